This design comes from an exercise in tuning for small area and a short achievable clock period on the open sky130 flow, not from production work. At most, simulation tests tie the RTL to the original design; equivalence was not proved. Order is by start time. A run may have started before the one above it ended, and the first run may already hold edits. Not every run is shown, and edits may drop behaviour that the tests do not exercise. Function not checked in runs 3 and 4: the RTL went through the layout flow alone. Power figures rest on the tool's default switching activity, not on a simulated workload.

[design/flow/run.sh]
#!/bin/bash
# synth_recipe.tcl (not shown) runs the flow's synth.tcl, then flattens the netlist and writes it again
# the make line also repeats each setting of config.mk as NAME=value (left out here)
make -C /OpenROAD-flow-scripts/flow DESIGN_CONFIG=/design/flow/config.mk WORK_HOME=/design/flow/orfs CLKGATE_MAP_FILE= SYNTH_SCRIPT=/design/flow/synth_recipe.tcl finish
[design/flow/config.mk]
export PLATFORM = sky130hd
export DESIGN_NAME = ct_time_core
export DESIGN_NICKNAME = ct_time_core
export VERILOG_FILES = /design/flow/design.v
export SDC_FILE = /design/flow/constraint.sdc
export NUM_CORES = 4
export LEC_CHECK = 0
export CAP_MARGIN = 20
export CORE_MARGIN = 2
export CORE_UTILIZATION = 30
export SLEW_MARGIN = 20
[design/flow/constraint.sdc]
create_clock -name core_clock -period 30.0 [get_ports {clk}]
set_input_delay 6.0000 -clock core_clock [delete_from_list [all_inputs] [get_ports {clk}]]
set_output_delay 6.0000 -clock core_clock [all_outputs]
set_load 0.01 [all_outputs]
[design/flow/design.v]
module ct_time_core (
  input  wire        clk,
  input  wire        rst,
  input  wire        cmd_valid,
  input  wire [2:0]  cmd_op,
  input  wire [95:0] cmd_data,
  output reg         resp_valid,
  output reg  [1:0]  resp_status,
  output wire [47:0] time_sec,
  output wire [29:0] time_ns,
  output wire [31:0] time_frac,
  output wire [63:0] linear_ns,
  output wire [15:0] linear_frac,
  output wire [47:0] rate_adj,
  output wire [47:0] rate_total,
  output wire [47:0] slew_limit,
  output wire [63:0] slew_remain,
  output wire [2:0]  status,
  output wire [3:0]  sticky,
  output wire [3:0]  cmp_armed,
  output wire [3:0]  cmp_fire
);
  localparam [2:0] OP_STICKY_CLR = 3'd0;
  localparam [2:0] OP_LOAD       = 3'd1;
  localparam [2:0] OP_RATE_SET   = 3'd2;
  localparam [2:0] OP_SLEW_LIMIT = 3'd3;
  localparam [2:0] OP_PHASE_ADJ  = 3'd4;
  localparam [2:0] OP_STEP       = 3'd5;
  localparam [2:0] OP_CMP_ARM    = 3'd6;
  localparam [2:0] OP_CMP_DISARM = 3'd7;
  localparam [1:0] ST_OK    = 2'd0;
  localparam [1:0] ST_RANGE = 2'd1;
  localparam [1:0] ST_BUSY  = 2'd2;
  localparam [29:0] NS_PER_SEC = 30'd1000000000;
  localparam signed [49:0] RMAX     = 50'sd56294995342;    
  localparam [47:0]        SL_MIN   = 48'd28147;
  localparam [47:0]        SL_MAX   = 48'd28147497671;
  localparam [47:0]        SL_RESET = 48'd2814750;
  localparam [54:0]        ONE_25   = 55'd25 << 48;        
  localparam signed [84:0] REM_MAX  = 85'sd1000000000 <<< 52;  
  localparam [79:0]        ARM_LIM  = 80'd1 << 78;          
  reg  [47:0]        sec_q;
  reg  [29:0]        ns_q;
  reg  [51:0]        sub_q;       
  reg  signed [47:0] rate_q;      
  reg  [47:0]        slim_q;      
  reg  signed [82:0] rem_q;       
  reg  [3:0]         sticky_q;    
  reg  [3:0]         armed_q;
  reg  [79:0]        tgt_q [0:3];
  wire [63:0] lin_ns = sec_q * 64'd1000000000 + {34'd0, ns_q};
  wire [79:0] now80  = {lin_ns, sub_q[51:36]};
  reg  [3:0] hit;
  integer u;
  always @* begin
    for (u = 0; u < 4; u = u + 1) begin : g_hit
      reg [79:0] d;
      d = now80 - tgt_q[u];
      hit[u] = armed_q[u] & ~d[79];
    end
  end
  wire        rem_zero = (rem_q == 83'sd0);
  wire        rem_neg  = rem_q[82];
  wire signed [49:0] s_req  = rem_zero ? 50'sd0 :
                              rem_neg  ? -$signed({2'b00, slim_q}) :
                                          $signed({2'b00, slim_q});
  wire signed [49:0] rt_raw = $signed({{2{rate_q[47]}}, rate_q}) + s_req;
  wire signed [49:0] rt_cl  = (rt_raw >  RMAX) ?  RMAX :
                              (rt_raw < -RMAX) ? -RMAX : rt_raw;
  wire               slew_clamped = (rt_cl != rt_raw);
  wire signed [49:0] s_eff  = rt_cl - $signed({{2{rate_q[47]}}, rate_q});
  wire signed [55:0] s25    = s_eff * 56'sd25;
  wire [82:0] abs_rem = rem_neg ? -rem_q : rem_q;
  wire [55:0] abs_s25 = s25[55] ? -s25 : s25;
  wire        finish  = ({27'd0, abs_s25} >= abs_rem);
  wire signed [55:0] inc_rate  = $signed({1'b0, ONE_25}) + $signed({{8{rate_q[47]}}, rate_q}) * 56'sd25;
  wire signed [55:0] inc_total = $signed({1'b0, ONE_25}) + $signed({{6{rt_cl[49]}}, rt_cl}) * 56'sd25;
  wire signed [82:0] inc_fin   = $signed({{27{inc_rate[55]}}, inc_rate}) + rem_q;
  wire [52:0]        adv_slew  = finish ? inc_fin[52:0] : inc_total[52:0];
  wire signed [82:0] rem_slew  = finish ? 83'sd0 : rem_q - $signed({{27{s25[55]}}, s25});
  function [129:0] advance;    
    input [47:0] sec;
    input [29:0] ns;
    input [51:0] sub;
    input [52:0] adv;
    reg   [53:0] s;
    reg   [31:0] n;
    begin
      s = {2'b00, sub} + {1'b0, adv};
      n = {2'b00, ns} + {30'd0, s[53:52]};
      if (n >= {2'b00, NS_PER_SEC})
        advance = {sec + 48'd1, n[29:0] - NS_PER_SEC, s[51:0]};
      else
        advance = {sec, n[29:0], s[51:0]};
    end
  endfunction
  wire [129:0] t_norm = advance(sec_q, ns_q, sub_q, adv_slew);
  wire [129:0] t_base = advance(sec_q, ns_q, sub_q, inc_rate[52:0]);
  wire is_load  = cmd_valid && (cmd_op == OP_LOAD);
  wire is_rate  = cmd_valid && (cmd_op == OP_RATE_SET);
  wire is_slim  = cmd_valid && (cmd_op == OP_SLEW_LIMIT);
  wire is_padj  = cmd_valid && (cmd_op == OP_PHASE_ADJ);
  wire is_step  = cmd_valid && (cmd_op == OP_STEP);
  wire is_arm   = cmd_valid && (cmd_op == OP_CMP_ARM);
  wire is_dis   = cmd_valid && (cmd_op == OP_CMP_DISARM);
  wire is_clr   = cmd_valid && (cmd_op == OP_STICKY_CLR);
  wire [47:0] ld_sec = cmd_data[47:0];
  wire [29:0] ld_ns  = cmd_data[77:48];
  wire        ld_ok  = (ld_ns < NS_PER_SEC);
  wire signed [49:0] rs_in  = $signed({{2{cmd_data[47]}}, cmd_data[47:0]});
  wire signed [49:0] rs_cl  = (rs_in >  RMAX) ?  RMAX :
                              (rs_in < -RMAX) ? -RMAX : rs_in;
  wire               rs_hit = (rs_cl != rs_in);
  wire [47:0] sl_in = cmd_data[47:0];
  wire        sl_ok = (sl_in >= SL_MIN) && (sl_in <= SL_MAX);
  wire signed [84:0] pa_corr = $signed({{1{cmd_data[63]}}, cmd_data[63:0], 20'd0});
  wire signed [84:0] pa_sum  = $signed({{2{rem_slew[82]}}, rem_slew}) + pa_corr;
  wire               pa_ok   = (pa_sum <= REM_MAX) && (pa_sum >= -REM_MAX);
  wire        st_neg  = cmd_data[63];
  wire [31:0] st_sec  = cmd_data[61:30];
  wire [29:0] st_ns   = cmd_data[29:0];
  wire [31:0] st_frac = cmd_data[95:64];
  wire        st_ok   = (st_ns < NS_PER_SEC);
  reg  [47:0] st_sec_n;
  reg  [29:0] st_ns_n;
  reg  [31:0] st_t;
  always @* begin
    if (!st_neg) begin
      st_t = {2'b00, t_base[81:52]} + {2'b00, st_ns};
      if (st_t >= {2'b00, NS_PER_SEC}) begin
        st_ns_n  = st_t[29:0] - NS_PER_SEC;    
        st_sec_n = t_base[129:82] + {16'd0, st_sec} + 48'd1;
      end else begin
        st_ns_n  = st_t[29:0];
        st_sec_n = t_base[129:82] + {16'd0, st_sec};
      end
    end else begin
      st_t = {2'b00, t_base[81:52]} - {2'b00, st_ns};
      if (st_t[31]) begin
        st_ns_n  = st_t[29:0] + NS_PER_SEC;
        st_sec_n = t_base[129:82] - {16'd0, st_sec} - 48'd1;
      end else begin
        st_ns_n  = st_t[29:0];
        st_sec_n = t_base[129:82] - {16'd0, st_sec};
      end
    end
  end
  wire signed [82:0] st_rem = st_neg ? -$signed({31'd0, st_frac, 20'd0})
                                     :  $signed({31'd0, st_frac, 20'd0});
  wire [1:0]  cu      = cmd_data[81:80];
  wire [79:0] arm_tgt = cmd_data[79:0];
  wire [79:0] arm_d   = arm_tgt - now80;
  wire        arm_far = arm_d[79] ? (arm_d <= (~ARM_LIM + 80'd1)) : (arm_d >= ARM_LIM);
  wire        arm_busy = armed_q[cu];
  always @(posedge clk) begin
    if (rst) begin
      sec_q       <= 48'd0;
      ns_q        <= 30'd0;
      sub_q       <= 52'd0;
      rate_q      <= 48'sd0;
      slim_q      <= SL_RESET;
      rem_q       <= 83'sd0;
      sticky_q    <= 4'd0;
      armed_q     <= 4'd0;
      tgt_q[0]    <= 80'd0;
      tgt_q[1]    <= 80'd0;
      tgt_q[2]    <= 80'd0;
      tgt_q[3]    <= 80'd0;
      resp_valid  <= 1'b0;
      resp_status <= ST_OK;
    end else begin
      resp_valid  <= cmd_valid;
      resp_status <= ST_OK;
      if (is_load && ld_ok) begin
        sec_q <= ld_sec;
        ns_q  <= ld_ns;
        sub_q <= 52'd0;
        rem_q <= 83'sd0;
      end else if (is_step && st_ok) begin
        sec_q <= st_sec_n;
        ns_q  <= st_ns_n;
        sub_q <= t_base[51:0];
        rem_q <= st_rem;
      end else begin
        sec_q <= t_norm[129:82];
        ns_q  <= t_norm[81:52];
        sub_q <= t_norm[51:0];
        if (is_padj && pa_ok)
          rem_q <= pa_sum[82:0];
        else
          rem_q <= rem_slew;
      end
      if (is_clr)
        sticky_q <= sticky_q & ~cmd_data[3:0];
      if (is_step && st_ok)
        sticky_q[0] <= 1'b1;
      if (is_rate && rs_hit)
        sticky_q[1] <= 1'b1;
      if (slew_clamped && !(is_load && ld_ok) && !(is_step && st_ok))
        sticky_q[2] <= 1'b1;
      if (is_padj && !pa_ok)
        sticky_q[3] <= 1'b1;
      if (is_rate)
        rate_q <= rs_cl[47:0];
      if (is_slim && sl_ok)
        slim_q <= sl_in;
      armed_q <= armed_q & ~hit;
      if (is_dis)
        armed_q[cmd_data[1:0]] <= 1'b0;
      if (is_arm && !arm_busy && !arm_far) begin
        armed_q[cu] <= 1'b1;
        tgt_q[cu]   <= arm_tgt;
      end
      if ((is_load && !ld_ok) || (is_slim && !sl_ok) || (is_padj && !pa_ok) ||
          (is_step && !st_ok))
        resp_status <= ST_RANGE;
      if (is_arm)
        resp_status <= arm_busy ? ST_BUSY : (arm_far ? ST_RANGE : ST_OK);
    end
  end
  wire [82:0] rem_mag = abs_rem >> 20;
  assign time_sec    = sec_q;
  assign time_ns     = ns_q;
  assign time_frac   = sub_q[51:20];
  assign linear_ns   = lin_ns;
  assign linear_frac = sub_q[51:36];
  assign rate_adj    = rate_q;
  assign rate_total  = rt_cl[47:0];
  assign slew_limit  = slim_q;
  assign slew_remain = rem_neg ? -rem_mag[63:0] : rem_mag[63:0];
  assign status      = {slew_clamped, (rate_q == RMAX[47:0]) || (rate_q == -RMAX[47:0]), !rem_zero};
  assign sticky      = sticky_q;
  assign cmp_armed   = armed_q;
  assign cmp_fire    = hit;
endmodule
==> impl_summary.log, run 1 <==
[metrics] result of the run: complete, no violations
[metrics] Mapped Area: 117,000 um2
[metrics] Initial Utilization: 30.2%
[metrics] area of all placed cells without fillers: 133,000 um2
[metrics] CTS Buf Count: 92
[metrics] share of flip-flops with an asynchronous set or reset after synthesis: 0%
[metrics] first-pass iteration count of the detailed router: 8
[metrics] crit path max fanout: 22
[metrics] cell at the root of the clock tree: clkbuf_16
[metrics] register area share after synthesis: 13.7%
[metrics] min-delay src: rate_q[20]
[metrics] via count of the first global-routing pass: 105,000
[metrics] Slew Viols, Final: 0
[metrics] crit path launch type: flip-flop
[metrics] crit-path max cell delay: 0.55 ns
[metrics] maximum number of pins on one net before global-route repair: 95
[metrics] clock-pin slew on the worst setup and hold paths: 0.06 ns
[metrics] library cells used by synthesis: 123
[metrics] data arrival time of the critical path: 29.71 ns
[metrics] via/cell ratio: 5.51
[metrics] I/O pins: 518
[metrics] number of placement rows: 228
[metrics] CTS tree: built
[metrics] number of synthesized register bits: 640
[metrics] iteration-0 DRC count of the detailed router: 12,000
[metrics] Die Outline Area: 393,000 um2
[metrics] total of warnings raised by yosys: 1
[metrics] Final HPWL DP: 444,000 um
[metrics] Max Clk Rate: 34.5 MHz
[metrics] placed instance count: 20,200
[metrics] Fin Clk Skew: 0.105 ns
[metrics] number of enable-type register cells in the synthesized netlist: 320
[metrics] hold-fix buffer count after cts: 0
[metrics] non-filler cells, final: 20,400
[metrics] Crit path required time: 30.70 ns
[metrics] antenna violations before repair: 77
[metrics] GR Util All Layers: 26.3%
[metrics] total via count in the routed design: 113,000
[metrics] flip-flop cell with the highest count after synthesis: edfxtp_1
[metrics] fraction of final layout cells sized beyond drive strength 1: 5.65%
[metrics] count of input and output buffers: 517
[metrics] Final GP Congestion: 1.05
[metrics] worst setup path start: slim_q[5]
[metrics] vertical die dimension: 627 um
[metrics] global-route wire length before repair: 754,000 um
[metrics] worst reg2reg startpoint: slim_q[5]
[metrics] synthesis-to-layout area growth: 14.0%
[metrics] antenna-violating nets left: 0
[metrics] number of hold violations in the final report: 0
[metrics] WL/cell: 26.3 um
[metrics] total overflow reported by the global router: 0
[metrics] synthesized area per cell: 7.97 um2
[metrics] final net count: 17,700
[metrics] core region area: 386,000 um2
[metrics] Clock H-tree levels: 3
[metrics] CTS Sinks: 640
[metrics] worst min path class: reg2reg
[metrics] Max Root-Sink Buffers: 4
[metrics] most frequent cell on the critical path: ha_1
[metrics] shortest clock period the worst path allows after layout: 29.01 ns
[metrics] Worst Tran Pin Value: 1.23 ns
[metrics] MaxCap Viol Count: 0
[metrics] post-detailed-route DRC marker count: 0
[metrics] slowest CP cell: or4_4
[metrics] post-detailed-placement cell area: 130,000 um2
[metrics] Final setup viols: 0
[metrics] share of the cycle needed by the critical path after routing: 96.7%
[metrics] start-to-end type of the worst setup path: reg2reg
[metrics] remaining max-slew budget at the tightest pin: 17.3%
[metrics] critical path capture point type: flip-flop
[metrics] horizontal extent of the die: 627 um
[metrics] detailed-route wire length: 537,000 um
[metrics] clock latency of the later-clocked register in the worst-skew pair: 0.88 ns
[metrics] RSZ-0062 raised after global routing: yes
[metrics] cell count after synthesis: 14,600
-- layout make-up --
type	count	area (um2)
antenna	25	62.6
sequential	640	16000
inverter	1748	6560
timing repair buffer	995	8790
tap	5175	6470
clock buffer	112	2420
clock inverter	48	464
fill	41000	253000
multi-input combinational	11700	92100
-- layout by cell type (no fill, tap or decap), types with 74 or more instances in the layout --
cell,count
o21ai_0,802
o21bai_1,139
inv_1,1740
xor2_1,504
nand2b_1,200
and2_1,403
dfxtp_1,319
a21o_1,467
nor4_1,96
xnor2_1,809
a31oi_1,122
clkdlybuf4s50_1,514
nand2_1,959
nand4_1,219
o211ai_1,109
o31ai_1,108
clkbuf_16,92
nor2_1,994
or2_2,74
nand3_1,286
edfxtp_1,320
ha_1,1865
buf_4,475
nor3_1,292
mux2i_1,74
fa_1,559
or3_1,142
a21oi_1,1027
a211oi_1,125
o21a_1,104
and3_1,123
nor2b_1,171
-- Yosys cell counts, types with 42 or more instances --
| library cell | instances | share of area [%] |
|---|---|---|
| nor2_1 | 999 | 3.2 |
| a221oi_1 | 42 | 0.32 |
| xnor2_1 | 824 | 6.2 |
| or3_1 | 144 | 0.77 |
| edfxtp_1 | 320 | 8.2 |
| fa_1 | 559 | 9.6 |
| o21bai_1 | 139 | 0.90 |
| mux2i_1 | 74 | 0.64 |
| xor2_1 | 509 | 3.8 |
| a21oi_1 | 1033 | 4.4 |
| nor3_1 | 299 | 1.3 |
| clkbuf_1 | 413 | 1.3 |
| a2111oi_0 | 43 | 0.32 |
| nor2b_1 | 172 | 0.92 |
| or2_2 | 76 | 0.41 |
| ha_1 | 1866 | 20 |
| nand3_1 | 287 | 1.2 |
| nor4_1 | 97 | 0.52 |
| a31oi_1 | 124 | 0.67 |
| a21boi_0 | 54 | 0.35 |
| o31ai_1 | 109 | 0.70 |
| and2_1 | 404 | 2.2 |
| nand4_1 | 219 | 1.2 |
| o211ai_1 | 109 | 0.70 |
| inv_1 | 1741 | 5.6 |
| nand2b_1 | 200 | 1.1 |
| o21ai_0 | 812 | 3.5 |
| a21o_1 | 467 | 3.0 |
| buf_4 | 61 | 0.39 |
| and3_1 | 123 | 0.66 |
| o21a_1 | 104 | 0.67 |
| dfxtp_1 | 320 | 5.5 |
| a211oi_1 | 126 | 0.81 |
| nand2_1 | 962 | 3.1 |
| or4_1 | 43 | 0.28 |
| o22ai_1 | 53 | 0.28 |
-- timing repair --
item / CTS / global route
endpoints found under the setup margin: 69 / 69
gates cloned: 0 / 1
setup buffers: 2 / 12
pin swaps: 1 / 6
resized for setup: 6 / 51
-- worst max-delay path: cells and delay by family, from the launching register on --
kind                     cells  cell delay (ns)
AO/OA/AOI/OAI               66            13.50
AND/OR/NAND/NOR             33             7.43
adder cells (fa/ha/maj)     13             4.06
buffers and inverters       12             2.21
XOR/XNOR                     5             0.91
flip-flops                   1             0.43
multiplexers                 1             0.28
-- registers in the layout, summed over array words and instances, names as in the netlist --
name         count
armed_q          4
ns_q            30
rate_q          48
rem_q           83
resp_status      2
resp_valid       1
sec_q           48
slim_q          48
sticky_q         4
sub_q           52
tgt_q          320
-- cells by family (layout without fill, tap and decap cells) --
logic type                 count (synthesis)  in the layout  share of synthesized area, %
and+or+nand+nor                         4216           4216                          18.2
AOI/OAI and AO/OA                       3614           3614                          19.8
adders and majority gates               2429           2429                          29.7
buffers and inverters                   2289           2903                          7.62
xor gates and xnor gates                1340           1340                          10.1
DFF                                      640            640                          13.7
muxes                                     83             84                         0.736
other                                      0             25                             0
-- final timing paths --
path                                    to  slack, ns  depth (start not counted)
worst min-delay path            rate_q[20]       0.45                          2
worst max-delay path              ns_q[25]       0.99                        130
worst max register to register    ns_q[25]       0.99                        130
worst min register to register  rate_q[20]       0.45                          2
-- layer usage --
| metal | vias up | track usage [%] | share of wire (%) |
|---|---|---|---|
| met4 | 30 | 15.0 | 6.8 |
| met3 | 1023 | 5.20 | 9.0 |
| met1 | 54400 | 34.0 | 41 |
| met5 | - | 0 | 0.036 |
| met2 | 5023 | 40.7 | 43 |
| li1 | 52200 | - | - |
-- metrics by stage --
stage	TNS [ns]	utilization, %	worst slack (ns)	hold WS [ns]
floorplan	0	-	2.13	0.481
global placement	-20.58	33.5	-0.559	0.439
detailed placement	-33.48	33.5	-0.729	0.445
CTS	0	34.3	0.0131	0.453
global route	-1.06	34.4	-0.173	0.474
finish	0	34.4	0.993	0.453
Power of run 1 is not shown: default switching activity piles up to over one toggle a cycle in this logic, so the estimate is an artifact.
==> run 2: changes to the inputs <==
==> design/flow/design.v (replaced) <==
module ct_time_core (
  input  wire        clk,
  input  wire        rst,
  input  wire        cmd_valid,
  input  wire [2:0]  cmd_op,
  input  wire [95:0] cmd_data,
  output reg         resp_valid,
  output reg  [1:0]  resp_status,
  output wire [47:0] time_sec,
  output wire [29:0] time_ns,
  output wire [31:0] time_frac,
  output wire [63:0] linear_ns,
  output wire [15:0] linear_frac,
  output wire [47:0] rate_adj,
  output wire [47:0] rate_total,
  output wire [47:0] slew_limit,
  output wire [63:0] slew_remain,
  output wire [2:0]  status,
  output wire [3:0]  sticky,
  output wire [3:0]  cmp_armed,
  output wire [3:0]  cmp_fire
);
  localparam [2:0] OP_STICKY_CLR = 3'd0;
  localparam [2:0] OP_LOAD       = 3'd1;
  localparam [2:0] OP_RATE_SET   = 3'd2;
  localparam [2:0] OP_SLEW_LIMIT = 3'd3;
  localparam [2:0] OP_PHASE_ADJ  = 3'd4;
  localparam [2:0] OP_STEP       = 3'd5;
  localparam [2:0] OP_CMP_ARM    = 3'd6;
  localparam [2:0] OP_CMP_DISARM = 3'd7;
  localparam [1:0] ST_OK    = 2'd0;
  localparam [1:0] ST_RANGE = 2'd1;
  localparam [1:0] ST_BUSY  = 2'd2;
  localparam [29:0]        NS_PER_SEC = 30'd1000000000;
  localparam signed [38:0] RMAX     = 39'sd56294995342;    
  localparam [34:0]        SL_MIN   = 35'd28147;
  localparam [34:0]        SL_MAX   = 35'd28147497671;
  localparam [34:0]        SL_RESET = 35'd2814750;
  reg  [47:0]        sec_q;
  reg  [29:0]        ns_q;
  reg  [51:0]        sub_q;       
  reg  signed [36:0] rate_q;      
  reg  [34:0]        slim_q;      
  reg  signed [82:0] rem_q;       
  reg  [3:0]         sticky_q;
  reg  [3:0]         armed_q;
  reg  [79:0]        tgt0_q, tgt1_q, tgt2_q, tgt3_q;
  wire [63:0] lin_ns = sec_q * 64'd1000000000 + {34'd0, ns_q};
  wire [79:0] now80  = {lin_ns, sub_q[51:36]};
  function fire_f;
    input [79:0] now;
    input [79:0] tgt;
    begin
      fire_f = ~(now[79] ^ tgt[79] ^ (now[78:0] < tgt[78:0]));
    end
  endfunction
  wire [3:0] hit;
  assign hit[0] = armed_q[0] & fire_f(now80, tgt0_q);
  assign hit[1] = armed_q[1] & fire_f(now80, tgt1_q);
  assign hit[2] = armed_q[2] & fire_f(now80, tgt2_q);
  assign hit[3] = armed_q[3] & fire_f(now80, tgt3_q);
  wire rem_zero = ~|rem_q;
  wire rem_neg  = rem_q[82];
  wire signed [38:0] rate_x = {{2{rate_q[36]}}, rate_q};
  wire signed [38:0] s_req  = rem_zero ? 39'sd0 :
                              rem_neg  ? -$signed({4'd0, slim_q}) : $signed({4'd0, slim_q});
  wire signed [38:0] rt_raw = rate_x + s_req;
  wire               cl_hi  = (rt_raw >  RMAX);
  wire               cl_lo  = (rt_raw < -RMAX);
  wire               slew_clamped = cl_hi | cl_lo;
  wire signed [38:0] rt     = cl_hi ? RMAX : cl_lo ? -RMAX : rt_raw;
  wire [38:0] head = rem_neg ? (RMAX + rate_x) : (RMAX - rate_x);
  wire [34:0] m    = slew_clamped ? head[34:0] : (rem_zero ? 35'd0 : slim_q);
  wire [39:0] m25  = {5'd0, m} * 40'd25;
  wire signed [82:0] dd     = rem_neg ? rem_q + $signed({43'd0, m25}) : rem_q - $signed({43'd0, m25});
  wire               finish = (dd == 83'sd0) | (dd[82] != rem_neg);
  wire signed [40:0] xs     = finish ? rem_q[40:0] :
                              (rem_neg ? -$signed({1'b0, m25}) : $signed({1'b0, m25}));
  wire signed [82:0] rem_slew = finish ? 83'sd0 : dd;
  wire [53:0] inc_rate = (54'd25 << 48) + {{17{rate_q[36]}}, rate_q} * 54'd25;
  wire [53:0] ybase = {2'b00, sub_q} + inc_rate;                     
  wire [53:0] ynorm = ybase + {{13{xs[40]}}, xs};                   
  wire [29:0] ns_p1 = ns_q + 30'd1;
  wire [29:0] ns_p2 = ns_q + 30'd2;
  wire        ns_e1 = (ns_q == NS_PER_SEC - 30'd1);
  wire        ns_e2 = (ns_q == NS_PER_SEC - 30'd2);
  wire [47:0] sec_p1 = sec_q + 48'd1;
  wire        k2n   = ynorm[53];
  wire        wrap_n = ns_e1 | (k2n & ns_e2);
  wire [29:0] ns_n   = k2n ? (ns_e1 ? 30'd1 : ns_e2 ? 30'd0 : ns_p2)
                           : (ns_e1 ? 30'd0 : ns_p1);
  wire [47:0] sec_n  = wrap_n ? sec_p1 : sec_q;
  wire        k2b   = ybase[53];
  wire        wrap_b = ns_e1 | (k2b & ns_e2);
  wire [29:0] ns_b   = k2b ? (ns_e1 ? 30'd1 : ns_e2 ? 30'd0 : ns_p2)
                           : (ns_e1 ? 30'd0 : ns_p1);
  wire [47:0] sec_b  = wrap_b ? sec_p1 : sec_q;
  wire is_load  = cmd_valid && (cmd_op == OP_LOAD);
  wire is_rate  = cmd_valid && (cmd_op == OP_RATE_SET);
  wire is_slim  = cmd_valid && (cmd_op == OP_SLEW_LIMIT);
  wire is_padj  = cmd_valid && (cmd_op == OP_PHASE_ADJ);
  wire is_step  = cmd_valid && (cmd_op == OP_STEP);
  wire is_arm   = cmd_valid && (cmd_op == OP_CMP_ARM);
  wire is_dis   = cmd_valid && (cmd_op == OP_CMP_DISARM);
  wire is_clr   = cmd_valid && (cmd_op == OP_STICKY_CLR);
  wire [29:0] ld_ns  = cmd_data[77:48];
  wire        ld_ok  = (ld_ns < NS_PER_SEC);
  wire        do_load = is_load && ld_ok;
  wire signed [47:0] rs_in  = cmd_data[47:0];
  wire               rs_hi  = (rs_in >  $signed(48'sd56294995342));
  wire               rs_lo  = (rs_in < -$signed(48'sd56294995342));
  wire               rs_hit = rs_hi | rs_lo;
  wire signed [36:0] rs_cl  = rs_hi ? RMAX[36:0] : rs_lo ? -RMAX[36:0] : rs_in[36:0];
  wire [47:0] sl_in = cmd_data[47:0];
  wire        sl_ok = (sl_in >= {13'd0, SL_MIN}) && (sl_in <= {13'd0, SL_MAX});
  wire signed [84:0] pa_sum = $signed({{2{rem_slew[82]}}, rem_slew}) +
                              $signed({cmd_data[63], cmd_data[63:0], 20'd0});
  wire               pa_ok  = (pa_sum <= $signed(85'sd1000000000 <<< 52)) &&
                              (pa_sum >= -$signed(85'sd1000000000 <<< 52));
  wire        st_neg  = cmd_data[63];
  wire [31:0] st_sec  = cmd_data[61:30];
  wire [29:0] st_ns   = cmd_data[29:0];
  wire [31:0] st_frac = cmd_data[95:64];
  wire        st_ok   = (st_ns < NS_PER_SEC);
  wire        do_step = is_step && st_ok;
  wire signed [31:0] st_a = st_neg ? $signed({2'b00, ns_b}) - $signed({2'b00, st_ns})
                                   : $signed({2'b00, ns_b}) + $signed({2'b00, st_ns});
  wire signed [31:0] st_b = st_neg ? st_a + 32'sd1000000000 : st_a - 32'sd1000000000;
  wire               st_c = st_neg ? st_a[31] : ~st_b[31];           
  wire [29:0]        st_ns_n  = st_c ? st_b[29:0] : st_a[29:0];
  wire [47:0]        st_sec_n = sec_b + (st_neg ? ~{16'd0, st_sec} : {16'd0, st_sec}) +
                                {47'd0, st_neg ^ st_c};
  wire signed [82:0] st_rem = st_neg ? -$signed({31'd0, st_frac, 20'd0})
                                     :  $signed({31'd0, st_frac, 20'd0});
  wire [1:0]  cu      = cmd_data[81:80];
  wire [79:0] arm_tgt = cmd_data[79:0];
  wire        arm_lt  = (arm_tgt[77:0] < now80[77:0]);
  wire        arm_eq  = (arm_tgt[77:0] == now80[77:0]);
  wire [1:0]  arm_hi  = arm_tgt[79:78] - now80[79:78] - {1'b0, arm_lt};
  wire        arm_far = ~((arm_hi == 2'd0) | ((arm_hi == 2'd3) & ~arm_eq));
  wire        arm_busy = armed_q[cu];
  wire        do_arm  = is_arm && !arm_busy && !arm_far;
  always @(posedge clk) begin
    if (rst) begin
      sec_q       <= 48'd0;
      ns_q        <= 30'd0;
      sub_q       <= 52'd0;
      rate_q      <= 37'sd0;
      slim_q      <= SL_RESET;
      rem_q       <= 83'sd0;
      sticky_q    <= 4'd0;
      armed_q     <= 4'd0;
      resp_valid  <= 1'b0;
      resp_status <= ST_OK;
    end else begin
      resp_valid  <= cmd_valid;
      resp_status <= ST_OK;
      if (do_load) begin
        sec_q <= cmd_data[47:0];
        ns_q  <= ld_ns;
        sub_q <= 52'd0;
        rem_q <= 83'sd0;
      end else if (do_step) begin
        sec_q <= st_sec_n;
        ns_q  <= st_ns_n;
        sub_q <= ybase[51:0];
        rem_q <= st_rem;
      end else begin
        sec_q <= sec_n;
        ns_q  <= ns_n;
        sub_q <= ynorm[51:0];
        if (is_padj && pa_ok)
          rem_q <= pa_sum[82:0];
        else
          rem_q <= rem_slew;
      end
      if (is_clr)
        sticky_q <= sticky_q & ~cmd_data[3:0];
      if (do_step)
        sticky_q[0] <= 1'b1;
      if (is_rate && rs_hit)
        sticky_q[1] <= 1'b1;
      if (slew_clamped && !do_load && !do_step)
        sticky_q[2] <= 1'b1;
      if (is_padj && !pa_ok)
        sticky_q[3] <= 1'b1;
      if (is_rate)
        rate_q <= rs_cl;
      if (is_slim && sl_ok)
        slim_q <= sl_in[34:0];
      armed_q <= armed_q & ~hit;
      if (is_dis)
        armed_q[cmd_data[1:0]] <= 1'b0;
      if (do_arm)
        armed_q[cu] <= 1'b1;
      if ((is_load && !ld_ok) || (is_slim && !sl_ok) || (is_padj && !pa_ok) ||
          (is_step && !st_ok))
        resp_status <= ST_RANGE;
      if (is_arm)
        resp_status <= arm_busy ? ST_BUSY : (arm_far ? ST_RANGE : ST_OK);
    end
  end
  always @(posedge clk) begin
    if (!rst && do_arm && cu == 2'd0) tgt0_q <= arm_tgt;
    if (!rst && do_arm && cu == 2'd1) tgt1_q <= arm_tgt;
    if (!rst && do_arm && cu == 2'd2) tgt2_q <= arm_tgt;
    if (!rst && do_arm && cu == 2'd3) tgt3_q <= arm_tgt;
  end
  wire [62:0] rem_tr = rem_q[82:20] + {62'd0, rem_neg & (|rem_q[19:0])};
  assign time_sec    = sec_q;
  assign time_ns     = ns_q;
  assign time_frac   = sub_q[51:20];
  assign linear_ns   = lin_ns;
  assign linear_frac = sub_q[51:36];
  assign rate_adj    = {{11{rate_q[36]}}, rate_q};
  assign rate_total  = {{9{rt[38]}}, rt};
  assign slew_limit  = {13'd0, slim_q};
  assign slew_remain = {rem_tr[62], rem_tr};
  assign status      = {slew_clamped, (rate_q == RMAX[36:0]) || (rate_q == -RMAX[36:0]), !rem_zero};
  assign sticky      = sticky_q;
  assign cmp_armed   = armed_q;
  assign cmp_fire    = hit;
endmodule
==> impl_summary.log, run 2 <==
[metrics] antenna-violating nets left: 0 (unchanged)
[metrics] clock network fraction of design power: 12.7%
[metrics] post-detailed-route DRC marker count: 0 (unchanged)
[metrics] I/O pins: 518 (unchanged)
[metrics] data arrival time of the critical path: 28.78 ns (-0.93 ns)
[metrics] fraction of the mapped netlist area in compound gates: 16.6% (-3.3 points)
[metrics] fraction of final layout cells sized beyond drive strength 1: 4.47% (-1.2 points)
[metrics] cell count after synthesis: 10,500 (-28%)
[metrics] core region area: 294,000 um2 (-24%)
[metrics] vertical die dimension: 547 um (-13%)
[metrics] Fin Clk Skew: 0.0454 ns (-0.0597 ns)
[metrics] min-delay src: sticky_q[0]
[metrics] Initial Utilization: 30.1% (-0.048 points)
[metrics] share of Yosys cell area claimed by the top area cell type: 20.4% (+0.40 points)
[metrics] clock-pin slew on the worst setup and hold paths: 0.06 ns (about the same)
[metrics] via/cell ratio: 5.29 (-4.1%)
[metrics] most flop-heavy register: rem_q
[metrics] total overflow reported by the global router: 0 (unchanged)
[metrics] clock latency of the later-clocked register in the worst-skew pair: 0.76 ns (-0.12 ns)
[metrics] area fraction in and, or, nand and nor cells after synthesis: 14.9% (-3.3 points)
[metrics] most frequent cell on the critical path: a21oi_1
[metrics] total via count in the routed design: 79,400 (-30%)
[metrics] share of the cycle needed by the critical path after routing: 94.0% (-2.7 points)
[metrics] internal power component: 0.00406 W
[metrics] share of flip-flops with an asynchronous set or reset after synthesis: 0% (unchanged)
[metrics] crit path max fanout: 52 (+140%)
[metrics] worst setup path start: rem_q[65]
[metrics] leading cell types in the layout, fill and taps excluded: ha_1 (1,444), inv_1 (1,431), a21oi_1 (805)
[metrics] hold-fix buffer count after cts: 0 (unchanged)
[metrics] worst min path class: reg2reg
[metrics] combinational family with the most area after synthesis: adder cells
[metrics] GR Util All Layers: 23.1% (-3.3 points)
[metrics] crit path launch type: flip-flop
[metrics] CTS Sinks: 616 (-3.8%)
[metrics] logic gate share of total power: 74.5%
[metrics] total of warnings raised by yosys: 1 (unchanged)
[metrics] total power: 0.00854 W
[metrics] Mapped Area: 88,400 um2 (-24%)
[metrics] worst reg2reg startpoint: rem_q[65]
[metrics] register area share after synthesis: 17.6% (+3.8 points)
[metrics] setup TNS: 0 ns (unchanged)
[metrics] slowest CP cell: or4b_2
[metrics] parity-gate share of the synthesized area counting xor and xnor cells: 9.18% (-0.97 points)
[metrics] detailed-route wire length: 355,000 um (-34%)
[metrics] leakage power summed over all cells: 48.0 nW
[metrics] result of the run: complete, no violations
[metrics] critical path capture point type: flip-flop
[metrics] Max Clk Rate: 35.5 MHz (+2.9%)
[metrics] fraction of the mapped netlist area in adder cells: 32.0% (+2.3 points)
[metrics] Die Outline Area: 299,000 um2 (-24%)
[metrics] VDD IR max: 0.000100 V
[metrics] Final HPWL DP: 285,000 um (-36%)
[metrics] WHS: 0.476 ns (+0.0230 ns)
[metrics] maximum number of pins on one net before global-route repair: 126 (+33%)
[metrics] cell type with the highest aggregate area in the netlist: ha_1
[metrics] Clock H-tree levels: 3 (unchanged)
[metrics] count of input and output buffers: 504 (-2.5%)
[metrics] number of hold violations in the final report: 0 (unchanged)
[metrics] CTS tree: built
[metrics] fraction of synthesized area in multiplexers: 1.60% (+0.86 points)
[metrics] iteration-0 DRC count of the detailed router: 8,028 (-33%)
[metrics] Crit path required time: 30.58 ns (-0.12 ns)
[metrics] remaining max-slew budget at the tightest pin: 17.1% (-0.17 points)
[metrics] switching share of power: 52.5%
[metrics] Final setup viols: 0 (unchanged)
[metrics] flip-flop cell with the highest count after synthesis: edfxtp_1
[metrics] most common cell after layout, fill and taps aside: ha_1
[metrics] ranking of synthesized cells by instance count: ha_1 (1,444), inv_1 (1,431), a21oi_1 (806)
[metrics] CTS Buf Count: 83 (-9.8%)
[metrics] number of enable-type register cells in the synthesized netlist: 320 (unchanged)
[metrics] cell at the root of the clock tree: clkbuf_16
[metrics] MaxCap Viol Count: 0 (unchanged)
[metrics] shortest clock period the worst path allows after layout: 28.20 ns (-0.810 ns)
[metrics] antenna violations before repair: 39 (-49%)
[metrics] via count of the first global-routing pass: 74,800 (-29%)
[metrics] final net count: 13,000 (-26%)
[metrics] sequential cell fraction of total power: 12.9%
[metrics] total setup buffers inserted after CTS: 0 (-2)
[metrics] leading cell types by total area after synthesis: ha_1 (20%), fa_1 (11%), edfxtp_1 (11%)
[metrics] global-route wire length before repair: 514,000 um (-32%)
[metrics] synthesized area per cell: 8.39 um2 (+5.2%)
[metrics] top-count cell post-synth: ha_1
[metrics] net switching component of the power: 0.00448 W
[metrics] crit-path max cell delay: 0.64 ns (+0.09 ns)
[metrics] library cells used by synthesis: 115 (-6.5%)
[metrics] synthesis-to-layout area growth: 14.8%
[metrics] WL/cell: 23.7 um (-10%)
[metrics] number of flip-flops under the largest register name: 83 (-74%)
[metrics] number of synthesized register bits: 616 (-3.8%)
[metrics] RSZ-0062 raised after global routing: no
[metrics] number of placement rows: 199 (-13%)
[metrics] Final GP Congestion: 0.990 (-5.7%)
[metrics] first-pass iteration count of the detailed router: 8 (unchanged)
[metrics] Max Root-Sink Buffers: 3 (-1)
[metrics] horizontal extent of the die: 547 um (-13%)
[metrics] power density normalized to cell area: 84.1 nW/um2
[metrics] Worst Tran Pin Value: 1.23 ns (+0.00248 ns)
[metrics] start-to-end type of the worst setup path: reg2reg
[metrics] Slew Viols, Final: 0 (unchanged)
[run 2: cell types whose count changed in the layout (fill, tap and decap cells not counted), sizes merged, moves of 244 or more]
cell	previous run	this run
buf	481	237
ha	1866	1444
inv	1750	1440
and2	405	75
xnor2	829	576
o21ai	823	559
nand2	964	671
[run 2: power by group through the flow]
stage                     clock [W]  combinational, W  sequential, W
after floorplan                   0           0.00438        0.00105
after global placement            0           0.00620        0.00111
after detailed placement          0           0.00617        0.00111
after CTS                   0.00109           0.00622        0.00109
after global routing        0.00112           0.00695        0.00110
final                       0.00108           0.00636        0.00110
[run 2: timing repair]
| item | CTS | global route |
|---|---|---|
| endpoints found under the setup margin | 0 | 127 |
| endpoints found under the hold margin | 0 | 0 |
| resized for setup | 0 | 19 |
[run 2: stage by stage]
step / instance area, um2 / setup WS [ns] / instances / utilization [%]
after CTS: 101000 / 0.982 / 15000 / 34.5
final: 101000 / 1.80 / 15000 / 34.6
after floorplan: 88500 / 6.35 / 10600 / -
after detailed placement: 98500 / 1.07 / 14800 / 33.5
after global placement: 98500 / 1.51 / 14800 / 33.5
after global routing: 101000 / 0.0103 / 15000 / 34.6
[run 2: kinds of logic (layout without fill, tap and decap cells)]
kind of cell,count (synthesis),count (layout)
and+or+nand+nor,2720,2721
AOI/OAI and AO/OA,2359,2359
adders and majority gates,1960,1960
buffers and inverters,1817,2328
xor gates and xnor gates,926,926
DFF,616,616
muxes,139,139
other,1,35
[run 2: final cells by class]
type / instances / area [um2]
Antenna cell: 22 / 55.1
Tap cell: 3919 / 4900
Inverter: 1436 / 5390
Fill cell: 30600 / 192000
Timing Repair Buffer: 739 / 6840
Multi-Input combinational cell: 8118 / 65900
Clock buffer: 107 / 2210
Clock inverter: 46 / 624
Sequential cell: 616 / 15500
[run 2: worst max-delay path, delay by kind of cell (launching register included)]
kind	cells	cell delay [ns]
adder cells (fa/ha/maj)	9	3.19
AND/OR/NAND/NOR	52	12.30
XOR/XNOR	4	0.81
buffers and inverters	8	1.91
AO/OA/AOI/OAI	43	9.42
flip-flops	1	0.36
[run 2: routing by layer]
layer,GRT usage (%),part of all wire (%)
met4,13.0,6.5
met2,34.2,42
met5,0,0.022
met1,31.2,43
met3,4.45,8.7
[run 2: worst paths after layout]
path,end,slack [ns],cells past startpoint
hold / removal,sticky_q[0],0.48,2
hold reg to reg,sticky_q[0],0.48,2
setup / recovery,rem_q[73],1.80,116
setup reg to reg,rem_q[73],1.80,116
==> run 3: changes to the inputs <==
==> design/flow/design.v (replaced) <==
module ct_time_core (
  input  wire        clk,
  input  wire        rst,
  input  wire        cmd_valid,
  input  wire [2:0]  cmd_op,
  input  wire [95:0] cmd_data,
  output reg         resp_valid,
  output reg  [1:0]  resp_status,
  output wire [47:0] time_sec,
  output wire [29:0] time_ns,
  output wire [31:0] time_frac,
  output wire [63:0] linear_ns,
  output wire [15:0] linear_frac,
  output wire [47:0] rate_adj,
  output wire [47:0] rate_total,
  output wire [47:0] slew_limit,
  output wire [63:0] slew_remain,
  output wire [2:0]  status,
  output wire [3:0]  sticky,
  output wire [3:0]  cmp_armed,
  output wire [3:0]  cmp_fire
);
  localparam [2:0] OP_STICKY_CLR = 3'd0;
  localparam [2:0] OP_LOAD       = 3'd1;
  localparam [2:0] OP_RATE_SET   = 3'd2;
  localparam [2:0] OP_SLEW_LIMIT = 3'd3;
  localparam [2:0] OP_PHASE_ADJ  = 3'd4;
  localparam [2:0] OP_STEP       = 3'd5;
  localparam [2:0] OP_CMP_ARM    = 3'd6;
  localparam [2:0] OP_CMP_DISARM = 3'd7;
  localparam [1:0] ST_OK    = 2'd0;
  localparam [1:0] ST_RANGE = 2'd1;
  localparam [1:0] ST_BUSY  = 2'd2;
  localparam [29:0] NS_PER_SEC = 30'd1000000000;
  localparam [29:0] NS_NEG     = 30'd73741824;              
  localparam [38:0] RMAX       = 39'd56294995342;           
  localparam [34:0] SL_MIN     = 35'd28147;
  localparam [34:0] SL_MAX     = 35'd28147497671;
  localparam [34:0] SL_RESET   = 35'd2814750;
  reg  [47:0] sec_q;
  reg  [29:0] ns_q;
  reg  [51:0] sub_q;       
  reg  [36:0] rate_q;      
  reg  [34:0] slim_q;      
  reg  [82:0] rem_q;       
  reg  [3:0]  sticky_q;
  reg  [3:0]  armed_q;
  reg  [79:0] tgt0_q, tgt1_q, tgt2_q, tgt3_q;
  wire [54:0] sx   = {7'd0, sec_q};
  wire [54:0] sn   = {7'd0, ~sec_q};
  wire [54:0] kconst = 55'd0
                     - ((((55'd1 << 48) - 55'd1)) << 17) - ((((55'd1 << 48) - 55'd1)) << 14)
                     - ((((55'd1 << 48) - 55'd1)) << 9)  - ((((55'd1 << 48) - 55'd1)) << 7)
                     - ((((55'd1 << 48) - 55'd1)) << 5);
  wire [54:0] m_o0 = sx << 21;
  wire [54:0] m_o1 = sn << 17;
  wire [54:0] m_o2 = sn << 14;
  wire [54:0] m_o3 = sx << 12;
  wire [54:0] m_o4 = sn << 9;
  wire [54:0] m_o5 = sn << 7;
  wire [54:0] m_o6 = sn << 5;
  wire [54:0] m_o7 = sx << 2;
  wire [54:0] m_o8 = sx;
  wire [54:0] m_o9 = {34'd0, ns_q[29:9]};
  wire [54:0] m_s0 = ((m_o0) ^ (m_o1) ^ (m_o2));
  wire [55:0] m_c0 = ({(((m_o0) & (m_o1)) | ((m_o0) & (m_o2)) | ((m_o1) & (m_o2))), 1'b0});
  wire [54:0] m_s1 = ((m_o3) ^ (m_o4) ^ (m_o5));
  wire [55:0] m_c1 = ({(((m_o3) & (m_o4)) | ((m_o3) & (m_o5)) | ((m_o4) & (m_o5))), 1'b0});
  wire [54:0] m_s2 = ((m_o6) ^ (m_o7) ^ (m_o8));
  wire [55:0] m_c2 = ({(((m_o6) & (m_o7)) | ((m_o6) & (m_o8)) | ((m_o7) & (m_o8))), 1'b0});
  wire [54:0] m_s3 = ((m_s0) ^ (m_c0[54:0]) ^ (m_s1));
  wire [55:0] m_c3 = ({(((m_s0) & (m_c0[54:0])) | ((m_s0) & (m_s1)) | ((m_c0[54:0]) & (m_s1))), 1'b0});
  wire [54:0] m_s4 = ((m_c1[54:0]) ^ (m_s2) ^ (m_c2[54:0]));
  wire [55:0] m_c4 = ({(((m_c1[54:0]) & (m_s2)) | ((m_c1[54:0]) & (m_c2[54:0])) | ((m_s2) & (m_c2[54:0]))), 1'b0});
  wire [54:0] m_s5 = ((m_s3) ^ (m_c3[54:0]) ^ (m_s4));
  wire [55:0] m_c5 = ({(((m_s3) & (m_c3[54:0])) | ((m_s3) & (m_s4)) | ((m_c3[54:0]) & (m_s4))), 1'b0});
  wire [54:0] m_s6 = ((m_c4[54:0]) ^ (m_o9) ^ (kconst));
  wire [55:0] m_c6 = ({(((m_c4[54:0]) & (m_o9)) | ((m_c4[54:0]) & (kconst)) | ((m_o9) & (kconst))), 1'b0});
  wire [54:0] m_s7 = ((m_s5) ^ (m_c5[54:0]) ^ (m_s6));
  wire [55:0] m_c7 = ({(((m_s5) & (m_c5[54:0])) | ((m_s5) & (m_s6)) | ((m_c5[54:0]) & (m_s6))), 1'b0});
  wire [54:0] m_s8 = ((m_s7) ^ (m_c7[54:0]) ^ (m_c6[54:0]));
  wire [55:0] m_c8 = ({(((m_s7) & (m_c7[54:0])) | ((m_s7) & (m_c6[54:0])) | ((m_c7[54:0]) & (m_c6[54:0]))), 1'b0});
  wire [54:0] lin_hi;
  wire        lin_co;
  ct_add #(55) u_lin (.a(m_s8), .b(m_c8[54:0]), .ci(1'b0), .s(lin_hi), .co(lin_co));
  wire [63:0] lin_ns = {lin_hi, ns_q[8:0]};
  wire [79:0] now80  = {lin_ns, sub_q[51:36]};
  function fire_f;
    input [79:0] now;
    input [79:0] tgt;
    begin
      fire_f = ~(now[79] ^ tgt[79] ^ (now[78:0] < tgt[78:0]));
    end
  endfunction
  wire [3:0] hit;
  assign hit[0] = armed_q[0] & fire_f(now80, tgt0_q);
  assign hit[1] = armed_q[1] & fire_f(now80, tgt1_q);
  assign hit[2] = armed_q[2] & fire_f(now80, tgt2_q);
  assign hit[3] = armed_q[3] & fire_f(now80, tgt3_q);
  wire        rem_zero = ~|rem_q;
  wire        rem_neg  = rem_q[82];
  wire [38:0] rate_x   = {{2{rate_q[36]}}, rate_q};
  wire [38:0] slim_x   = {4'd0, slim_q};
  wire [38:0] rt_raw;
  wire        rt_co;
  ct_add #(39) u_rt (.a(rate_x), .b(rem_zero ? 39'd0 : (rem_neg ? ~slim_x : slim_x)),
                     .ci(rem_neg), .s(rt_raw), .co(rt_co));
  wire cl_hi = ~rt_raw[38] & (rt_raw > RMAX);
  wire cl_lo =  rt_raw[38] & (rt_raw < (39'd0 - RMAX));
  wire slew_clamped = cl_hi | cl_lo;
  wire [38:0] rt = cl_hi ? RMAX : cl_lo ? (39'd0 - RMAX) : rt_raw;
  wire [39:0] sl_a = {1'b0, slim_q, 4'd0};
  wire [39:0] sl_b = {2'b0, slim_q, 3'd0};
  wire [39:0] sl_c = {5'd0, slim_q};
  wire [39:0] sl25_s = ((sl_a) ^ (sl_b) ^ (sl_c));
  wire [40:0] sl25_k = ({(((sl_a) & (sl_b)) | ((sl_a) & (sl_c)) | ((sl_b) & (sl_c))), 1'b0});
  wire [39:0] sl25;
  wire        sl25_co;
  ct_add #(40) u_sl25 (.a(sl25_s), .b(sl25_k[39:0]), .ci(1'b0), .s(sl25), .co(sl25_co));
  wire [39:0] hu   = rem_neg ? {{3{rate_q[36]}}, rate_q} : ~{{3{rate_q[36]}}, rate_q};
  wire [39:0] h_a  = hu << 4;
  wire [39:0] h_b  = hu << 3;
  wire [39:0] h_c  = hu;
  wire [39:0] h_d  = rem_neg ? (40'd25 * RMAX) : (40'd25 * RMAX + 40'd25);
  wire [39:0] h_s0 = ((h_a) ^ (h_b) ^ (h_c));
  wire [40:0] h_k0 = ({(((h_a) & (h_b)) | ((h_a) & (h_c)) | ((h_b) & (h_c))), 1'b0});
  wire [39:0] h_s1 = ((h_s0) ^ (h_k0[39:0]) ^ (h_d));
  wire [40:0] h_k1 = ({(((h_s0) & (h_k0[39:0])) | ((h_s0) & (h_d)) | ((h_k0[39:0]) & (h_d))), 1'b0});
  wire [39:0] head25;
  wire        head25_co;
  ct_add #(40) u_h25 (.a(h_s1), .b(h_k1[39:0]), .ci(1'b0), .s(head25), .co(head25_co));
  wire [39:0] m25 = slew_clamped ? head25 : sl25;
  wire        rem_hi0 = ~|rem_q[82:40];
  wire        rem_hi1 =  &rem_q[82:40];
  wire [39:0] fin_s;
  wire        fin_co;
  ct_add #(40) u_fin (.a(m25), .b(rem_neg ? rem_q[39:0] : ~rem_q[39:0]), .ci(~rem_neg),
                      .s(fin_s), .co(fin_co));
  wire        finish = rem_zero | (fin_co & (rem_neg ? rem_hi1 : rem_hi0));
  wire [82:0] dd;
  wire        dd_co;
  ct_add #(83) u_dd (.a(rem_q), .b(rem_neg ? {43'd0, m25} : ~{43'd0, m25}), .ci(~rem_neg),
                     .s(dd), .co(dd_co));
  wire [40:0] xs       = finish ? rem_q[40:0] : (rem_neg ? (41'd0 - {1'b0, m25}) : {1'b0, m25});
  wire [82:0] rem_slew = finish ? 83'd0 : dd;
  wire [53:0] rx   = {{17{rate_q[36]}}, rate_q};
  wire [53:0] y_o0 = {2'b00, sub_q};
  wire [53:0] y_o1 = rx << 4;
  wire [53:0] y_o2 = rx << 3;
  wire [53:0] y_o3 = rx;
  wire [53:0] y_o4 = 54'd25 << 48;
  wire [53:0] y_s0 = ((y_o0) ^ (y_o1) ^ (y_o2));
  wire [54:0] y_c0 = ({(((y_o0) & (y_o1)) | ((y_o0) & (y_o2)) | ((y_o1) & (y_o2))), 1'b0});
  wire [53:0] y_s1 = ((y_s0) ^ (y_c0[53:0]) ^ (y_o3));
  wire [54:0] y_c1 = ({(((y_s0) & (y_c0[53:0])) | ((y_s0) & (y_o3)) | ((y_c0[53:0]) & (y_o3))), 1'b0});
  wire [53:0] y_s2 = ((y_s1) ^ (y_c1[53:0]) ^ (y_o4));
  wire [54:0] y_c2 = ({(((y_s1) & (y_c1[53:0])) | ((y_s1) & (y_o4)) | ((y_c1[53:0]) & (y_o4))), 1'b0});
  wire [53:0] ybase;                                                
  wire        yb_co;
  ct_add #(54) u_yb (.a(y_s2), .b(y_c2[53:0]), .ci(1'b0), .s(ybase), .co(yb_co));
  wire [53:0] ynorm;                                                
  wire        yn_co;
  ct_add #(54) u_yn (.a(ybase), .b({{13{xs[40]}}, xs}), .ci(1'b0), .s(ynorm), .co(yn_co));
  wire [29:0] ns_p1 = ns_q + 30'd1;
  wire [29:0] ns_p2 = ns_q + 30'd2;
  wire        ns_e1 = (ns_q == NS_PER_SEC - 30'd1);
  wire        ns_e2 = (ns_q == NS_PER_SEC - 30'd2);
  wire [47:0] sec_p1 = sec_q + 48'd1;
  wire        k2n    = ynorm[53];
  wire        wrap_n = ns_e1 | (k2n & ns_e2);
  wire [29:0] ns_n   = k2n ? (ns_e1 ? 30'd1 : ns_e2 ? 30'd0 : ns_p2)
                           : (ns_e1 ? 30'd0 : ns_p1);
  wire [47:0] sec_n  = wrap_n ? sec_p1 : sec_q;
  wire        k2b    = ybase[53];
  wire        wrap_b = ns_e1 | (k2b & ns_e2);
  wire [29:0] ns_b   = k2b ? (ns_e1 ? 30'd1 : ns_e2 ? 30'd0 : ns_p2)
                           : (ns_e1 ? 30'd0 : ns_p1);
  wire [47:0] sec_b  = wrap_b ? sec_p1 : sec_q;
  wire is_load  = cmd_valid && (cmd_op == OP_LOAD);
  wire is_rate  = cmd_valid && (cmd_op == OP_RATE_SET);
  wire is_slim  = cmd_valid && (cmd_op == OP_SLEW_LIMIT);
  wire is_padj  = cmd_valid && (cmd_op == OP_PHASE_ADJ);
  wire is_step  = cmd_valid && (cmd_op == OP_STEP);
  wire is_arm   = cmd_valid && (cmd_op == OP_CMP_ARM);
  wire is_dis   = cmd_valid && (cmd_op == OP_CMP_DISARM);
  wire is_clr   = cmd_valid && (cmd_op == OP_STICKY_CLR);
  wire [29:0] ld_ns   = cmd_data[77:48];
  wire        ld_ok   = (ld_ns < NS_PER_SEC);
  wire        do_load = is_load && ld_ok;
  wire        rs_neg = cmd_data[47];
  wire        rs_hi  = ~rs_neg & (cmd_data[46:0] > RMAX[46:0]);
  wire        rs_lo  =  rs_neg & (cmd_data[46:0] < (47'd0 - RMAX[46:0]));
  wire        rs_hit = rs_hi | rs_lo;
  wire [36:0] rs_cl  = rs_hi ? RMAX[36:0] : rs_lo ? (37'd0 - RMAX[36:0]) : cmd_data[36:0];
  wire [47:0] sl_in = cmd_data[47:0];
  wire        sl_ok = (sl_in >= {13'd0, SL_MIN}) && (sl_in <= {13'd0, SL_MAX});
  wire [84:0] pa_r  = {{2{rem_q[82]}}, rem_q};
  wire [84:0] pa_m  = rem_neg ? {45'd0, m25} : ~{45'd0, m25};
  wire [84:0] pa_c  = {cmd_data[63], cmd_data[63:0], 20'd0};
  wire [84:0] pa_s0 = ((pa_r) ^ (pa_m) ^ (pa_c));
  wire [85:0] pa_k0 = ({(((pa_r) & (pa_m)) | ((pa_r) & (pa_c)) | ((pa_m) & (pa_c))), 1'b0});
  wire [84:0] pa_nf;
  wire        pa_co;
  ct_add #(85) u_pa (.a(pa_s0), .b(pa_k0[84:0]), .ci(~rem_neg), .s(pa_nf), .co(pa_co));
  wire [84:0] pa_sum = finish ? pa_c : pa_nf;
  wire [32:0] pa_top = pa_sum[84:52];
  wire        pa_low0 = ~|pa_sum[51:0];
  wire        pa_ok  = pa_top[32] ? (pa_top >= (33'd0 - 33'd1000000000))
                                  : ((pa_top < 33'd1000000000) | ((pa_top == 33'd1000000000) & pa_low0));
  wire        st_neg  = cmd_data[63];
  wire [31:0] st_sec  = cmd_data[61:30];
  wire [29:0] st_ns   = cmd_data[29:0];
  wire [31:0] st_frac = cmd_data[95:64];
  wire        st_ok   = (st_ns < NS_PER_SEC);
  wire        do_step = is_step && st_ok;
  wire [29:0] ns_room = NS_PER_SEC - ns_b;                          
  wire        st_c    = st_neg ? (st_ns > ns_b) : (st_ns >= ns_room);
  wire [29:0] ns_bf   = ns_b + NS_NEG;                              
  wire [29:0] ns_bb   = ns_b + NS_PER_SEC;                          
  wire [29:0] st_base = st_c ? (st_neg ? ns_bb : ns_bf) : ns_b;
  wire [29:0] st_ns_n;
  wire        st_ns_co;
  ct_add #(30) u_stn (.a(st_base), .b(st_neg ? ~st_ns : st_ns), .ci(st_neg),
                      .s(st_ns_n), .co(st_ns_co));
  wire [47:0] st_sec_n;
  wire        st_sec_co;
  ct_add #(48) u_sts (.a(sec_b), .b(st_neg ? ~{16'd0, st_sec} : {16'd0, st_sec}),
                      .ci(st_neg ^ st_c), .s(st_sec_n), .co(st_sec_co));
  wire [82:0] st_rem = st_neg ? (83'd0 - {31'd0, st_frac, 20'd0}) : {31'd0, st_frac, 20'd0};
  wire [1:0]  cu       = cmd_data[81:80];
  wire [79:0] arm_tgt  = cmd_data[79:0];
  wire        arm_lt   = (arm_tgt[77:0] < now80[77:0]);
  wire        arm_eq   = (arm_tgt[77:0] == now80[77:0]);
  wire [1:0]  arm_hi   = arm_tgt[79:78] - now80[79:78] - {1'b0, arm_lt};
  wire        arm_far  = ~((arm_hi == 2'd0) | ((arm_hi == 2'd3) & ~arm_eq));
  wire        arm_busy = armed_q[cu];
  wire        do_arm   = is_arm && !arm_busy && !arm_far;
  always @(posedge clk) begin
    if (rst) begin
      sec_q       <= 48'd0;
      ns_q        <= 30'd0;
      sub_q       <= 52'd0;
      rate_q      <= 37'd0;
      slim_q      <= SL_RESET;
      rem_q       <= 83'd0;
      sticky_q    <= 4'd0;
      armed_q     <= 4'd0;
      resp_valid  <= 1'b0;
      resp_status <= ST_OK;
    end else begin
      resp_valid  <= cmd_valid;
      resp_status <= ST_OK;
      if (do_load) begin
        sec_q <= cmd_data[47:0];
        ns_q  <= ld_ns;
        sub_q <= 52'd0;
        rem_q <= 83'd0;
      end else if (do_step) begin
        sec_q <= st_sec_n;
        ns_q  <= st_ns_n;
        sub_q <= ybase[51:0];
        rem_q <= st_rem;
      end else begin
        sec_q <= sec_n;
        ns_q  <= ns_n;
        sub_q <= ynorm[51:0];
        if (is_padj && pa_ok)
          rem_q <= pa_sum[82:0];
        else
          rem_q <= rem_slew;
      end
      if (is_clr)
        sticky_q <= sticky_q & ~cmd_data[3:0];
      if (do_step)
        sticky_q[0] <= 1'b1;
      if (is_rate && rs_hit)
        sticky_q[1] <= 1'b1;
      if (slew_clamped && !do_load && !do_step)
        sticky_q[2] <= 1'b1;
      if (is_padj && !pa_ok)
        sticky_q[3] <= 1'b1;
      if (is_rate)
        rate_q <= rs_cl;
      if (is_slim && sl_ok)
        slim_q <= sl_in[34:0];
      armed_q <= armed_q & ~hit;
      if (is_dis)
        armed_q[cmd_data[1:0]] <= 1'b0;
      if (do_arm)
        armed_q[cu] <= 1'b1;
      if ((is_load && !ld_ok) || (is_slim && !sl_ok) || (is_padj && !pa_ok) ||
          (is_step && !st_ok))
        resp_status <= ST_RANGE;
      if (is_arm)
        resp_status <= arm_busy ? ST_BUSY : (arm_far ? ST_RANGE : ST_OK);
    end
  end
  always @(posedge clk) begin
    if (!rst && do_arm && cu == 2'd0) tgt0_q <= arm_tgt;
    if (!rst && do_arm && cu == 2'd1) tgt1_q <= arm_tgt;
    if (!rst && do_arm && cu == 2'd2) tgt2_q <= arm_tgt;
    if (!rst && do_arm && cu == 2'd3) tgt3_q <= arm_tgt;
  end
  wire [62:0] rem_tr;
  wire        rem_tr_co;
  ct_add #(63) u_tr (.a(rem_q[82:20]), .b(63'd0), .ci(rem_neg & (|rem_q[19:0])),
                     .s(rem_tr), .co(rem_tr_co));
  assign time_sec    = sec_q;
  assign time_ns     = ns_q;
  assign time_frac   = sub_q[51:20];
  assign linear_ns   = lin_ns;
  assign linear_frac = sub_q[51:36];
  assign rate_adj    = {{11{rate_q[36]}}, rate_q};
  assign rate_total  = {{9{rt[38]}}, rt};
  assign slew_limit  = {13'd0, slim_q};
  assign slew_remain = {rem_tr[62], rem_tr};
  assign status      = {slew_clamped, (rate_q == RMAX[36:0]) || (rate_q == (37'd0 - RMAX[36:0])), !rem_zero};
  assign sticky      = sticky_q;
  assign cmp_armed   = armed_q;
  assign cmp_fire    = hit;
endmodule
module ct_add #(parameter N = 8) (
  input  wire [N-1:0] a,
  input  wire [N-1:0] b,
  input  wire         ci,
  output wire [N-1:0] s,
  output wire         co
);
  localparam LOG = $clog2(N);
  wire [N-1:0] p  = a ^ b;
  wire [N-1:0] g0 = a & b;
  reg  [N-1:0] G, P;
  integer i, l, d;
  always @* begin
    G = g0;
    P = p;
    G[0] = g0[0] | (p[0] & ci);
    for (l = 0; l < LOG; l = l + 1) begin
      d = 1 << l;
      for (i = 0; i < N; i = i + 1)
        if ((i % (2 * d)) == 2 * d - 1) begin
          G[i] = G[i] | (P[i] & G[i - d]);
          P[i] = P[i] & P[i - d];
        end
    end
    for (l = LOG - 2; l >= 0; l = l - 1) begin
      d = 1 << l;
      for (i = 0; i < N; i = i + 1)
        if (i >= 3 * d - 1 && ((i - (3 * d - 1)) % (2 * d)) == 0) begin
          G[i] = G[i] | (P[i] & G[i - d]);
          P[i] = P[i] & P[i - d];
        end
    end
  end
  assign s  = p ^ {G[N-2:0], ci};
  assign co = G[N-1];
endmodule
==> impl_summary.log, run 3 <==
[metrics] Clock H-tree levels: 3 (unchanged)
[metrics] number of placement rows: 193 (-3.0%)
[metrics] remaining max-slew budget at the tightest pin: 23.0% (+5.8 points)
[metrics] fraction of final layout cells sized beyond drive strength 1: 5.49% (+1.0 points)
[metrics] cell count after synthesis: 9,289 (-12%)
[metrics] hold-fix buffer count after cts: 0 (unchanged)
[metrics] crit path max fanout: 68 (+31%)
[metrics] Final HPWL DP: 278,000 um (-2.4%)
[metrics] ranking of synthesized cells by instance count: inv_1 (1,473), ha_1 (1,249), fa_1 (724)
[metrics] area of all sequential standard cells: 15,500 um2 (about the same)
[metrics] data arrival time of the critical path: 19.94 ns (-8.84 ns)
[metrics] start-to-end type of the worst setup path: reg2reg
[metrics] final net count: 11,900 (-9.2%)
[metrics] vertical die dimension: 531 um (-2.9%)
[metrics] share of Yosys cell area claimed by the top area cell type: 18.8% (-1.7 points)
[metrics] RSZ-0062 raised after global routing: no
[metrics] antenna-violating nets left: 0 (unchanged)
[metrics] total overflow reported by the global router: 0 (unchanged)
[metrics] register area share after synthesis: 18.7% (+1.1 points)
[metrics] antenna violations before repair: 44 (+13%)
[metrics] number of synthesized register bits: 616 (unchanged)
[metrics] post-detailed-route DRC marker count: 0 (unchanged)
[metrics] crit-path max cell delay: 0.81 ns (+0.17 ns)
[metrics] CTS-repair resized insts: 0 (unchanged)
[metrics] flip-flop cell with the highest count after synthesis: edfxtp_1
[metrics] pre-CTS worst setup slack: 11.26 ns (+10.18 ns)
[metrics] clock latency of the later-clocked register in the worst-skew pair: 0.78 ns (+0.02 ns)
[metrics] leading cell types by total area after synthesis: ha_1 (19%), fa_1 (17%), edfxtp_1 (12%)
[metrics] Initial Utilization: 30.1% (about the same)
[metrics] share of the cycle needed by the critical path after routing: 64.5% (-30 points)
[metrics] number of flip-flops under the largest register name: 83 (unchanged)
[metrics] via count of the first global-routing pass: 68,500 (-8.4%)
[metrics] synthesized area per cell: 8.96 um2 (+6.8%)
[metrics] top-count cell post-synth: inv_1
[metrics] most flop-heavy register: rem_q
[metrics] Final setup viols: 0 (unchanged)
[metrics] detailed-route wire length: 348,000 um (-2.0%)
[metrics] crit path launch type: flip-flop
[metrics] most common cell after layout, fill and taps aside: inv_1
[metrics] path length in cells of the critical path: 66 (-43%)
[metrics] core region area: 276,000 um2 (-5.9%)
[metrics] Fin Clk Skew: 0.0679 ns (+0.0225 ns)
[metrics] number of hold violations in the final report: 0 (unchanged)
[metrics] crit path buf inv count: 9 (+1)
[metrics] Mapped Area: 83,300 um2 (-5.8%)
[metrics] count of fill cells added during filler insertion: 28,600 (-6.6%)
[metrics] iteration-0 DRC count of the detailed router: 7,061 (-12%)
[metrics] CTS tree: built
[metrics] number of enable-type register cells in the synthesized netlist: 320 (unchanged)
[metrics] via/cell ratio: 5.25 (-0.82%)
[metrics] cell at the root of the clock tree: clkbuf_16
[metrics] WHS Path Cells: 2 (unchanged)
[metrics] CTS Sinks: 616 (unchanged)
[metrics] Die Outline Area: 282,000 um2 (-5.8%)
[metrics] horizontal extent of the die: 531 um (-2.9%)
[metrics] share of flip-flops with an asynchronous set or reset after synthesis: 0% (unchanged)
[metrics] total via count in the routed design: 71,300 (-10%)
[metrics] Max Clk Rate: 51.7 MHz (+46%)
[metrics] total of warnings raised by yosys: 10 (+9)
[metrics] fin worst setup slack: 10.66 ns (+8.86 ns)
[metrics] shortest clock period the worst path allows after layout: 19.34 ns (-8.86 ns)
[metrics] global-route wire length before repair: 495,000 um (-3.8%)
[metrics] clock-pin slew on the worst setup and hold paths: 0.06 ns (about the same)
[metrics] worst min path class: reg2reg
[metrics] first-pass iteration count of the detailed router: 8 (unchanged)
[metrics] maximum number of pins on one net before global-route repair: 161 (+28%)
[metrics] count of input and output buffers: 504 (unchanged)
[metrics] slowest CP cell: nor3_1
[metrics] cell type with the highest aggregate area in the netlist: ha_1
[metrics] critical path capture point type: flip-flop
[metrics] Worst Tran Pin Value: 1.15 ns (-0.0810 ns)
[metrics] delay-heaviest family, CP: compound AO/OA/AOI/OAI gates
[metrics] Slew Viols, Final: 0 (unchanged)
[metrics] result of the run: complete, no violations
[metrics] synthesis-to-layout area growth: 15.5%
[metrics] Crit path required time: 30.60 ns (+0.02 ns)
[metrics] worst-case reg-to-reg path depth: 66 (-43%)
[metrics] GR Util All Layers: 24.3% (+1.2 points)
[metrics] Max Root-Sink Buffers: 3 (unchanged)
[metrics] WL/cell: 25.6 um (+8.2%)
[metrics] footprint of the multi-input gates: 60,500 um2 (-8.2%)
[metrics] total setup buffers inserted after CTS: 0 (unchanged)
[metrics] MaxCap Viol Count: 0 (unchanged)
[metrics] most frequent cell on the critical path: a21oi_1
[metrics] CTS Buf Count: 83 (unchanged)
[metrics] leading cell types in the layout, fill and taps excluded: inv_1 (1,472), ha_1 (1,249), fa_1 (724)
[metrics] I/O pins: 518 (unchanged)
[metrics] setup TNS: 0 ns (unchanged)
[metrics] library cells used by synthesis: 102 (-11%)
[metrics] Final GP Congestion: 0.994 (+0.40%)
-- run 3: tightest hold or removal path, stage by stage (launching register included) --
cell	delay (ns)
dfxtp_1	0.30
nand2_1	0.05
a21oi_1	0.05
-- run 3: cell type report --
cell class | instances | area share (%)
clock inverter | 53 | 0.611
sequential | 616 | 16.2
tap | 3705 | 4.82
inverter | 1477 | 5.77
timing repair buffer | 767 | 7.33
multi-input combinational | 6832 | 62.9
clock buffer | 99 | 2.29
antenna | 31 | 0.0807
-- run 3: metal layers --
metal,vias to the layer above,global-route usage [%],wire (um)
met5,-,0,126
met4,22,14.8,24200
met3,717,5.58,31700
met2,3190,35.9,146000
met1,34600,32.1,146000
li1,32800,-,-
-- run 3: through the flow --
stage	cell area [um2]	utilization, %	cells	hold slack [ns]
floorplan	83300	-	9301	0.456
global placement	93300	33.8	13400	0.446
detailed placement	93300	33.8	13400	0.447
CTS	96100	34.8	13500	0.455
global route	96100	34.8	13600	0.477
finish	96200	34.8	13600	0.456
-- run 3: worst paths after layout --
check | startpoint | end | slack, ns
worst max-delay path | rem_q[72] | rem_q[41] | 10.66
worst min-delay path | rate_q[5] | rate_q[5] | 0.46
worst max register to register | rem_q[72] | rem_q[41] | 10.66
worst min register to register | rate_q[5] | rate_q[5] | 0.46
-- run 3: logic make-up (layout without fill, tap and decap cells) --
logic type / count (synthesis) / in the layout / share of synthesized area (%)
xor+xnor: 747 / 747 / 7.87
compound gates: 1901 / 1901 / 15.1
other cells: 1 / 44 / 0.00450
simple gates: 2132 / 2132 / 12.6
fa+ha+maj: 1973 / 1973 / 36.2
mux: 66 / 66 / 0.834
flops: 616 / 616 / 18.7
buf+inv: 1853 / 2396 / 8.86
Power of run 3 is left out: the tool's default activity adds up to more than one toggle a clock period on the data nets, which glitch-free logic cannot reach.
==> run 4: changes to the inputs <==
--- a/design/flow/config.mk
+++ b/design/flow/config.mk
@@ -8,4 +8,5 @@
 export CAP_MARGIN = 20
 export CORE_MARGIN = 2
-export CORE_UTILIZATION = 30
+export CORE_UTILIZATION = 55
+export PLACE_DENSITY = 0.7
 export SLEW_MARGIN = 20
==> impl_summary.log, run 4 <==
[metrics] most flop-heavy register: rem_q
[metrics] leading cell types by total area after synthesis: ha_1 (19%), fa_1 (17%), edfxtp_1 (12%)
[metrics] share of Yosys cell area claimed by the top area cell type: 18.8% (unchanged)
[metrics] top-count cell post-synth: inv_1
[metrics] critical path capture point type: primary output
[metrics] maximum number of pins on one net before global-route repair: 112 (-30%)
[metrics] shortest clock period the worst path allows after layout: 19.60 ns (+0.261 ns)
[metrics] Final HPWL DP: 268,000 um (-3.6%)
[metrics] count of input and output buffers: 504 (unchanged)
[metrics] setup TNS: 0 ns (unchanged)
[metrics] area of all sequential standard cells: 15,500 um2 (unchanged)
[metrics] CTS Sinks: 616 (unchanged)
[metrics] via/cell ratio: 6.28 (+20%)
[metrics] I/O pins: 518 (unchanged)
[metrics] first-pass iteration count of the detailed router: 9 (+1)
[metrics] horizontal extent of the die: 393 um (-26%)
[metrics] number of flip-flops under the largest register name: 83 (unchanged)
[metrics] CTS Buf Count: 80 (-3.6%)
[metrics] crit path launch type: flip-flop
[metrics] slowest CP cell: o211ai_1
[metrics] Mapped Area: 83,300 um2 (unchanged)
[metrics] number of enable-type register cells in the synthesized netlist: 320 (unchanged)
[metrics] Final setup viols: 0 (unchanged)
[metrics] WL/cell: 28.7 um (+12%)
[metrics] Max Root-Sink Buffers: 3 (unchanged)
[metrics] share of the cycle needed by the critical path after routing: 65.3% (+0.87 points)
[metrics] detailed-route wire length: 341,000 um (-2.0%)
[metrics] antenna violations before repair: 36 (-18%)
[metrics] final net count: 11,800 (-0.25%)
[metrics] Die Outline Area: 155,000 um2 (-45%)
[metrics] Worst Tran Pin Value: 1.23 ns (+0.0797 ns)
[metrics] Final GP Congestion: 1.08 (+8.3%)
[metrics] register area share after synthesis: 18.7% (unchanged)
[metrics] fraction of final layout cells sized beyond drive strength 1: 5.13% (-0.35 points)
[metrics] cell type with the highest aggregate area in the netlist: ha_1
[metrics] Finished Core Util: 62.5% (+28 points)
[metrics] worst min path class: reg2reg
[metrics] WHS: 0.504 ns (+0.0477 ns)
[metrics] count of fill cells added during filler insertion: 12,900 (-55%)
[metrics] total overflow reported by the global router: 0 (unchanged)
[metrics] result of the run: complete, no violations
[metrics] post-detailed-route DRC marker count: 0 (unchanged)
[metrics] total via count in the routed design: 74,500 (+4.5%)
[metrics] cell count after synthesis: 9,289 (unchanged)
[metrics] data arrival time of the critical path: 13.60 ns (-6.34 ns)
[metrics] RSZ-0062 raised after global routing: no
[metrics] Crit path required time: 24.00 ns (-6.60 ns)
[metrics] number of placement rows: 142 (-26%)
[metrics] synthesized area per cell: 8.96 um2 (unchanged)
[metrics] antenna-violating nets left: 0 (unchanged)
[metrics] iteration-0 DRC count of the detailed router: 9,188 (+30%)
[metrics] most frequent cell on the critical path: fa_1
[metrics] footprint of the multi-input gates: 60,500 um2 (about the same)
[metrics] global-route wire length before repair: 491,000 um (-0.74%)
[metrics] worst setup path start: sec_q[10]
[metrics] number of synthesized register bits: 616 (unchanged)
[metrics] leading cell types in the layout, fill and taps excluded: inv_1 (1,472), ha_1 (1,249), fa_1 (724)
[metrics] total setup buffers inserted after CTS: 0 (unchanged)
[metrics] clock latency of the later-clocked register in the worst-skew pair: 0.76 ns (-0.02 ns)
[metrics] crit path max fanout: 13 (-81%)
[metrics] hold-fix buffer count after cts: 0 (unchanged)
[metrics] number of hold violations in the final report: 0 (unchanged)
[metrics] Max Clk Rate: 51.0 MHz (-1.3%)
[metrics] CTS-repair resized insts: 0 (unchanged)
[metrics] library cells used by synthesis: 102 (unchanged)
[metrics] flip-flop cell with the highest count after synthesis: edfxtp_1
[metrics] MaxCap Viol Count: 0 (unchanged)
[metrics] Initial Utilization: 55.5% (+25 points)
[metrics] synthesis-to-layout area growth: 12.6%
[metrics] cell at the root of the clock tree: clkbuf_16
[metrics] start-to-end type of the worst setup path: reg2out
[metrics] share of flip-flops with an asynchronous set or reset after synthesis: 0% (unchanged)
[metrics] min-delay src: rate_q[5]
[metrics] Fin Clk Skew: 0.0748 ns (+0.00685 ns)
[metrics] via count of the first global-routing pass: 72,300 (+5.5%)
[metrics] Clock H-tree levels: 3 (unchanged)
[metrics] clock-pin slew on the worst setup and hold paths: 0.06 ns (about the same)
[metrics] remaining max-slew budget at the tightest pin: 15.7% (-7.2 points)
[metrics] total of warnings raised by yosys: 10 (unchanged)
[metrics] vertical die dimension: 393 um (-26%)
[metrics] crit-path max cell delay: 0.96 ns (+0.15 ns)
[metrics] ranking of synthesized cells by instance count: inv_1 (1,473), ha_1 (1,249), fa_1 (724)
[metrics] most common cell after layout, fill and taps aside: inv_1
[metrics] GR Util All Layers: 43.9% (+20 points)
[metrics] Slew Viols, Final: 0 (unchanged)
[metrics] core region area: 150,000 um2 (-46%)
[metrics] worst reg2reg startpoint: rem_q[40]
[metrics] CTS tree: built
run 4: cell counts after synthesis:
Identical to the previous run, type by type.
run 4: cell type report:
| type | instances | area share [%] |
|---|---|---|
| inverters | 1477 | 5.91 |
| clock buffers | 115 | 2.42 |
| diodes | 25 | 0.0667 |
| multi-input cells | 6832 | 64.6 |
| flip-flops and latches | 616 | 16.6 |
| well taps | 2016 | 2.69 |
| clock inverters | 35 | 0.471 |
| repair buffers | 740 | 7.31 |
run 4: worst paths after layout:
path	to	slack (ns)	cells after the start
worst max-delay path	cmp_fire[2]	10.40	32
worst min-delay path	rate_q[5]	0.50	2
worst max register to register	rem_q[44]	10.59	65
worst min register to register	rate_q[5]	0.50	2
run 4: logic make-up (layout without fill, tap and decap cells):
kind of cell / after synthesis / in the layout / synth area share, %
simple gates: 2132 / 2132 / 12.6
fa+ha+maj: 1973 / 1973 / 36.2
xor+xnor: 747 / 747 / 7.87
compound gates: 1901 / 1901 / 15.1
mux: 66 / 66 / 0.834
flops: 616 / 616 / 18.7
other cells: 1 / 38 / 0.00450
buf+inv: 1853 / 2367 / 8.86
run 4: critical path: cells and delay by family (launching register included):
family          cells  cell delay (ns)
fa+ha+maj           8             4.16
compound gates      9             3.33
simple gates        8             3.20
buf+inv             6             1.18
flops               1             0.76
xor+xnor            1             0.20
run 4: per-layer routing:
metal / global-route usage (%) / wire length, um / up-vias
li1: - / - / 32600
met1: 58.2 / 133000 / 36300
met2: 62.6 / 139000 / 4524
met3: 13.3 / 44800 / 972
met4: 27.0 / 24200 / 18
met5: 0 / 114 / -
run 4: per-stage QoR:
step                      setup slack, ns  cell area (um2)  cells
after floorplan                     12.37            83300   9301
after global placement              11.59            91000  11700
after detailed placement            11.38            91000  11700
after CTS                           10.94            93700  11800
after global routing                 9.53            93700  11800
final                               10.40            93800  11900
Power of run 4 is left out for the same reason.
==> run 5: changes to the inputs <==
--- a/design/flow/design.v
+++ b/design/flow/design.v
@@ -189,6 +189,6 @@
   wire        do_load = is_load && ld_ok;
   wire        rs_neg = cmd_data[47];
-  wire        rs_hi  = ~rs_neg & (cmd_data[46:0] > RMAX[46:0]);
-  wire        rs_lo  =  rs_neg & (cmd_data[46:0] < (47'd0 - RMAX[46:0]));
+  wire        rs_hi  = ~rs_neg & (cmd_data[46:0] > 47'd56294995342);
+  wire        rs_lo  =  rs_neg & (cmd_data[46:0] < (47'd0 - 47'd56294995342));
   wire        rs_hit = rs_hi | rs_lo;
   wire [36:0] rs_cl  = rs_hi ? RMAX[36:0] : rs_lo ? (37'd0 - RMAX[36:0]) : cmd_data[36:0];
@@ -327,5 +327,5 @@
   output wire         co
 );
-  localparam LOG = $clog2(N);
+  localparam LOG = (N > 64) ? 7 : (N > 32) ? 6 : (N > 16) ? 5 : (N > 8) ? 4 : (N > 4) ? 3 : (N > 2) ? 2 : 1;
   wire [N-1:0] p  = a ^ b;
   wire [N-1:0] g0 = a & b;
--- a/design/flow/config.mk
+++ b/design/flow/config.mk
@@ -8,5 +8,4 @@
 export CAP_MARGIN = 20
 export CORE_MARGIN = 2
-export CORE_UTILIZATION = 55
-export PLACE_DENSITY = 0.7
+export CORE_UTILIZATION = 30
 export SLEW_MARGIN = 20
==> impl_summary.log, run 5 <==
[metrics] result of the run: complete, no violations
[metrics] antenna violations before repair: 23 (-36%)
[metrics] MaxCap Viol Count: 0 (unchanged)
[metrics] number of enable-type register cells in the synthesized netlist: 320 (unchanged)
[metrics] slowest CP cell: and3_1
[metrics] Final GP Congestion: 0.995 (-7.6%)
[metrics] Worst Tran Pin Value: 1.23 ns (-0.00108 ns)
[metrics] synthesis-to-layout area growth: 15.2%
[metrics] fraction of synthesized area in multiplexers: 0.878% (+0.044 points)
[metrics] clock-pin slew on the worst setup and hold paths: 0.06 ns (about the same)
[metrics] Final HPWL DP: 280,000 um (+4.6%)
[metrics] crit path launch type: flip-flop
[metrics] detailed-route wire length: 350,000 um (+2.7%)
[metrics] cell count after synthesis: 9,357 (+0.73%)
[metrics] WHS Path Cells: 2 (unchanged)
[metrics] setup TNS: 0 ns (unchanged)
[metrics] total of warnings raised by yosys: 10 (unchanged)
[metrics] via count of the first global-routing pass: 70,800 (-2.1%)
[metrics] horizontal extent of the die: 532 um (+35%)
[metrics] vertical die dimension: 532 um (+35%)
[metrics] antenna-violating nets left: 0 (unchanged)
[metrics] combinational family with the most area after synthesis: adder cells
[metrics] count of input and output buffers: 504 (unchanged)
[metrics] shortest clock period the worst path allows after layout: 20.87 ns (+1.27 ns)
[metrics] CTS tree: built
[metrics] total via count in the routed design: 73,000 (-2.0%)
[metrics] GR Util All Layers: 24.2% (-20 points)
[metrics] area fraction in and, or, nand and nor cells after synthesis: 12.2% (-0.33 points)
[metrics] iteration-0 DRC count of the detailed router: 7,763 (-16%)
[metrics] total overflow reported by the global router: 0 (unchanged)
[metrics] post-detailed-route DRC marker count: 0 (unchanged)
[metrics] most flop-heavy register: rem_q
[metrics] number of placement rows: 194 (+37%)
[metrics] number of flip-flops under the largest register name: 83 (unchanged)
[metrics] share of the cycle needed by the critical path after routing: 69.6% (+4.2 points)
[metrics] Slew Viols, Final: 0 (unchanged)
[metrics] leading cell types in the layout, fill and taps excluded: inv_1 (1,438), ha_1 (1,249), fa_1 (724)
[metrics] synthesized area per cell: 8.95 um2 (-0.12%)
[metrics] r2r setup slk: 9.13 ns (-1.46 ns)
[metrics] number of hold violations in the final report: 0 (unchanged)
[metrics] RSZ-0062 raised after global routing: no
[metrics] CTS-repair resized insts: 0 (unchanged)
[metrics] capture endpoint of the worst hold path: sticky_q[0]
[metrics] share of flip-flops with an asynchronous set or reset after synthesis: 0% (unchanged)
[metrics] min-delay src: sticky_q[0]
[metrics] most frequent cell on the critical path: a21oi_1
[metrics] fraction of final layout cells sized beyond drive strength 1: 4.86% (-0.28 points)
[metrics] Die Outline Area: 284,000 um2 (+83%)
[metrics] start-to-end type of the worst setup path: reg2reg
[metrics] CTS Buf Count: 85 (+6.3%)
[metrics] critical path capture point type: flip-flop
[metrics] leading cell types by total area after synthesis: ha_1 (19%), fa_1 (17%), edfxtp_1 (11%)
[metrics] number of synthesized register bits: 616 (unchanged)
[metrics] Max Clk Rate: 47.9 MHz (-6.1%)
[metrics] hold-fix buffer count after cts: 0 (unchanged)
[metrics] parity-gate share of the synthesized area counting xor and xnor cells: 7.75% (-0.11 points)
[metrics] cell type with the highest aggregate area in the netlist: ha_1
[metrics] Crit path required time: 30.74 ns (+6.74 ns)
[metrics] remaining max-slew budget at the tightest pin: 15.8% (+0.074 points)
[metrics] Fin Clk Skew: 0.0902 ns (+0.0154 ns)
[metrics] first-pass iteration count of the detailed router: 9 (unchanged)
[metrics] crit path max fanout: 92 (+79)
[metrics] worst reg2reg startpoint: rem_q[48]
[metrics] clock latency of the later-clocked register in the worst-skew pair: 0.83 ns (+0.07 ns)
[metrics] core region area: 279,000 um2 (+86%)
[metrics] Initial Utilization: 30.1% (-25 points)
[metrics] destination of the worst register-to-register timing path: rem_q[32]
[metrics] maximum number of pins on one net before global-route repair: 107 (-4.5%)
[metrics] data arrival time of the critical path: 21.61 ns (+8.01 ns)
[metrics] library cells used by synthesis: 111 (+8.8%)
[metrics] WL/cell: 25.7 um (-11%)
[metrics] Final setup viols: 0 (unchanged)
[metrics] total setup buffers inserted after CTS: 0 (unchanged)
[metrics] top-count cell post-synth: inv_1
[metrics] most common cell after layout, fill and taps aside: inv_1
[metrics] flip-flop cell with the highest count after synthesis: edfxtp_1
[metrics] final net count: 11,900 (+0.51%)
[metrics] global-route wire length before repair: 502,000 um (+2.2%)
[metrics] register area share after synthesis: 18.5% (-0.11 points)
[metrics] Clock H-tree levels: 3 (unchanged)
[metrics] CTS Sinks: 616 (unchanged)
[metrics] I/O pins: 518 (unchanged)
[metrics] Mapped Area: 83,800 um2 (+0.61%)
[metrics] cell at the root of the clock tree: clkbuf_16
[metrics] worst-case reg-to-reg path depth: 66 (+1.5%)
[metrics] ranking of synthesized cells by instance count: inv_1 (1,438), ha_1 (1,249), fa_1 (724)
[metrics] Max Root-Sink Buffers: 3 (unchanged)
[metrics] fraction of the mapped netlist area in compound gates: 15.9% (+0.86 points)
[metrics] via/cell ratio: 5.36 (-15%)
[metrics] crit-path max cell delay: 0.98 ns (+0.02 ns)
[metrics] fraction of the mapped netlist area in adder cells: 36.0% (-0.22 points)
[metrics] share of Yosys cell area claimed by the top area cell type: 18.7% (-0.11 points)
[metrics] worst min path class: reg2reg
[run 5: cell count changes after synthesis, moves of 16 or more]
cell / previous run / this run
a211oi_1: 134 / 197
o211ai_1: 42 / 58
a211oi_2: 42 / 0
nand2b_1: 112 / 79
and3_1: 71 / 46
a21o_1: 291 / 379
inv_1: 1473 / 1438
nor3_1: 124 / 146
[run 5: cell type report]
cell class | instances | area (um2)
Antenna cell | 15 | 37.5
Clock buffer | 113 | 2290
Clock inverter | 45 | 622
Fill cell | 28900 | 182000
Inverter | 1443 | 5420
Multi-Input combinational cell | 6919 | 61100
Sequential cell | 616 | 15500
Tap cell | 3724 | 4660
Timing Repair Buffer | 742 | 6850
[run 5: critical path, delay by kind of cell (launching register included)]
family          cells  cell delay (ns)
xor+xnor            1             0.13
simple gates       18             6.75
mux                 1             0.47
flops               1             0.36
buf+inv             9             3.31
fa+ha+maj           6             2.32
compound gates     31             7.27
[run 5: worst max path at each step]
stage / cells past startpoint / start / to
floorplan: 65 / rem_q[82] / ns_q[19]
global route: 63 / rem_q[48] / rem_q[32]
detailed placement: 66 / rem_q[48] / rem_q[32]
global placement: 66 / rem_q[48] / rem_q[32]
CTS: 66 / rem_q[48] / rem_q[32]
finish: 66 / rem_q[48] / rem_q[32]
[run 5: stage by stage]
| stage | instance area, um2 | setup slack [ns] | hold WS (ns) | std cells | utilization [%] |
|---|---|---|---|---|---|
| after CTS | 96500 | 9.77 | 0.459 | 13600 | 34.6 |
| after global routing | 96500 | 8.15 | 0.495 | 13600 | 34.6 |
| after floorplan | 83800 | 13.14 | 0.481 | 9369 | - |
| after global placement | 93600 | 10.21 | 0.444 | 13400 | 33.6 |
| after detailed placement | 93600 | 9.89 | 0.451 | 13400 | 33.6 |
| final | 96500 | 9.13 | 0.455 | 13600 | 34.6 |
[run 5: layer usage]
metal,up-vias,global-route usage [%],routed length [um]
met3,774,6.58,36900
met1,35700,31.8,144000
met5,-,0,82
met2,3401,36.4,148000
li1,33100,-,-
met4,14,12.0,20600
[run 5: logic make-up after synthesis]
kind of cell,count (synthesis)
AO/OA/AOI/OAI,2025
XOR/XNOR,739
adder cells (fa/ha/maj),1973
buffers and inverters,1834
flip-flops,616
multiplexers,67
other,1
AND/OR/NAND/NOR,2102
Power of run 5 is left out for the same reason.
==> run 6: changes to the inputs <==
--- a/design/flow/design.v
+++ b/design/flow/design.v
@@ -42,7 +42,10 @@
   reg  [51:0] sub_q;       
   reg  [36:0] rate_q;      
+  reg  [41:0] r25_q;       
   reg  [34:0] slim_q;      
   reg  [82:0] rem_q;       
   reg  [3:0]  sticky_q;
+  reg         clq_p;       
+  reg         clq_n;       
   reg  [3:0]  armed_q;
   reg  [79:0] tgt0_q, tgt1_q, tgt2_q, tgt3_q;
@@ -86,16 +89,44 @@
   wire [63:0] lin_ns = {lin_hi, ns_q[8:0]};
   wire [79:0] now80  = {lin_ns, sub_q[51:36]};
+  wire [24:0] now_lo = {ns_q[8:0], sub_q[51:36]};
   function fire_f;
-    input [79:0] now;
+    input [54:0] hs;
+    input [54:0] hc;
+    input [24:0] lo;
     input [79:0] tgt;
+    reg   [54:0] t, fs, fc, p, g;
+    reg   [63:0] gg, pp;
+    reg          cin, c;
+    integer      i, w;
     begin
-      fire_f = ~(now[79] ^ tgt[79] ^ (now[78:0] < tgt[78:0]));
+      cin = (lo >= tgt[24:0]);
+      t   = ~tgt[79:25];
+      fs  = hs ^ hc ^ t;
+      fc  = {((hs[53:0] & hc[53:0]) | (hs[53:0] & t[53:0]) | (hc[53:0] & t[53:0])), 1'b0};
+      p = fs ^ fc;
+      g = fs & fc;
+      gg = 64'd0;
+      pp = {64{1'b1}};
+      gg[0] = cin;
+      pp[0] = 1'b0;
+      for (i = 0; i < 54; i = i + 1) begin
+        gg[i + 1] = g[i];
+        pp[i + 1] = p[i];
+      end
+      for (w = 32; w >= 1; w = w / 2)
+        for (i = 0; i < 32; i = i + 1)
+          if (i < w) begin
+            gg[i] = gg[2 * i + 1] | (pp[2 * i + 1] & gg[2 * i]);
+            pp[i] = pp[2 * i + 1] & pp[2 * i];
+          end
+      c = gg[0];
+      fire_f = ~(p[54] ^ c);
     end
   endfunction
   wire [3:0] hit;
-  assign hit[0] = armed_q[0] & fire_f(now80, tgt0_q);
-  assign hit[1] = armed_q[1] & fire_f(now80, tgt1_q);
-  assign hit[2] = armed_q[2] & fire_f(now80, tgt2_q);
-  assign hit[3] = armed_q[3] & fire_f(now80, tgt3_q);
+  assign hit[0] = armed_q[0] & fire_f(m_s8, m_c8[54:0], now_lo, tgt0_q);
+  assign hit[1] = armed_q[1] & fire_f(m_s8, m_c8[54:0], now_lo, tgt1_q);
+  assign hit[2] = armed_q[2] & fire_f(m_s8, m_c8[54:0], now_lo, tgt2_q);
+  assign hit[3] = armed_q[3] & fire_f(m_s8, m_c8[54:0], now_lo, tgt3_q);
   wire        rem_zero = ~|rem_q;
   wire        rem_neg  = rem_q[82];
@@ -104,10 +135,10 @@
   wire [38:0] rt_raw;
   wire        rt_co;
-  ct_add #(39) u_rt (.a(rate_x), .b(rem_zero ? 39'd0 : (rem_neg ? ~slim_x : slim_x)),
+  ct_add #(39) u_rt (.a(rate_x), .b(rem_neg ? ~slim_x : slim_x),
                      .ci(rem_neg), .s(rt_raw), .co(rt_co));
-  wire cl_hi = ~rt_raw[38] & (rt_raw > RMAX);
-  wire cl_lo =  rt_raw[38] & (rt_raw < (39'd0 - RMAX));
-  wire slew_clamped = cl_hi | cl_lo;
-  wire [38:0] rt = cl_hi ? RMAX : cl_lo ? (39'd0 - RMAX) : rt_raw;
+  wire cl_hi = ~rem_neg & clq_p;
+  wire cl_lo =  rem_neg & clq_n;
+  wire slew_clamped = (rem_neg ? clq_n : clq_p) & ~rem_zero;
+  wire [38:0] rt = rem_zero ? rate_x : cl_hi ? RMAX : cl_lo ? (39'd0 - RMAX) : rt_raw;
   wire [39:0] sl_a = {1'b0, slim_q, 4'd0};
   wire [39:0] sl_b = {2'b0, slim_q, 3'd0};
@@ -118,17 +149,12 @@
   wire        sl25_co;
   ct_add #(40) u_sl25 (.a(sl25_s), .b(sl25_k[39:0]), .ci(1'b0), .s(sl25), .co(sl25_co));
-  wire [39:0] hu   = rem_neg ? {{3{rate_q[36]}}, rate_q} : ~{{3{rate_q[36]}}, rate_q};
-  wire [39:0] h_a  = hu << 4;
-  wire [39:0] h_b  = hu << 3;
-  wire [39:0] h_c  = hu;
-  wire [39:0] h_d  = rem_neg ? (40'd25 * RMAX) : (40'd25 * RMAX + 40'd25);
-  wire [39:0] h_s0 = ((h_a) ^ (h_b) ^ (h_c));
-  wire [40:0] h_k0 = ({(((h_a) & (h_b)) | ((h_a) & (h_c)) | ((h_b) & (h_c))), 1'b0});
-  wire [39:0] h_s1 = ((h_s0) ^ (h_k0[39:0]) ^ (h_d));
-  wire [40:0] h_k1 = ({(((h_s0) & (h_k0[39:0])) | ((h_s0) & (h_d)) | ((h_k0[39:0]) & (h_d))), 1'b0});
-  wire [39:0] head25;
-  wire        head25_co;
-  ct_add #(40) u_h25 (.a(h_s1), .b(h_k1[39:0]), .ci(1'b0), .s(head25), .co(head25_co));
-  wire [39:0] m25 = slew_clamped ? head25 : sl25;
+  localparam [39:0] RMAX25 = 40'd25 * RMAX;                      
+  wire [39:0] h25p;
+  wire        h25p_co;
+  ct_add #(40) u_h25p (.a(RMAX25), .b(~r25_q[39:0]), .ci(1'b1), .s(h25p), .co(h25p_co));
+  wire [39:0] h25n;
+  wire        h25n_co;
+  ct_add #(40) u_h25n (.a(RMAX25), .b(r25_q[39:0]), .ci(1'b0), .s(h25n), .co(h25n_co));
+  wire [39:0] m25 = rem_neg ? (clq_n ? h25n : sl25) : (clq_p ? h25p : sl25);
   wire        rem_hi0 = ~|rem_q[82:40];
   wire        rem_hi1 =  &rem_q[82:40];
@@ -142,24 +168,15 @@
   ct_add #(83) u_dd (.a(rem_q), .b(rem_neg ? {43'd0, m25} : ~{43'd0, m25}), .ci(~rem_neg),
                      .s(dd), .co(dd_co));
-  wire [40:0] xs       = finish ? rem_q[40:0] : (rem_neg ? (41'd0 - {1'b0, m25}) : {1'b0, m25});
   wire [82:0] rem_slew = finish ? 83'd0 : dd;
-  wire [53:0] rx   = {{17{rate_q[36]}}, rate_q};
-  wire [53:0] y_o0 = {2'b00, sub_q};
-  wire [53:0] y_o1 = rx << 4;
-  wire [53:0] y_o2 = rx << 3;
-  wire [53:0] y_o3 = rx;
-  wire [53:0] y_o4 = 54'd25 << 48;
-  wire [53:0] y_s0 = ((y_o0) ^ (y_o1) ^ (y_o2));
-  wire [54:0] y_c0 = ({(((y_o0) & (y_o1)) | ((y_o0) & (y_o2)) | ((y_o1) & (y_o2))), 1'b0});
-  wire [53:0] y_s1 = ((y_s0) ^ (y_c0[53:0]) ^ (y_o3));
-  wire [54:0] y_c1 = ({(((y_s0) & (y_c0[53:0])) | ((y_s0) & (y_o3)) | ((y_c0[53:0]) & (y_o3))), 1'b0});
-  wire [53:0] y_s2 = ((y_s1) ^ (y_c1[53:0]) ^ (y_o4));
-  wire [54:0] y_c2 = ({(((y_s1) & (y_c1[53:0])) | ((y_s1) & (y_o4)) | ((y_c1[53:0]) & (y_o4))), 1'b0});
+  wire [53:0] inc_rate = {r25_q[41] ? 12'd1599 : 12'd1600, r25_q};
   wire [53:0] ybase;                                                
   wire        yb_co;
-  ct_add #(54) u_yb (.a(y_s2), .b(y_c2[53:0]), .ci(1'b0), .s(ybase), .co(yb_co));
-  wire [53:0] ynorm;                                                
-  wire        yn_co;
-  ct_add #(54) u_yn (.a(ybase), .b({{13{xs[40]}}, xs}), .ci(1'b0), .s(ynorm), .co(yn_co));
+  ct_add #(54) u_yb (.a({2'b00, sub_q}), .b(inc_rate), .ci(1'b0), .s(ybase), .co(yb_co));
+  wire [53:0] ynf, ynn;
+  wire        ynf_co, ynn_co;
+  ct_add #(54) u_ynf (.a(ybase), .b({{13{rem_q[40]}}, rem_q[40:0]}), .ci(1'b0), .s(ynf), .co(ynf_co));
+  ct_add #(54) u_ynn (.a(ybase), .b(rem_neg ? ~{14'd0, m25} : {14'd0, m25}), .ci(rem_neg),
+                      .s(ynn), .co(ynn_co));
+  wire [53:0] ynorm = finish ? ynf : ynn;
   wire [29:0] ns_p1 = ns_q + 30'd1;
   wire [29:0] ns_p2 = ns_q + 30'd2;
@@ -193,6 +210,15 @@
   wire        rs_hit = rs_hi | rs_lo;
   wire [36:0] rs_cl  = rs_hi ? RMAX[36:0] : rs_lo ? (37'd0 - RMAX[36:0]) : cmd_data[36:0];
+  wire [41:0] rs_x   = {{5{cmd_data[36]}}, cmd_data[36:0]};
+  wire [41:0] rs_s0  = ((rs_x << 4) ^ (rs_x << 3) ^ (rs_x));
+  wire [42:0] rs_k0  = ({(((rs_x << 4) & (rs_x << 3)) | ((rs_x << 4) & (rs_x)) | ((rs_x << 3) & (rs_x))), 1'b0});
+  wire [41:0] rs25_v;
+  wire        rs25_co;
+  ct_add #(42) u_rs25 (.a(rs_s0), .b(rs_k0[41:0]), .ci(1'b0), .s(rs25_v), .co(rs25_co));
+  wire [41:0] rs25   = rs_hi ? (42'd25 * 42'd56294995342) : rs_lo ? (42'd0 - 42'd25 * 42'd56294995342) : rs25_v;
   wire [47:0] sl_in = cmd_data[47:0];
   wire        sl_ok = (sl_in >= {13'd0, SL_MIN}) && (sl_in <= {13'd0, SL_MAX});
+  wire [36:0] rate_d = is_rate ? rs_cl : rate_q;
+  wire [34:0] slim_d = (is_slim && sl_ok) ? sl_in[34:0] : slim_q;
   wire [84:0] pa_r  = {{2{rem_q[82]}}, rem_q};
   wire [84:0] pa_m  = rem_neg ? {45'd0, m25} : ~{45'd0, m25};
@@ -218,13 +244,14 @@
   wire [29:0] ns_bf   = ns_b + NS_NEG;                              
   wire [29:0] ns_bb   = ns_b + NS_PER_SEC;                          
-  wire [29:0] st_base = st_c ? (st_neg ? ns_bb : ns_bf) : ns_b;
-  wire [29:0] st_ns_n;
-  wire        st_ns_co;
-  ct_add #(30) u_stn (.a(st_base), .b(st_neg ? ~st_ns : st_ns), .ci(st_neg),
-                      .s(st_ns_n), .co(st_ns_co));
-  wire [47:0] st_sec_n;
-  wire        st_sec_co;
-  ct_add #(48) u_sts (.a(sec_b), .b(st_neg ? ~{16'd0, st_sec} : {16'd0, st_sec}),
-                      .ci(st_neg ^ st_c), .s(st_sec_n), .co(st_sec_co));
+  wire [29:0] st_nsx  = st_neg ? ~st_ns : st_ns;
+  wire [29:0] st_t0, st_t1;
+  wire        st_t0_co, st_t1_co;
+  ct_add #(30) u_stn0 (.a(ns_b), .b(st_nsx), .ci(st_neg), .s(st_t0), .co(st_t0_co));
+  ct_add #(30) u_stn1 (.a(st_neg ? ns_bb : ns_bf), .b(st_nsx), .ci(st_neg), .s(st_t1), .co(st_t1_co));
+  wire [29:0] st_ns_n = st_c ? st_t1 : st_t0;
+  wire [47:0] st_s0, st_s1;
+  ct_add2 #(48) u_sts (.a(sec_b), .b(st_neg ? ~{16'd0, st_sec} : {16'd0, st_sec}),
+                       .s0(st_s0), .s1(st_s1));
+  wire [47:0] st_sec_n = (st_neg ^ st_c) ? st_s1 : st_s0;
   wire [82:0] st_rem = st_neg ? (83'd0 - {31'd0, st_frac, 20'd0}) : {31'd0, st_frac, 20'd0};
   wire [1:0]  cu       = cmd_data[81:80];
@@ -236,4 +263,17 @@
   wire        arm_busy = armed_q[cu];
   wire        do_arm   = is_arm && !arm_busy && !arm_far;
+  wire [39:0] rate_nx = {{3{rate_d[36]}}, rate_d};
+  wire [39:0] slim_nx = {5'd0, slim_d};
+  wire [39:0] kp_c    = 40'd0 - {1'b0, RMAX} - 40'd1;
+  wire [39:0] kp_s0   = ((slim_nx) ^ (rate_nx) ^ (kp_c));
+  wire [40:0] kp_k0   = ({(((slim_nx) & (rate_nx)) | ((slim_nx) & (kp_c)) | ((rate_nx) & (kp_c))), 1'b0});
+  wire [39:0] kp_sum;
+  wire        kp_co;
+  ct_add #(40) u_kp (.a(kp_s0), .b(kp_k0[39:0]), .ci(1'b0), .s(kp_sum), .co(kp_co));
+  wire [39:0] kn_s0   = ((slim_nx) ^ (~rate_nx) ^ (kp_c));
+  wire [40:0] kn_k0   = ({(((slim_nx) & (~rate_nx)) | ((slim_nx) & (kp_c)) | ((~rate_nx) & (kp_c))), 1'b0});
+  wire [39:0] kn_sum;
+  wire        kn_co;
+  ct_add #(40) u_kn (.a(kn_s0), .b(kn_k0[39:0]), .ci(1'b1), .s(kn_sum), .co(kn_co));
   always @(posedge clk) begin
     if (rst) begin
@@ -242,7 +282,10 @@
       sub_q       <= 52'd0;
       rate_q      <= 37'd0;
+      r25_q       <= 42'd0;
       slim_q      <= SL_RESET;
       rem_q       <= 83'd0;
       sticky_q    <= 4'd0;
+      clq_p       <= 1'b0;
+      clq_n       <= 1'b0;
       armed_q     <= 4'd0;
       resp_valid  <= 1'b0;
@@ -280,6 +323,10 @@
       if (is_padj && !pa_ok)
         sticky_q[3] <= 1'b1;
-      if (is_rate)
+      if (is_rate) begin
         rate_q <= rs_cl;
+        r25_q  <= rs25;
+      end
+      clq_p <= ~kp_sum[39];
+      clq_n <= ~kn_sum[39];
       if (is_slim && sl_ok)
         slim_q <= sl_in[34:0];
@@ -356,2 +403,36 @@
   assign co = G[N-1];
 endmodule
+module ct_add2 #(parameter N = 8) (
+  input  wire [N-1:0] a,
+  input  wire [N-1:0] b,
+  output wire [N-1:0] s0,
+  output wire [N-1:0] s1
+);
+  localparam LOG = (N > 64) ? 7 : (N > 32) ? 6 : (N > 16) ? 5 : (N > 8) ? 4 : (N > 4) ? 3 : (N > 2) ? 2 : 1;
+  wire [N-1:0] p  = a ^ b;
+  wire [N-1:0] g0 = a & b;
+  reg  [N-1:0] G, P;
+  integer i, l, d;
+  always @* begin
+    G = g0;
+    P = p;
+    for (l = 0; l < LOG; l = l + 1) begin
+      d = 1 << l;
+      for (i = 0; i < N; i = i + 1)
+        if ((i % (2 * d)) == 2 * d - 1) begin
+          G[i] = G[i] | (P[i] & G[i - d]);
+          P[i] = P[i] & P[i - d];
+        end
+    end
+    for (l = LOG - 2; l >= 0; l = l - 1) begin
+      d = 1 << l;
+      for (i = 0; i < N; i = i + 1)
+        if (i >= 3 * d - 1 && ((i - (3 * d - 1)) % (2 * d)) == 0) begin
+          G[i] = G[i] | (P[i] & G[i - d]);
+          P[i] = P[i] & P[i - d];
+        end
+    end
+  end
+  assign s0 = p ^ {G[N-2:0], 1'b0};
+  assign s1 = p ^ {G[N-2:0] | P[N-2:0], 1'b1};
+endmodule
==> impl_summary.log, run 6 <==
[metrics] area fraction in and, or, nand and nor cells after synthesis: 11.8% (-0.46 points)
[metrics] Final GP Congestion: 1.01 (+1.5%)
[metrics] final net count: 13,400 (+13%)
[metrics] iteration-0 DRC count of the detailed router: 8,960 (+15%)
[metrics] crit-path max cell delay: 0.79 ns (-0.19 ns)
[metrics] slowest CP cell: nor4_1
[metrics] Initial Utilization: 30.2% (+0.098 points)
[metrics] library cells used by synthesis: 101 (-9.0%)
[metrics] global-route wire length before repair: 585,000 um (+17%)
[metrics] total overflow reported by the global router: 0 (unchanged)
[metrics] most flop-heavy register: rem_q
[metrics] setup TNS: 0 ns (unchanged)
[metrics] CTS Sinks: 660 (+7.1%)
[metrics] fraction of the mapped netlist area in adder cells: 38.5% (+2.6 points)
[metrics] Clock H-tree levels: 3 (unchanged)
[metrics] Crit path required time: 24.00 ns (-6.74 ns)
[metrics] antenna violations before repair: 44 (+91%)
[metrics] fin worst setup slack: 14.48 ns (+5.35 ns)
[metrics] data arrival time of the critical path: 9.52 ns (-12.09 ns)
[metrics] number of placement rows: 205 (+5.7%)
[metrics] most common cell after layout, fill and taps aside: inv_1
[metrics] detailed-route wire length: 413,000 um (+18%)
[metrics] hold-fix buffer count after cts: 0 (unchanged)
[metrics] share of Yosys cell area claimed by the top area cell type: 20.1% (+1.4 points)
[metrics] synthesis-to-layout area growth: 14.4%
[metrics] total setup buffers inserted after CTS: 0 (unchanged)
[metrics] flip-flop cell with the highest count after synthesis: dfxtp_1
[metrics] pre-CTS worst setup slack: 14.93 ns (+5.04 ns)
[metrics] first-pass iteration count of the detailed router: 6 (-3)
[metrics] synthesized area per cell: 8.98 um2 (+0.34%)
[metrics] Final HPWL DP: 332,000 um (+19%)
[metrics] count of input and output buffers: 504 (unchanged)
[metrics] combinational family with the most area after synthesis: adder cells
[metrics] GR Util All Layers: 25.5% (+1.3 points)
[metrics] via count of the first global-routing pass: 80,600 (+14%)
[metrics] antenna-violating nets left: 0 (unchanged)
[metrics] Mapped Area: 94,200 um2 (+12%)
[metrics] fraction of the mapped netlist area in compound gates: 16.1% (+0.15 points)
[metrics] total of warnings raised by yosys: 11 (+1)
[metrics] number of hold violations in the final report: 0 (unchanged)
[metrics] total via count in the routed design: 82,200 (+13%)
[metrics] number of flip-flops under the largest register name: 83 (unchanged)
[metrics] Worst Tran Pin Value: 1.26 ns (+0.0311 ns)
[metrics] remaining max-slew budget at the tightest pin: 15.1% (-0.73 points)
[metrics] leading cell types in the layout, fill and taps excluded: inv_1 (1,655), ha_1 (1,509), fa_1 (868)
[metrics] MaxCap Viol Count: 0 (unchanged)
[metrics] Fin Clk Skew: 0.0530 ns (-0.0371 ns)
[metrics] parity-gate share of the synthesized area counting xor and xnor cells: 6.64% (-1.1 points)
[metrics] RSZ-0062 raised after global routing: no
[metrics] leading cell types by total area after synthesis: ha_1 (20%), fa_1 (18%), edfxtp_1 (10%)
[metrics] horizontal extent of the die: 564 um (+6.0%)
[metrics] Die Outline Area: 318,000 um2 (+12%)
[metrics] clock-pin slew on the worst setup and hold paths: 0.06 ns (about the same)
[metrics] placed instance count: 15,000 (+12%)
[metrics] vertical die dimension: 564 um (+6.0%)
[metrics] maximum number of pins on one net before global-route repair: 136 (+27%)
[metrics] CTS Buf Count: 88 (+3.5%)
[metrics] result of the run: complete, no violations
[metrics] register area share after synthesis: 17.4% (-1.1 points)
[metrics] Slew Viols, Final: 0 (unchanged)
[metrics] core region area: 312,000 um2 (+12%)
[metrics] CTS tree: built
[metrics] CTS-repair resized insts: 0 (unchanged)
[metrics] worst min path class: reg2reg
[metrics] I/O pins: 518 (unchanged)
[metrics] crit path buf inv count: 7 (-2)
[metrics] cell count after synthesis: 10,500 (+12%)
[metrics] crit path launch type: flip-flop
[metrics] post-detailed-route DRC marker count: 0 (unchanged)
[metrics] fraction of final layout cells sized beyond drive strength 1: 4.87% (+0.014 points)
[metrics] fraction of synthesized area in multiplexers: 1.10% (+0.22 points)
[metrics] non-filler cells, final: 15,200 (+12%)
[metrics] via/cell ratio: 5.41 (+0.97%)
[metrics] cell type with the highest aggregate area in the netlist: ha_1
[metrics] top-count cell post-synth: inv_1
[metrics] share of flip-flops with an asynchronous set or reset after synthesis: 0% (unchanged)
[metrics] Max Clk Rate: 64.5 MHz (+34%)
[metrics] WL/cell: 27.2 um (+5.8%)
[metrics] delay-heaviest family, CP: adder cells
[metrics] critical path capture point type: primary output
[metrics] Final setup viols: 0 (unchanged)
[metrics] number of enable-type register cells in the synthesized netlist: 320 (unchanged)
[metrics] share of the cycle needed by the critical path after routing: 51.7% (-18 points)
[metrics] clock latency of the later-clocked register in the worst-skew pair: 0.80 ns (-0.03 ns)
[metrics] Finished Core Util: 34.5% (-0.12 points)
[metrics] crit path max fanout: 11 (-88%)
[metrics] start-to-end type of the worst setup path: reg2out
[metrics] Max Root-Sink Buffers: 3 (unchanged)
[metrics] ranking of synthesized cells by instance count: inv_1 (1,656), ha_1 (1,509), fa_1 (868)
[metrics] cell at the root of the clock tree: clkbuf_16
[metrics] number of synthesized register bits: 660 (+7.1%)
[metrics] shortest clock period the worst path allows after layout: 15.52 ns (-5.35 ns)
## run 6: final cells by class
class                   count  area, um2
fillers                 32300     204000
inverters                1658       6230
diodes                     13       32.5
well taps                4140       5180
flip-flops and latches    660      16400
repair buffers            757       6920
multi-input cells        7805      70000
clock buffers             112       2380
clock inverters            48        572
## run 6: path summary, 6_finish.rpt
path / startpoint / endpoint / slack, ns / cells after the start
setup / recovery: sec_q[14] / cmp_fire[0] / 14.48 / 28
hold / removal: sticky_q[0] / sticky_q[0] / 0.48 / 2
setup reg to reg: slim_q[1] / rem_q[21] / 15.15 / 53
hold reg to reg: sticky_q[0] / sticky_q[0] / 0.48 / 2
## run 6: cell families after synthesis
kind of cell | after synthesis
adder cells (fa/ha/maj) | 2377
AO/OA/AOI/OAI | 2332
AND/OR/NAND/NOR | 2271
buffers and inverters | 2027
XOR/XNOR | 714
flip-flops | 660
multiplexers | 98
other | 1
## run 6: per-stage QoR
step                      cell area [um2]  hold slack (ns)
final                              108000            0.482
after global routing               108000            0.525
after CTS                          108000            0.490
after detailed placement           105000            0.481
after global placement             105000            0.474
after floorplan                     94200            0.470
## run 6: worst reg2reg max path, delay by kind of cell (launching register included)
family / cells / cell delay [ns]
multiplexers: 1 / 0.28
buffers and inverters: 3 / 0.48
flip-flops: 1 / 0.68
AO/OA/AOI/OAI: 32 / 8.24
XOR/XNOR: 1 / 0.59
adder cells (fa/ha/maj): 7 / 2.63
AND/OR/NAND/NOR: 9 / 1.87
## run 6: layer usage
layer  global-route usage, %  vias to the layer above  share of wire [%]
met5                  0.0149                        -              0.040
met4                    14.6                       26                7.0
met3                    7.09                      951                 11
met2                    39.2                     4022                 43
met1                    32.0                    40300                 39
li1                        -                    36900                  -
Power of run 6 is not shown: the default activity estimate is doubtful for this run.
==> run 7: changes to the inputs <==
--- a/design/flow/design.v
+++ b/design/flow/design.v
@@ -94,5 +94,5 @@
     input [54:0] hc;
     input [24:0] lo;
-    input [79:0] tgt;
+    input [79:0] tgt;           
     reg   [54:0] t, fs, fc, p, g;
     reg   [63:0] gg, pp;
@@ -100,6 +100,6 @@
     integer      i, w;
     begin
-      cin = (lo >= tgt[24:0]);
-      t   = ~tgt[79:25];
+      cin = (lo >= ~tgt[24:0]);
+      t   = tgt[79:25];
       fs  = hs ^ hc ^ t;
       fc  = {((hs[53:0] & hc[53:0]) | (hs[53:0] & t[53:0]) | (hc[53:0] & t[53:0])), 1'b0};
@@ -164,8 +164,16 @@
                       .s(fin_s), .co(fin_co));
   wire        finish = rem_zero | (fin_co & (rem_neg ? rem_hi1 : rem_hi0));
-  wire [82:0] dd;
-  wire        dd_co;
-  ct_add #(83) u_dd (.a(rem_q), .b(rem_neg ? {43'd0, m25} : ~{43'd0, m25}), .ci(~rem_neg),
-                     .s(dd), .co(dd_co));
+  wire [19:0] pl_s;
+  wire        pl_co;
+  ct_add #(20) u_pl (.a(rem_q[19:0]), .b(rem_neg ? m25[19:0] : ~m25[19:0]), .ci(~rem_neg),
+                     .s(pl_s), .co(pl_co));
+  wire [19:0] dm_s;
+  wire        dm_co;
+  ct_add #(20) u_dm (.a(rem_q[39:20]), .b(rem_neg ? m25[39:20] : ~m25[39:20]), .ci(pl_co),
+                     .s(dm_s), .co(dm_co));
+  wire [42:0] rh_inc = rem_q[82:40] + 43'd1;
+  wire [42:0] rh_dec = rem_q[82:40] - 43'd1;
+  wire [42:0] dd_hi  = rem_neg ? (dm_co ? rh_inc : rem_q[82:40]) : (dm_co ? rem_q[82:40] : rh_dec);
+  wire [82:0] dd     = {dd_hi, dm_s, pl_s};
   wire [82:0] rem_slew = finish ? 83'd0 : dd;
   wire [53:0] inc_rate = {r25_q[41] ? 12'd1599 : 12'd1600, r25_q};
@@ -173,10 +181,8 @@
   wire        yb_co;
   ct_add #(54) u_yb (.a({2'b00, sub_q}), .b(inc_rate), .ci(1'b0), .s(ybase), .co(yb_co));
-  wire [53:0] ynf, ynn;
-  wire        ynf_co, ynn_co;
-  ct_add #(54) u_ynf (.a(ybase), .b({{13{rem_q[40]}}, rem_q[40:0]}), .ci(1'b0), .s(ynf), .co(ynf_co));
-  ct_add #(54) u_ynn (.a(ybase), .b(rem_neg ? ~{14'd0, m25} : {14'd0, m25}), .ci(rem_neg),
-                      .s(ynn), .co(ynn_co));
-  wire [53:0] ynorm = finish ? ynf : ynn;
+  wire [40:0] xs = finish ? rem_q[40:0] : (rem_neg ? ~{1'b0, m25} : {1'b0, m25});
+  wire [53:0] ynorm;
+  wire        yn_co;
+  ct_add #(54) u_yn (.a(ybase), .b({{13{xs[40]}}, xs}), .ci(~finish & rem_neg), .s(ynorm), .co(yn_co));
   wire [29:0] ns_p1 = ns_q + 30'd1;
   wire [29:0] ns_p2 = ns_q + 30'd2;
@@ -221,15 +227,18 @@
   wire [36:0] rate_d = is_rate ? rs_cl : rate_q;
   wire [34:0] slim_d = (is_slim && sl_ok) ? sl_in[34:0] : slim_q;
-  wire [84:0] pa_r  = {{2{rem_q[82]}}, rem_q};
-  wire [84:0] pa_m  = rem_neg ? {45'd0, m25} : ~{45'd0, m25};
-  wire [84:0] pa_c  = {cmd_data[63], cmd_data[63:0], 20'd0};
-  wire [84:0] pa_s0 = ((pa_r) ^ (pa_m) ^ (pa_c));
-  wire [85:0] pa_k0 = ({(((pa_r) & (pa_m)) | ((pa_r) & (pa_c)) | ((pa_m) & (pa_c))), 1'b0});
-  wire [84:0] pa_nf;
+  wire [64:0] pa_r  = {{2{rem_q[82]}}, rem_q[82:20]};
+  wire [64:0] pa_m  = rem_neg ? {45'd0, m25[39:20]} : ~{45'd0, m25[39:20]};
+  wire [64:0] pa_c  = {cmd_data[63], cmd_data[63:0]};
+  wire [64:0] pa_s0 = ((pa_r) ^ (pa_m) ^ (pa_c));
+  wire [65:0] pa_k0 = ({(((pa_r) & (pa_m)) | ((pa_r) & (pa_c)) | ((pa_m) & (pa_c))), 1'b0});
+  wire [64:0] pa_nf;
   wire        pa_co;
-  ct_add #(85) u_pa (.a(pa_s0), .b(pa_k0[84:0]), .ci(~rem_neg), .s(pa_nf), .co(pa_co));
-  wire [84:0] pa_sum = finish ? pa_c : pa_nf;
+  ct_add #(65) u_pa (.a(pa_s0), .b(pa_k0[64:0]), .ci(pl_co), .s(pa_nf), .co(pa_co));
+  wire [84:0] pa_sum = finish ? {pa_c, 20'd0} : {pa_nf, pl_s};
   wire [32:0] pa_top = pa_sum[84:52];
-  wire        pa_low0 = ~|pa_sum[51:0];
+  wire [31:0] zp = pa_s0[31:0] ^ pa_k0[31:0];
+  wire [31:0] zc = {pa_s0[30:0] | pa_k0[30:0], pl_co};
+  wire        nf_low0 = (zp == zc) & ~|pl_s;
+  wire        pa_low0 = finish ? ~|pa_c[31:0] : nf_low0;
   wire        pa_ok  = pa_top[32] ? (pa_top >= (33'd0 - 33'd1000000000))
                                   : ((pa_top < 33'd1000000000) | ((pa_top == 33'd1000000000) & pa_low0));
@@ -240,6 +249,4 @@
   wire        st_ok   = (st_ns < NS_PER_SEC);
   wire        do_step = is_step && st_ok;
-  wire [29:0] ns_room = NS_PER_SEC - ns_b;                          
-  wire        st_c    = st_neg ? (st_ns > ns_b) : (st_ns >= ns_room);
   wire [29:0] ns_bf   = ns_b + NS_NEG;                              
   wire [29:0] ns_bb   = ns_b + NS_PER_SEC;                          
@@ -249,4 +256,5 @@
   ct_add #(30) u_stn0 (.a(ns_b), .b(st_nsx), .ci(st_neg), .s(st_t0), .co(st_t0_co));
   ct_add #(30) u_stn1 (.a(st_neg ? ns_bb : ns_bf), .b(st_nsx), .ci(st_neg), .s(st_t1), .co(st_t1_co));
+  wire        st_c    = st_neg ? ~st_t0_co : ({st_t0_co, st_t0} >= {1'b0, NS_PER_SEC});
   wire [29:0] st_ns_n = st_c ? st_t1 : st_t0;
   wire [47:0] st_s0, st_s1;
@@ -344,8 +352,8 @@
   end
   always @(posedge clk) begin
-    if (!rst && do_arm && cu == 2'd0) tgt0_q <= arm_tgt;
-    if (!rst && do_arm && cu == 2'd1) tgt1_q <= arm_tgt;
-    if (!rst && do_arm && cu == 2'd2) tgt2_q <= arm_tgt;
-    if (!rst && do_arm && cu == 2'd3) tgt3_q <= arm_tgt;
+    if (!rst && do_arm && cu == 2'd0) tgt0_q <= ~arm_tgt;
+    if (!rst && do_arm && cu == 2'd1) tgt1_q <= ~arm_tgt;
+    if (!rst && do_arm && cu == 2'd2) tgt2_q <= ~arm_tgt;
+    if (!rst && do_arm && cu == 2'd3) tgt3_q <= ~arm_tgt;
   end
   wire [62:0] rem_tr;
==> impl_summary.log, run 7 <==
[metrics] flip-flop cell with the highest count after synthesis: dfxtp_1
[metrics] Die Outline Area: 303,000 um2 (-4.7%)
[metrics] Final setup viols: 0 (unchanged)
[metrics] global-route wire length before repair: 570,000 um (-2.7%)
[metrics] capture endpoint of the worst hold path: sticky_q[0]
[metrics] start-to-end type of the worst setup path: reg2out
[metrics] ranking of synthesized cells by instance count: inv_1 (1,555), ha_1 (1,370), fa_1 (804)
[metrics] WHS Path Cells: 2 (unchanged)
[metrics] CTS-repair resized insts: 0 (unchanged)
[metrics] RSZ-0062 raised after global routing: no
[metrics] number of synthesized register bits: 660 (unchanged)
[metrics] worst min path class: reg2reg
[metrics] GR Util All Layers: 26.2% (+0.66 points)
[metrics] Mapped Area: 89,700 um2 (-4.7%)
[metrics] cell at the root of the clock tree: clkbuf_16
[metrics] Slew Viols, Final: 0 (unchanged)
[metrics] Crit path required time: 24.00 ns (about the same)
[metrics] fin worst setup slack: 14.44 ns (-0.0472 ns)
[metrics] cell count after synthesis: 10,000 (-4.4%)
[metrics] synthesized area per cell: 8.96 um2 (-0.31%)
[metrics] Worst Tran Pin Value: 1.31 ns (+0.0438 ns)
[metrics] clock-pin slew on the worst setup and hold paths: 0.07 ns (about the same)
[metrics] shortest clock period the worst path allows after layout: 15.56 ns (+0.0472 ns)
[metrics] cell type with the highest aggregate area in the netlist: ha_1
[metrics] share of Yosys cell area claimed by the top area cell type: 19.1% (-0.94 points)
[metrics] total via count in the routed design: 79,000 (-3.9%)
[metrics] worst reg2reg startpoint: slim_q[0]
[metrics] Max Root-Sink Buffers: 3 (unchanged)
[metrics] crit path max fanout: 8 (-3)
[metrics] Clock H-tree levels: 3 (unchanged)
[metrics] share of flip-flops with an asynchronous set or reset after synthesis: 0% (unchanged)
[metrics] crit path launch type: flip-flop
[metrics] share of the cycle needed by the critical path after routing: 51.9% (+0.16 points)
[metrics] leading cell types in the layout, fill and taps excluded: inv_1 (1,553), ha_1 (1,370), fa_1 (804)
[metrics] most flop-heavy register: rem_q
[metrics] register area share after synthesis: 18.3% (+0.87 points)
[metrics] result of the run: complete, no violations
[metrics] library cells used by synthesis: 104 (+3.0%)
[metrics] top-count cell post-synth: inv_1
[metrics] worst-case reg-to-reg path depth: 52 (-1.9%)
[metrics] Initial Utilization: 30.2% (about the same)
[metrics] via count of the first global-routing pass: 76,400 (-5.2%)
[metrics] Max Clk Rate: 64.3 MHz (-0.30%)
[metrics] hold-fix buffer count after cts: 0 (unchanged)
[metrics] min-delay src: sticky_q[0]
[metrics] fraction of final layout cells sized beyond drive strength 1: 4.78% (-0.094 points)
[metrics] CTS tree: built
[metrics] horizontal extent of the die: 551 um (-2.4%)
[metrics] I/O pins: 518 (unchanged)
[metrics] core region area: 297,000 um2 (-4.8%)
[metrics] Fin Clk Skew: 0.0536 ns (+0.000529 ns)
[metrics] WL/cell: 28.0 um (+3.0%)
[metrics] CTS Buf Count: 89 (+1.1%)
[metrics] WHS: 0.460 ns (-0.0215 ns)
[metrics] iteration-0 DRC count of the detailed router: 9,295 (+3.7%)
[metrics] number of flip-flops under the largest register name: 83 (unchanged)
[metrics] leading cell types by total area after synthesis: ha_1 (19%), fa_1 (18%), edfxtp_1 (11%)
[metrics] highest metal layer used by the detailed router: met5
[metrics] synthesis-to-layout area growth: 14.5%
[metrics] total setup buffers inserted after CTS: 0 (unchanged)
[metrics] maximum number of pins on one net before global-route repair: 72 (-47%)
[metrics] critical path capture point type: primary output
[metrics] met1 layer wirelength in the final routing: 164,000 um (+0.82%)
[metrics] number of placement rows: 200 (-2.4%)
[metrics] remaining max-slew budget at the tightest pin: 12.0% (-3.1 points)
[metrics] clock latency of the later-clocked register in the worst-skew pair: 0.79 ns (about the same)
[metrics] setup TNS: 0 ns (unchanged)
[metrics] destination of the worst register-to-register timing path: sec_q[5]
[metrics] antenna violations before repair: 41 (-6.8%)
[metrics] vertical die dimension: 551 um (-2.4%)
[metrics] Final GP Congestion: 1.01 (-0.43%)
[metrics] routed wl met2: 173,000 um (-2.9%)
[metrics] total overflow reported by the global router: 0 (unchanged)
[metrics] r2r setup slk: 15.81 ns (+0.66 ns)
[metrics] via/cell ratio: 5.47 (+1.1%)
[metrics] Final HPWL DP: 327,000 um (-1.5%)
[metrics] total of warnings raised by yosys: 11 (unchanged)
[metrics] number of hold violations in the final report: 0 (unchanged)
[metrics] number of enable-type register cells in the synthesized netlist: 320 (unchanged)
[metrics] post-detailed-route DRC marker count: 0 (unchanged)
[metrics] most common cell after layout, fill and taps aside: inv_1
[metrics] CTS Sinks: 660 (unchanged)
[metrics] first-pass iteration count of the detailed router: 8 (+2)
[metrics] met3 wire length: 44,600 um (+2.3%)
[metrics] data arrival time of the critical path: 9.56 ns (+0.04 ns)
[metrics] count of input and output buffers: 504 (unchanged)
[metrics] final net count: 12,700 (-5.7%)
[metrics] antenna-violating nets left: 0 (unchanged)
[metrics] detailed-route wire length: 404,000 um (-2.1%)
[metrics] pre-CTS worst setup slack: 14.40 ns (-0.530 ns)
[metrics] MaxCap Viol Count: 0 (unchanged)
run 7: cell count changes in the layout (fill, tap and decap cells not counted), moves of 40 or more:
| cell | previous run | this run |
|---|---|---|
| inv_1 | 1655 | 1553 |
| ha_1 | 1509 | 1370 |
| nand2_1 | 597 | 524 |
| fa_1 | 868 | 804 |
| a21oi_1 | 660 | 564 |
| buf_4 | 251 | 207 |
| nor4_1 | 104 | 64 |
run 7: how the worst max path moves through the flow:
| stage | start | end |
|---|---|---|
| final | sec_q[6] | cmp_fire[1] |
| after global routing | sec_q[7] | linear_ns[62] |
| after CTS | sec_q[2] | linear_ns[62] |
| after detailed placement | cmd_data[1] | rem_q[34] |
| after global placement | cmd_data[1] | rem_q[20] |
| after floorplan | cmd_data[0] | tgt0_q[0] |
run 7: critical path, stage by stage, from the launching register on:
cell and delay (ns):
dfxtp_1 0.65, inv_1 0.32, fa_1 0.67, inv_1 0.07
fa_1 0.48, inv_1 0.06, fa_1 0.54, inv_1 0.06
fa_1 0.54, fa_1 0.92, fa_1 0.54, ha_1 0.35
o21ai_0 0.09, nand2b_1 0.08, a21oi_1 0.16, nor2b_1 0.06
o21ai_0 0.17, nand2b_1 0.08, a21oi_1 0.51, nand2_1 0.30
a2111oi_4 0.69, o21ai_0 0.34, xnor2_1 0.50, nor2b_1 0.09
clkdlybuf4s50_1 0.51
run 7: cell type report:
cell class              instances  area (um2)
inverters                    1558        5850
clock inverters                51         759
fillers                     30800      195000
well taps                    3939        4930
multi-input cells            7387       65700
clock buffers                 114        2440
repair buffers                714        6630
flip-flops and latches        660       16400
diodes                         14        35.0
run 7: metrics by stage:
step                util (%)  instance area, um2  instances
global placement        33.5               99400      14300
finish                  34.6              103000      14400
detailed placement      33.5               99500      14300
floorplan                  -               89700      10000
global route            34.6              103000      14400
CTS                     34.5              103000      14400
run 7: logic make-up after synthesis:
family	synth area share (%)
and+or+nand+nor	12.2
AOI/OAI and AO/OA	15.7
adders and majority gates	37.1
buffers and inverters	8.75
xor gates and xnor gates	6.72
DFF	18.3
muxes	1.21
other	0.00418
run 7: per-layer routing:
metal  global-route usage [%]  up-vias
met5                        0        -
met4                     12.4       28
met3                     7.28      785
met2                     39.6     3999
met1                     34.3    39200
li1                         -    35000
Power of run 7 is not shown: the default activity estimate is doubtful for this run.
==> run 8: changes to the inputs <==
--- a/design/flow/design.v
+++ b/design/flow/design.v
@@ -50,38 +50,650 @@
   reg  [3:0]  armed_q;
   reg  [79:0] tgt0_q, tgt1_q, tgt2_q, tgt3_q;
-  wire [54:0] sx   = {7'd0, sec_q};
-  wire [54:0] sn   = {7'd0, ~sec_q};
-  wire [54:0] kconst = 55'd0
-                     - ((((55'd1 << 48) - 55'd1)) << 17) - ((((55'd1 << 48) - 55'd1)) << 14)
-                     - ((((55'd1 << 48) - 55'd1)) << 9)  - ((((55'd1 << 48) - 55'd1)) << 7)
-                     - ((((55'd1 << 48) - 55'd1)) << 5);
-  wire [54:0] m_o0 = sx << 21;
-  wire [54:0] m_o1 = sn << 17;
-  wire [54:0] m_o2 = sn << 14;
-  wire [54:0] m_o3 = sx << 12;
-  wire [54:0] m_o4 = sn << 9;
-  wire [54:0] m_o5 = sn << 7;
-  wire [54:0] m_o6 = sn << 5;
-  wire [54:0] m_o7 = sx << 2;
-  wire [54:0] m_o8 = sx;
-  wire [54:0] m_o9 = {34'd0, ns_q[29:9]};
-  wire [54:0] m_s0 = ((m_o0) ^ (m_o1) ^ (m_o2));
-  wire [55:0] m_c0 = ({(((m_o0) & (m_o1)) | ((m_o0) & (m_o2)) | ((m_o1) & (m_o2))), 1'b0});
-  wire [54:0] m_s1 = ((m_o3) ^ (m_o4) ^ (m_o5));
-  wire [55:0] m_c1 = ({(((m_o3) & (m_o4)) | ((m_o3) & (m_o5)) | ((m_o4) & (m_o5))), 1'b0});
-  wire [54:0] m_s2 = ((m_o6) ^ (m_o7) ^ (m_o8));
-  wire [55:0] m_c2 = ({(((m_o6) & (m_o7)) | ((m_o6) & (m_o8)) | ((m_o7) & (m_o8))), 1'b0});
-  wire [54:0] m_s3 = ((m_s0) ^ (m_c0[54:0]) ^ (m_s1));
-  wire [55:0] m_c3 = ({(((m_s0) & (m_c0[54:0])) | ((m_s0) & (m_s1)) | ((m_c0[54:0]) & (m_s1))), 1'b0});
-  wire [54:0] m_s4 = ((m_c1[54:0]) ^ (m_s2) ^ (m_c2[54:0]));
-  wire [55:0] m_c4 = ({(((m_c1[54:0]) & (m_s2)) | ((m_c1[54:0]) & (m_c2[54:0])) | ((m_s2) & (m_c2[54:0]))), 1'b0});
-  wire [54:0] m_s5 = ((m_s3) ^ (m_c3[54:0]) ^ (m_s4));
-  wire [55:0] m_c5 = ({(((m_s3) & (m_c3[54:0])) | ((m_s3) & (m_s4)) | ((m_c3[54:0]) & (m_s4))), 1'b0});
-  wire [54:0] m_s6 = ((m_c4[54:0]) ^ (m_o9) ^ (kconst));
-  wire [55:0] m_c6 = ({(((m_c4[54:0]) & (m_o9)) | ((m_c4[54:0]) & (kconst)) | ((m_o9) & (kconst))), 1'b0});
-  wire [54:0] m_s7 = ((m_s5) ^ (m_c5[54:0]) ^ (m_s6));
-  wire [55:0] m_c7 = ({(((m_s5) & (m_c5[54:0])) | ((m_s5) & (m_s6)) | ((m_c5[54:0]) & (m_s6))), 1'b0});
-  wire [54:0] m_s8 = ((m_s7) ^ (m_c7[54:0]) ^ (m_c6[54:0]));
-  wire [55:0] m_c8 = ({(((m_s7) & (m_c7[54:0])) | ((m_s7) & (m_c6[54:0])) | ((m_c7[54:0]) & (m_c6[54:0]))), 1'b0});
+  wire [47:0] secn = ~sec_q;
+  wire [20:0] nsp  = {ns_q[29:26] + 4'd1, ns_q[25:9]};
+  wire dd_w1 = secn[0] ^ secn[2];
+  wire dd_w2 = secn[0] & secn[2];
+  wire dd_w3 = secn[1] ^ secn[3];
+  wire dd_w4 = secn[1] & secn[3];
+  wire dd_w5 = secn[2] ^ secn[4];
+  wire dd_w6 = secn[2] & secn[4];
+  wire dd_w7 = sec_q[0] ^ secn[3] ^ secn[5];
+  wire dd_w8 = (sec_q[0] & secn[3]) | (sec_q[0] & secn[5]) | (secn[3] & secn[5]);
+  wire dd_w9 = sec_q[1] ^ secn[4] ^ secn[6];
+  wire dd_w10 = (sec_q[1] & secn[4]) | (sec_q[1] & secn[6]) | (secn[4] & secn[6]);
+  wire dd_w11 = secn[0] ^ sec_q[2] ^ secn[5];
+  wire dd_w12 = (secn[0] & sec_q[2]) | (secn[0] & secn[5]) | (sec_q[2] & secn[5]);
+  wire dd_w13 = secn[7] ^ secn[9] ^ sec_q[12];
+  wire dd_w14 = (secn[7] & secn[9]) | (secn[7] & sec_q[12]) | (secn[9] & sec_q[12]);
+  wire dd_w15 = secn[1] ^ sec_q[3] ^ secn[6];
+  wire dd_w16 = (secn[1] & sec_q[3]) | (secn[1] & secn[6]) | (sec_q[3] & secn[6]);
+  wire dd_w17 = secn[8] ^ secn[10] ^ sec_q[13];
+  wire dd_w18 = (secn[8] & secn[10]) | (secn[8] & sec_q[13]) | (secn[10] & sec_q[13]);
+  wire dd_w19 = secn[2] ^ sec_q[4] ^ secn[7];
+  wire dd_w20 = (secn[2] & sec_q[4]) | (secn[2] & secn[7]) | (sec_q[4] & secn[7]);
+  wire dd_w21 = secn[9] ^ secn[11] ^ sec_q[14];
+  wire dd_w22 = (secn[9] & secn[11]) | (secn[9] & sec_q[14]) | (secn[11] & sec_q[14]);
+  wire dd_w23 = secn[0] ^ secn[3] ^ sec_q[5];
+  wire dd_w24 = (secn[0] & secn[3]) | (secn[0] & sec_q[5]) | (secn[3] & sec_q[5]);
+  wire dd_w25 = secn[8] ^ secn[10] ^ secn[12];
+  wire dd_w26 = (secn[8] & secn[10]) | (secn[8] & secn[12]) | (secn[10] & secn[12]);
+  wire dd_w27 = sec_q[15] ^ sec_q[17];
+  wire dd_w28 = sec_q[15] & sec_q[17];
+  wire dd_w29 = secn[1] ^ secn[4] ^ sec_q[6];
+  wire dd_w30 = (secn[1] & secn[4]) | (secn[1] & sec_q[6]) | (secn[4] & sec_q[6]);
+  wire dd_w31 = secn[9] ^ secn[11] ^ secn[13];
+  wire dd_w32 = (secn[9] & secn[11]) | (secn[9] & secn[13]) | (secn[11] & secn[13]);
+  wire dd_w33 = sec_q[16] ^ sec_q[18] ^ nsp[18];
+  wire dd_w34 = (sec_q[16] & sec_q[18]) | (sec_q[16] & nsp[18]) | (sec_q[18] & nsp[18]);
+  wire dd_w35 = secn[2] ^ secn[5] ^ sec_q[7];
+  wire dd_w36 = (secn[2] & secn[5]) | (secn[2] & sec_q[7]) | (secn[5] & sec_q[7]);
+  wire dd_w37 = secn[10] ^ secn[12] ^ secn[14];
+  wire dd_w38 = (secn[10] & secn[12]) | (secn[10] & secn[14]) | (secn[12] & secn[14]);
+  wire dd_w39 = sec_q[17] ^ sec_q[19] ^ nsp[19];
+  wire dd_w40 = (sec_q[17] & sec_q[19]) | (sec_q[17] & nsp[19]) | (sec_q[19] & nsp[19]);
+  wire dd_w41 = secn[3] ^ secn[6] ^ sec_q[8];
+  wire dd_w42 = (secn[3] & secn[6]) | (secn[3] & sec_q[8]) | (secn[6] & sec_q[8]);
+  wire dd_w43 = secn[11] ^ secn[13] ^ secn[15];
+  wire dd_w44 = (secn[11] & secn[13]) | (secn[11] & secn[15]) | (secn[13] & secn[15]);
+  wire dd_w45 = sec_q[18] ^ sec_q[20] ^ nsp[20];
+  wire dd_w46 = (sec_q[18] & sec_q[20]) | (sec_q[18] & nsp[20]) | (sec_q[20] & nsp[20]);
+  wire dd_w47 = sec_q[0] ^ secn[4] ^ secn[7];
+  wire dd_w48 = (sec_q[0] & secn[4]) | (sec_q[0] & secn[7]) | (secn[4] & secn[7]);
+  wire dd_w49 = sec_q[9] ^ secn[12] ^ secn[14];
+  wire dd_w50 = (sec_q[9] & secn[12]) | (sec_q[9] & secn[14]) | (secn[12] & secn[14]);
+  wire dd_w51 = secn[16] ^ sec_q[19] ^ sec_q[21];
+  wire dd_w52 = (secn[16] & sec_q[19]) | (secn[16] & sec_q[21]) | (sec_q[19] & sec_q[21]);
+  wire dd_w53 = sec_q[1] ^ secn[5] ^ secn[8];
+  wire dd_w54 = (sec_q[1] & secn[5]) | (sec_q[1] & secn[8]) | (secn[5] & secn[8]);
+  wire dd_w55 = sec_q[10] ^ secn[13] ^ secn[15];
+  wire dd_w56 = (sec_q[10] & secn[13]) | (sec_q[10] & secn[15]) | (secn[13] & secn[15]);
+  wire dd_w57 = secn[17] ^ sec_q[20] ^ sec_q[22];
+  wire dd_w58 = (secn[17] & sec_q[20]) | (secn[17] & sec_q[22]) | (sec_q[20] & sec_q[22]);
+  wire dd_w59 = sec_q[2] ^ secn[6] ^ secn[9];
+  wire dd_w60 = (sec_q[2] & secn[6]) | (sec_q[2] & secn[9]) | (secn[6] & secn[9]);
+  wire dd_w61 = sec_q[11] ^ secn[14] ^ secn[16];
+  wire dd_w62 = (sec_q[11] & secn[14]) | (sec_q[11] & secn[16]) | (secn[14] & secn[16]);
+  wire dd_w63 = secn[18] ^ sec_q[21] ^ sec_q[23];
+  wire dd_w64 = (secn[18] & sec_q[21]) | (secn[18] & sec_q[23]) | (sec_q[21] & sec_q[23]);
+  wire dd_w65 = sec_q[3] ^ secn[7] ^ secn[10];
+  wire dd_w66 = (sec_q[3] & secn[7]) | (sec_q[3] & secn[10]) | (secn[7] & secn[10]);
+  wire dd_w67 = sec_q[12] ^ secn[15] ^ secn[17];
+  wire dd_w68 = (sec_q[12] & secn[15]) | (sec_q[12] & secn[17]) | (secn[15] & secn[17]);
+  wire dd_w69 = secn[19] ^ sec_q[22] ^ sec_q[24];
+  wire dd_w70 = (secn[19] & sec_q[22]) | (secn[19] & sec_q[24]) | (sec_q[22] & sec_q[24]);
+  wire dd_w71 = sec_q[4] ^ secn[8] ^ secn[11];
+  wire dd_w72 = (sec_q[4] & secn[8]) | (sec_q[4] & secn[11]) | (secn[8] & secn[11]);
+  wire dd_w73 = sec_q[13] ^ secn[16] ^ secn[18];
+  wire dd_w74 = (sec_q[13] & secn[16]) | (sec_q[13] & secn[18]) | (secn[16] & secn[18]);
+  wire dd_w75 = secn[20] ^ sec_q[23] ^ sec_q[25];
+  wire dd_w76 = (secn[20] & sec_q[23]) | (secn[20] & sec_q[25]) | (sec_q[23] & sec_q[25]);
+  wire dd_w77 = sec_q[5] ^ secn[9] ^ secn[12];
+  wire dd_w78 = (sec_q[5] & secn[9]) | (sec_q[5] & secn[12]) | (secn[9] & secn[12]);
+  wire dd_w79 = sec_q[14] ^ secn[17] ^ secn[19];
+  wire dd_w80 = (sec_q[14] & secn[17]) | (sec_q[14] & secn[19]) | (secn[17] & secn[19]);
+  wire dd_w81 = secn[21] ^ sec_q[24] ^ sec_q[26];
+  wire dd_w82 = (secn[21] & sec_q[24]) | (secn[21] & sec_q[26]) | (sec_q[24] & sec_q[26]);
+  wire dd_w83 = sec_q[6] ^ secn[10] ^ secn[13];
+  wire dd_w84 = (sec_q[6] & secn[10]) | (sec_q[6] & secn[13]) | (secn[10] & secn[13]);
+  wire dd_w85 = sec_q[15] ^ secn[18] ^ secn[20];
+  wire dd_w86 = (sec_q[15] & secn[18]) | (sec_q[15] & secn[20]) | (secn[18] & secn[20]);
+  wire dd_w87 = secn[22] ^ sec_q[25] ^ sec_q[27];
+  wire dd_w88 = (secn[22] & sec_q[25]) | (secn[22] & sec_q[27]) | (sec_q[25] & sec_q[27]);
+  wire dd_w89 = sec_q[7] ^ secn[11] ^ secn[14];
+  wire dd_w90 = (sec_q[7] & secn[11]) | (sec_q[7] & secn[14]) | (secn[11] & secn[14]);
+  wire dd_w91 = sec_q[16] ^ secn[19] ^ secn[21];
+  wire dd_w92 = (sec_q[16] & secn[19]) | (sec_q[16] & secn[21]) | (secn[19] & secn[21]);
+  wire dd_w93 = secn[23] ^ sec_q[26] ^ sec_q[28];
+  wire dd_w94 = (secn[23] & sec_q[26]) | (secn[23] & sec_q[28]) | (sec_q[26] & sec_q[28]);
+  wire dd_w95 = sec_q[8] ^ secn[12] ^ secn[15];
+  wire dd_w96 = (sec_q[8] & secn[12]) | (sec_q[8] & secn[15]) | (secn[12] & secn[15]);
+  wire dd_w97 = sec_q[17] ^ secn[20] ^ secn[22];
+  wire dd_w98 = (sec_q[17] & secn[20]) | (sec_q[17] & secn[22]) | (secn[20] & secn[22]);
+  wire dd_w99 = secn[24] ^ sec_q[27] ^ sec_q[29];
+  wire dd_w100 = (secn[24] & sec_q[27]) | (secn[24] & sec_q[29]) | (sec_q[27] & sec_q[29]);
+  wire dd_w101 = sec_q[9] ^ secn[13] ^ secn[16];
+  wire dd_w102 = (sec_q[9] & secn[13]) | (sec_q[9] & secn[16]) | (secn[13] & secn[16]);
+  wire dd_w103 = sec_q[18] ^ secn[21] ^ secn[23];
+  wire dd_w104 = (sec_q[18] & secn[21]) | (sec_q[18] & secn[23]) | (secn[21] & secn[23]);
+  wire dd_w105 = secn[25] ^ sec_q[28] ^ sec_q[30];
+  wire dd_w106 = (secn[25] & sec_q[28]) | (secn[25] & sec_q[30]) | (sec_q[28] & sec_q[30]);
+  wire dd_w107 = sec_q[10] ^ secn[14] ^ secn[17];
+  wire dd_w108 = (sec_q[10] & secn[14]) | (sec_q[10] & secn[17]) | (secn[14] & secn[17]);
+  wire dd_w109 = sec_q[19] ^ secn[22] ^ secn[24];
+  wire dd_w110 = (sec_q[19] & secn[22]) | (sec_q[19] & secn[24]) | (secn[22] & secn[24]);
+  wire dd_w111 = secn[26] ^ sec_q[29] ^ sec_q[31];
+  wire dd_w112 = (secn[26] & sec_q[29]) | (secn[26] & sec_q[31]) | (sec_q[29] & sec_q[31]);
+  wire dd_w113 = sec_q[11] ^ secn[15] ^ secn[18];
+  wire dd_w114 = (sec_q[11] & secn[15]) | (sec_q[11] & secn[18]) | (secn[15] & secn[18]);
+  wire dd_w115 = sec_q[20] ^ secn[23] ^ secn[25];
+  wire dd_w116 = (sec_q[20] & secn[23]) | (sec_q[20] & secn[25]) | (secn[23] & secn[25]);
+  wire dd_w117 = secn[27] ^ sec_q[30] ^ sec_q[32];
+  wire dd_w118 = (secn[27] & sec_q[30]) | (secn[27] & sec_q[32]) | (sec_q[30] & sec_q[32]);
+  wire dd_w119 = sec_q[12] ^ secn[16] ^ secn[19];
+  wire dd_w120 = (sec_q[12] & secn[16]) | (sec_q[12] & secn[19]) | (secn[16] & secn[19]);
+  wire dd_w121 = sec_q[21] ^ secn[24] ^ secn[26];
+  wire dd_w122 = (sec_q[21] & secn[24]) | (sec_q[21] & secn[26]) | (secn[24] & secn[26]);
+  wire dd_w123 = secn[28] ^ sec_q[31] ^ sec_q[33];
+  wire dd_w124 = (secn[28] & sec_q[31]) | (secn[28] & sec_q[33]) | (sec_q[31] & sec_q[33]);
+  wire dd_w125 = sec_q[13] ^ secn[17] ^ secn[20];
+  wire dd_w126 = (sec_q[13] & secn[17]) | (sec_q[13] & secn[20]) | (secn[17] & secn[20]);
+  wire dd_w127 = sec_q[22] ^ secn[25] ^ secn[27];
+  wire dd_w128 = (sec_q[22] & secn[25]) | (sec_q[22] & secn[27]) | (secn[25] & secn[27]);
+  wire dd_w129 = secn[29] ^ sec_q[32] ^ sec_q[34];
+  wire dd_w130 = (secn[29] & sec_q[32]) | (secn[29] & sec_q[34]) | (sec_q[32] & sec_q[34]);
+  wire dd_w131 = sec_q[14] ^ secn[18] ^ secn[21];
+  wire dd_w132 = (sec_q[14] & secn[18]) | (sec_q[14] & secn[21]) | (secn[18] & secn[21]);
+  wire dd_w133 = sec_q[23] ^ secn[26] ^ secn[28];
+  wire dd_w134 = (sec_q[23] & secn[26]) | (sec_q[23] & secn[28]) | (secn[26] & secn[28]);
+  wire dd_w135 = secn[30] ^ sec_q[33] ^ sec_q[35];
+  wire dd_w136 = (secn[30] & sec_q[33]) | (secn[30] & sec_q[35]) | (sec_q[33] & sec_q[35]);
+  wire dd_w137 = sec_q[15] ^ secn[19] ^ secn[22];
+  wire dd_w138 = (sec_q[15] & secn[19]) | (sec_q[15] & secn[22]) | (secn[19] & secn[22]);
+  wire dd_w139 = sec_q[24] ^ secn[27] ^ secn[29];
+  wire dd_w140 = (sec_q[24] & secn[27]) | (sec_q[24] & secn[29]) | (secn[27] & secn[29]);
+  wire dd_w141 = secn[31] ^ sec_q[34] ^ sec_q[36];
+  wire dd_w142 = (secn[31] & sec_q[34]) | (secn[31] & sec_q[36]) | (sec_q[34] & sec_q[36]);
+  wire dd_w143 = sec_q[16] ^ secn[20] ^ secn[23];
+  wire dd_w144 = (sec_q[16] & secn[20]) | (sec_q[16] & secn[23]) | (secn[20] & secn[23]);
+  wire dd_w145 = sec_q[25] ^ secn[28] ^ secn[30];
+  wire dd_w146 = (sec_q[25] & secn[28]) | (sec_q[25] & secn[30]) | (secn[28] & secn[30]);
+  wire dd_w147 = secn[32] ^ sec_q[35] ^ sec_q[37];
+  wire dd_w148 = (secn[32] & sec_q[35]) | (secn[32] & sec_q[37]) | (sec_q[35] & sec_q[37]);
+  wire dd_w149 = sec_q[17] ^ secn[21] ^ secn[24];
+  wire dd_w150 = (sec_q[17] & secn[21]) | (sec_q[17] & secn[24]) | (secn[21] & secn[24]);
+  wire dd_w151 = sec_q[26] ^ secn[29] ^ secn[31];
+  wire dd_w152 = (sec_q[26] & secn[29]) | (sec_q[26] & secn[31]) | (secn[29] & secn[31]);
+  wire dd_w153 = secn[33] ^ sec_q[36] ^ sec_q[38];
+  wire dd_w154 = (secn[33] & sec_q[36]) | (secn[33] & sec_q[38]) | (sec_q[36] & sec_q[38]);
+  wire dd_w155 = sec_q[18] ^ secn[22] ^ secn[25];
+  wire dd_w156 = (sec_q[18] & secn[22]) | (sec_q[18] & secn[25]) | (secn[22] & secn[25]);
+  wire dd_w157 = sec_q[27] ^ secn[30] ^ secn[32];
+  wire dd_w158 = (sec_q[27] & secn[30]) | (sec_q[27] & secn[32]) | (secn[30] & secn[32]);
+  wire dd_w159 = secn[34] ^ sec_q[37] ^ sec_q[39];
+  wire dd_w160 = (secn[34] & sec_q[37]) | (secn[34] & sec_q[39]) | (sec_q[37] & sec_q[39]);
+  wire dd_w161 = sec_q[19] ^ secn[23] ^ secn[26];
+  wire dd_w162 = (sec_q[19] & secn[23]) | (sec_q[19] & secn[26]) | (secn[23] & secn[26]);
+  wire dd_w163 = sec_q[28] ^ secn[31] ^ secn[33];
+  wire dd_w164 = (sec_q[28] & secn[31]) | (sec_q[28] & secn[33]) | (secn[31] & secn[33]);
+  wire dd_w165 = secn[35] ^ sec_q[38] ^ sec_q[40];
+  wire dd_w166 = (secn[35] & sec_q[38]) | (secn[35] & sec_q[40]) | (sec_q[38] & sec_q[40]);
+  wire dd_w167 = sec_q[20] ^ secn[24] ^ secn[27];
+  wire dd_w168 = (sec_q[20] & secn[24]) | (sec_q[20] & secn[27]) | (secn[24] & secn[27]);
+  wire dd_w169 = sec_q[29] ^ secn[32] ^ secn[34];
+  wire dd_w170 = (sec_q[29] & secn[32]) | (sec_q[29] & secn[34]) | (secn[32] & secn[34]);
+  wire dd_w171 = secn[36] ^ sec_q[39] ^ sec_q[41];
+  wire dd_w172 = (secn[36] & sec_q[39]) | (secn[36] & sec_q[41]) | (sec_q[39] & sec_q[41]);
+  wire dd_w173 = sec_q[21] ^ secn[25] ^ secn[28];
+  wire dd_w174 = (sec_q[21] & secn[25]) | (sec_q[21] & secn[28]) | (secn[25] & secn[28]);
+  wire dd_w175 = sec_q[30] ^ secn[33] ^ secn[35];
+  wire dd_w176 = (sec_q[30] & secn[33]) | (sec_q[30] & secn[35]) | (secn[33] & secn[35]);
+  wire dd_w177 = secn[37] ^ sec_q[40] ^ sec_q[42];
+  wire dd_w178 = (secn[37] & sec_q[40]) | (secn[37] & sec_q[42]) | (sec_q[40] & sec_q[42]);
+  wire dd_w179 = sec_q[22] ^ secn[26] ^ secn[29];
+  wire dd_w180 = (sec_q[22] & secn[26]) | (sec_q[22] & secn[29]) | (secn[26] & secn[29]);
+  wire dd_w181 = sec_q[31] ^ secn[34] ^ secn[36];
+  wire dd_w182 = (sec_q[31] & secn[34]) | (sec_q[31] & secn[36]) | (secn[34] & secn[36]);
+  wire dd_w183 = secn[38] ^ sec_q[41] ^ sec_q[43];
+  wire dd_w184 = (secn[38] & sec_q[41]) | (secn[38] & sec_q[43]) | (sec_q[41] & sec_q[43]);
+  wire dd_w185 = sec_q[23] ^ secn[27] ^ secn[30];
+  wire dd_w186 = (sec_q[23] & secn[27]) | (sec_q[23] & secn[30]) | (secn[27] & secn[30]);
+  wire dd_w187 = sec_q[32] ^ secn[35] ^ secn[37];
+  wire dd_w188 = (sec_q[32] & secn[35]) | (sec_q[32] & secn[37]) | (secn[35] & secn[37]);
+  wire dd_w189 = secn[39] ^ sec_q[42] ^ sec_q[44];
+  wire dd_w190 = (secn[39] & sec_q[42]) | (secn[39] & sec_q[44]) | (sec_q[42] & sec_q[44]);
+  wire dd_w191 = sec_q[24] ^ secn[28] ^ secn[31];
+  wire dd_w192 = (sec_q[24] & secn[28]) | (sec_q[24] & secn[31]) | (secn[28] & secn[31]);
+  wire dd_w193 = sec_q[33] ^ secn[36] ^ secn[38];
+  wire dd_w194 = (sec_q[33] & secn[36]) | (sec_q[33] & secn[38]) | (secn[36] & secn[38]);
+  wire dd_w195 = secn[40] ^ sec_q[43] ^ sec_q[45];
+  wire dd_w196 = (secn[40] & sec_q[43]) | (secn[40] & sec_q[45]) | (sec_q[43] & sec_q[45]);
+  wire dd_w197 = sec_q[25] ^ secn[29] ^ secn[32];
+  wire dd_w198 = (sec_q[25] & secn[29]) | (sec_q[25] & secn[32]) | (secn[29] & secn[32]);
+  wire dd_w199 = sec_q[34] ^ secn[37] ^ secn[39];
+  wire dd_w200 = (sec_q[34] & secn[37]) | (sec_q[34] & secn[39]) | (secn[37] & secn[39]);
+  wire dd_w201 = secn[41] ^ sec_q[44] ^ sec_q[46];
+  wire dd_w202 = (secn[41] & sec_q[44]) | (secn[41] & sec_q[46]) | (sec_q[44] & sec_q[46]);
+  wire dd_w203 = sec_q[26] ^ secn[30] ^ secn[33];
+  wire dd_w204 = (sec_q[26] & secn[30]) | (sec_q[26] & secn[33]) | (secn[30] & secn[33]);
+  wire dd_w205 = sec_q[35] ^ secn[38] ^ secn[40];
+  wire dd_w206 = (sec_q[35] & secn[38]) | (sec_q[35] & secn[40]) | (secn[38] & secn[40]);
+  wire dd_w207 = secn[42] ^ sec_q[45] ^ sec_q[47];
+  wire dd_w208 = (secn[42] & sec_q[45]) | (secn[42] & sec_q[47]) | (sec_q[45] & sec_q[47]);
+  wire dd_w209 = sec_q[27] ^ secn[31] ^ secn[34];
+  wire dd_w210 = (sec_q[27] & secn[31]) | (sec_q[27] & secn[34]) | (secn[31] & secn[34]);
+  wire dd_w211 = sec_q[36] ^ secn[39] ^ secn[41];
+  wire dd_w212 = (sec_q[36] & secn[39]) | (sec_q[36] & secn[41]) | (secn[39] & secn[41]);
+  wire dd_w213 = secn[43] ^ sec_q[46];
+  wire dd_w214 = secn[43] & sec_q[46];
+  wire dd_w215 = sec_q[28] ^ secn[32] ^ secn[35];
+  wire dd_w216 = (sec_q[28] & secn[32]) | (sec_q[28] & secn[35]) | (secn[32] & secn[35]);
+  wire dd_w217 = sec_q[37] ^ secn[40] ^ secn[42];
+  wire dd_w218 = (sec_q[37] & secn[40]) | (sec_q[37] & secn[42]) | (secn[40] & secn[42]);
+  wire dd_w219 = secn[44] ^ sec_q[47];
+  wire dd_w220 = secn[44] & sec_q[47];
+  wire dd_w221 = sec_q[29] ^ secn[33] ^ secn[36];
+  wire dd_w222 = (sec_q[29] & secn[33]) | (sec_q[29] & secn[36]) | (secn[33] & secn[36]);
+  wire dd_w223 = sec_q[38] ^ secn[41] ^ secn[43];
+  wire dd_w224 = (sec_q[38] & secn[41]) | (sec_q[38] & secn[43]) | (secn[41] & secn[43]);
+  wire dd_w225 = sec_q[30] ^ secn[34] ^ secn[37];
+  wire dd_w226 = (sec_q[30] & secn[34]) | (sec_q[30] & secn[37]) | (secn[34] & secn[37]);
+  wire dd_w227 = sec_q[39] ^ secn[42];
+  wire dd_w228 = sec_q[39] & secn[42];
+  wire dd_w229 = sec_q[31] ^ secn[35] ^ secn[38];
+  wire dd_w230 = (sec_q[31] & secn[35]) | (sec_q[31] & secn[38]) | (secn[35] & secn[38]);
+  wire dd_w231 = sec_q[40] ^ secn[43];
+  wire dd_w232 = sec_q[40] & secn[43];
+  wire dd_w233 = sec_q[32] ^ secn[36] ^ secn[39];
+  wire dd_w234 = (sec_q[32] & secn[36]) | (sec_q[32] & secn[39]) | (secn[36] & secn[39]);
+  wire dd_w235 = sec_q[41] ^ secn[44];
+  wire dd_w236 = sec_q[41] & secn[44];
+  wire dd_w237 = sec_q[33] ^ secn[37] ^ secn[40];
+  wire dd_w238 = (sec_q[33] & secn[37]) | (sec_q[33] & secn[40]) | (secn[37] & secn[40]);
+  wire dd_w239 = sec_q[42] ^ secn[45];
+  wire dd_w240 = sec_q[42] & secn[45];
+  wire dd_w241 = secn[0] ^ sec_q[3];
+  wire dd_w242 = secn[0] & sec_q[3];
+  wire dd_w243 = secn[1] ^ sec_q[4];
+  wire dd_w244 = secn[1] & sec_q[4];
+  wire dd_w245 = secn[0] ^ secn[2] ^ sec_q[5];
+  wire dd_w246 = (secn[0] & secn[2]) | (secn[0] & sec_q[5]) | (secn[2] & sec_q[5]);
+  wire dd_w247 = sec_q[7] ^ nsp[7];
+  wire dd_w248 = sec_q[7] & nsp[7];
+  wire dd_w249 = secn[1] ^ secn[3] ^ sec_q[6];
+  wire dd_w250 = (secn[1] & secn[3]) | (secn[1] & sec_q[6]) | (secn[3] & sec_q[6]);
+  wire dd_w251 = sec_q[8] ^ nsp[8];
+  wire dd_w252 = sec_q[8] & nsp[8];
+  wire dd_w253 = dd_w1 ^ secn[4] ^ sec_q[7];
+  wire dd_w254 = (dd_w1 & secn[4]) | (dd_w1 & sec_q[7]) | (secn[4] & sec_q[7]);
+  wire dd_w255 = sec_q[9] ^ nsp[9] ^ 1'b1;
+  wire dd_w256 = (sec_q[9] & nsp[9]) | (sec_q[9] & 1'b1) | (nsp[9] & 1'b1);
+  wire dd_w257 = dd_w3 ^ secn[5] ^ sec_q[8];
+  wire dd_w258 = (dd_w3 & secn[5]) | (dd_w3 & sec_q[8]) | (secn[5] & sec_q[8]);
+  wire dd_w259 = sec_q[10] ^ nsp[10] ^ dd_w2;
+  wire dd_w260 = (sec_q[10] & nsp[10]) | (sec_q[10] & dd_w2) | (nsp[10] & dd_w2);
+  wire dd_w261 = dd_w5 ^ secn[6] ^ sec_q[9];
+  wire dd_w262 = (dd_w5 & secn[6]) | (dd_w5 & sec_q[9]) | (secn[6] & sec_q[9]);
+  wire dd_w263 = sec_q[11] ^ nsp[11] ^ dd_w4;
+  wire dd_w264 = (sec_q[11] & nsp[11]) | (sec_q[11] & dd_w4) | (nsp[11] & dd_w4);
+  wire dd_w265 = dd_w7 ^ secn[7] ^ sec_q[10];
+  wire dd_w266 = (dd_w7 & secn[7]) | (dd_w7 & sec_q[10]) | (secn[7] & sec_q[10]);
+  wire dd_w267 = sec_q[12] ^ nsp[12] ^ dd_w6;
+  wire dd_w268 = (sec_q[12] & nsp[12]) | (sec_q[12] & dd_w6) | (nsp[12] & dd_w6);
+  wire dd_w269 = dd_w9 ^ secn[8] ^ sec_q[11];
+  wire dd_w270 = (dd_w9 & secn[8]) | (dd_w9 & sec_q[11]) | (secn[8] & sec_q[11]);
+  wire dd_w271 = sec_q[13] ^ nsp[13] ^ dd_w8;
+  wire dd_w272 = (sec_q[13] & nsp[13]) | (sec_q[13] & dd_w8) | (nsp[13] & dd_w8);
+  wire dd_w273 = dd_w11 ^ dd_w13 ^ sec_q[14];
+  wire dd_w274 = (dd_w11 & dd_w13) | (dd_w11 & sec_q[14]) | (dd_w13 & sec_q[14]);
+  wire dd_w275 = nsp[14] ^ 1'b1 ^ dd_w10;
+  wire dd_w276 = (nsp[14] & 1'b1) | (nsp[14] & dd_w10) | (1'b1 & dd_w10);
+  wire dd_w277 = dd_w15 ^ dd_w17 ^ sec_q[15];
+  wire dd_w278 = (dd_w15 & dd_w17) | (dd_w15 & sec_q[15]) | (dd_w17 & sec_q[15]);
+  wire dd_w279 = nsp[15] ^ dd_w12 ^ dd_w14;
+  wire dd_w280 = (nsp[15] & dd_w12) | (nsp[15] & dd_w14) | (dd_w12 & dd_w14);
+  wire dd_w281 = dd_w19 ^ dd_w21 ^ sec_q[16];
+  wire dd_w282 = (dd_w19 & dd_w21) | (dd_w19 & sec_q[16]) | (dd_w21 & sec_q[16]);
+  wire dd_w283 = nsp[16] ^ dd_w16 ^ dd_w18;
+  wire dd_w284 = (nsp[16] & dd_w16) | (nsp[16] & dd_w18) | (dd_w16 & dd_w18);
+  wire dd_w285 = dd_w23 ^ dd_w25 ^ dd_w27;
+  wire dd_w286 = (dd_w23 & dd_w25) | (dd_w23 & dd_w27) | (dd_w25 & dd_w27);
+  wire dd_w287 = nsp[17] ^ dd_w20 ^ dd_w22;
+  wire dd_w288 = (nsp[17] & dd_w20) | (nsp[17] & dd_w22) | (dd_w20 & dd_w22);
+  wire dd_w289 = dd_w29 ^ dd_w31 ^ dd_w33;
+  wire dd_w290 = (dd_w29 & dd_w31) | (dd_w29 & dd_w33) | (dd_w31 & dd_w33);
+  wire dd_w291 = dd_w24 ^ dd_w26 ^ dd_w28;
+  wire dd_w292 = (dd_w24 & dd_w26) | (dd_w24 & dd_w28) | (dd_w26 & dd_w28);
+  wire dd_w293 = dd_w35 ^ dd_w37 ^ dd_w39;
+  wire dd_w294 = (dd_w35 & dd_w37) | (dd_w35 & dd_w39) | (dd_w37 & dd_w39);
+  wire dd_w295 = dd_w30 ^ dd_w32 ^ dd_w34;
+  wire dd_w296 = (dd_w30 & dd_w32) | (dd_w30 & dd_w34) | (dd_w32 & dd_w34);
+  wire dd_w297 = dd_w41 ^ dd_w43 ^ dd_w45;
+  wire dd_w298 = (dd_w41 & dd_w43) | (dd_w41 & dd_w45) | (dd_w43 & dd_w45);
+  wire dd_w299 = dd_w36 ^ dd_w38 ^ dd_w40;
+  wire dd_w300 = (dd_w36 & dd_w38) | (dd_w36 & dd_w40) | (dd_w38 & dd_w40);
+  wire dd_w301 = dd_w47 ^ dd_w49 ^ dd_w51;
+  wire dd_w302 = (dd_w47 & dd_w49) | (dd_w47 & dd_w51) | (dd_w49 & dd_w51);
+  wire dd_w303 = dd_w42 ^ dd_w44 ^ dd_w46;
+  wire dd_w304 = (dd_w42 & dd_w44) | (dd_w42 & dd_w46) | (dd_w44 & dd_w46);
+  wire dd_w305 = dd_w53 ^ dd_w55 ^ dd_w57;
+  wire dd_w306 = (dd_w53 & dd_w55) | (dd_w53 & dd_w57) | (dd_w55 & dd_w57);
+  wire dd_w307 = dd_w48 ^ dd_w50 ^ dd_w52;
+  wire dd_w308 = (dd_w48 & dd_w50) | (dd_w48 & dd_w52) | (dd_w50 & dd_w52);
+  wire dd_w309 = dd_w59 ^ dd_w61 ^ dd_w63;
+  wire dd_w310 = (dd_w59 & dd_w61) | (dd_w59 & dd_w63) | (dd_w61 & dd_w63);
+  wire dd_w311 = dd_w54 ^ dd_w56 ^ dd_w58;
+  wire dd_w312 = (dd_w54 & dd_w56) | (dd_w54 & dd_w58) | (dd_w56 & dd_w58);
+  wire dd_w313 = dd_w65 ^ dd_w67 ^ dd_w69;
+  wire dd_w314 = (dd_w65 & dd_w67) | (dd_w65 & dd_w69) | (dd_w67 & dd_w69);
+  wire dd_w315 = dd_w60 ^ dd_w62 ^ dd_w64;
+  wire dd_w316 = (dd_w60 & dd_w62) | (dd_w60 & dd_w64) | (dd_w62 & dd_w64);
+  wire dd_w317 = dd_w71 ^ dd_w73 ^ dd_w75;
+  wire dd_w318 = (dd_w71 & dd_w73) | (dd_w71 & dd_w75) | (dd_w73 & dd_w75);
+  wire dd_w319 = dd_w66 ^ dd_w68 ^ dd_w70;
+  wire dd_w320 = (dd_w66 & dd_w68) | (dd_w66 & dd_w70) | (dd_w68 & dd_w70);
+  wire dd_w321 = dd_w77 ^ dd_w79 ^ dd_w81;
+  wire dd_w322 = (dd_w77 & dd_w79) | (dd_w77 & dd_w81) | (dd_w79 & dd_w81);
+  wire dd_w323 = dd_w72 ^ dd_w74 ^ dd_w76;
+  wire dd_w324 = (dd_w72 & dd_w74) | (dd_w72 & dd_w76) | (dd_w74 & dd_w76);
+  wire dd_w325 = dd_w83 ^ dd_w85 ^ dd_w87;
+  wire dd_w326 = (dd_w83 & dd_w85) | (dd_w83 & dd_w87) | (dd_w85 & dd_w87);
+  wire dd_w327 = dd_w78 ^ dd_w80 ^ dd_w82;
+  wire dd_w328 = (dd_w78 & dd_w80) | (dd_w78 & dd_w82) | (dd_w80 & dd_w82);
+  wire dd_w329 = dd_w89 ^ dd_w91 ^ dd_w93;
+  wire dd_w330 = (dd_w89 & dd_w91) | (dd_w89 & dd_w93) | (dd_w91 & dd_w93);
+  wire dd_w331 = dd_w84 ^ dd_w86 ^ dd_w88;
+  wire dd_w332 = (dd_w84 & dd_w86) | (dd_w84 & dd_w88) | (dd_w86 & dd_w88);
+  wire dd_w333 = dd_w95 ^ dd_w97 ^ dd_w99;
+  wire dd_w334 = (dd_w95 & dd_w97) | (dd_w95 & dd_w99) | (dd_w97 & dd_w99);
+  wire dd_w335 = dd_w90 ^ dd_w92 ^ dd_w94;
+  wire dd_w336 = (dd_w90 & dd_w92) | (dd_w90 & dd_w94) | (dd_w92 & dd_w94);
+  wire dd_w337 = dd_w101 ^ dd_w103 ^ dd_w105;
+  wire dd_w338 = (dd_w101 & dd_w103) | (dd_w101 & dd_w105) | (dd_w103 & dd_w105);
+  wire dd_w339 = dd_w96 ^ dd_w98 ^ dd_w100;
+  wire dd_w340 = (dd_w96 & dd_w98) | (dd_w96 & dd_w100) | (dd_w98 & dd_w100);
+  wire dd_w341 = dd_w107 ^ dd_w109 ^ dd_w111;
+  wire dd_w342 = (dd_w107 & dd_w109) | (dd_w107 & dd_w111) | (dd_w109 & dd_w111);
+  wire dd_w343 = dd_w102 ^ dd_w104 ^ dd_w106;
+  wire dd_w344 = (dd_w102 & dd_w104) | (dd_w102 & dd_w106) | (dd_w104 & dd_w106);
+  wire dd_w345 = dd_w113 ^ dd_w115 ^ dd_w117;
+  wire dd_w346 = (dd_w113 & dd_w115) | (dd_w113 & dd_w117) | (dd_w115 & dd_w117);
+  wire dd_w347 = dd_w108 ^ dd_w110 ^ dd_w112;
+  wire dd_w348 = (dd_w108 & dd_w110) | (dd_w108 & dd_w112) | (dd_w110 & dd_w112);
+  wire dd_w349 = dd_w119 ^ dd_w121 ^ dd_w123;
+  wire dd_w350 = (dd_w119 & dd_w121) | (dd_w119 & dd_w123) | (dd_w121 & dd_w123);
+  wire dd_w351 = dd_w114 ^ dd_w116 ^ dd_w118;
+  wire dd_w352 = (dd_w114 & dd_w116) | (dd_w114 & dd_w118) | (dd_w116 & dd_w118);
+  wire dd_w353 = dd_w125 ^ dd_w127 ^ dd_w129;
+  wire dd_w354 = (dd_w125 & dd_w127) | (dd_w125 & dd_w129) | (dd_w127 & dd_w129);
+  wire dd_w355 = dd_w120 ^ dd_w122 ^ dd_w124;
+  wire dd_w356 = (dd_w120 & dd_w122) | (dd_w120 & dd_w124) | (dd_w122 & dd_w124);
+  wire dd_w357 = dd_w131 ^ dd_w133 ^ dd_w135;
+  wire dd_w358 = (dd_w131 & dd_w133) | (dd_w131 & dd_w135) | (dd_w133 & dd_w135);
+  wire dd_w359 = dd_w126 ^ dd_w128 ^ dd_w130;
+  wire dd_w360 = (dd_w126 & dd_w128) | (dd_w126 & dd_w130) | (dd_w128 & dd_w130);
+  wire dd_w361 = dd_w137 ^ dd_w139 ^ dd_w141;
+  wire dd_w362 = (dd_w137 & dd_w139) | (dd_w137 & dd_w141) | (dd_w139 & dd_w141);
+  wire dd_w363 = dd_w132 ^ dd_w134 ^ dd_w136;
+  wire dd_w364 = (dd_w132 & dd_w134) | (dd_w132 & dd_w136) | (dd_w134 & dd_w136);
+  wire dd_w365 = dd_w143 ^ dd_w145 ^ dd_w147;
+  wire dd_w366 = (dd_w143 & dd_w145) | (dd_w143 & dd_w147) | (dd_w145 & dd_w147);
+  wire dd_w367 = dd_w138 ^ dd_w140 ^ dd_w142;
+  wire dd_w368 = (dd_w138 & dd_w140) | (dd_w138 & dd_w142) | (dd_w140 & dd_w142);
+  wire dd_w369 = dd_w149 ^ dd_w151 ^ dd_w153;
+  wire dd_w370 = (dd_w149 & dd_w151) | (dd_w149 & dd_w153) | (dd_w151 & dd_w153);
+  wire dd_w371 = dd_w144 ^ dd_w146 ^ dd_w148;
+  wire dd_w372 = (dd_w144 & dd_w146) | (dd_w144 & dd_w148) | (dd_w146 & dd_w148);
+  wire dd_w373 = dd_w155 ^ dd_w157 ^ dd_w159;
+  wire dd_w374 = (dd_w155 & dd_w157) | (dd_w155 & dd_w159) | (dd_w157 & dd_w159);
+  wire dd_w375 = dd_w150 ^ dd_w152 ^ dd_w154;
+  wire dd_w376 = (dd_w150 & dd_w152) | (dd_w150 & dd_w154) | (dd_w152 & dd_w154);
+  wire dd_w377 = dd_w161 ^ dd_w163 ^ dd_w165;
+  wire dd_w378 = (dd_w161 & dd_w163) | (dd_w161 & dd_w165) | (dd_w163 & dd_w165);
+  wire dd_w379 = dd_w156 ^ dd_w158 ^ dd_w160;
+  wire dd_w380 = (dd_w156 & dd_w158) | (dd_w156 & dd_w160) | (dd_w158 & dd_w160);
+  wire dd_w381 = dd_w167 ^ dd_w169 ^ dd_w171;
+  wire dd_w382 = (dd_w167 & dd_w169) | (dd_w167 & dd_w171) | (dd_w169 & dd_w171);
+  wire dd_w383 = dd_w162 ^ dd_w164 ^ dd_w166;
+  wire dd_w384 = (dd_w162 & dd_w164) | (dd_w162 & dd_w166) | (dd_w164 & dd_w166);
+  wire dd_w385 = dd_w173 ^ dd_w175 ^ dd_w177;
+  wire dd_w386 = (dd_w173 & dd_w175) | (dd_w173 & dd_w177) | (dd_w175 & dd_w177);
+  wire dd_w387 = dd_w168 ^ dd_w170 ^ dd_w172;
+  wire dd_w388 = (dd_w168 & dd_w170) | (dd_w168 & dd_w172) | (dd_w170 & dd_w172);
+  wire dd_w389 = dd_w179 ^ dd_w181 ^ dd_w183;
+  wire dd_w390 = (dd_w179 & dd_w181) | (dd_w179 & dd_w183) | (dd_w181 & dd_w183);
+  wire dd_w391 = dd_w174 ^ dd_w176 ^ dd_w178;
+  wire dd_w392 = (dd_w174 & dd_w176) | (dd_w174 & dd_w178) | (dd_w176 & dd_w178);
+  wire dd_w393 = dd_w185 ^ dd_w187 ^ dd_w189;
+  wire dd_w394 = (dd_w185 & dd_w187) | (dd_w185 & dd_w189) | (dd_w187 & dd_w189);
+  wire dd_w395 = dd_w180 ^ dd_w182 ^ dd_w184;
+  wire dd_w396 = (dd_w180 & dd_w182) | (dd_w180 & dd_w184) | (dd_w182 & dd_w184);
+  wire dd_w397 = dd_w191 ^ dd_w193 ^ dd_w195;
+  wire dd_w398 = (dd_w191 & dd_w193) | (dd_w191 & dd_w195) | (dd_w193 & dd_w195);
+  wire dd_w399 = dd_w186 ^ dd_w188 ^ dd_w190;
+  wire dd_w400 = (dd_w186 & dd_w188) | (dd_w186 & dd_w190) | (dd_w188 & dd_w190);
+  wire dd_w401 = dd_w197 ^ dd_w199 ^ dd_w201;
+  wire dd_w402 = (dd_w197 & dd_w199) | (dd_w197 & dd_w201) | (dd_w199 & dd_w201);
+  wire dd_w403 = dd_w192 ^ dd_w194 ^ dd_w196;
+  wire dd_w404 = (dd_w192 & dd_w194) | (dd_w192 & dd_w196) | (dd_w194 & dd_w196);
+  wire dd_w405 = dd_w203 ^ dd_w205 ^ dd_w207;
+  wire dd_w406 = (dd_w203 & dd_w205) | (dd_w203 & dd_w207) | (dd_w205 & dd_w207);
+  wire dd_w407 = dd_w198 ^ dd_w200 ^ dd_w202;
+  wire dd_w408 = (dd_w198 & dd_w200) | (dd_w198 & dd_w202) | (dd_w200 & dd_w202);
+  wire dd_w409 = dd_w209 ^ dd_w211 ^ dd_w213;
+  wire dd_w410 = (dd_w209 & dd_w211) | (dd_w209 & dd_w213) | (dd_w211 & dd_w213);
+  wire dd_w411 = dd_w204 ^ dd_w206 ^ dd_w208;
+  wire dd_w412 = (dd_w204 & dd_w206) | (dd_w204 & dd_w208) | (dd_w206 & dd_w208);
+  wire dd_w413 = dd_w215 ^ dd_w217 ^ dd_w219;
+  wire dd_w414 = (dd_w215 & dd_w217) | (dd_w215 & dd_w219) | (dd_w217 & dd_w219);
+  wire dd_w415 = dd_w210 ^ dd_w212 ^ dd_w214;
+  wire dd_w416 = (dd_w210 & dd_w212) | (dd_w210 & dd_w214) | (dd_w212 & dd_w214);
+  wire dd_w417 = dd_w221 ^ dd_w223 ^ secn[45];
+  wire dd_w418 = (dd_w221 & dd_w223) | (dd_w221 & secn[45]) | (dd_w223 & secn[45]);
+  wire dd_w419 = dd_w216 ^ dd_w218 ^ dd_w220;
+  wire dd_w420 = (dd_w216 & dd_w218) | (dd_w216 & dd_w220) | (dd_w218 & dd_w220);
+  wire dd_w421 = dd_w225 ^ dd_w227 ^ secn[44];
+  wire dd_w422 = (dd_w225 & dd_w227) | (dd_w225 & secn[44]) | (dd_w227 & secn[44]);
+  wire dd_w423 = secn[46] ^ dd_w222 ^ dd_w224;
+  wire dd_w424 = (secn[46] & dd_w222) | (secn[46] & dd_w224) | (dd_w222 & dd_w224);
+  wire dd_w425 = dd_w229 ^ dd_w231 ^ secn[45];
+  wire dd_w426 = (dd_w229 & dd_w231) | (dd_w229 & secn[45]) | (dd_w231 & secn[45]);
+  wire dd_w427 = secn[47] ^ dd_w226 ^ dd_w228;
+  wire dd_w428 = (secn[47] & dd_w226) | (secn[47] & dd_w228) | (dd_w226 & dd_w228);
+  wire dd_w429 = dd_w233 ^ dd_w235 ^ secn[46];
+  wire dd_w430 = (dd_w233 & dd_w235) | (dd_w233 & secn[46]) | (dd_w235 & secn[46]);
+  wire dd_w431 = 1'b1 ^ dd_w230 ^ dd_w232;
+  wire dd_w432 = (1'b1 & dd_w230) | (1'b1 & dd_w232) | (dd_w230 & dd_w232);
+  wire dd_w433 = dd_w237 ^ dd_w239 ^ secn[47];
+  wire dd_w434 = (dd_w237 & dd_w239) | (dd_w237 & secn[47]) | (dd_w239 & secn[47]);
+  wire dd_w435 = 1'b1 ^ dd_w234 ^ dd_w236;
+  wire dd_w436 = (1'b1 & dd_w234) | (1'b1 & dd_w236) | (dd_w234 & dd_w236);
+  wire dd_w437 = dd_w241 ^ sec_q[5];
+  wire dd_w438 = dd_w241 & sec_q[5];
+  wire dd_w439 = dd_w243 ^ sec_q[6] ^ nsp[6];
+  wire dd_w440 = (dd_w243 & sec_q[6]) | (dd_w243 & nsp[6]) | (sec_q[6] & nsp[6]);
+  wire dd_w441 = dd_w245 ^ dd_w247 ^ 1'b1;
+  wire dd_w442 = (dd_w245 & dd_w247) | (dd_w245 & 1'b1) | (dd_w247 & 1'b1);
+  wire dd_w443 = dd_w249 ^ dd_w251 ^ dd_w246;
+  wire dd_w444 = (dd_w249 & dd_w251) | (dd_w249 & dd_w246) | (dd_w251 & dd_w246);
+  wire dd_w445 = dd_w253 ^ dd_w255 ^ dd_w250;
+  wire dd_w446 = (dd_w253 & dd_w255) | (dd_w253 & dd_w250) | (dd_w255 & dd_w250);
+  wire dd_w447 = dd_w257 ^ dd_w259 ^ dd_w254;
+  wire dd_w448 = (dd_w257 & dd_w259) | (dd_w257 & dd_w254) | (dd_w259 & dd_w254);
+  wire dd_w449 = dd_w261 ^ dd_w263 ^ dd_w258;
+  wire dd_w450 = (dd_w261 & dd_w263) | (dd_w261 & dd_w258) | (dd_w263 & dd_w258);
+  wire dd_w451 = dd_w265 ^ dd_w267 ^ dd_w262;
+  wire dd_w452 = (dd_w265 & dd_w267) | (dd_w265 & dd_w262) | (dd_w267 & dd_w262);
+  wire dd_w453 = dd_w269 ^ dd_w271 ^ dd_w266;
+  wire dd_w454 = (dd_w269 & dd_w271) | (dd_w269 & dd_w266) | (dd_w271 & dd_w266);
+  wire dd_w455 = dd_w273 ^ dd_w275 ^ dd_w270;
+  wire dd_w456 = (dd_w273 & dd_w275) | (dd_w273 & dd_w270) | (dd_w275 & dd_w270);
+  wire dd_w457 = dd_w277 ^ dd_w279 ^ dd_w274;
+  wire dd_w458 = (dd_w277 & dd_w279) | (dd_w277 & dd_w274) | (dd_w279 & dd_w274);
+  wire dd_w459 = dd_w281 ^ dd_w283 ^ dd_w278;
+  wire dd_w460 = (dd_w281 & dd_w283) | (dd_w281 & dd_w278) | (dd_w283 & dd_w278);
+  wire dd_w461 = dd_w285 ^ dd_w287 ^ dd_w282;
+  wire dd_w462 = (dd_w285 & dd_w287) | (dd_w285 & dd_w282) | (dd_w287 & dd_w282);
+  wire dd_w463 = dd_w289 ^ dd_w291 ^ dd_w286;
+  wire dd_w464 = (dd_w289 & dd_w291) | (dd_w289 & dd_w286) | (dd_w291 & dd_w286);
+  wire dd_w465 = dd_w293 ^ dd_w295 ^ dd_w290;
+  wire dd_w466 = (dd_w293 & dd_w295) | (dd_w293 & dd_w290) | (dd_w295 & dd_w290);
+  wire dd_w467 = dd_w297 ^ dd_w299 ^ dd_w294;
+  wire dd_w468 = (dd_w297 & dd_w299) | (dd_w297 & dd_w294) | (dd_w299 & dd_w294);
+  wire dd_w469 = dd_w301 ^ dd_w303 ^ dd_w298;
+  wire dd_w470 = (dd_w301 & dd_w303) | (dd_w301 & dd_w298) | (dd_w303 & dd_w298);
+  wire dd_w471 = dd_w305 ^ dd_w307 ^ dd_w302;
+  wire dd_w472 = (dd_w305 & dd_w307) | (dd_w305 & dd_w302) | (dd_w307 & dd_w302);
+  wire dd_w473 = dd_w309 ^ dd_w311 ^ dd_w306;
+  wire dd_w474 = (dd_w309 & dd_w311) | (dd_w309 & dd_w306) | (dd_w311 & dd_w306);
+  wire dd_w475 = dd_w313 ^ dd_w315 ^ dd_w310;
+  wire dd_w476 = (dd_w313 & dd_w315) | (dd_w313 & dd_w310) | (dd_w315 & dd_w310);
+  wire dd_w477 = dd_w317 ^ dd_w319 ^ dd_w314;
+  wire dd_w478 = (dd_w317 & dd_w319) | (dd_w317 & dd_w314) | (dd_w319 & dd_w314);
+  wire dd_w479 = dd_w321 ^ dd_w323 ^ dd_w318;
+  wire dd_w480 = (dd_w321 & dd_w323) | (dd_w321 & dd_w318) | (dd_w323 & dd_w318);
+  wire dd_w481 = dd_w325 ^ dd_w327 ^ dd_w322;
+  wire dd_w482 = (dd_w325 & dd_w327) | (dd_w325 & dd_w322) | (dd_w327 & dd_w322);
+  wire dd_w483 = dd_w329 ^ dd_w331 ^ dd_w326;
+  wire dd_w484 = (dd_w329 & dd_w331) | (dd_w329 & dd_w326) | (dd_w331 & dd_w326);
+  wire dd_w485 = dd_w333 ^ dd_w335 ^ dd_w330;
+  wire dd_w486 = (dd_w333 & dd_w335) | (dd_w333 & dd_w330) | (dd_w335 & dd_w330);
+  wire dd_w487 = dd_w337 ^ dd_w339 ^ dd_w334;
+  wire dd_w488 = (dd_w337 & dd_w339) | (dd_w337 & dd_w334) | (dd_w339 & dd_w334);
+  wire dd_w489 = dd_w341 ^ dd_w343 ^ dd_w338;
+  wire dd_w490 = (dd_w341 & dd_w343) | (dd_w341 & dd_w338) | (dd_w343 & dd_w338);
+  wire dd_w491 = dd_w345 ^ dd_w347 ^ dd_w342;
+  wire dd_w492 = (dd_w345 & dd_w347) | (dd_w345 & dd_w342) | (dd_w347 & dd_w342);
+  wire dd_w493 = dd_w349 ^ dd_w351 ^ dd_w346;
+  wire dd_w494 = (dd_w349 & dd_w351) | (dd_w349 & dd_w346) | (dd_w351 & dd_w346);
+  wire dd_w495 = dd_w353 ^ dd_w355 ^ dd_w350;
+  wire dd_w496 = (dd_w353 & dd_w355) | (dd_w353 & dd_w350) | (dd_w355 & dd_w350);
+  wire dd_w497 = dd_w357 ^ dd_w359 ^ dd_w354;
+  wire dd_w498 = (dd_w357 & dd_w359) | (dd_w357 & dd_w354) | (dd_w359 & dd_w354);
+  wire dd_w499 = dd_w361 ^ dd_w363 ^ dd_w358;
+  wire dd_w500 = (dd_w361 & dd_w363) | (dd_w361 & dd_w358) | (dd_w363 & dd_w358);
+  wire dd_w501 = dd_w365 ^ dd_w367 ^ dd_w362;
+  wire dd_w502 = (dd_w365 & dd_w367) | (dd_w365 & dd_w362) | (dd_w367 & dd_w362);
+  wire dd_w503 = dd_w369 ^ dd_w371 ^ dd_w366;
+  wire dd_w504 = (dd_w369 & dd_w371) | (dd_w369 & dd_w366) | (dd_w371 & dd_w366);
+  wire dd_w505 = dd_w373 ^ dd_w375 ^ dd_w370;
+  wire dd_w506 = (dd_w373 & dd_w375) | (dd_w373 & dd_w370) | (dd_w375 & dd_w370);
+  wire dd_w507 = dd_w377 ^ dd_w379 ^ dd_w374;
+  wire dd_w508 = (dd_w377 & dd_w379) | (dd_w377 & dd_w374) | (dd_w379 & dd_w374);
+  wire dd_w509 = dd_w381 ^ dd_w383 ^ dd_w378;
+  wire dd_w510 = (dd_w381 & dd_w383) | (dd_w381 & dd_w378) | (dd_w383 & dd_w378);
+  wire dd_w511 = dd_w385 ^ dd_w387 ^ dd_w382;
+  wire dd_w512 = (dd_w385 & dd_w387) | (dd_w385 & dd_w382) | (dd_w387 & dd_w382);
+  wire dd_w513 = dd_w389 ^ dd_w391 ^ dd_w386;
+  wire dd_w514 = (dd_w389 & dd_w391) | (dd_w389 & dd_w386) | (dd_w391 & dd_w386);
+  wire dd_w515 = dd_w393 ^ dd_w395 ^ dd_w390;
+  wire dd_w516 = (dd_w393 & dd_w395) | (dd_w393 & dd_w390) | (dd_w395 & dd_w390);
+  wire dd_w517 = dd_w397 ^ dd_w399 ^ dd_w394;
+  wire dd_w518 = (dd_w397 & dd_w399) | (dd_w397 & dd_w394) | (dd_w399 & dd_w394);
+  wire dd_w519 = dd_w401 ^ dd_w403 ^ dd_w398;
+  wire dd_w520 = (dd_w401 & dd_w403) | (dd_w401 & dd_w398) | (dd_w403 & dd_w398);
+  wire dd_w521 = dd_w405 ^ dd_w407 ^ dd_w402;
+  wire dd_w522 = (dd_w405 & dd_w407) | (dd_w405 & dd_w402) | (dd_w407 & dd_w402);
+  wire dd_w523 = dd_w409 ^ dd_w411 ^ dd_w406;
+  wire dd_w524 = (dd_w409 & dd_w411) | (dd_w409 & dd_w406) | (dd_w411 & dd_w406);
+  wire dd_w525 = dd_w413 ^ dd_w415 ^ dd_w410;
+  wire dd_w526 = (dd_w413 & dd_w415) | (dd_w413 & dd_w410) | (dd_w415 & dd_w410);
+  wire dd_w527 = dd_w417 ^ dd_w419 ^ dd_w414;
+  wire dd_w528 = (dd_w417 & dd_w419) | (dd_w417 & dd_w414) | (dd_w419 & dd_w414);
+  wire dd_w529 = dd_w421 ^ dd_w423 ^ dd_w418;
+  wire dd_w530 = (dd_w421 & dd_w423) | (dd_w421 & dd_w418) | (dd_w423 & dd_w418);
+  wire dd_w531 = dd_w425 ^ dd_w427 ^ dd_w422;
+  wire dd_w532 = (dd_w425 & dd_w427) | (dd_w425 & dd_w422) | (dd_w427 & dd_w422);
+  wire dd_w533 = dd_w429 ^ dd_w431 ^ dd_w426;
+  wire dd_w534 = (dd_w429 & dd_w431) | (dd_w429 & dd_w426) | (dd_w431 & dd_w426);
+  wire dd_w535 = dd_w433 ^ dd_w435 ^ dd_w430;
+  wire dd_w536 = (dd_w433 & dd_w435) | (dd_w433 & dd_w430) | (dd_w435 & dd_w430);
+  wire dd_w537 = sec_q[0] ^ sec_q[2];
+  wire dd_w538 = sec_q[0] & sec_q[2];
+  wire dd_w539 = sec_q[1] ^ sec_q[3] ^ nsp[3];
+  wire dd_w540 = (sec_q[1] & sec_q[3]) | (sec_q[1] & nsp[3]) | (sec_q[3] & nsp[3]);
+  wire dd_w541 = sec_q[2] ^ sec_q[4] ^ nsp[4];
+  wire dd_w542 = (sec_q[2] & sec_q[4]) | (sec_q[2] & nsp[4]) | (sec_q[4] & nsp[4]);
+  wire dd_w543 = dd_w437 ^ nsp[5] ^ 1'b1;
+  wire dd_w544 = (dd_w437 & nsp[5]) | (dd_w437 & 1'b1) | (nsp[5] & 1'b1);
+  wire dd_w545 = dd_w439 ^ dd_w242 ^ dd_w438;
+  wire dd_w546 = (dd_w439 & dd_w242) | (dd_w439 & dd_w438) | (dd_w242 & dd_w438);
+  wire dd_w547 = dd_w441 ^ dd_w244 ^ dd_w440;
+  wire dd_w548 = (dd_w441 & dd_w244) | (dd_w441 & dd_w440) | (dd_w244 & dd_w440);
+  wire dd_w549 = dd_w443 ^ dd_w248 ^ dd_w442;
+  wire dd_w550 = (dd_w443 & dd_w248) | (dd_w443 & dd_w442) | (dd_w248 & dd_w442);
+  wire dd_w551 = dd_w445 ^ dd_w252 ^ dd_w444;
+  wire dd_w552 = (dd_w445 & dd_w252) | (dd_w445 & dd_w444) | (dd_w252 & dd_w444);
+  wire dd_w553 = dd_w447 ^ dd_w256 ^ dd_w446;
+  wire dd_w554 = (dd_w447 & dd_w256) | (dd_w447 & dd_w446) | (dd_w256 & dd_w446);
+  wire dd_w555 = dd_w449 ^ dd_w260 ^ dd_w448;
+  wire dd_w556 = (dd_w449 & dd_w260) | (dd_w449 & dd_w448) | (dd_w260 & dd_w448);
+  wire dd_w557 = dd_w451 ^ dd_w264 ^ dd_w450;
+  wire dd_w558 = (dd_w451 & dd_w264) | (dd_w451 & dd_w450) | (dd_w264 & dd_w450);
+  wire dd_w559 = dd_w453 ^ dd_w268 ^ dd_w452;
+  wire dd_w560 = (dd_w453 & dd_w268) | (dd_w453 & dd_w452) | (dd_w268 & dd_w452);
+  wire dd_w561 = dd_w455 ^ dd_w272 ^ dd_w454;
+  wire dd_w562 = (dd_w455 & dd_w272) | (dd_w455 & dd_w454) | (dd_w272 & dd_w454);
+  wire dd_w563 = dd_w457 ^ dd_w276 ^ dd_w456;
+  wire dd_w564 = (dd_w457 & dd_w276) | (dd_w457 & dd_w456) | (dd_w276 & dd_w456);
+  wire dd_w565 = dd_w459 ^ dd_w280 ^ dd_w458;
+  wire dd_w566 = (dd_w459 & dd_w280) | (dd_w459 & dd_w458) | (dd_w280 & dd_w458);
+  wire dd_w567 = dd_w461 ^ dd_w284 ^ dd_w460;
+  wire dd_w568 = (dd_w461 & dd_w284) | (dd_w461 & dd_w460) | (dd_w284 & dd_w460);
+  wire dd_w569 = dd_w463 ^ dd_w288 ^ dd_w462;
+  wire dd_w570 = (dd_w463 & dd_w288) | (dd_w463 & dd_w462) | (dd_w288 & dd_w462);
+  wire dd_w571 = dd_w465 ^ dd_w292 ^ dd_w464;
+  wire dd_w572 = (dd_w465 & dd_w292) | (dd_w465 & dd_w464) | (dd_w292 & dd_w464);
+  wire dd_w573 = dd_w467 ^ dd_w296 ^ dd_w466;
+  wire dd_w574 = (dd_w467 & dd_w296) | (dd_w467 & dd_w466) | (dd_w296 & dd_w466);
+  wire dd_w575 = dd_w469 ^ dd_w300 ^ dd_w468;
+  wire dd_w576 = (dd_w469 & dd_w300) | (dd_w469 & dd_w468) | (dd_w300 & dd_w468);
+  wire dd_w577 = dd_w471 ^ dd_w304 ^ dd_w470;
+  wire dd_w578 = (dd_w471 & dd_w304) | (dd_w471 & dd_w470) | (dd_w304 & dd_w470);
+  wire dd_w579 = dd_w473 ^ dd_w308 ^ dd_w472;
+  wire dd_w580 = (dd_w473 & dd_w308) | (dd_w473 & dd_w472) | (dd_w308 & dd_w472);
+  wire dd_w581 = dd_w475 ^ dd_w312 ^ dd_w474;
+  wire dd_w582 = (dd_w475 & dd_w312) | (dd_w475 & dd_w474) | (dd_w312 & dd_w474);
+  wire dd_w583 = dd_w477 ^ dd_w316 ^ dd_w476;
+  wire dd_w584 = (dd_w477 & dd_w316) | (dd_w477 & dd_w476) | (dd_w316 & dd_w476);
+  wire dd_w585 = dd_w479 ^ dd_w320 ^ dd_w478;
+  wire dd_w586 = (dd_w479 & dd_w320) | (dd_w479 & dd_w478) | (dd_w320 & dd_w478);
+  wire dd_w587 = dd_w481 ^ dd_w324 ^ dd_w480;
+  wire dd_w588 = (dd_w481 & dd_w324) | (dd_w481 & dd_w480) | (dd_w324 & dd_w480);
+  wire dd_w589 = dd_w483 ^ dd_w328 ^ dd_w482;
+  wire dd_w590 = (dd_w483 & dd_w328) | (dd_w483 & dd_w482) | (dd_w328 & dd_w482);
+  wire dd_w591 = dd_w485 ^ dd_w332 ^ dd_w484;
+  wire dd_w592 = (dd_w485 & dd_w332) | (dd_w485 & dd_w484) | (dd_w332 & dd_w484);
+  wire dd_w593 = dd_w487 ^ dd_w336 ^ dd_w486;
+  wire dd_w594 = (dd_w487 & dd_w336) | (dd_w487 & dd_w486) | (dd_w336 & dd_w486);
+  wire dd_w595 = dd_w489 ^ dd_w340 ^ dd_w488;
+  wire dd_w596 = (dd_w489 & dd_w340) | (dd_w489 & dd_w488) | (dd_w340 & dd_w488);
+  wire dd_w597 = dd_w491 ^ dd_w344 ^ dd_w490;
+  wire dd_w598 = (dd_w491 & dd_w344) | (dd_w491 & dd_w490) | (dd_w344 & dd_w490);
+  wire dd_w599 = dd_w493 ^ dd_w348 ^ dd_w492;
+  wire dd_w600 = (dd_w493 & dd_w348) | (dd_w493 & dd_w492) | (dd_w348 & dd_w492);
+  wire dd_w601 = dd_w495 ^ dd_w352 ^ dd_w494;
+  wire dd_w602 = (dd_w495 & dd_w352) | (dd_w495 & dd_w494) | (dd_w352 & dd_w494);
+  wire dd_w603 = dd_w497 ^ dd_w356 ^ dd_w496;
+  wire dd_w604 = (dd_w497 & dd_w356) | (dd_w497 & dd_w496) | (dd_w356 & dd_w496);
+  wire dd_w605 = dd_w499 ^ dd_w360 ^ dd_w498;
+  wire dd_w606 = (dd_w499 & dd_w360) | (dd_w499 & dd_w498) | (dd_w360 & dd_w498);
+  wire dd_w607 = dd_w501 ^ dd_w364 ^ dd_w500;
+  wire dd_w608 = (dd_w501 & dd_w364) | (dd_w501 & dd_w500) | (dd_w364 & dd_w500);
+  wire dd_w609 = dd_w503 ^ dd_w368 ^ dd_w502;
+  wire dd_w610 = (dd_w503 & dd_w368) | (dd_w503 & dd_w502) | (dd_w368 & dd_w502);
+  wire dd_w611 = dd_w505 ^ dd_w372 ^ dd_w504;
+  wire dd_w612 = (dd_w505 & dd_w372) | (dd_w505 & dd_w504) | (dd_w372 & dd_w504);
+  wire dd_w613 = dd_w507 ^ dd_w376 ^ dd_w506;
+  wire dd_w614 = (dd_w507 & dd_w376) | (dd_w507 & dd_w506) | (dd_w376 & dd_w506);
+  wire dd_w615 = dd_w509 ^ dd_w380 ^ dd_w508;
+  wire dd_w616 = (dd_w509 & dd_w380) | (dd_w509 & dd_w508) | (dd_w380 & dd_w508);
+  wire dd_w617 = dd_w511 ^ dd_w384 ^ dd_w510;
+  wire dd_w618 = (dd_w511 & dd_w384) | (dd_w511 & dd_w510) | (dd_w384 & dd_w510);
+  wire dd_w619 = dd_w513 ^ dd_w388 ^ dd_w512;
+  wire dd_w620 = (dd_w513 & dd_w388) | (dd_w513 & dd_w512) | (dd_w388 & dd_w512);
+  wire dd_w621 = dd_w515 ^ dd_w392 ^ dd_w514;
+  wire dd_w622 = (dd_w515 & dd_w392) | (dd_w515 & dd_w514) | (dd_w392 & dd_w514);
+  wire dd_w623 = dd_w517 ^ dd_w396 ^ dd_w516;
+  wire dd_w624 = (dd_w517 & dd_w396) | (dd_w517 & dd_w516) | (dd_w396 & dd_w516);
+  wire dd_w625 = dd_w519 ^ dd_w400 ^ dd_w518;
+  wire dd_w626 = (dd_w519 & dd_w400) | (dd_w519 & dd_w518) | (dd_w400 & dd_w518);
+  wire dd_w627 = dd_w521 ^ dd_w404 ^ dd_w520;
+  wire dd_w628 = (dd_w521 & dd_w404) | (dd_w521 & dd_w520) | (dd_w404 & dd_w520);
+  wire dd_w629 = dd_w523 ^ dd_w408 ^ dd_w522;
+  wire dd_w630 = (dd_w523 & dd_w408) | (dd_w523 & dd_w522) | (dd_w408 & dd_w522);
+  wire dd_w631 = dd_w525 ^ dd_w412 ^ dd_w524;
+  wire dd_w632 = (dd_w525 & dd_w412) | (dd_w525 & dd_w524) | (dd_w412 & dd_w524);
+  wire dd_w633 = dd_w527 ^ dd_w416 ^ dd_w526;
+  wire dd_w634 = (dd_w527 & dd_w416) | (dd_w527 & dd_w526) | (dd_w416 & dd_w526);
+  wire dd_w635 = dd_w529 ^ dd_w420 ^ dd_w528;
+  wire dd_w636 = (dd_w529 & dd_w420) | (dd_w529 & dd_w528) | (dd_w420 & dd_w528);
+  wire dd_w637 = dd_w531 ^ dd_w424 ^ dd_w530;
+  wire dd_w638 = (dd_w531 & dd_w424) | (dd_w531 & dd_w530) | (dd_w424 & dd_w530);
+  wire dd_w639 = dd_w533 ^ dd_w428 ^ dd_w532;
+  wire dd_w640 = (dd_w533 & dd_w428) | (dd_w533 & dd_w532) | (dd_w428 & dd_w532);
+  wire dd_w641 = dd_w535 ^ dd_w432 ^ dd_w534;
+  wire dd_w642 = (dd_w535 & dd_w432) | (dd_w535 & dd_w534) | (dd_w432 & dd_w534);
+  wire [54:0] m_s8 = {dd_w641, dd_w639, dd_w637, dd_w635, dd_w633, dd_w631, dd_w629, dd_w627, dd_w625, dd_w623, dd_w621, dd_w619, dd_w617, dd_w615, dd_w613, dd_w611, dd_w609, dd_w607, dd_w605, dd_w603, dd_w601, dd_w599, dd_w597, dd_w595, dd_w593, dd_w591, dd_w589, dd_w587, dd_w585, dd_w583, dd_w581, dd_w579, dd_w577, dd_w575, dd_w573, dd_w571, dd_w569, dd_w567, dd_w565, dd_w563, dd_w561, dd_w559, dd_w557, dd_w555, dd_w553, dd_w551, dd_w549, dd_w547, dd_w545, dd_w543, dd_w541, dd_w539, dd_w537, sec_q[1], sec_q[0]};
+  wire [55:0] m_c8 = {1'b0, dd_w640, dd_w638, dd_w636, dd_w634, dd_w632, dd_w630, dd_w628, dd_w626, dd_w624, dd_w622, dd_w620, dd_w618, dd_w616, dd_w614, dd_w612, dd_w610, dd_w608, dd_w606, dd_w604, dd_w602, dd_w600, dd_w598, dd_w596, dd_w594, dd_w592, dd_w590, dd_w588, dd_w586, dd_w584, dd_w582, dd_w580, dd_w578, dd_w576, dd_w574, dd_w572, dd_w570, dd_w568, dd_w566, dd_w564, dd_w562, dd_w560, dd_w558, dd_w556, dd_w554, dd_w552, dd_w550, dd_w548, dd_w546, dd_w544, dd_w542, dd_w540, dd_w538, nsp[2], nsp[1], nsp[0]};
   wire [54:0] lin_hi;
   wire        lin_co;
==> design/flow/flow/run.sh (new file) <==
#!/bin/bash
# Layout flow: the standard ORFS flow (standard synthesis unchanged), with
# the setup repair of floorplan, CTS and global routing asked to leave 17 ns of
# setup slack at the design's 30 ns clock, so that it works on the paths that
# set the achieved period. The clock, constraints and all other settings are
# the standard flow's. make's full output goes to flow_make.log; ORFS keeps each step's
# own log under orfs/logs/.
set -euo pipefail
bash standard.sh SETUP_SLACK_MARGIN=17 finish > flow_make.log 2>&1
==> design/flow/standard.sh (new file) <==
#!/bin/bash
# synth_recipe.tcl (not shown) runs the flow's synth.tcl, then flattens the netlist and writes it again
# the make line also repeats each setting of config.mk as NAME=value (left out here)
make -C /OpenROAD-flow-scripts/flow DESIGN_CONFIG=/design/flow/config.mk WORK_HOME=/design/flow/orfs CLKGATE_MAP_FILE= SYNTH_SCRIPT=/design/flow/synth_recipe.tcl "${@:-finish}"
removed: design/flow/run.sh
==> impl_summary.log, run 8 <==
[metrics] GR peak layer: met2
[metrics] Crit path required time: 24.00 ns (about the same)
[metrics] horizontal extent of the die: 546 um (-0.85%)
[metrics] number of placement rows: 199 (-0.50%)
[metrics] global-route wire length before repair: 568,000 um (-0.30%)
[metrics] Mapped Area: 88,200 um2 (-1.7%)
[metrics] MaxCap Viol Count: 0 (unchanged)
[metrics] RSZ-0062 raised after global routing: yes
[metrics] via/cell ratio: 5.58 (+2.0%)
[metrics] area of all sequential standard cells: 16,500 um2 (+0.70%)
[metrics] worst min path class: reg2reg
[metrics] total via count in the routed design: 79,900 (+1.2%)
[metrics] CTS Buf Count: 85 (-4.5%)
[metrics] total of warnings raised by yosys: 11 (unchanged)
[metrics] CTS Sinks: 660 (unchanged)
[metrics] cell type with the highest aggregate area in the netlist: fa_1
[metrics] library cells used by synthesis: 96 (-7.7%)
[metrics] number of flip-flops under the largest register name: 83 (unchanged)
[metrics] number of enable-type register cells in the synthesized netlist: 320 (unchanged)
[metrics] number of hold violations in the final report: 0 (unchanged)
[metrics] post-detailed-route DRC marker count: 0 (unchanged)
[metrics] result of the run: complete, no violations
[metrics] setup TNS: 0 ns (unchanged)
[metrics] Worst Tran Pin Value: 1.21 ns (-0.0936 ns)
[metrics] remaining max-slew budget at the tightest pin: 18.3% (+6.3 points)
[metrics] leading cell types in the layout, fill and taps excluded: ha_1 (1,283), inv_1 (1,053), fa_1 (768)
[metrics] destination of the worst register-to-register timing path: rem_q[81]
[metrics] met1 usage: 33.0% (-1.3 points)
[metrics] Initial Utilization: 30.1% (-0.086 points)
[metrics] r2r setup slk: 17.82 ns (+2.01 ns)
[metrics] Clock H-tree levels: 3 (unchanged)
[metrics] most flop-heavy register: rem_q
[metrics] most common cell after layout, fill and taps aside: ha_1
[metrics] register area share after synthesis: 18.6% (+0.32 points)
[metrics] share of the cycle needed by the critical path after routing: 44.6% (-7.3 points)
[metrics] number of synthesized register bits: 660 (unchanged)
[metrics] core region area: 293,000 um2 (-1.4%)
[metrics] leading cell types by total area after synthesis: fa_1 (19%), ha_1 (18%), edfxtp_1 (11%)
[metrics] GR Util All Layers: 26.3% (+0.13 points)
[metrics] shortest clock period the worst path allows after layout: 13.38 ns (-2.18 ns)
[metrics] Fin Clk Skew: 0.0398 ns (-0.0138 ns)
[metrics] synthesis-to-layout area growth: 19.4%
[metrics] via count of the first global-routing pass: 77,000 (+0.75%)
[metrics] final net count: 12,500 (-1.2%)
[metrics] met3 global-route usage: 7.95% (+0.67 points)
[metrics] Slew Viols, Final: 0 (unchanged)
[metrics] CTS tree: built
[metrics] crit path launch type: flip-flop
[metrics] start-to-end type of the worst setup path: reg2out
[metrics] clock latency of the later-clocked register in the worst-skew pair: 0.76 ns (-0.03 ns)
[metrics] I/O pins: 518 (unchanged)
[metrics] share of Yosys cell area claimed by the top area cell type: 18.8% (-0.27 points)
[metrics] Final HPWL DP: 312,000 um (-4.7%)
[metrics] footprint of the multi-input gates: 66,900 um2 (+1.9%)
[metrics] Final setup viols: 0 (unchanged)
[metrics] count of fill cells added during filler insertion: 29,900 (-2.7%)
[metrics] iteration-0 DRC count of the detailed router: 9,185 (-1.2%)
[metrics] ranking of synthesized cells by instance count: ha_1 (1,299), inv_1 (1,164), fa_1 (830)
[metrics] worst setup path start: sec_q[19]
[metrics] critical path capture point type: primary output
[metrics] hold-fix buffer count after cts: 0 (unchanged)
[metrics] crit path capture: cmp_fire[1]
[metrics] synthesized area per cell: 9.16 um2 (+2.2%)
[metrics] cell count after synthesis: 9,628 (-3.9%)
[metrics] detailed-route wire length: 406,000 um (+0.34%)
[metrics] WL/cell: 28.3 um (+1.2%)
[metrics] flip-flop cell with the highest count after synthesis: dfxtp_1
[metrics] Die Outline Area: 298,000 um2 (-1.7%)
[metrics] antenna violations before repair: 37 (-9.8%)
[metrics] worst reg2reg startpoint: slim_q[1]
[metrics] crit path max fanout: 5 (-3)
[metrics] vertical die dimension: 546 um (-0.85%)
[metrics] share of flip-flops with an asynchronous set or reset after synthesis: 0% (unchanged)
[metrics] maximum number of pins on one net before global-route repair: 91 (+26%)
[metrics] first-pass iteration count of the detailed router: 6 (-2)
[metrics] clock-pin slew on the worst setup and hold paths: 0.06 ns (about the same)
[metrics] worst-case reg-to-reg path depth: 51 (-1.9%)
[metrics] antenna-violating nets left: 0 (unchanged)
[metrics] fraction of final layout cells sized beyond drive strength 1: 11.2% (+6.4 points)
[metrics] met2 global-route usage: 39.8% (+0.15 points)
[metrics] Max Root-Sink Buffers: 3 (unchanged)
[metrics] total overflow reported by the global router: 0 (unchanged)
[metrics] count of input and output buffers: 504 (unchanged)
[metrics] Final GP Congestion: 0.995 (-1.0%)
[metrics] Max Clk Rate: 74.7 MHz (+16%)
[metrics] cell at the root of the clock tree: clkbuf_16
[metrics] data arrival time of the critical path: 7.38 ns (-2.18 ns)
[metrics] top-count cell post-synth: ha_1
[run 8: cells by family after synthesis]
family / Yosys count / share of synthesized area (%)
flops: 660 / 18.6
mux: 90 / 1.09
simple gates: 2235 / 12.4
fa+ha+maj: 2129 / 37.3
xor+xnor: 700 / 6.95
other cells: 1 / 0.00425
compound gates: 2210 / 16.4
buf+inv: 1603 / 7.27
[run 8: repair_timing]
action                                  in CTS  in global routing
endpoints found under the setup margin     423                364
pin swaps                                   94                133
gates resized for setup                    397                234
setup buffers                              170                127
gates cloned                                 6                  3
[run 8: metal layers]
metal  vias to the layer above  routed length, um
met1                     39200             155000
met3                       996              49400
met4                        22              27400
met5                         -                138
met2                      4741             174000
li1                      34900                  -
[run 8: worst max-delay path, stage by stage, from the launching register on]
cell        delay (ns)
dfxtp_2           0.32
buf_8             0.13
buf_6             0.14
fa_1              0.49
fa_1              0.60
fa_2              0.49
fa_2              0.66
clkinvlp_4        0.19
fa_1              0.52
ha_1              0.30
nand4_1           0.14
nor4_4            0.41
nand2_1           0.15
or3_4             0.35
or3_4             0.42
a211oi_4          0.35
nand3_1           0.13
o211ai_1          0.28
xnor2_2           0.15
buf_6             0.14
and2_1            0.11
buf_2             0.12
[run 8: cell type report]
cell class / count / share of cell area [%]
multi-input combinational: 7383 / 63.6
sequential: 660 / 15.7
timing repair buffer: 1014 / 8.95
tap: 3919 / 4.66
inverter: 1165 / 4.41
clock buffer: 101 / 2.14
clock inverter: 55 / 0.524
antenna: 19 / 0.0452
[run 8: worst min-delay path by stage]
stage                              to  cells after the start   startpoint  slack [ns]
final                     sticky_q[0]                      2  sticky_q[0]        0.46
after global placement    sticky_q[0]                      2  sticky_q[0]        0.45
after detailed placement  sticky_q[0]                      2  sticky_q[0]        0.45
after global routing      sticky_q[0]                      2  sticky_q[0]        0.48
after floorplan           sticky_q[0]                      2  sticky_q[0]        0.48
after CTS                 sticky_q[0]                      2  sticky_q[0]        0.46
[run 8: through the flow]
stage               std cells  hold slack [ns]  area (um2)  setup WS (ns)  util [%]
floorplan                9640            0.481       88200          16.45         -
global placement        13800            0.452       97900          15.00      33.4
detailed placement      13800            0.452       97900          14.89      33.4
CTS                     14200            0.460      103000          16.59      35.3
global route            14300            0.484      105000          16.57      35.9
finish                  14300            0.460      105000          16.62      35.9
Power of run 8 is not shown: the default activity estimate is doubtful for this run.
==> run 9: changes to the inputs <==
==> design/flow/run.sh (new file) <==
#!/bin/bash
# synth_recipe.tcl (not shown) runs the flow's synth.tcl, then flattens the netlist and writes it again
# the make line also repeats each setting of config.mk as NAME=value (left out here)
make -C /OpenROAD-flow-scripts/flow DESIGN_CONFIG=/design/flow/config.mk WORK_HOME=/design/flow/orfs CLKGATE_MAP_FILE= SYNTH_SCRIPT=/design/flow/synth_recipe.tcl finish
removed: design/flow/flow/run.sh
removed: design/flow/standard.sh
==> impl_summary.log, run 9 <==
[metrics] capture endpoint of the worst hold path: sticky_q[1]
[metrics] total overflow reported by the global router: 0 (unchanged)
[metrics] number of synthesized register bits: 660 (unchanged)
[metrics] shortest clock period the worst path allows after layout: 15.37 ns (+1.99 ns)
[metrics] crit path buf inv count: 4 (-1)
[metrics] count of fill cells added during filler insertion: 30,100 (+0.63%)
[metrics] number of placement rows: 199 (unchanged)
[metrics] first-pass iteration count of the detailed router: 8 (+2)
[metrics] fin worst setup slack: 14.63 ns (-1.99 ns)
[metrics] synthesis-to-layout area growth: 14.8%
[metrics] cell type with the highest aggregate area in the netlist: fa_1
[metrics] Fin Clk Skew: 0.0458 ns (+0.00604 ns)
[metrics] synthesized area per cell: 9.16 um2 (unchanged)
[metrics] worst setup path start: sec_q[34]
[metrics] CTS-repair resized insts: 0 (-100%)
[metrics] GR Util All Layers: 25.9% (-0.41 points)
[metrics] final net count: 12,300 (-2.3%)
[metrics] most frequent cell on the critical path: fa_1
[metrics] most flop-heavy register: rem_q
[metrics] fraction of final layout cells sized beyond drive strength 1: 5.22% (-6.0 points)
[metrics] Worst Tran Pin Value: 1.50 ns (+0.284 ns)
[metrics] total of warnings raised by yosys: 11 (unchanged)
[metrics] iteration-0 DRC count of the detailed router: 8,745 (-4.8%)
[metrics] total setup buffers inserted after CTS: 0 (-100%)
[metrics] clock-pin slew on the worst setup and hold paths: 0.06 ns (about the same)
[metrics] ranking of synthesized cells by instance count: ha_1 (1,299), inv_1 (1,164), fa_1 (830)
[metrics] leading cell types by total area after synthesis: fa_1 (19%), ha_1 (18%), edfxtp_1 (11%)
[metrics] data arrival time of the critical path: 9.37 ns (+1.99 ns)
[metrics] detailed-route wire length: 396,000 um (-2.3%)
[metrics] min-delay src: sticky_q[1]
[metrics] library cells used by synthesis: 96 (unchanged)
[metrics] slowest CP cell: a21oi_1
[metrics] cell at the root of the clock tree: clkbuf_16
[metrics] post-detailed-route DRC marker count: 0 (unchanged)
[metrics] setup TNS: 0 ns (unchanged)
[metrics] total via count in the routed design: 78,200 (-2.2%)
[metrics] register area share after synthesis: 18.6% (unchanged)
[metrics] antenna violations before repair: 43 (+16%)
[metrics] share of the cycle needed by the critical path after routing: 51.2% (+6.6 points)
[metrics] worst-case reg-to-reg path depth: 42 (-18%)
[metrics] Die Outline Area: 298,000 um2 (unchanged)
[metrics] clock latency of the later-clocked register in the worst-skew pair: 0.76 ns (about the same)
[metrics] via count of the first global-routing pass: 75,600 (-1.8%)
[metrics] RSZ-0062 raised after global routing: no
[metrics] global-route wire length before repair: 559,000 um (-1.5%)
[metrics] start-to-end type of the worst setup path: reg2out
[metrics] ordered cell list for the critical path: inv_1 > fa_1 > inv_1 > fa_1 > fa_1 > fa_1 > inv_1 > fa_1 > ha_1 > a21o_1 > a21o_1 > a21o_1 > a21oi_1 > nor2b_1 > o21ai_0 > nand2b_1 > a21oi_1 > o31ai_1 > a21oi_1 > o211ai_1 > xnor2_1 > and2_1 > clkdlybuf4s50_1
[metrics] horizontal extent of the die: 546 um (unchanged)
[metrics] cell count after synthesis: 9,628 (unchanged)
[metrics] Final HPWL DP: 315,000 um (+0.87%)
[metrics] via/cell ratio: 5.57 (-0.20%)
[metrics] antenna-violating nets left: 0 (unchanged)
[metrics] hold-fix buffer count after cts: 0 (unchanged)
[metrics] result of the run: failed layout checks
[metrics] Crit path required time: 24.00 ns (about the same)
[metrics] most common cell after layout, fill and taps aside: ha_1
[metrics] critical path capture point type: primary output
[metrics] Max Clk Rate: 65.1 MHz (-13%)
[metrics] top-count cell post-synth: ha_1
[metrics] remaining max-slew budget at the tightest pin: -0.470% (-19 points)
[metrics] r2r setup slk: 15.74 ns (-2.08 ns)
[metrics] CTS Buf Count: 87 (+2.4%)
[metrics] share of Yosys cell area claimed by the top area cell type: 18.8% (unchanged)
[metrics] count of input and output buffers: 504 (unchanged)
[metrics] checks that blocked a clean result: capacitance limit, slew limit
[metrics] I/O pins: 518 (unchanged)
[metrics] number of hold violations in the final report: 0 (unchanged)
[metrics] vertical die dimension: 546 um (unchanged)
[metrics] Slew Viols, Final: 1 (+1)
[metrics] Final GP Congestion: 1.00 (+0.54%)
[metrics] crit-path max cell delay: 0.81 ns (+0.15 ns)
[metrics] WHS Path Cells: 2 (unchanged)
[metrics] worst min path class: reg2reg
[metrics] Mapped Area: 88,200 um2 (unchanged)
[metrics] WHS: 0.457 ns (-0.00312 ns)
[metrics] core region area: 293,000 um2 (unchanged)
[metrics] number of enable-type register cells in the synthesized netlist: 320 (unchanged)
[metrics] share of flip-flops with an asynchronous set or reset after synthesis: 0% (unchanged)
[metrics] delay-heaviest family, CP: adder cells
[metrics] Max Root-Sink Buffers: 3 (unchanged)
[metrics] Final setup viols: 0 (unchanged)
[metrics] destination of the worst register-to-register timing path: tgt3_q[69]
[metrics] leading cell types in the layout, fill and taps excluded: ha_1 (1,299), inv_1 (1,162), fa_1 (830)
[metrics] maximum number of pins on one net before global-route repair: 89 (-2.2%)
[metrics] CTS Sinks: 660 (unchanged)
[metrics] CTS tree: built
[metrics] Initial Utilization: 30.1% (unchanged)
[metrics] crit path max fanout: 9 (+4)
[metrics] pre-CTS worst setup slack: 14.59 ns (-0.299 ns)
[metrics] Clock H-tree levels: 3 (unchanged)
[metrics] worst reg2reg startpoint: sec_q[1]
[metrics] MaxCap Viol Count: 1 (+1)
[metrics] number of flip-flops under the largest register name: 83 (unchanged)
[metrics] flip-flop cell with the highest count after synthesis: dfxtp_1
[metrics] WL/cell: 28.3 um (-0.28%)
[metrics] crit path launch type: flip-flop
==> run 9: how the worst max path moves through the flow <==
stage | to | slack (ns) | depth (start not counted)
final | cmp_fire[1] | 14.63 | 23
after global routing | cmp_fire[1] | 14.42 | 21
after CTS | cmp_fire[1] | 14.56 | 21
after detailed placement | rem_q[22] | 14.59 | 30
after global placement | rem_q[24] | 14.78 | 33
after floorplan | tgt1_q[0] | 13.97 | 23
==> run 9: stage by stage <==
stage	util, %	instance area, um2	cells
after floorplan	-	88200	9640
after global placement	33.4	98000	13800
after detailed placement	33.4	98000	13900
after CTS	34.5	101000	14000
after global routing	34.5	101000	14000
final	34.5	101000	14000
==> run 9: area by class of cell <==
class                           count  area [um2]  area share (%)
Antenna cell                       17        42.5          0.0420
Clock buffer                      101        2290            2.26
Clock inverter                     60         897           0.886
Inverter                         1165        4370            4.32
Multi-Input combinational cell   7377       65600            64.8
Sequential cell                   660       16400            16.2
Tap cell                         3919        4900            4.84
Timing Repair Buffer              730        6690            6.61
==> run 9: cell families (layout without fill, tap and decap cells) <==
| family | Yosys count | count (layout) | synth area share (%) |
|---|---|---|---|
| and+or+nand+nor | 2235 | 2235 | 12.4 |
| AOI/OAI and AO/OA | 2210 | 2210 | 16.4 |
| adders and majority gates | 2129 | 2129 | 37.3 |
| buffers and inverters | 1603 | 2056 | 7.27 |
| xor gates and xnor gates | 700 | 700 | 6.95 |
| DFF | 660 | 660 | 18.6 |
| muxes | 90 | 90 | 1.09 |
| other | 1 | 30 | 0.00425 |
==> run 9: layer usage <==
layer | up-vias | GRT usage (%) | part of all wire (%)
li1 | 34300 | - | -
met5 | - | 0 | 0.041
met4 | 26 | 13.2 | 5.9
met2 | 4452 | 39.4 | 43
met3 | 923 | 8.10 | 12
met1 | 38400 | 32.8 | 39
==> run 9: worst reg2reg max path, delay by kind of cell (launching register included) <==
family                   cells  cell delay, ns
adder cells (fa/ha/maj)      9            4.10
XOR/XNOR                     3            0.99
multiplexers                 1            0.50
buffers and inverters       10            2.54
AND/OR/NAND/NOR             12            2.44
flip-flops                   1            0.31
AO/OA/AOI/OAI                7            2.82
Power of run 9 is not shown: the default activity estimate is doubtful for this run.
==> run 10: changes to the inputs <==
==> design/flow/flow/run.sh (new file) <==
#!/bin/bash
# Layout flow: the standard ORFS flow (standard synthesis unchanged), with
# the setup repair of floorplan, CTS and global routing asked to leave 17 ns of
# setup slack at the design's 30 ns clock, so that it works on the paths that
# set the achieved period. The clock, constraints and all other settings are
# the standard flow's. make's full output goes to flow_make.log; ORFS keeps each step's
# own log under orfs/logs/.
set -euo pipefail
bash standard.sh SETUP_SLACK_MARGIN=17 finish > flow_make.log 2>&1
==> design/flow/standard.sh (new file) <==
#!/bin/bash
# synth_recipe.tcl (not shown) runs the flow's synth.tcl, then flattens the netlist and writes it again
# the make line also repeats each setting of config.mk as NAME=value (left out here)
make -C /OpenROAD-flow-scripts/flow DESIGN_CONFIG=/design/flow/config.mk WORK_HOME=/design/flow/orfs CLKGATE_MAP_FILE= SYNTH_SCRIPT=/design/flow/synth_recipe.tcl "${@:-finish}"
--- a/design/flow/config.mk
+++ b/design/flow/config.mk
@@ -8,4 +8,5 @@
 export CAP_MARGIN = 20
 export CORE_MARGIN = 2
-export CORE_UTILIZATION = 30
+export CORE_UTILIZATION = 45
+export PLACE_DENSITY = 0.75
 export SLEW_MARGIN = 20
removed: design/flow/run.sh
==> impl_summary.log, run 10 <==
[metrics] cell at the root of the clock tree: clkbuf_16
[metrics] iteration-0 DRC count of the detailed router: 9,464 (+8.2%)
[metrics] number of flip-flops under the largest register name: 83 (unchanged)
[metrics] maximum number of pins on one net before global-route repair: 95 (+6.7%)
[metrics] fraction of final layout cells sized beyond drive strength 1: 11.3% (+6.1 points)
[metrics] leading cell types in the layout, fill and taps excluded: ha_1 (1,280), inv_1 (1,029), fa_1 (762)
[metrics] met3 wire length: 46,300 um (-3.0%)
[metrics] RSZ-0062 raised after global routing: yes
[metrics] crit-path max cell delay: 0.61 ns (-0.20 ns)
[metrics] footprint of the multi-input gates: 66,900 um2 (+1.9%)
[metrics] crit path launch type: flip-flop
[metrics] cell count after synthesis: 9,628 (unchanged)
[metrics] routed wl met2: 173,000 um (+1.9%)
[metrics] met1 layer wirelength in the final routing: 139,000 um (-10%)
[metrics] crit path max fanout: 8 (-1)
[metrics] Finished Core Util: 53.4% (+19 points)
[metrics] Final setup viols: 0 (unchanged)
[metrics] clock latency of the later-clocked register in the worst-skew pair: 0.77 ns (about the same)
[metrics] total via count in the routed design: 82,300 (+5.3%)
[metrics] Worst Tran Pin Value: 1.25 ns (-0.248 ns)
[metrics] count of fill cells added during filler insertion: 17,400 (-42%)
[metrics] worst min path class: reg2reg
[metrics] result of the run: complete, no violations
[metrics] Final GP Congestion: 1.05 (+4.8%)
[metrics] library cells used by synthesis: 96 (unchanged)
[metrics] synthesized area per cell: 9.16 um2 (unchanged)
[metrics] CTS Buf Count: 85 (-2.3%)
[metrics] delay-heaviest family, CP: adder cells
[metrics] shortest clock period the worst path allows after layout: 13.28 ns (-2.09 ns)
[metrics] setup TNS: 0 ns (unchanged)
[metrics] CTS tree: built
[metrics] highest metal layer used by the detailed router: met5
[metrics] area of all sequential standard cells: 16,500 um2 (+0.70%)
[metrics] share of the cycle needed by the critical path after routing: 44.3% (-7.0 points)
[metrics] final net count: 12,500 (+2.4%)
[metrics] slowest CP cell: fa_2
[metrics] Clock H-tree levels: 3 (unchanged)
[metrics] total overflow reported by the global router: 0 (unchanged)
[metrics] vertical die dimension: 447 um (-18%)
[metrics] critical path capture point type: primary output
[metrics] most frequent cell on the critical path: fa_1
[metrics] antenna-violating nets left: 0 (unchanged)
[metrics] count of input and output buffers: 504 (unchanged)
[metrics] MaxCap Viol Count: 0 (-1)
[metrics] antenna violations before repair: 21 (-51%)
[metrics] share of flip-flops with an asynchronous set or reset after synthesis: 0% (unchanged)
[metrics] CTS Sinks: 660 (unchanged)
[metrics] Initial Utilization: 45.3% (+15 points)
[metrics] non-filler cells, final: 13,000 (-7.2%)
[metrics] number of placement rows: 162 (-19%)
[metrics] Max Root-Sink Buffers: 3 (unchanged)
[metrics] remaining max-slew budget at the tightest pin: 16.7% (+17 points)
[metrics] number of synthesized register bits: 660 (unchanged)
[metrics] share of Yosys cell area claimed by the top area cell type: 18.8% (unchanged)
[metrics] number of enable-type register cells in the synthesized netlist: 320 (unchanged)
[metrics] via count of the first global-routing pass: 81,900 (+8.4%)
[metrics] ordered cell list for the critical path: buf_4 > fa_1 > inv_1 > fa_1 > fa_1 > fa_2 > inv_4 > fa_1 > ha_1 > nand4_1 > nor4_2 > nand2_2 > or3_4 > or3_4 > o22ai_4 > nor2_1 > o211ai_1 > a21oi_4 > o211ai_1 > xnor2_2 > buf_6 > and2_4 > buf_6
[metrics] via/cell ratio: 6.32 (+14%)
[metrics] GR Util All Layers: 39.2% (+13 points)
[metrics] Max Clk Rate: 75.3 MHz (+16%)
[metrics] post-detailed-route DRC marker count: 0 (unchanged)
[metrics] core region area: 195,000 um2 (-34%)
[metrics] I/O pins: 518 (unchanged)
[metrics] crit path buf inv count: 5 (+1)
[metrics] WL/cell: 30.8 um (+9.0%)
[metrics] clock-pin slew on the worst setup and hold paths: 0.07 ns (about the same)
[metrics] Crit path required time: 24.00 ns (about the same)
[metrics] most common cell after layout, fill and taps aside: ha_1
[metrics] synthesis-to-layout area growth: 17.9%
[metrics] detailed-route wire length: 401,000 um (+1.1%)
[metrics] Die Outline Area: 199,000 um2 (-33%)
[metrics] leading cell types by total area after synthesis: fa_1 (19%), ha_1 (18%), edfxtp_1 (11%)
[metrics] data arrival time of the critical path: 7.28 ns (-2.09 ns)
[metrics] placed instance count: 12,500 (-9.4%)
[metrics] start-to-end type of the worst setup path: reg2out
[metrics] ranking of synthesized cells by instance count: ha_1 (1,299), inv_1 (1,164), fa_1 (830)
[metrics] Mapped Area: 88,200 um2 (unchanged)
[metrics] first-pass iteration count of the detailed router: 8 (unchanged)
[metrics] register area share after synthesis: 18.6% (unchanged)
[metrics] number of hold violations in the final report: 0 (unchanged)
[metrics] Fin Clk Skew: 0.0748 ns (+0.0290 ns)
[metrics] top-count cell post-synth: ha_1
[metrics] horizontal extent of the die: 447 um (-18%)
[metrics] Final HPWL DP: 305,000 um (-3.1%)
[metrics] most flop-heavy register: rem_q
[metrics] cell type with the highest aggregate area in the netlist: fa_1
[metrics] Slew Viols, Final: 0 (-1)
[metrics] flip-flop cell with the highest count after synthesis: dfxtp_1
[metrics] global-route wire length before repair: 567,000 um (+1.5%)
[metrics] total of warnings raised by yosys: 11 (unchanged)
## run 10: changes by cell type in the layout (fill, tap and decap cells not counted), sizes merged, moves of 5 or more
cell	previous run	this run
buf	242	514
inv	1171	1102
clkinvlp	13	80
dlymetal6s2s	0	18
clkdlybuf4s50	488	472
bufinv	16	5
clkbuf	101	112
clkinv	25	30
## run 10: cell families after synthesis
group	count (synthesis)	share of synthesized area (%)
mux	90	1.09
fa+ha+maj	2129	37.3
flops	660	18.6
xor+xnor	700	6.95
buf+inv	1603	7.27
simple gates	2235	12.4
other cells	1	0.00425
compound gates	2210	16.4
## run 10: final cells by class
type / instances / area share [%]
repair buffers: 1016 / 9.38
inverters: 1165 / 4.51
diodes: 14 / 0.0337
multi-input cells: 7381 / 64.3
clock inverters: 52 / 0.541
clock buffers: 107 / 2.19
flip-flops and latches: 660 / 15.9
well taps: 2624 / 3.16
## run 10: what timing repair did
action	CTS	global route
endpoints found under the setup margin	522	365
setup buffers	208	82
hold buffers	0	0
endpoints found under the hold margin	0	0
cloned	6	3
pin swaps	154	99
gates resized for setup	496	188
## run 10: metal layers
layer | global-route usage [%] | vias to the layer above
met4 | 32.8 | 20
met2 | 60.4 | 5489
li1 | - | 34900
met1 | 45.4 | 40200
met3 | 10.5 | 1726
met5 | 0 | -
## run 10: through the flow
stage                     hold slack, ns  setup slack, ns  instance area, um2
after global routing               0.491            16.60              104000
after CTS                          0.458            16.74              103000
after global placement             0.447            14.84               96400
after floorplan                    0.481            16.45               88200
after detailed placement           0.450            14.64               96400
final                              0.458            16.72              104000
## run 10: path summary, 6_finish.rpt
path	depth (start not counted)	from	end	slack, ns
worst max-delay path	23	sec_q[38]	cmp_fire[1]	16.72
worst min-delay path	2	sticky_q[0]	sticky_q[0]	0.46
worst max register to register	47	sec_q[1]	tgt1_q[64]	17.32
worst min register to register	2	sticky_q[0]	sticky_q[0]	0.46
## run 10: worst min-delay path: stages, from the launching register on
cell and delay [ns]:
dfxtp_1 0.31, nand2_1 0.05, a21oi_1 0.05
Power of run 10 is not shown: the default activity estimate is doubtful for this run.
==> run 11: changes to the inputs <==
==> design/flow/flow/run.sh (replaced) <==
#!/bin/bash
# Layout flow: the standard ORFS flow (standard synthesis unchanged), with
# the setup repair of floorplan, CTS and global routing asked to leave 17.5 ns of
# setup slack at the design's 30 ns clock, so that it works on the paths that
# set the achieved period. The clock, constraints and all other settings are
# the standard flow's. make's full output goes to flow_make.log; ORFS keeps each step's
# own log under orfs/logs/.
set -euo pipefail
bash standard.sh SETUP_SLACK_MARGIN=17.5 finish > flow_make.log 2>&1
==> impl_summary.log, run 11 <==
[metrics] count of input and output buffers: 504 (unchanged)
[metrics] top-count cell post-synth: ha_1
[metrics] iteration-0 DRC count of the detailed router: 9,531 (+0.71%)
[metrics] Final HPWL DP: 309,000 um (+1.3%)
[metrics] Mapped Area: 88,200 um2 (unchanged)
[metrics] ordered cell list for the critical path: buf_8 > clkinvlp_4 > buf_4 > fa_2 > fa_1 > fa_1 > fa_2 > inv_4 > fa_1 > ha_1 > nand4_1 > nor4_4 > nand2_1 > or3_4 > or3_4 > o22ai_2 > nor2_1 > o211ai_1 > a21oi_4 > o211ai_1 > xnor2_2 > buf_6 > and2_4 > buf_6
[metrics] slowest CP cell: fa_2
[metrics] Crit path required time: 24.00 ns (about the same)
[metrics] fraction of the mapped netlist area in adder cells: 37.3% (unchanged)
[metrics] vertical die dimension: 447 um (unchanged)
[metrics] MaxCap Viol Count: 0 (unchanged)
[metrics] flip-flop cell with the highest count after synthesis: dfxtp_1
[metrics] result of the run: complete, no violations
[metrics] horizontal extent of the die: 447 um (unchanged)
[metrics] cell at the root of the clock tree: clkbuf_16
[metrics] Slew Viols, Final: 0 (unchanged)
[metrics] number of placement rows: 162 (unchanged)
[metrics] crit-path max cell delay: 0.63 ns (+0.02 ns)
[metrics] via count of the first global-routing pass: 82,400 (+0.60%)
[metrics] fraction of synthesized area in multiplexers: 1.09% (unchanged)
[metrics] worst reg2reg startpoint: sec_q[0]
[metrics] total overflow reported by the global router: 0 (unchanged)
[metrics] CTS Buf Count: 86 (+1.2%)
[metrics] core region area: 195,000 um2 (unchanged)
[metrics] r2r setup slk: 17.41 ns (+0.09 ns)
[metrics] share of the cycle needed by the critical path after routing: 44.1% (-0.14 points)
[metrics] via/cell ratio: 6.30 (-0.44%)
[metrics] cell count after synthesis: 9,628 (unchanged)
[metrics] maximum number of pins on one net before global-route repair: 73 (-23%)
[metrics] CTS tree: built
[metrics] leading cell types by total area after synthesis: fa_1 (19%), ha_1 (18%), edfxtp_1 (11%)
[metrics] total via count in the routed design: 83,000 (+0.81%)
[metrics] final net count: 12,700 (+1.3%)
[metrics] worst min path class: reg2reg
[metrics] remaining max-slew budget at the tightest pin: 16.5% (-0.26 points)
[metrics] antenna-violating nets left: 0 (unchanged)
[metrics] crit path launch type: flip-flop
[metrics] detailed-route wire length: 414,000 um (+3.3%)
[metrics] WL/cell: 31.4 um (+2.0%)
[metrics] number of hold violations in the final report: 0 (unchanged)
[metrics] fraction of final layout cells sized beyond drive strength 1: 13.9% (+2.6 points)
[metrics] most common cell after layout, fill and taps aside: ha_1
[metrics] number of flip-flops under the largest register name: 83 (unchanged)
[metrics] fraction of the mapped netlist area in compound gates: 16.4% (unchanged)
[metrics] shortest clock period the worst path allows after layout: 13.24 ns (-0.0410 ns)
[metrics] Initial Utilization: 45.3% (unchanged)
[metrics] parity-gate share of the synthesized area counting xor and xnor cells: 6.95% (unchanged)
[metrics] Worst Tran Pin Value: 1.25 ns (+0.00210 ns)
[metrics] Max Clk Rate: 75.5 MHz (+0.31%)
[metrics] most flop-heavy register: rem_q
[metrics] area fraction in and, or, nand and nor cells after synthesis: 12.4% (unchanged)
[metrics] Final setup viols: 0 (unchanged)
[metrics] crit path max fanout: 5 (-3)
[metrics] destination of the worst register-to-register timing path: tgt0_q[66]
[metrics] total of warnings raised by yosys: 11 (unchanged)
[metrics] number of synthesized register bits: 660 (unchanged)
[metrics] share of Yosys cell area claimed by the top area cell type: 18.8% (unchanged)
[metrics] combinational family with the most area after synthesis: adder cells
[metrics] Max Root-Sink Buffers: 3 (unchanged)
[metrics] global-route wire length before repair: 579,000 um (+2.1%)
[metrics] cell type with the highest aggregate area in the netlist: fa_1
[metrics] RSZ-0062 raised after global routing: yes
[metrics] clock latency of the later-clocked register in the worst-skew pair: 0.79 ns (+0.02 ns)
[metrics] leading cell types in the layout, fill and taps excluded: ha_1 (1,260), inv_1 (1,009), fa_1 (762)
[metrics] worst setup path start: sec_q[19]
[metrics] ranking of synthesized cells by instance count: ha_1 (1,299), inv_1 (1,164), fa_1 (830)
[metrics] CTS Sinks: 660 (unchanged)
[metrics] critical path capture point type: primary output
[metrics] library cells used by synthesis: 96 (unchanged)
[metrics] Fin Clk Skew: 0.0445 ns (-0.0303 ns)
[metrics] start-to-end type of the worst setup path: reg2out
[metrics] WHS Path Cells: 2 (unchanged)
[metrics] I/O pins: 518 (unchanged)
[metrics] data arrival time of the critical path: 7.24 ns (-0.04 ns)
[metrics] worst-case reg-to-reg path depth: 43 (-8.5%)
[metrics] register area share after synthesis: 18.6% (unchanged)
[metrics] share of flip-flops with an asynchronous set or reset after synthesis: 0% (unchanged)
[metrics] synthesized area per cell: 9.16 um2 (unchanged)
[metrics] clock-pin slew on the worst setup and hold paths: 0.07 ns (about the same)
[metrics] Clock H-tree levels: 3 (unchanged)
[metrics] GR Util All Layers: 40.2% (+1.0 points)
[metrics] antenna violations before repair: 22 (+4.8%)
[metrics] crit path capture: cmp_fire[1]
[metrics] number of enable-type register cells in the synthesized netlist: 320 (unchanged)
[metrics] Final GP Congestion: 1.03 (-1.7%)
[metrics] synthesis-to-layout area growth: 20.9%
[metrics] setup TNS: 0 ns (unchanged)
[metrics] most frequent cell on the critical path: fa_1
[metrics] Die Outline Area: 199,000 um2 (unchanged)
[metrics] post-detailed-placement cell area: 96,500 um2 (about the same)
[metrics] first-pass iteration count of the detailed router: 9 (+1)
[metrics] area of all placed cells without fillers: 107,000 um2 (+2.5%)
[metrics] post-detailed-route DRC marker count: 0 (unchanged)
-- run 11: timing repair --
action	4_1_cts	5_1_grt
endpoints found under the setup margin	578	388
gates cloned	6	9
setup buffers	294	143
hold buffers	0	0
pin swaps	225	163
resized for setup	687	351
-- run 11: stage by stage --
| step | hold slack, ns | instances | util [%] | worst slack [ns] |
|---|---|---|---|---|
| floorplan | 0.481 | 9640 | - | 16.58 |
| global placement | 0.447 | 12600 | 49.5 | 15.00 |
| detailed placement | 0.454 | 12600 | 49.5 | 14.81 |
| CTS | 0.462 | 13000 | 53.4 | 16.89 |
| global route | 0.475 | 13200 | 54.7 | 16.67 |
| finish | 0.458 | 13200 | 54.7 | 16.76 |
-- run 11: kinds of logic (layout without fill, tap and decap cells) --
kind of cell	Yosys count	after routing
other	1	22
AOI/OAI and AO/OA	2210	2211
buffers and inverters	1603	2509
adders and majority gates	2129	2129
muxes	90	90
and+or+nand+nor	2235	2237
DFF	660	660
xor gates and xnor gates	700	700
-- run 11: worst min path at each step --
| stage | start | endpoint |
|---|---|---|
| 6_report | sticky_q[0] | sticky_q[0] |
| 5_1_grt | sticky_q[0] | sticky_q[0] |
| 4_1_cts | sticky_q[0] | sticky_q[0] |
| 3_5_place_dp | sticky_q[0] | sticky_q[0] |
| 3_3_place_gp | sticky_q[0] | sticky_q[0] |
| 2_1_floorplan | sticky_q[0] | sticky_q[0] |
-- run 11: area by class of cell --
cell class                      count  area, um2
Fill cell                       17200      88200
Clock inverter                     48        643
Timing Repair Buffer             1182      11400
Antenna cell                        9       22.5
Inverter                         1165       4700
Multi-Input combinational cell   7380      67700
Sequential cell                   660      16600
Clock buffer                      114       2330
Tap cell                         2624       3280
-- run 11: critical path, delay by kind of cell, from the launching register on --
kind | cells | cell delay, ns
buffers and inverters | 6 | 0.76
AOI/OAI and AO/OA | 4 | 0.67
DFF | 1 | 0.33
adders and majority gates | 6 | 2.89
xor gates and xnor gates | 1 | 0.16
and+or+nand+nor | 7 | 1.65
-- run 11: layer usage --
layer / global-route usage [%] / routed length (um) / vias to the layer above
met5: 0 / 115 / -
met4: 35.0 / 46100 / 16
met3: 10.5 / 46800 / 1705
met2: 62.1 / 178000 / 5318
met1: 46.2 / 143000 / 40700
li1: - / - / 35200
Power of run 11 is not shown: the default activity estimate is doubtful for this run.
==> run 12: changes to the inputs <==
--- a/design/flow/design.v
+++ b/design/flow/design.v
@@ -969,8 +969,19 @@
     if (!rst && do_arm && cu == 2'd3) tgt3_q <= ~arm_tgt;
   end
-  wire [62:0] rem_tr;
-  wire        rem_tr_co;
-  ct_add #(63) u_tr (.a(rem_q[82:20]), .b(63'd0), .ci(rem_neg & (|rem_q[19:0])),
-                     .s(rem_tr), .co(rem_tr_co));
+  reg  [62:0] rem_tr;
+  reg         tr_c, tr_b;
+  integer     tb, ti;
+  always @* begin
+    tr_b = rem_neg & (|rem_q[19:0]);
+    for (tb = 0; tb < 8; tb = tb + 1) begin
+      tr_c = tr_b;
+      for (ti = 0; ti < 8; ti = ti + 1)
+        if (tb * 8 + ti < 63) begin
+          rem_tr[tb * 8 + ti] = rem_q[20 + tb * 8 + ti] ^ tr_c;
+          tr_c = tr_c & rem_q[20 + tb * 8 + ti];
+        end
+      tr_b = tr_b & ((tb == 7) ? (&rem_q[82:76]) : (&rem_q[20 + tb * 8 +: 8]));
+    end
+  end
   assign time_sec    = sec_q;
   assign time_ns     = ns_q;
==> design/flow/flow/run.sh (replaced) <==
#!/bin/bash
# Layout flow: the standard ORFS flow (standard synthesis unchanged), with
# the setup repair of floorplan, CTS and global routing asked to leave 17 ns of
# setup slack at the design's 30 ns clock, so that it works on the paths that
# set the achieved period. The clock, constraints and all other settings are
# the standard flow's. make's full output goes to flow_make.log; ORFS keeps each step's
# own log under orfs/logs/.
set -euo pipefail
bash standard.sh SETUP_SLACK_MARGIN=17 finish > flow_make.log 2>&1
==> impl_summary.log, run 12 <==
[metrics] number of enable-type register cells in the synthesized netlist: 320 (unchanged)
[metrics] crit path buf inv count: 8 (+2)
[metrics] horizontal extent of the die: 446 um (-0.21%)
[metrics] count of fill cells added during filler insertion: 17,200 (+0.44%)
[metrics] number of hold violations in the final report: 0 (unchanged)
[metrics] Crit path required time: 24.00 ns (about the same)
[metrics] count of input and output buffers: 504 (unchanged)
[metrics] I/O pins: 518 (unchanged)
[metrics] RSZ-0062 raised after global routing: yes
[metrics] footprint of the multi-input gates: 66,700 um2 (-1.5%)
[metrics] shortest clock period the worst path allows after layout: 13.22 ns (-0.0186 ns)
[metrics] share of Yosys cell area claimed by the top area cell type: 18.9% (+0.081 points)
[metrics] library cells used by synthesis: 104 (+8.3%)
[metrics] GR Util All Layers: 38.6% (-1.7 points)
[metrics] total of warnings raised by yosys: 10 (-1)
[metrics] antenna violations before repair: 15 (-32%)
[metrics] CTS Sinks: 660 (unchanged)
[metrics] CTS Buf Count: 88 (+2.3%)
[metrics] result of the run: complete, no violations
[metrics] synthesis-to-layout area growth: 18.5%
[metrics] delay-heaviest family, CP: adder cells
[metrics] Mapped Area: 87,800 um2 (-0.43%)
[metrics] Max Root-Sink Buffers: 3 (unchanged)
[metrics] Clock H-tree levels: 3 (unchanged)
[metrics] worst-case reg-to-reg path depth: 43 (unchanged)
[metrics] most frequent cell on the critical path: fa_1
[metrics] area of all placed cells without fillers: 104,000 um2 (-2.5%)
[metrics] Worst Tran Pin Value: 1.19 ns (-0.0638 ns)
[metrics] critical path capture point type: primary output
[metrics] Die Outline Area: 199,000 um2 (-0.43%)
[metrics] global-route wire length before repair: 559,000 um (-3.5%)
[metrics] Final GP Congestion: 1.06 (+2.4%)
[metrics] r2r setup slk: 17.38 ns (-0.03 ns)
[metrics] post-detailed-placement cell area: 95,800 um2 (-0.72%)
[metrics] cell type with the highest aggregate area in the netlist: fa_1
[metrics] clock-pin slew on the worst setup and hold paths: 0.06 ns (about the same)
[metrics] area of all sequential standard cells: 16,600 um2 (about the same)
[metrics] capture endpoint of the worst hold path: sticky_q[1]
[metrics] CTS tree: built
[metrics] Slew Viols, Final: 0 (unchanged)
[metrics] via/cell ratio: 6.30 (+0.12%)
[metrics] share of the cycle needed by the critical path after routing: 44.1% (-0.062 points)
[metrics] maximum number of pins on one net before global-route repair: 117 (+60%)
[metrics] via count of the first global-routing pass: 81,700 (-0.86%)
[metrics] share of flip-flops with an asynchronous set or reset after synthesis: 0% (unchanged)
[metrics] setup TNS: 0 ns (unchanged)
[metrics] total via count in the routed design: 81,500 (-1.8%)
[metrics] cell count after synthesis: 9,603 (-0.26%)
[metrics] iteration-0 DRC count of the detailed router: 9,518 (-0.14%)
[metrics] number of synthesized register bits: 660 (unchanged)
[metrics] MaxCap Viol Count: 0 (unchanged)
[metrics] Initial Utilization: 45.2% (-0.10 points)
[metrics] top-count cell post-synth: ha_1
[metrics] most flop-heavy register: rem_q
[metrics] detailed-route wire length: 392,000 um (-5.5%)
[metrics] leading cell types by total area after synthesis: fa_1 (19%), ha_1 (19%), edfxtp_1 (11%)
[metrics] WL/cell: 30.3 um (-3.6%)
[metrics] WHS Path Cells: 2 (unchanged)
[metrics] crit path launch type: flip-flop
[metrics] Final HPWL DP: 298,000 um (-3.5%)
[metrics] slowest CP cell: fa_1
[metrics] leading cell types in the layout, fill and taps excluded: ha_1 (1,301), inv_1 (1,057), fa_1 (778)
[metrics] fraction of final layout cells sized beyond drive strength 1: 11.3% (-2.6 points)
[metrics] start-to-end type of the worst setup path: reg2out
[metrics] worst min path class: reg2reg
[metrics] destination of the worst register-to-register timing path: sec_q[47]
[metrics] core region area: 194,000 um2 (-0.21%)
[metrics] remaining max-slew budget at the tightest pin: 18.9% (+2.4 points)
[metrics] register area share after synthesis: 18.7% (+0.080 points)
[metrics] vertical die dimension: 446 um (-0.21%)
[metrics] ordered cell list for the critical path: clkinvlp_4 > buf_8 > fa_1 > fa_1 > fa_1 > fa_1 > clkinvlp_4 > buf_4 > buf_4 > fa_1 > ha_1 > nand4_1 > nor3_4 > nand3_4 > a2111oi_4 > buf_4 > nor2_4 > o221ai_4 > a21boi_4 > xnor2_2 > buf_6 > and2_1 > clkdlybuf4s15_2
[metrics] number of flip-flops under the largest register name: 83 (unchanged)
[metrics] first-pass iteration count of the detailed router: 7 (-2)
[metrics] clock latency of the later-clocked register in the worst-skew pair: 0.81 ns (+0.02 ns)
[metrics] antenna-violating nets left: 0 (unchanged)
[metrics] post-detailed-route DRC marker count: 0 (unchanged)
[metrics] number of placement rows: 162 (unchanged)
[metrics] synthesized area per cell: 9.14 um2 (-0.17%)
[metrics] cell at the root of the clock tree: clkbuf_16
[metrics] Max Clk Rate: 75.6 MHz (+0.14%)
[metrics] most common cell after layout, fill and taps aside: ha_1
[metrics] flip-flop cell with the highest count after synthesis: dfxtp_1
[metrics] data arrival time of the critical path: 7.22 ns (-0.02 ns)
[metrics] Finished Core Util: 53.5% (-1.2 points)
[metrics] ranking of synthesized cells by instance count: ha_1 (1,322), inv_1 (1,165), fa_1 (830)
[metrics] worst reg2reg startpoint: r25_q[0]
[metrics] min-delay src: sticky_q[1]
[metrics] Final setup viols: 0 (unchanged)
[metrics] total overflow reported by the global router: 0 (unchanged)
[metrics] crit-path max cell delay: 0.55 ns (-0.08 ns)
[metrics] crit path max fanout: 6 (+1)
[metrics] final net count: 12,500 (-1.2%)
[metrics] Fin Clk Skew: 0.0696 ns (+0.0251 ns)
## run 12: cell types whose count changed after synthesis, sizes merged, moves of 36 or more
cell,delta
a211oi,-38
a21oi,+53
nor2,+81
nor2b,+36
o21ai,+58
xor2,-42
## run 12: worst max-delay path by stage
| stage | start | end | slack (ns) | cells past startpoint |
|---|---|---|---|---|
| after global routing | sec_q[26] | cmp_fire[3] | 16.67 | 28 |
| after detailed placement | cmd_data[0] | rem_q[41] | 13.84 | 31 |
| after global placement | cmd_data[0] | rem_q[41] | 13.98 | 31 |
| after floorplan | cmd_data[0] | tgt3_q[0] | 16.38 | 27 |
| after CTS | sec_q[26] | cmp_fire[3] | 16.80 | 28 |
| final | sec_q[0] | cmp_fire[3] | 16.78 | 23 |
## run 12: cell type report
class / count / area share, %
diodes: 17 / 0.0409
clock buffers: 109 / 2.31
clock inverters: 56 / 0.740
inverters: 1171 / 4.49
multi-input cells: 7363 / 64.1
flip-flops and latches: 660 / 15.9
well taps: 2542 / 3.06
repair buffers: 1010 / 9.32
## run 12: metrics by stage
step | hold WS, ns | setup slack [ns] | cells
6_report | 0.461 | 16.78 | 12900
5_1_grt | 0.498 | 16.67 | 12900
4_1_cts | 0.464 | 16.80 | 12800
3_5_place_dp | 0.456 | 13.84 | 12400
3_3_place_gp | 0.457 | 13.98 | 12400
2_1_floorplan | 0.448 | 16.38 | 9615
## run 12: layer usage
layer	GRT usage, %	share of wire [%]
met1	44.4	35
met2	59.0	43
met3	10.7	12
met4	33.4	11
met5	0	0.026
## run 12: worst min-delay path, delay by kind of cell, from the launching register on
family	cells	cell delay [ns]
flops	1	0.31
compound gates	1	0.05
simple gates	1	0.05
## run 12: kinds of logic after synthesis
family / share of synthesized area [%]
muxes: 1.06
adders and majority gates: 37.8
other: 0.00427
xor gates and xnor gates: 6.58
AOI/OAI and AO/OA: 16.2
buffers and inverters: 7.33
DFF: 18.7
and+or+nand+nor: 12.4
## run 12: repair_timing
item	CTS	global route
pin swaps	126	109
setup endpoints to repair	530	332
gates cloned	9	2
resized for setup	479	219
hold buffers	0	0
setup buffers	204	97
Power of run 12 is not shown: default switching activity piles up to over one toggle a cycle in this logic, so the estimate is an artifact.
==> run 13: changes to the inputs <==
--- a/design/flow/design.v
+++ b/design/flow/design.v
@@ -969,19 +969,8 @@
     if (!rst && do_arm && cu == 2'd3) tgt3_q <= ~arm_tgt;
   end
-  reg  [62:0] rem_tr;
-  reg         tr_c, tr_b;
-  integer     tb, ti;
-  always @* begin
-    tr_b = rem_neg & (|rem_q[19:0]);
-    for (tb = 0; tb < 8; tb = tb + 1) begin
-      tr_c = tr_b;
-      for (ti = 0; ti < 8; ti = ti + 1)
-        if (tb * 8 + ti < 63) begin
-          rem_tr[tb * 8 + ti] = rem_q[20 + tb * 8 + ti] ^ tr_c;
-          tr_c = tr_c & rem_q[20 + tb * 8 + ti];
-        end
-      tr_b = tr_b & ((tb == 7) ? (&rem_q[82:76]) : (&rem_q[20 + tb * 8 +: 8]));
-    end
-  end
+  wire [62:0] rem_tr;
+  wire        rem_tr_co;
+  ct_add #(63) u_tr (.a(rem_q[82:20]), .b(63'd0), .ci(rem_neg & (|rem_q[19:0])),
+                     .s(rem_tr), .co(rem_tr_co));
   assign time_sec    = sec_q;
   assign time_ns     = ns_q;
==> design/flow/flow/run.sh (replaced) <==
#!/bin/bash
# Layout flow: the standard ORFS flow (standard synthesis unchanged), with
# the setup repair of floorplan, CTS and global routing asked to leave 16.5 ns of
# setup slack at the design's 30 ns clock, so that it works on the paths that
# set the achieved period. The clock, constraints and all other settings are
# the standard flow's. make's full output goes to flow_make.log; ORFS keeps each step's
# own log under orfs/logs/.
set -euo pipefail
bash standard.sh SETUP_SLACK_MARGIN=16.5 finish > flow_make.log 2>&1
==> impl_summary.log, run 13 <==
[metrics] area fraction in and, or, nand and nor cells after synthesis: 12.4% (about the same)
[metrics] setup TNS: 0 ns (unchanged)
[metrics] number of placement rows: 162 (unchanged)
[metrics] slowest CP cell: clkdlybuf4s50_1
[metrics] fraction of the mapped netlist area in compound gates: 16.4% (+0.23 points)
[metrics] maximum number of pins on one net before global-route repair: 118 (+0.85%)
[metrics] fraction of final layout cells sized beyond drive strength 1: 8.77% (-2.5 points)
[metrics] Crit path required time: 30.38 ns (+6.38 ns)
[metrics] data arrival time of the critical path: 13.89 ns (+6.67 ns)
[metrics] number of synthesized register bits: 660 (unchanged)
[metrics] destination of the worst register-to-register timing path: sec_q[38]
[metrics] worst setup path start: cmd_data[72]
[metrics] cell at the root of the clock tree: clkbuf_16
[metrics] GR Util All Layers: 39.1% (+0.54 points)
[metrics] count of input and output buffers: 504 (unchanged)
[metrics] leading cell types in the layout, fill and taps excluded: ha_1 (1,294), inv_1 (1,075), fa_1 (794)
[metrics] share of the cycle needed by the critical path after routing: 45.0% (+0.94 points)
[metrics] top-count cell post-synth: ha_1
[metrics] parity-gate share of the synthesized area counting xor and xnor cells: 6.95% (+0.37 points)
[metrics] Slew Viols, Final: 0 (unchanged)
[metrics] WL/cell: 30.8 um (+1.7%)
[metrics] CTS Sinks: 660 (unchanged)
[metrics] I/O pins: 518 (unchanged)
[metrics] synthesis-to-layout area growth: 15.8%
[metrics] Final setup viols: 0 (unchanged)
[metrics] number of hold violations in the final report: 0 (unchanged)
[metrics] iteration-0 DRC count of the detailed router: 10,100 (+5.8%)
[metrics] post-detailed-route DRC marker count: 0 (unchanged)
[metrics] worst reg2reg startpoint: slim_q[1]
[metrics] RSZ-0062 raised after global routing: yes
[metrics] CTS tree: built
[metrics] remaining max-slew budget at the tightest pin: 21.0% (+2.1 points)
[metrics] share of flip-flops with an asynchronous set or reset after synthesis: 0% (unchanged)
[metrics] flip-flop cell with the highest count after synthesis: dfxtp_1
[metrics] total via count in the routed design: 82,000 (+0.60%)
[metrics] share of Yosys cell area claimed by the top area cell type: 18.8% (-0.081 points)
[metrics] crit path max fanout: 44 (+38)
[metrics] leading cell types by total area after synthesis: fa_1 (19%), ha_1 (18%), edfxtp_1 (11%)
[metrics] met3 wire length: 46,700 um (+3.0%)
[metrics] most flop-heavy register: rem_q
[metrics] register area share after synthesis: 18.6% (-0.080 points)
[metrics] number of enable-type register cells in the synthesized netlist: 320 (unchanged)
[metrics] total overflow reported by the global router: 0 (unchanged)
[metrics] via/cell ratio: 6.36 (+0.84%)
[metrics] library cells used by synthesis: 96 (-7.7%)
[metrics] Final GP Congestion: 1.05 (-0.84%)
[metrics] placed instance count: 12,500 (+0.88%)
[metrics] crit-path max cell delay: 0.98 ns (+0.43 ns)
[metrics] met1 layer wirelength in the final routing: 138,000 um (+2.1%)
[metrics] worst-case reg-to-reg path depth: 49 (+14%)
[metrics] CTS Buf Count: 87 (-1.1%)
[metrics] Max Clk Rate: 74.1 MHz (-2.1%)
[metrics] critical path capture point type: flip-flop
[metrics] cell type with the highest aggregate area in the netlist: fa_1
[metrics] antenna-violating nets left: 0 (unchanged)
[metrics] start-to-end type of the worst setup path: in2reg
[metrics] ranking of synthesized cells by instance count: ha_1 (1,299), inv_1 (1,164), fa_1 (830)
[metrics] crit path launch type: input pin
[metrics] Max Root-Sink Buffers: 3 (unchanged)
[metrics] Mapped Area: 88,200 um2 (+0.43%)
[metrics] combinational family with the most area after synthesis: adder cells
[metrics] MaxCap Viol Count: 0 (unchanged)
[metrics] most common cell after layout, fill and taps aside: ha_1
[metrics] most frequent cell on the critical path: buf_4
[metrics] fraction of synthesized area in multiplexers: 1.09% (+0.032 points)
[metrics] Initial Utilization: 45.3% (+0.10 points)
[metrics] Final HPWL DP: 305,000 um (+2.4%)
[metrics] non-filler cells, final: 12,900 (-0.24%)
[metrics] vertical die dimension: 447 um (+0.21%)
[metrics] cell count after synthesis: 9,628 (+0.26%)
[metrics] via count of the first global-routing pass: 81,500 (-0.25%)
[metrics] antenna violations before repair: 33 (+18)
[metrics] ordered cell list for the critical path: clkdlybuf4s50_1 > ha_1 > nand4_1 > nor4_1 > buf_4 > nand3_1 > inv_1 > o21ai_0 > nand3_1 > a31oi_1 > fa_1 > inv_1 > ha_1 > nor2_1 > xor2_1 > xnor2_1 > mux2_2 > nor3_4 > buf_4 > buf_4
[metrics] fraction of the mapped netlist area in adder cells: 37.3% (-0.49 points)
[metrics] total of warnings raised by yosys: 11 (+1)
[metrics] first-pass iteration count of the detailed router: 6 (-1)
[metrics] global-route wire length before repair: 565,000 um (+1.1%)
[metrics] clock latency of the later-clocked register in the worst-skew pair: 0.81 ns (about the same)
[metrics] number of flip-flops under the largest register name: 83 (unchanged)
[metrics] crit path capture: tgt2_q[61]
[metrics] horizontal extent of the die: 447 um (+0.21%)
[metrics] result of the run: complete, no violations
[metrics] detailed-route wire length: 397,000 um (+1.4%)
[metrics] worst min path class: reg2reg
[metrics] Die Outline Area: 199,000 um2 (+0.43%)
[metrics] Worst Tran Pin Value: 1.18 ns (-0.00495 ns)
[metrics] highest metal layer used by the detailed router: met5
[metrics] Clock H-tree levels: 3 (unchanged)
[metrics] shortest clock period the worst path allows after layout: 13.50 ns (+0.281 ns)
[metrics] Fin Clk Skew: 0.0719 ns (+0.00222 ns)
[metrics] core region area: 195,000 um2 (+0.21%)
[metrics] clock-pin slew on the worst setup and hold paths: 0.06 ns (about the same)
[metrics] synthesized area per cell: 9.16 um2 (+0.17%)
[metrics] r2r setup slk: 16.93 ns (-0.45 ns)
[metrics] routed wl met2: 169,000 um (+0.57%)
[metrics] hold-fix buffer count after cts: 0 (unchanged)
[metrics] final net count: 12,400 (-1.0%)
[run 13: worst min path at each step]
stage / start / to / slack (ns) / cells past startpoint
6_report: sticky_q[0] / sticky_q[0] / 0.48 / 2
5_1_grt: sticky_q[0] / sticky_q[0] / 0.51 / 2
4_1_cts: sticky_q[0] / sticky_q[0] / 0.49 / 2
3_5_place_dp: sticky_q[0] / sticky_q[0] / 0.48 / 2
3_3_place_gp: sticky_q[0] / sticky_q[0] / 0.47 / 2
2_1_floorplan: sticky_q[0] / sticky_q[0] / 0.48 / 2
[run 13: layer usage]
metal | up-vias | global-route usage (%)
li1 | 34700 | -
met1 | 39900 | 45.9
met2 | 5674 | 59.1
met3 | 1677 | 10.6
met4 | 18 | 33.6
met5 | - | 0
[run 13: what timing repair did]
| action | in CTS | in global routing |
|---|---|---|
| gates cloned | 2 | 1 |
| setup buffers | 112 | 63 |
| setup endpoints to repair | 316 | 268 |
| resized for setup | 255 | 110 |
| pin swaps | 43 | 56 |
| hold endpoints to repair | 0 | 0 |
[run 13: kinds of logic after synthesis]
family / after synthesis
AND/OR/NAND/NOR: 2235
AO/OA/AOI/OAI: 2210
adder cells (fa/ha/maj): 2129
buffers and inverters: 1603
XOR/XNOR: 700
flip-flops: 660
multiplexers: 90
other: 1
[run 13: metrics by stage]
stage          utilization, %  hold WS (ns)  setup slack [ns]  cell area, um2
4_1_cts                  52.0         0.486             16.24          101000
5_1_grt                  52.4         0.507             16.44          102000
6_report                 52.4         0.481             16.50          102000
2_1_floorplan               -         0.481             16.45           88200
3_5_place_dp             49.5         0.478             14.71           96400
3_3_place_gp             49.5         0.473             14.91           96300
[run 13: critical path, delay by kind of cell]
kind | cells | cell delay (ns)
xor gates and xnor gates | 2 | 0.61
and+or+nand+nor | 6 | 1.62
buffers and inverters | 6 | 3.13
adders and majority gates | 3 | 1.33
AOI/OAI and AO/OA | 2 | 0.49
muxes | 1 | 0.51
[run 13: area by class of cell]
type	count	area, um2
Fill cell	17600	92600
Clock inverter	50	732
Tap cell	2624	3280
Antenna cell	14	35.0
Multi-Input combinational cell	7379	66200
Sequential cell	660	16500
Inverter	1165	4550
Clock buffer	110	2390
Timing Repair Buffer	895	8390
Power of run 13 is not shown: the default activity estimate is doubtful for this run.
==> run 14: changes to the inputs <==
--- a/design/flow/design.v
+++ b/design/flow/design.v
@@ -797,6 +797,7 @@
   wire        yn_co;
   ct_add #(54) u_yn (.a(ybase), .b({{13{xs[40]}}, xs}), .ci(~finish & rem_neg), .s(ynorm), .co(yn_co));
-  wire [29:0] ns_p1 = ns_q + 30'd1;
-  wire [29:0] ns_p2 = ns_q + 30'd2;
+  wire [28:0] ns_h1 = ns_q[29:1] + 29'd1;
+  wire [29:0] ns_p1 = ns_q[0] ? {ns_h1, 1'b0} : {ns_q[29:1], 1'b1};
+  wire [29:0] ns_p2 = {ns_h1, ns_q[0]};
   wire        ns_e1 = (ns_q == NS_PER_SEC - 30'd1);
   wire        ns_e2 = (ns_q == NS_PER_SEC - 30'd2);
@@ -969,8 +970,19 @@
     if (!rst && do_arm && cu == 2'd3) tgt3_q <= ~arm_tgt;
   end
-  wire [62:0] rem_tr;
-  wire        rem_tr_co;
-  ct_add #(63) u_tr (.a(rem_q[82:20]), .b(63'd0), .ci(rem_neg & (|rem_q[19:0])),
-                     .s(rem_tr), .co(rem_tr_co));
+  reg  [62:0] rem_tr;
+  reg         tr_c, tr_b;
+  integer     tb, ti;
+  always @* begin
+    tr_b = rem_neg & (|rem_q[19:0]);
+    for (tb = 0; tb < 8; tb = tb + 1) begin
+      tr_c = tr_b;
+      for (ti = 0; ti < 8; ti = ti + 1)
+        if (tb * 8 + ti < 63) begin
+          rem_tr[tb * 8 + ti] = rem_q[20 + tb * 8 + ti] ^ tr_c;
+          tr_c = tr_c & rem_q[20 + tb * 8 + ti];
+        end
+      tr_b = tr_b & ((tb == 7) ? (&rem_q[82:76]) : (&rem_q[20 + tb * 8 +: 8]));
+    end
+  end
   assign time_sec    = sec_q;
   assign time_ns     = ns_q;
==> design/flow/flow/run.sh (replaced) <==
#!/bin/bash
# Layout flow: the standard ORFS flow (standard synthesis unchanged), with
# the setup repair of floorplan, CTS and global routing asked to leave 17 ns of
# setup slack at the design's 30 ns clock, so that it works on the paths that
# set the achieved period. The clock, constraints and all other settings are
# the standard flow's. make's full output goes to flow_make.log; ORFS keeps each step's
# own log under orfs/logs/.
set -euo pipefail
bash standard.sh SETUP_SLACK_MARGIN=17 finish > flow_make.log 2>&1
==> impl_summary.log, run 14 <==
[metrics] fraction of the mapped netlist area in compound gates: 15.8% (-0.59 points)
[metrics] clock latency of the later-clocked register in the worst-skew pair: 0.77 ns (-0.04 ns)
[metrics] shortest clock period the worst path allows after layout: 13.11 ns (-0.393 ns)
[metrics] result of the run: complete, no violations
[metrics] ordered cell list for the critical path: buf_12 > clkinvlp_4 > buf_4 > fa_2 > fa_1 > fa_1 > fa_2 > inv_4 > fa_2 > ha_4 > a21o_1 > a21oi_2 > nor2b_1 > o21ai_1 > nand2b_1 > a21oi_2 > o21ai_1 > a21o_1 > a221oi_4 > o21ai_2 > xnor2_2 > nor2_4 > buf_6
[metrics] first-pass iteration count of the detailed router: 6 (unchanged)
[metrics] post-detailed-route DRC marker count: 0 (unchanged)
[metrics] crit path buf inv count: 5 (-1)
[metrics] library cells used by synthesis: 104 (+8.3%)
[metrics] core region area: 193,000 um2 (-1.1%)
[metrics] total via count in the routed design: 80,200 (-2.1%)
[metrics] data arrival time of the critical path: 7.11 ns (-6.78 ns)
[metrics] Worst Tran Pin Value: 1.32 ns (+0.140 ns)
[metrics] synthesized area per cell: 9.23 um2 (+0.83%)
[metrics] maximum number of pins on one net before global-route repair: 103 (-13%)
[metrics] Final setup viols: 0 (unchanged)
[metrics] crit path launch type: flip-flop
[metrics] register area share after synthesis: 18.8% (+0.19 points)
[metrics] combinational family with the most area after synthesis: adder cells
[metrics] fraction of final layout cells sized beyond drive strength 1: 11.0% (+2.3 points)
[metrics] leading cell types in the layout, fill and taps excluded: ha_1 (1,304), inv_1 (1,050), fa_1 (783)
[metrics] number of placement rows: 161 (-0.62%)
[metrics] setup TNS: 0 ns (unchanged)
[metrics] final net count: 12,400 (-0.27%)
[metrics] number of flip-flops under the largest register name: 83 (unchanged)
[metrics] parity-gate share of the synthesized area counting xor and xnor cells: 6.74% (-0.21 points)
[metrics] post-detailed-placement cell area: 95,200 um2 (-1.2%)
[metrics] Final GP Congestion: 1.07 (+2.0%)
[metrics] RSZ-0062 raised after global routing: yes
[metrics] cell at the root of the clock tree: clkbuf_16
[metrics] share of flip-flops with an asynchronous set or reset after synthesis: 0% (unchanged)
[metrics] global-route wire length before repair: 550,000 um (-2.5%)
[metrics] remaining max-slew budget at the tightest pin: 11.2% (-9.8 points)
[metrics] WL/cell: 30.5 um (-0.93%)
[metrics] top-count cell post-synth: ha_1
[metrics] cell count after synthesis: 9,451 (-1.8%)
[metrics] most flop-heavy register: rem_q
[metrics] hold-fix buffer count after cts: 0 (unchanged)
[metrics] I/O pins: 518 (unchanged)
[metrics] clock-pin slew on the worst setup and hold paths: 0.06 ns (about the same)
[metrics] start-to-end type of the worst setup path: reg2out
[metrics] number of hold violations in the final report: 0 (unchanged)
[metrics] Die Outline Area: 197,000 um2 (-1.0%)
[metrics] via count of the first global-routing pass: 79,700 (-2.3%)
[metrics] Final HPWL DP: 297,000 um (-2.9%)
[metrics] critical path capture point type: primary output
[metrics] CTS tree: built
[metrics] Clock H-tree levels: 3 (unchanged)
[metrics] crit-path max cell delay: 0.64 ns (-0.34 ns)
[metrics] Crit path required time: 24.00 ns (-6.38 ns)
[metrics] number of enable-type register cells in the synthesized netlist: 320 (unchanged)
[metrics] area of all placed cells without fillers: 103,000 um2 (+0.52%)
[metrics] Initial Utilization: 45.3% (+0.053 points)
[metrics] flip-flop cell with the highest count after synthesis: dfxtp_1
[metrics] count of input and output buffers: 504 (unchanged)
[metrics] fraction of synthesized area in multiplexers: 1.23% (+0.14 points)
[metrics] most common cell after layout, fill and taps aside: ha_1
[metrics] total overflow reported by the global router: 0 (unchanged)
[metrics] slowest CP cell: fa_2
[metrics] Max Root-Sink Buffers: 3 (unchanged)
[metrics] total of warnings raised by yosys: 10 (-1)
[metrics] crit path max fanout: 5 (-89%)
[metrics] share of Yosys cell area claimed by the top area cell type: 19.0% (+0.19 points)
[metrics] Mapped Area: 87,300 um2 (-1.0%)
[metrics] most frequent cell on the critical path: fa_2
[metrics] ranking of synthesized cells by instance count: ha_1 (1,322), inv_1 (1,171), fa_1 (830)
[metrics] Fin Clk Skew: 0.0393 ns (-0.0326 ns)
[metrics] fraction of the mapped netlist area in adder cells: 38.0% (+0.71 points)
[metrics] vertical die dimension: 444 um (-0.51%)
[metrics] leading cell types by total area after synthesis: fa_1 (19%), ha_1 (19%), edfxtp_1 (11%)
[metrics] MaxCap Viol Count: 0 (unchanged)
[metrics] worst min path class: reg2reg
[metrics] cell type with the highest aggregate area in the netlist: fa_1
[metrics] delay-heaviest family, CP: adder cells
[metrics] Slew Viols, Final: 0 (unchanged)
[metrics] area fraction in and, or, nand and nor cells after synthesis: 12.2% (-0.22 points)
[metrics] horizontal extent of the die: 444 um (-0.51%)
[metrics] share of the cycle needed by the critical path after routing: 43.7% (-1.3 points)
[metrics] CTS Sinks: 660 (unchanged)
[metrics] synthesis-to-layout area growth: 17.6%
[metrics] iteration-0 DRC count of the detailed router: 8,917 (-11%)
[metrics] detailed-route wire length: 389,000 um (-2.0%)
[metrics] Max Clk Rate: 76.3 MHz (+3.0%)
[metrics] CTS Buf Count: 85 (-2.3%)
[metrics] via/cell ratio: 6.29 (-1.0%)
[metrics] GR Util All Layers: 38.3% (-0.77 points)
[metrics] antenna violations before repair: 30 (-9.1%)
[metrics] number of synthesized register bits: 660 (unchanged)
[metrics] antenna-violating nets left: 0 (unchanged)
## run 14: layout make-up
| cell class | count | area (um2) |
|---|---|---|
| flip-flops and latches | 660 | 16600 |
| clock buffers | 121 | 2430 |
| well taps | 2526 | 3160 |
| repair buffers | 983 | 9380 |
| clock inverters | 36 | 395 |
| fillers | 17100 | 89900 |
| diodes | 26 | 65.1 |
| inverters | 1174 | 4700 |
| multi-input cells | 7228 | 66000 |
## run 14: kinds of logic (layout without fill, tap and decap cells)
group / count (synthesis) / count (layout)
adder cells (fa/ha/maj): 2152 / 2152
AND/OR/NAND/NOR: 2150 / 2151
AO/OA/AOI/OAI: 2139 / 2139
buffers and inverters: 1576 / 2314
XOR/XNOR: 672 / 672
flip-flops: 660 / 660
multiplexers: 101 / 101
other: 1 / 39
## run 14: timing repair
item / CTS / global route
endpoints found under the setup margin: 525 / 466
cloned: 5 / 4
gates resized for setup: 412 / 225
hold endpoints to repair: 0 / 0
setup buffers: 181 / 95
pin swaps: 79 / 131
## run 14: metrics by stage
step / hold slack (ns) / std cells / utilization (%) / setup WS (ns)
final: 0.474 / 12800 / 53.3 / 16.89
after CTS: 0.482 / 12600 / 52.4 / 16.87
after global routing: 0.508 / 12700 / 53.3 / 16.79
after floorplan: 0.481 / 9463 / - / 16.19
after detailed placement: 0.472 / 12300 / 49.4 / 14.90
after global placement: 0.468 / 12300 / 49.4 / 14.99
## run 14: final timing paths
path / startpoint / end / slack, ns / cells past startpoint
setup / recovery: sec_q[3] / cmp_fire[3] / 16.89 / 23
hold / removal: sticky_q[0] / sticky_q[0] / 0.47 / 2
setup reg to reg: slim_q[15] / sec_q[5] / 17.35 / 51
hold reg to reg: sticky_q[0] / sticky_q[0] / 0.47 / 2
## run 14: routing by layer
layer,track usage [%],wire [um],part of all wire [%],vias up
met4,34.3,42300,11,26
met1,44.0,134000,34,39000
met5,0.464,252,0.065,-
met3,11.4,45900,12,1632
met2,57.8,166000,43,5436
li1,-,-,-,34100
## run 14: worst register-to-register path: cells and delay by family, from the launching register on
| kind | cells | cell delay, ns |
|---|---|---|
| xor gates and xnor gates | 1 | 0.20 |
| DFF | 1 | 0.68 |
| buffers and inverters | 4 | 0.90 |
| AOI/OAI and AO/OA | 24 | 5.97 |
| and+or+nand+nor | 16 | 2.51 |
| adders and majority gates | 6 | 2.26 |
Power of run 14 is not shown: the default activity estimate is doubtful for this run.

## static timing again, ports no longer ideal
Ports are ideal in the flow. The routed layouts listed here were re-timed in OpenROAD. Step 1, drivers: a clkbuf_16 drives clk and a buf_2 each remaining input, both assumed. Step 2 adds t to the input delays and takes it off the output delays; t is the mean of the earliest and latest rising clock arrival at the registers after step 1. Input paths then give back, and output paths get back, about the clock's delay inside the block. a / b / c = ideal / step 1 / step 2; a / b = the first two.
| run | t (ns) | setup slack, ns | hold WS [ns] | latest minus earliest clock arrival (ns) | slew at the worst register clock pin (ns) |
|---|---|---|---|---|---|
| run 1 | 0.930 | 0.993 / 0.993 / 0.993 | 0.453 / 0.453 / 0.453 | 0.105 / 0.105 | 0.06 / 0.06 |
| run 2 | 0.829 | 1.803 / 1.803 / 1.803 | 0.476 / 0.476 / 0.476 | 0.050 / 0.050 | 0.07 / 0.07 |
| run 3 | 0.836 | 10.663 / 10.663 / 10.663 | 0.456 / 0.456 / 0.456 | 0.068 / 0.068 | 0.07 / 0.07 |
| run 4 | 0.810 | 10.402 / 10.310 / 10.590 | 0.504 / 0.504 / 0.504 | 0.075 / 0.075 | 0.08 / 0.08 |
| run 5 | 0.875 | 9.134 / 9.134 / 9.134 | 0.455 / 0.455 / 0.455 | 0.090 / 0.090 | 0.07 / 0.07 |
| run 6 | 0.873 | 14.485 / 14.385 / 14.762 | 0.482 / 0.482 / 0.482 | 0.054 / 0.053 | 0.07 / 0.07 |
| run 7 | 0.860 | 14.438 / 14.343 / 14.126 | 0.460 / 0.460 / 0.460 | 0.053 / 0.054 | 0.07 / 0.07 |
| run 8 | 0.841 | 16.619 / 16.519 / 16.367 | 0.460 / 0.460 / 0.460 | 0.040 / 0.040 | 0.07 / 0.07 |
| run 9 | 0.825 | 14.630 / 14.540 / 14.355 | 0.457 / 0.457 / 0.457 | 0.053 / 0.054 | 0.08 / 0.08 |
| run 10 | 0.826 | 16.719 / 16.632 / 16.052 | 0.458 / 0.458 / 0.458 | 0.079 / 0.079 | 0.07 / 0.07 |
| run 11 | 0.859 | 16.760 / 16.666 / 16.374 | 0.458 / 0.458 / 0.458 | 0.050 / 0.050 | 0.07 / 0.07 |
| run 12 | 0.863 | 16.778 / 16.689 / 16.282 | 0.461 / 0.461 / 0.461 | 0.070 / 0.069 | 0.07 / 0.07 |
| run 13 | 0.868 | 16.497 / 16.457 / 15.698 | 0.481 / 0.481 / 0.481 | 0.072 / 0.072 | 0.07 / 0.07 |
| run 14 | 0.830 | 16.890 / 16.806 / 16.283 | 0.474 / 0.474 / 0.474 | 0.039 / 0.039 | 0.07 / 0.07 |
The setup slack of run 13, which loses most, moves by -0.040 ns with the drivers and by -0.799 ns with both steps.
